Source: an optimization exercise on an open RTL-to-GDS flow (aim: small area, a short achievable clock period and few clock cycles per item). Production flows keep margins and buffers that such runs may drop.
The RTL was checked by simulation tests, not by an equivalence proof against the original design.
Runs are listed by start time; runs that overlapped did not see each other's results, and the first one shown may already differ from the original design.
The series may have gaps, and a smaller design here may also do less where the tests do not look.
Power figures rest on the tool's default switching activity, not on a simulated workload.

--- design.v ---
module snc_alu_exec (
    input  wire [4:0]  op,
    input  wire        qb,
    input  wire [39:0] a,
    input  wire [39:0] b,
    input  wire [39:0] d,
    input  wire [31:0] div_quo,
    input  wire [31:0] div_rem,
    output wire        need_div,
    output wire [31:0] mag_a,
    output wire [31:0] mag_b,
    output reg  [3:0]  trap,
    output reg  [39:0] word
);
    localparam [3:0] T_EMPTY = 4'h0, T_BOOL = 4'h1, T_INT = 4'h2, T_WORD = 4'h3,
                     T_REAL = 4'h4, T_DUR = 4'h5, T_STAMP = 4'h6, T_SLOT = 4'h7,
                     T_CODE = 4'h8, T_DATA = 4'h9, T_S16 = 4'hA, T_POISON = 4'hF;
    localparam [4:0] O_ADD = 5'd0,  O_SUB = 5'd1,  O_MUL = 5'd2,  O_DIV = 5'd3,
                     O_MOD = 5'd4,  O_NEG = 5'd5,  O_ABS = 5'd6,  O_MIN = 5'd7,
                     O_MAX = 5'd8,  O_LIM = 5'd9,
                     O_EQ  = 5'd10, O_NE  = 5'd11, O_LT  = 5'd12, O_LE  = 5'd13,
                     O_GT  = 5'd14, O_GE  = 5'd15,
                     O_AND = 5'd16, O_OR  = 5'd17, O_XOR = 5'd18, O_NOT = 5'd19,
                     O_ANDN = 5'd20, O_SHL = 5'd21, O_SHR = 5'd22, O_SAR = 5'd23,
                     O_ROL = 5'd24, O_ROR = 5'd25, O_POPC = 5'd26, O_CLZ = 5'd27,
                     O_BTST = 5'd28, O_BSET = 5'd29, O_BCLR = 5'd30, O_BPUT = 5'd31;
    localparam [3:0] C_NONE = 4'h0, C_POISON = 4'h3, C_EMPTY = 4'h7, C_TYPE = 4'h8,
                     C_OVERFLOW = 4'h9, C_DIVIDE = 4'hA;
    wire [3:0]  ta = a[35:32], tb = b[35:32], td = d[35:32];
    wire [31:0] pa = a[31:0],  pb = b[31:0],  pd = d[31:0];
    wire one_op = (op == O_NEG) || (op == O_ABS) || (op == O_NOT) ||
                  (op == O_POPC) || (op == O_CLZ);
    wire use_b  = !one_op;
    wire use_d  = (op == O_LIM) || (op == O_BPUT);
    reg bad_a, bad_b, bad_d;
    always @* begin
        bad_a = (ta == T_POISON) || (ta >= 4'hB) ||
                (ta == T_EMPTY && pa != 32'd0) || (ta == T_BOOL && pa[31:1] != 31'd0) ||
                (ta == T_SLOT && pa[31:18] != 14'd0) || (ta == T_DATA && pa[31:22] != 10'd0) ||
                (ta == T_CODE && pa[0]);
        bad_b = (tb == T_POISON) || (tb >= 4'hB) ||
                (tb == T_EMPTY && pb != 32'd0) || (tb == T_BOOL && pb[31:1] != 31'd0) ||
                (tb == T_SLOT && pb[31:18] != 14'd0) || (tb == T_DATA && pb[31:22] != 10'd0) ||
                (tb == T_CODE && pb[0]);
        bad_d = (td == T_POISON) || (td >= 4'hB) ||
                (td == T_EMPTY && pd != 32'd0) || (td == T_BOOL && pd[31:1] != 31'd0) ||
                (td == T_SLOT && pd[31:18] != 14'd0) || (td == T_DATA && pd[31:22] != 10'd0) ||
                (td == T_CODE && pd[0]);
    end
    wire is_poison = bad_a || (use_b && bad_b) || (use_d && bad_d);
    wire is_empty  = (ta == T_EMPTY) || (use_b && tb == T_EMPTY) || (use_d && td == T_EMPTY);
    wire f_or = a[38] | (use_b & b[38]) | (use_d & d[38]);
    wire s_or = a[39] | (use_b & b[39]) | (use_d & d[39]);
    wire [1:0] qa = a[37:36];
    wire [1:0] qbv = use_b ? b[37:36] : 2'd0;
    wire [1:0] qd = use_d ? d[37:36] : 2'd0;
    wire [1:0] q_ab = (qa > qbv) ? qa : qbv;
    wire [1:0] q_worst = (q_ab > qd) ? q_ab : qd;
    wire a_num = (ta == T_INT) || (ta == T_WORD) || (ta == T_DUR);
    wire b_num = (tb == T_INT) || (tb == T_WORD) || (tb == T_DUR);
    wire d_num = (td == T_INT) || (td == T_WORD) || (td == T_DUR);
    wire a_iw  = (ta == T_INT) || (ta == T_WORD);
    wire b_iw  = (tb == T_INT) || (tb == T_WORD);
    wire a_bw  = (ta == T_BOOL) || (ta == T_WORD);
    wire b_bw  = (tb == T_BOOL) || (tb == T_WORD);
    wire b_cnt = b_iw;
    wire a_ord = a_num || (ta == T_STAMP);
    reg       ok;
    reg [3:0] rt;
    reg [3:0] nom;
    always @* begin
        ok  = 1'b0;
        rt  = T_INT;
        nom = T_INT;
        case (op)
            O_ADD, O_SUB: begin
                if (ta == tb && a_num) begin
                    ok = 1'b1; rt = ta;
                end else if (tb == T_INT && (ta == T_STAMP || ta == T_DATA || ta == T_SLOT)) begin
                    ok = 1'b1; rt = ta;
                end else if (op == O_SUB && ta == T_STAMP && tb == T_STAMP) begin
                    ok = 1'b1; rt = T_INT;
                end
                if (ok)                                                    nom = rt;
                else if (a_num || ta == T_STAMP || ta == T_DATA || ta == T_SLOT) nom = ta;
                else if (b_num)                                            nom = tb;
                else                                                       nom = T_INT;
            end
            O_MUL, O_DIV: begin
                if (ta == tb && a_iw) begin
                    ok = 1'b1; rt = ta;
                end else if (ta == T_DUR && tb == T_INT) begin
                    ok = 1'b1; rt = T_DUR;
                end
                if (ok)                        nom = rt;
                else if (a_iw || ta == T_DUR)  nom = ta;
                else if (b_iw)                 nom = tb;
                else                           nom = T_INT;
            end
            O_MOD: begin
                ok = (ta == tb) && a_iw;
                rt = ta;
                if (a_iw)      nom = ta;
                else if (b_iw) nom = tb;
                else           nom = T_INT;
            end
            O_NEG, O_ABS: begin
                ok = (ta == T_INT) || (ta == T_DUR);
                rt = ta;
                nom = ok ? ta : T_INT;
            end
            O_MIN, O_MAX: begin
                ok = a_num && (tb == ta);
                rt = ta;
                if (a_num)      nom = ta;
                else if (b_num) nom = tb;
                else            nom = T_INT;
            end
            O_LIM: begin
                ok = d_num && (ta == td) && (tb == td);
                rt = td;
                if (d_num)      nom = td;
                else if (a_num) nom = ta;
                else if (b_num) nom = tb;
                else            nom = T_INT;
            end
            O_EQ, O_NE: begin
                ok = (ta == tb) && (ta != T_REAL);
                rt = T_BOOL; nom = T_BOOL;
            end
            O_LT, O_LE, O_GT, O_GE: begin
                ok = (ta == tb) && a_ord;
                rt = T_BOOL; nom = T_BOOL;
            end
            O_AND, O_OR, O_XOR, O_ANDN: begin
                ok = a_bw && (tb == ta);
                rt = ta;
                if (a_bw)      nom = ta;
                else if (b_bw) nom = tb;
                else           nom = T_BOOL;
            end
            O_NOT: begin
                ok = a_bw;
                rt = ta;
                nom = ok ? ta : T_BOOL;
            end
            O_SHL, O_SHR, O_ROL, O_ROR, O_BSET, O_BCLR: begin
                ok = (ta == T_WORD) && b_cnt;
                rt = T_WORD; nom = T_WORD;
            end
            O_SAR: begin
                ok = (ta == T_INT) && b_cnt;
                rt = T_INT; nom = T_INT;
            end
            O_POPC, O_CLZ: begin
                ok = (ta == T_WORD);
                rt = T_INT; nom = T_INT;
            end
            O_BTST: begin
                ok = (ta == T_WORD) && b_cnt;
                rt = T_BOOL; nom = T_BOOL;
            end
            default: begin  
                ok = (td == T_WORD) && (ta == T_BOOL) && b_cnt;
                rt = T_WORD; nom = T_WORD;
            end
        endcase
    end
    wire checks_pass = !is_poison && !is_empty && ok;
    wire a_signed = (ta == T_INT) || (ta == T_DUR);
    wire b_signed = (tb == T_INT) || (tb == T_DUR);
    wire a_neg = a_signed & pa[31];
    wire b_neg = b_signed & pb[31];
    wire [33:0] xa = {{2{a_neg}}, pa};
    wire [33:0] xb = {{2{b_neg}}, pb};
    assign mag_a = a_neg ? (~pa + 32'd1) : pa;
    assign mag_b = b_neg ? (~pb + 32'd1) : pb;
    wire div_zero = (pb == 32'd0);
    wire is_divop = (op == O_DIV) || (op == O_MOD);
    assign need_div = is_divop && checks_pass && !div_zero;
    wire [33:0] sum  = xa + xb;
    wire [33:0] diff = xa - xb;
    wire [65:0] prod = $signed({xa[32:0]}) * $signed({xb[32:0]});
    wire [33:0] neg_a = 34'd0 - xa;
    wire [33:0] quo_s = (a_neg ^ b_neg) ? (34'd0 - {2'b00, div_quo}) : {2'b00, div_quo};
    wire [33:0] rem_s = a_neg ? (34'd0 - {2'b00, div_rem}) : {2'b00, div_rem};
    wire a_lt_b_s = $signed(xa) < $signed(xb);
    wire a_eq_b   = (pa == pb);
    wire [31:0] sdiff = pa - pb;
    reg cmp_lt, cmp_eq, cmp_gt;
    always @* begin
        cmp_eq = a_eq_b;
        if (ta == T_STAMP) begin
            cmp_lt = !a_eq_b && sdiff[31] && (sdiff[30:0] != 31'd0);
            cmp_gt = !a_eq_b && !sdiff[31];
        end else begin
            cmp_lt = a_lt_b_s;
            cmp_gt = !a_lt_b_s && !a_eq_b;
        end
    end
    wire [33:0] xd = {{2{(td != T_WORD) & pd[31]}}, pd};
    wire [33:0] xa_l = {{2{(td != T_WORD) & pa[31]}}, pa};
    wire [33:0] xb_l = {{2{(td != T_WORD) & pb[31]}}, pb};
    wire [31:0] max_da = ($signed(xa_l) > $signed(xd)) ? pa : pd;
    wire [33:0] xmax_da = {{2{(td != T_WORD) & max_da[31]}}, max_da};
    wire [31:0] lim_r  = ($signed(xb_l) < $signed(xmax_da)) ? pb : max_da;
    wire [31:0] min_ab = a_lt_b_s ? pa : pb;
    wire [31:0] max_ab = (!a_lt_b_s && !a_eq_b) ? pa : pb;
    wire [4:0]  k = pb[4:0];
    wire [31:0] shl_r = pa << k;
    wire [31:0] shr_r = pa >> k;
    wire [31:0] sar_r = $signed(pa) >>> k;
    wire [63:0] rol_w = {pa, pa} << k;
    wire [63:0] ror_w = {pa, pa} >> k;
    wire [31:0] bit_k = 32'd1 << k;
    reg [5:0] popc;
    reg [5:0] clz;
    reg       clz_found;
    integer i;
    always @* begin
        popc = 6'd0;
        for (i = 0; i < 32; i = i + 1)
            popc = popc + {5'd0, pa[i]};
        clz = 6'd0;
        clz_found = 1'b0;
        for (i = 31; i >= 0; i = i - 1) begin
            if (pa[i]) clz_found = 1'b1;
            if (!clz_found) clz = clz + 6'd1;
        end
    end
    reg [65:0] ival;        
    reg        use_ival;    
    reg [31:0] pay;         
    always @* begin
        ival = 66'd0;
        use_ival = 1'b0;
        pay = 32'd0;
        case (op)
            O_ADD:  begin use_ival = 1'b1; ival = {{32{sum[33]}}, sum}; end
            O_SUB:  begin use_ival = 1'b1; ival = {{32{diff[33]}}, diff}; end
            O_MUL:  begin use_ival = 1'b1; ival = prod; end
            O_DIV:  begin use_ival = 1'b1; ival = {{32{quo_s[33]}}, quo_s}; end
            O_MOD:  begin use_ival = 1'b1; ival = {{32{rem_s[33]}}, rem_s}; end
            O_NEG:  begin use_ival = 1'b1; ival = {{32{neg_a[33]}}, neg_a}; end
            O_ABS:  begin use_ival = 1'b1;
                          ival = a_neg ? {{32{neg_a[33]}}, neg_a} : {{32{xa[33]}}, xa}; end
            O_MIN:  pay = min_ab;
            O_MAX:  pay = max_ab;
            O_LIM:  pay = lim_r;
            O_EQ:   pay = {31'd0, cmp_eq};
            O_NE:   pay = {31'd0, !cmp_eq};
            O_LT:   pay = {31'd0, cmp_lt};
            O_LE:   pay = {31'd0, cmp_lt | cmp_eq};
            O_GT:   pay = {31'd0, cmp_gt};
            O_GE:   pay = {31'd0, cmp_gt | cmp_eq};
            O_AND:  pay = pa & pb;
            O_OR:   pay = pa | pb;
            O_XOR:  pay = pa ^ pb;
            O_NOT:  pay = (ta == T_BOOL) ? {31'd0, ~pa[0]} : ~pa;
            O_ANDN: pay = (ta == T_BOOL) ? {31'd0, pa[0] & ~pb[0]} : (pa & ~pb);
            O_SHL:  pay = shl_r;
            O_SHR:  pay = shr_r;
            O_SAR:  pay = sar_r;
            O_ROL:  pay = rol_w[63:32];
            O_ROR:  pay = ror_w[31:0];
            O_POPC: pay = {26'd0, popc};
            O_CLZ:  pay = {26'd0, clz};
            O_BTST: pay = {31'd0, |(pa & bit_k)};
            O_BSET: pay = pa | bit_k;
            O_BCLR: pay = pa & ~bit_k;
            default: pay = pa[0] ? (pd | bit_k) : (pd & ~bit_k);  
        endcase
    end
    wire stamp_diff = (ta == T_STAMP) && (tb == T_STAMP);
    reg        ovf;
    reg [31:0] ipay;
    wire       ineg = ival[65];
    wire       fits32s = (ival[65:31] == {35{1'b0}}) || (ival[65:31] == {35{1'b1}});
    always @* begin
        ovf = 1'b0;
        ipay = ival[31:0];
        case (rt)
            T_INT, T_DUR: begin
                if (!stamp_diff && !fits32s) begin
                    ovf = 1'b1;
                    ipay = ineg ? 32'h8000_0000 : 32'h7FFF_FFFF;
                end
            end
            T_SLOT: begin
                if (ineg || ival[65:18] != 48'd0) begin
                    ovf = 1'b1;
                    ipay = ineg ? 32'd0 : 32'h0003_FFFF;
                end
            end
            T_DATA: begin
                if (ineg || ival[65:22] != 44'd0) begin
                    ovf = 1'b1;
                    ipay = ineg ? 32'd0 : 32'h003F_FFFF;
                end
            end
            default: ;  
        endcase
    end
    wire [1:0] q_out = qb ? 2'd0 : q_worst;
    always @* begin
        if (is_poison) begin
            trap = C_POISON;
            word = 40'd0;
        end else if (is_empty) begin
            trap = C_EMPTY;
            word = {s_or, f_or, 2'd3, nom, 32'd0};
        end else if (!ok) begin
            trap = C_TYPE;
            word = {s_or, f_or, 2'd3, nom, 32'd0};
        end else if (is_divop && div_zero) begin
            trap = C_DIVIDE;
            word = {s_or, f_or, 2'd3, rt,
                    a_neg ? 32'h8000_0000 : (pa != 32'd0) ? 32'h7FFF_FFFF : 32'd0};
        end else if (use_ival && ovf) begin
            trap = C_OVERFLOW;
            word = {s_or, f_or, 2'd3, rt, ipay};
        end else begin
            trap = C_NONE;
            word = {s_or, f_or, q_out, rt, use_ival ? ipay : pay};
        end
    end
endmodule
module snc_alu (
    input  wire        clk,
    input  wire        rst,
    input  wire        in_valid,
    output wire        in_ready,
    input  wire [4:0]  op,
    input  wire        qb,
    input  wire [39:0] a,
    input  wire [39:0] b,
    input  wire [39:0] d,
    output reg         out_valid,
    output reg  [3:0]  out_trap,
    output reg  [39:0] out_word
);
    reg        v1;
    reg [4:0]  op1;
    reg        qb1;
    reg [39:0] a1, b1, d1;
    reg        div_run;
    reg        div_done;
    reg [5:0]  div_cnt;
    reg [32:0] div_rem;
    reg [31:0] div_quo;
    reg [31:0] div_dsr;
    wire       need_div;       
    wire [3:0] ex_trap;
    wire [39:0] ex_word;
    wire [31:0] ex_mag_a;
    wire [31:0] ex_mag_b;
    wire stall1 = v1 && need_div && !div_done;
    assign in_ready = !v1 || !stall1;
    always @(posedge clk) begin
        if (rst) begin
            v1 <= 1'b0;
        end else if (in_ready) begin
            v1 <= in_valid;
        end
        if (in_ready && in_valid) begin
            op1 <= op;
            qb1 <= qb;
            a1  <= a;
            b1  <= b;
            d1  <= d;
        end
    end
    wire [32:0] div_shift = {div_rem[31:0], div_quo[31]};
    wire        div_ge    = div_shift >= {1'b0, div_dsr};
    always @(posedge clk) begin
        if (rst) begin
            div_run  <= 1'b0;
            div_done <= 1'b0;
            div_cnt  <= 6'd0;
        end else if (div_done) begin
            div_done <= 1'b0;
        end else if (div_run) begin
            div_rem <= div_ge ? div_shift - {1'b0, div_dsr} : div_shift;
            div_quo <= {div_quo[30:0], div_ge};
            div_cnt <= div_cnt - 6'd1;
            if (div_cnt == 6'd1) begin
                div_run  <= 1'b0;
                div_done <= 1'b1;
            end
        end else if (v1 && need_div) begin
            div_run <= 1'b1;
            div_cnt <= 6'd32;
            div_rem <= 33'd0;
            div_quo <= ex_mag_a;
            div_dsr <= ex_mag_b;
        end
    end
    always @(posedge clk) begin
        if (rst) begin
            out_valid <= 1'b0;
            out_trap  <= 4'd0;
            out_word  <= 40'd0;
        end else begin
            out_valid <= v1 && !stall1;
            if (v1 && !stall1) begin
                out_trap <= ex_trap;
                out_word <= ex_word;
            end
        end
    end
    snc_alu_exec u_exec (
        .op       (op1),
        .qb       (qb1),
        .a        (a1),
        .b        (b1),
        .d        (d1),
        .div_quo  (div_quo),
        .div_rem  (div_rem[31:0]),
        .need_div (need_div),
        .mag_a    (ex_mag_a),
        .mag_b    (ex_mag_b),
        .trap     (ex_trap),
        .word     (ex_word)
    );
endmodule
--- run.sh ---
#!/bin/bash
# synth_recipe.tcl (not shown) runs the flow's synth.tcl, then flattens the netlist and writes it again
# the make line also repeats each setting of config.mk as NAME=value (left out here)
make -C /OpenROAD-flow-scripts/flow DESIGN_CONFIG=/design/flow/config.mk WORK_HOME=/design/flow/orfs CLKGATE_MAP_FILE= SYNTH_SCRIPT=/design/flow/synth_recipe.tcl finish
--- config.mk ---
export PLATFORM = sky130hd
export DESIGN_NAME = snc_alu
export DESIGN_NICKNAME = snc_alu
export VERILOG_FILES = /design/flow/design.v
export SDC_FILE = /design/flow/constraint.sdc
export NUM_CORES = 4
export LEC_CHECK = 0
export CAP_MARGIN = 30
export CORE_MARGIN = 2
export CORE_UTILIZATION = 35
export PLACE_DENSITY = 0.55
export SLEW_MARGIN = 30
--- constraint.sdc ---
create_clock -name core_clock -period 16.0 [get_ports {clk}]
set_input_delay 3.2000 -clock core_clock [delete_from_list [all_inputs] [get_ports {clk}]]
set_output_delay 3.2000 -clock core_clock [all_outputs]
set_load 0.01 [all_outputs]
==> out/metrics.csv, run 1 <==
stage,metric,value,unit
route,routed_wl,409000,um
placement,dp_hpwl,317000,um
setup_path,crit_path_frequent_cell,ha_1,
floorplanning,die_h,464,um
cells_and_area,regArea,7750,um^2
global_route,grt-ovfl-total,0,
setup_path,rr_worst_depth,77,
route,drt_iter0_drc,9682,
global_route,grt_pass1_wl,569000,um
cells_and_area,final_common_cell,nand2_1,
yosys,ys_seq_elements,276,
cells_and_area,multi_input_area,59500,um^2
yosys,synth_nets,10900,
setup_path,max_stage_delay,0.43,ns
setup_path,setup.worst_path.end_class,flip-flop,
route,ant_nets,0,
sta,slew_headroom,21.1,%
placement,port_buffers,174,
floorplanning,die_w,464,um
sta,worst_pin_slew,1.18,ns
floorplanning,dieArea,215000,um^2
clock_network,clk_latency,0.74,ns
route,drt_first_pass_iters,7,
yosys,async_reset_ff_share,0,%
floorplanning,start_util,35.3,%
yosys,seq_area_frac_synth,10.5,%
route,drc,0,
global_route,antenna_found_initial,64,
yosys,synth.distinct_cells,106,
sta,setup_violations,0,
cells_and_area,drive_above_1_share,6.20,%
flow_run,max_cap_viol_count,0,
yosys,synth_edf_count,222,
clock_network,h-tree-depth,2,
route,wl_per_cell,34.3,um
cells_and_area,nNetsFinal,10800,
setup_path,cp.arrival,15.57,ns
min_path,min_path_cells,2,
clock_network,cts_hold_buf,0,
placement,place_congestion,1.08,
setup_path,cp_data_required_time,16.55,ns
yosys,syn_area_per_cell,8.10,um^2
cells_and_area,fill_cells,21800,
clock_network,clkSinkCount,276,
route,dr_total_vias,73400,
sta,fin_crit_sh,93.9,%
setup_path,cp-start-kind,flip-flop,
clock_network,cts_inserted_buffers,40,
yosys,syn_area,74000,um^2
floorplanning,fp.coreArea,210000,um^2
global_route,grt_use_total,37.4,%
sta,worst_clock_skew,0.0642,ns
cells_and_area,area_growth_syn_to_layout,9.81,%
sta,finalCriticalPeriod,15.02,ns
route,vias_per_cell,6.16,
global_route,first_global_vias,73500,
sta,fmax,0.0666,GHz
cells_and_area,final_cell_mix,"1290 x nand2_1, 1266 x inv_1, 1172 x fa_1, 835 x nor2_1, 571 x a21oi_1",
status,status,"complete, no violations",
setup_path,crit_slowest_cell,or3_1,
setup_path,path_class,flip-flop to flip-flop,
global_route,grt_max_degree,69,
sta,slew_viol_final,0,
floorplanning,row_count,168,
yosys,synthCells,9135,
clock_network,cts_max_path_buffers,3,
sta,timing.final.hold_violations,0,
clock_network,clockRootBuffer,clkbuf_16,
clock_network,cts.clk_slew.worst_paths,0.06,ns
sta,setup_tns,0,ns
yosys,ys.flop_type,edfxtp_1,
min_path,hold_path.class,flip-flop to flip-flop,
clock_network,cts_tree,built,
floorplanning,ios,175,
setup_path,critical_path.max_fanout,5,
yosys,synth_warnings,2,
metrics by stage:
stage | cells | hold WS, ns | instance area (um^2) | setup WS [ns] | utilization, %
6_report | 11900 | 0.456 | 81300 | 0.979 | 38.7
5_1_grt | 11900 | 0.468 | 81200 | -0.0295 | 38.7
4_1_cts | 11900 | 0.455 | 81100 | 0.695 | 38.7
3_5_place_dp | 11800 | 0.448 | 79900 | 0.798 | 38.1
3_3_place_gp | 11800 | 0.440 | 79700 | 0.508 | 38.0
2_1_floorplan | 9135 | 0.463 | 74000 | 2.05 | -
timing repair:
| action | in CTS | in global routing |
|---|---|---|
| resized for setup | 0 | 11 |
| setup buffers | 0 | 3 |
| setup endpoints to repair | 0 | 5 |
area by class of cell:
type,instances,area share [%]
Multi-Input combinational cell,6963,73.2
Sequential cell,276,9.54
Inverter,1298,6.00
Timing Repair Buffer,493,5.36
Tap cell,2805,4.32
Clock buffer,46,1.26
Clock inverter,27,0.289
Antenna cell,17,0.0524
worst max-delay path, delay by kind of cell (launching register included):
family / cells / cell delay (ns)
mux: 8 / 1.71
buf+inv: 3 / 0.29
xor+xnor: 3 / 0.72
simple gates: 19 / 2.87
compound gates: 30 / 5.11
fa+ha+maj: 14 / 3.72
flops: 1 / 0.42
state kept, by name, indices dropped and copies added (netlist names), 6 cells and up:
signal	cells
div_rem	32
div_cnt	6
div_dsr	32
out_word	40
div_quo	32
a1	40
d1	40
b1	40
cells by family after synthesis:
| group | after synthesis | synth area share [%] |
|---|---|---|
| AO/OA/AOI/OAI | 1859 | 15.9 |
| XOR/XNOR | 301 | 3.76 |
| adder cells (fa/ha/maj) | 1615 | 39.2 |
| buffers and inverters | 1896 | 9.64 |
| flip-flops | 276 | 10.5 |
| multiplexers | 248 | 3.53 |
| AND/OR/NAND/NOR | 2940 | 17.5 |
synth_stat cells, drive strengths merged (62+ instances only):
master,n,area (um^2)
nand2,1296,4870
inv,1283,4820
fa,1172,23500
nor2,850,3200
a21oi,577,2900
clkbuf,476,1790
o21ai,444,2220
ha,440,5510
edfxtp,222,6670
mux2i,202,2040
xnor2,193,1710
nor3,125,631
buf,122,472
nand3,104,521
xor2,99,867
a21o,98,736
and2,85,532
nand2b,82,513
nand4,76,475
o22ai,76,475
a221oi,69,604
a211oi,68,510
nor4,63,413
o221ai,62,543
final timing paths:
kind	startpoint	endpoint	slack (ns)
max	a1[31]	out_word[5]	0.98
min reg2reg	out_word[25]	out_word[25]	0.46
max reg2reg	a1[31]	out_word[5]	0.98
min	out_word[25]	out_word[25]	0.46
routing by layer:
metal | up-vias | global-route usage (%) | routed length [um]
met1 | 37000 | 47.0 | 156000
met2 | 4919 | 53.5 | 167000
met3 | 1341 | 13.3 | 52400
met5 | - | 0 | 348
met4 | 54 | 25.2 | 33500
li1 | 30100 | - | -
Testbench counts, summed over its fixed seeds: cycles 57,973, items 24,000.
Power of run 1 is left out: the tool's default activity adds up to more than one toggle a clock period on the data nets, which glitch-free logic cannot reach.
==> run 2: changes to the inputs <==
==> design.v (replaced) <==
module snc_alu_exec (
    input  wire [4:0]  op,
    input  wire        qb,
    input  wire [39:0] a,
    input  wire [39:0] b,
    input  wire [39:0] d,
    output reg  [3:0]  trap,       
    output wire [3:0]  hdr,        
    output reg  [3:0]  ty,         
    output wire        arith,      
    output reg  [1:0]  cls,        
    output wire        mul,        
    output wire        psign,      
    output wire        mbig,       
    output reg  [33:0] x,
    output reg  [33:0] y,
    output reg         ci,
    output wire        dv,         
    output wire        md,         
    output wire        ng,         
    output wire        need_div,   
    output wire [31:0] mag_a,
    output wire [32:0] div_b,      
    output wire [4:0]  div_k       
);
    localparam [3:0] T_EMPTY = 4'h0, T_BOOL = 4'h1, T_INT = 4'h2, T_WORD = 4'h3,
                     T_REAL = 4'h4, T_DUR = 4'h5, T_STAMP = 4'h6, T_SLOT = 4'h7,
                     T_CODE = 4'h8, T_DATA = 4'h9, T_S16 = 4'hA, T_POISON = 4'hF;
    localparam [4:0] O_ADD = 5'd0,  O_SUB = 5'd1,  O_MUL = 5'd2,  O_DIV = 5'd3,
                     O_MOD = 5'd4,  O_NEG = 5'd5,  O_ABS = 5'd6,  O_MIN = 5'd7,
                     O_MAX = 5'd8,  O_LIM = 5'd9,
                     O_EQ  = 5'd10, O_NE  = 5'd11, O_LT  = 5'd12, O_LE  = 5'd13,
                     O_GT  = 5'd14, O_GE  = 5'd15,
                     O_AND = 5'd16, O_OR  = 5'd17, O_XOR = 5'd18, O_NOT = 5'd19,
                     O_ANDN = 5'd20, O_SHL = 5'd21, O_SHR = 5'd22, O_SAR = 5'd23,
                     O_ROL = 5'd24, O_ROR = 5'd25, O_POPC = 5'd26, O_CLZ = 5'd27,
                     O_BTST = 5'd28, O_BSET = 5'd29, O_BCLR = 5'd30, O_BPUT = 5'd31;
    localparam [3:0] C_NONE = 4'h0, C_POISON = 4'h3, C_EMPTY = 4'h7, C_TYPE = 4'h8,
                     C_OVERFLOW = 4'h9, C_DIVIDE = 4'hA;
    wire [3:0]  ta = a[35:32], tb = b[35:32], td = d[35:32];
    wire [31:0] pa = a[31:0],  pb = b[31:0],  pd = d[31:0];
    wire one_op = (op == O_NEG) || (op == O_ABS) || (op == O_NOT) ||
                  (op == O_POPC) || (op == O_CLZ);
    wire use_b  = !one_op;
    wire use_d  = (op == O_LIM) || (op == O_BPUT);
    reg bad_a, bad_b, bad_d;
    always @* begin
        bad_a = (ta == T_POISON) || (ta >= 4'hB) ||
                (ta == T_EMPTY && pa != 32'd0) || (ta == T_BOOL && pa[31:1] != 31'd0) ||
                (ta == T_SLOT && pa[31:18] != 14'd0) || (ta == T_DATA && pa[31:22] != 10'd0) ||
                (ta == T_CODE && pa[0]);
        bad_b = (tb == T_POISON) || (tb >= 4'hB) ||
                (tb == T_EMPTY && pb != 32'd0) || (tb == T_BOOL && pb[31:1] != 31'd0) ||
                (tb == T_SLOT && pb[31:18] != 14'd0) || (tb == T_DATA && pb[31:22] != 10'd0) ||
                (tb == T_CODE && pb[0]);
        bad_d = (td == T_POISON) || (td >= 4'hB) ||
                (td == T_EMPTY && pd != 32'd0) || (td == T_BOOL && pd[31:1] != 31'd0) ||
                (td == T_SLOT && pd[31:18] != 14'd0) || (td == T_DATA && pd[31:22] != 10'd0) ||
                (td == T_CODE && pd[0]);
    end
    wire is_poison = bad_a || (use_b && bad_b) || (use_d && bad_d);
    wire is_empty  = (ta == T_EMPTY) || (use_b && tb == T_EMPTY) || (use_d && td == T_EMPTY);
    wire f_or = a[38] | (use_b & b[38]) | (use_d & d[38]);
    wire s_or = a[39] | (use_b & b[39]) | (use_d & d[39]);
    wire [1:0] qa = a[37:36];
    wire [1:0] qbv = use_b ? b[37:36] : 2'd0;
    wire [1:0] qd = use_d ? d[37:36] : 2'd0;
    wire [1:0] q_ab = (qa > qbv) ? qa : qbv;
    wire [1:0] q_worst = (q_ab > qd) ? q_ab : qd;
    assign hdr = {s_or, f_or, qb ? 2'd0 : q_worst};
    wire a_num = (ta == T_INT) || (ta == T_WORD) || (ta == T_DUR);
    wire b_num = (tb == T_INT) || (tb == T_WORD) || (tb == T_DUR);
    wire d_num = (td == T_INT) || (td == T_WORD) || (td == T_DUR);
    wire a_iw  = (ta == T_INT) || (ta == T_WORD);
    wire b_iw  = (tb == T_INT) || (tb == T_WORD);
    wire a_bw  = (ta == T_BOOL) || (ta == T_WORD);
    wire b_bw  = (tb == T_BOOL) || (tb == T_WORD);
    wire b_cnt = b_iw;
    wire a_ord = a_num || (ta == T_STAMP);
    reg       ok;
    reg [3:0] rt;
    reg [3:0] nom;
    always @* begin
        ok  = 1'b0;
        rt  = T_INT;
        nom = T_INT;
        case (op)
            O_ADD, O_SUB: begin
                if (ta == tb && a_num) begin
                    ok = 1'b1; rt = ta;
                end else if (tb == T_INT && (ta == T_STAMP || ta == T_DATA || ta == T_SLOT)) begin
                    ok = 1'b1; rt = ta;
                end else if (op == O_SUB && ta == T_STAMP && tb == T_STAMP) begin
                    ok = 1'b1; rt = T_INT;
                end
                if (ok)                                                    nom = rt;
                else if (a_num || ta == T_STAMP || ta == T_DATA || ta == T_SLOT) nom = ta;
                else if (b_num)                                            nom = tb;
                else                                                       nom = T_INT;
            end
            O_MUL, O_DIV: begin
                if (ta == tb && a_iw) begin
                    ok = 1'b1; rt = ta;
                end else if (ta == T_DUR && tb == T_INT) begin
                    ok = 1'b1; rt = T_DUR;
                end
                if (ok)                        nom = rt;
                else if (a_iw || ta == T_DUR)  nom = ta;
                else if (b_iw)                 nom = tb;
                else                           nom = T_INT;
            end
            O_MOD: begin
                ok = (ta == tb) && a_iw;
                rt = ta;
                if (a_iw)      nom = ta;
                else if (b_iw) nom = tb;
                else           nom = T_INT;
            end
            O_NEG, O_ABS: begin
                ok = (ta == T_INT) || (ta == T_DUR);
                rt = ta;
                nom = ok ? ta : T_INT;
            end
            O_MIN, O_MAX: begin
                ok = a_num && (tb == ta);
                rt = ta;
                if (a_num)      nom = ta;
                else if (b_num) nom = tb;
                else            nom = T_INT;
            end
            O_LIM: begin
                ok = d_num && (ta == td) && (tb == td);
                rt = td;
                if (d_num)      nom = td;
                else if (a_num) nom = ta;
                else if (b_num) nom = tb;
                else            nom = T_INT;
            end
            O_EQ, O_NE: begin
                ok = (ta == tb) && (ta != T_REAL);
                rt = T_BOOL; nom = T_BOOL;
            end
            O_LT, O_LE, O_GT, O_GE: begin
                ok = (ta == tb) && a_ord;
                rt = T_BOOL; nom = T_BOOL;
            end
            O_AND, O_OR, O_XOR, O_ANDN: begin
                ok = a_bw && (tb == ta);
                rt = ta;
                if (a_bw)      nom = ta;
                else if (b_bw) nom = tb;
                else           nom = T_BOOL;
            end
            O_NOT: begin
                ok = a_bw;
                rt = ta;
                nom = ok ? ta : T_BOOL;
            end
            O_SHL, O_SHR, O_ROL, O_ROR, O_BSET, O_BCLR: begin
                ok = (ta == T_WORD) && b_cnt;
                rt = T_WORD; nom = T_WORD;
            end
            O_SAR: begin
                ok = (ta == T_INT) && b_cnt;
                rt = T_INT; nom = T_INT;
            end
            O_POPC, O_CLZ: begin
                ok = (ta == T_WORD);
                rt = T_INT; nom = T_INT;
            end
            O_BTST: begin
                ok = (ta == T_WORD) && b_cnt;
                rt = T_BOOL; nom = T_BOOL;
            end
            default: begin  
                ok = (td == T_WORD) && (ta == T_BOOL) && b_cnt;
                rt = T_WORD; nom = T_WORD;
            end
        endcase
    end
    wire checks_pass = !is_poison && !is_empty && ok;
    wire a_signed = (ta == T_INT) || (ta == T_DUR);
    wire b_signed = (tb == T_INT) || (tb == T_DUR);
    wire a_neg = a_signed & pa[31];
    wire b_neg = b_signed & pb[31];
    wire [33:0] xa = {{2{a_neg}}, pa};
    wire [33:0] xb = {{2{b_neg}}, pb};
    wire [31:0] la = pa ^ {32{a_neg}};
    wire [31:0] lb = pb ^ {32{b_neg}};
    reg  [5:0]  na, nb;
    integer i;
    always @* begin
        na = 6'd32;
        for (i = 0; i < 32; i = i + 1)
            if (la[i]) na = 6'd31 - i[5:0];
        nb = 6'd32;
        for (i = 0; i < 32; i = i + 1)
            if (lb[i]) nb = 6'd31 - i[5:0];
    end
    wire div_zero = (pb == 32'd0);
    wire is_divop = (op == O_DIV) || (op == O_MOD);
    assign need_div = is_divop && checks_pass && !div_zero;
    assign mag_a = a_neg ? (32'd0 - pa) : pa;
    wire [31:0] mag_b = b_neg ? (32'd0 - pb) : pb;
    wire [6:0] dt = {1'b0, nb} - {1'b0, na} + {6'd0, a_neg};
    assign div_k = dt[6] ? 5'd0 : ({1'b0, dt[5:1]} + 5'd1);
    wire [5:0] dsh = {dt[5:1], 1'b0};
    assign div_b = {1'b0, mag_b} << dsh;
    assign dv = need_div;
    assign md = (op == O_MOD);
    assign ng = md ? a_neg : (a_neg ^ b_neg);
    wire [33:0] m_s, m_c;
    snc_alu_mulcsa u_mul (.x(xa), .y(xb), .s(m_s), .c(m_c));
    assign psign = a_neg ^ b_neg;
    assign mbig  = (op == O_MUL) && (({1'b0, na} + {1'b0, nb}) <= 7'd30);
    assign mul   = (op == O_MUL);
    wire sgn = a_signed;
    wire [33:0] ca = {{2{sgn & pa[31]}}, pa};
    wire [33:0] cb = {{2{sgn & pb[31]}}, pb};
    wire [33:0] cd = {{2{sgn & pd[31]}}, pd};
    wire [33:0] dba = cb - ca;
    wire lt_ba = dba[33];                     
    wire lt_da = $signed(cd) < $signed(ca);   
    wire lt_bd = $signed(cb) < $signed(cd);   
    wire eq_lo = (pa[30:0] == pb[30:0]);
    wire eq    = eq_lo & (pa[31] == pb[31]);
    reg  c_lt, c_gt;
    always @* begin
        if (ta == T_STAMP) begin
            c_gt = dba[31] & !eq_lo;
            c_lt = !dba[31] & !eq;
        end else begin
            c_gt = lt_ba;
            c_lt = !lt_ba & !eq;
        end
    end
    wire [31:0] min_ab = lt_ba ? pb : pa;
    wire [31:0] max_ab = lt_ba ? pa : pb;
    wire [31:0] lim_r  = lt_da ? (lt_ba ? pb : pa) : (lt_bd ? pb : pd);
    wire [4:0]  k = pb[4:0];
    wire        left = (op == O_SHL) || (op == O_ROL);
    wire        rot  = (op == O_ROL) || (op == O_ROR);
    wire [31:0] pa_rev;
    genvar g;
    generate
        for (g = 0; g < 32; g = g + 1) begin : g_rev
            assign pa_rev[g] = pa[31 - g];
        end
    endgenerate
    wire [31:0] r_in = left ? pa_rev : pa;
    wire [63:0] r_w  = {r_in, r_in} >> k;
    wire [31:0] r_o  = r_w[31:0];
    wire [31:0] lmask = 32'hFFFF_FFFF >> k;          
    wire        fill = (op == O_SAR) & pa[31];
    wire [31:0] sh_r = rot ? r_o : ((r_o & lmask) | (~lmask & {32{fill}}));
    wire [31:0] sh_rev;
    generate
        for (g = 0; g < 32; g = g + 1) begin : g_rev2
            assign sh_rev[g] = sh_r[31 - g];
        end
    endgenerate
    wire [31:0] sh_out = left ? sh_rev : sh_r;
    wire [31:0] bit_k = 32'd1 << k;
    wire        bput  = (op == O_BPUT);
    wire [31:0] bbase = bput ? pd : pa;
    wire        bset  = (op == O_BSET) | (bput & pa[0]);
    wire [31:0] bit_r = bset ? (bbase | bit_k) : (bbase & ~bit_k);
    reg [5:0] popc;
    always @* begin
        popc = 6'd0;
        for (i = 0; i < 32; i = i + 1)
            popc = popc + {5'd0, pa[i]};
    end
    reg [31:0] pay;
    always @* begin
        case (op)
            O_MIN:  pay = min_ab;
            O_MAX:  pay = max_ab;
            O_LIM:  pay = lim_r;
            O_EQ:   pay = {31'd0, eq};
            O_NE:   pay = {31'd0, !eq};
            O_LT:   pay = {31'd0, c_lt};
            O_LE:   pay = {31'd0, c_lt | eq};
            O_GT:   pay = {31'd0, c_gt};
            O_GE:   pay = {31'd0, c_gt | eq};
            O_AND:  pay = pa & pb;
            O_OR:   pay = pa | pb;
            O_XOR:  pay = pa ^ pb;
            O_NOT:  pay = (ta == T_BOOL) ? {31'd0, ~pa[0]} : ~pa;
            O_ANDN: pay = pa & ~pb;
            O_POPC: pay = {26'd0, popc};
            O_CLZ:  pay = {26'd0, na};
            O_BTST: pay = {31'd0, r_o[0]};
            O_BSET, O_BCLR, O_BPUT: pay = bit_r;
            default: pay = sh_out;    
        endcase
    end
    wire stamp_diff = (ta == T_STAMP) && (tb == T_STAMP);
    wire is_arith = (op <= O_ABS);
    assign arith = is_arith;
    always @* begin
        if (is_poison)                   trap = C_POISON;
        else if (is_empty)               trap = C_EMPTY;
        else if (!ok)                    trap = C_TYPE;
        else if (is_divop && div_zero)   trap = C_DIVIDE;
        else                             trap = C_NONE;
        ty = checks_pass ? rt : nom;
        case (rt)
            T_INT, T_DUR: cls = stamp_diff ? 2'd0 : 2'd1;
            T_SLOT:       cls = 2'd2;
            T_DATA:       cls = 2'd3;
            default:      cls = 2'd0;
        endcase
        x  = 34'd0;
        y  = 34'd0;
        ci = 1'b0;
        if (!checks_pass) begin
            x = 34'd0;
        end else if (is_divop) begin
            x = {2'b00, a_neg ? 32'h8000_0000 : (pa != 32'd0) ? 32'h7FFF_FFFF : 32'd0};
        end else begin
            case (op)
                O_ADD: begin x = xa; y = xb; end
                O_SUB: begin x = xa; y = ~xb; ci = 1'b1; end
                O_MUL: begin x = m_s; y = m_c; end
                O_NEG: begin y = ~xa; ci = 1'b1; end
                O_ABS: begin
                    if (a_neg) begin y = ~xa; ci = 1'b1; end
                    else       x = xa;
                end
                default: x = {2'b00, pay};
            endcase
        end
    end
endmodule
module snc_alu_mulcsa (
    input  wire [33:0] x,
    input  wire [33:0] y,
    output wire [33:0] s,
    output wire [33:0] c
);
    wire [34:0] yy = {y, 1'b0};
    wire [35:0] xx = {1'b0, x, 1'b0};   
    wire b_one0 = yy[1] ^ yy[0];
    wire b_two0 = (yy[2] & ~yy[1] & ~yy[0]) | (~yy[2] & yy[1] & yy[0]);
    wire b_neg0 = yy[2];
    wire [33:0] pp0;
    assign pp0[0] = ((b_one0 & xx[1]) | (b_two0 & xx[0])) ^ b_neg0;
    assign pp0[1] = ((b_one0 & xx[2]) | (b_two0 & xx[1])) ^ b_neg0;
    assign pp0[2] = ((b_one0 & xx[3]) | (b_two0 & xx[2])) ^ b_neg0;
    assign pp0[3] = ((b_one0 & xx[4]) | (b_two0 & xx[3])) ^ b_neg0;
    assign pp0[4] = ((b_one0 & xx[5]) | (b_two0 & xx[4])) ^ b_neg0;
    assign pp0[5] = ((b_one0 & xx[6]) | (b_two0 & xx[5])) ^ b_neg0;
    assign pp0[6] = ((b_one0 & xx[7]) | (b_two0 & xx[6])) ^ b_neg0;
    assign pp0[7] = ((b_one0 & xx[8]) | (b_two0 & xx[7])) ^ b_neg0;
    assign pp0[8] = ((b_one0 & xx[9]) | (b_two0 & xx[8])) ^ b_neg0;
    assign pp0[9] = ((b_one0 & xx[10]) | (b_two0 & xx[9])) ^ b_neg0;
    assign pp0[10] = ((b_one0 & xx[11]) | (b_two0 & xx[10])) ^ b_neg0;
    assign pp0[11] = ((b_one0 & xx[12]) | (b_two0 & xx[11])) ^ b_neg0;
    assign pp0[12] = ((b_one0 & xx[13]) | (b_two0 & xx[12])) ^ b_neg0;
    assign pp0[13] = ((b_one0 & xx[14]) | (b_two0 & xx[13])) ^ b_neg0;
    assign pp0[14] = ((b_one0 & xx[15]) | (b_two0 & xx[14])) ^ b_neg0;
    assign pp0[15] = ((b_one0 & xx[16]) | (b_two0 & xx[15])) ^ b_neg0;
    assign pp0[16] = ((b_one0 & xx[17]) | (b_two0 & xx[16])) ^ b_neg0;
    assign pp0[17] = ((b_one0 & xx[18]) | (b_two0 & xx[17])) ^ b_neg0;
    assign pp0[18] = ((b_one0 & xx[19]) | (b_two0 & xx[18])) ^ b_neg0;
    assign pp0[19] = ((b_one0 & xx[20]) | (b_two0 & xx[19])) ^ b_neg0;
    assign pp0[20] = ((b_one0 & xx[21]) | (b_two0 & xx[20])) ^ b_neg0;
    assign pp0[21] = ((b_one0 & xx[22]) | (b_two0 & xx[21])) ^ b_neg0;
    assign pp0[22] = ((b_one0 & xx[23]) | (b_two0 & xx[22])) ^ b_neg0;
    assign pp0[23] = ((b_one0 & xx[24]) | (b_two0 & xx[23])) ^ b_neg0;
    assign pp0[24] = ((b_one0 & xx[25]) | (b_two0 & xx[24])) ^ b_neg0;
    assign pp0[25] = ((b_one0 & xx[26]) | (b_two0 & xx[25])) ^ b_neg0;
    assign pp0[26] = ((b_one0 & xx[27]) | (b_two0 & xx[26])) ^ b_neg0;
    assign pp0[27] = ((b_one0 & xx[28]) | (b_two0 & xx[27])) ^ b_neg0;
    assign pp0[28] = ((b_one0 & xx[29]) | (b_two0 & xx[28])) ^ b_neg0;
    assign pp0[29] = ((b_one0 & xx[30]) | (b_two0 & xx[29])) ^ b_neg0;
    assign pp0[30] = ((b_one0 & xx[31]) | (b_two0 & xx[30])) ^ b_neg0;
    assign pp0[31] = ((b_one0 & xx[32]) | (b_two0 & xx[31])) ^ b_neg0;
    assign pp0[32] = ((b_one0 & xx[33]) | (b_two0 & xx[32])) ^ b_neg0;
    assign pp0[33] = ((b_one0 & xx[34]) | (b_two0 & xx[33])) ^ b_neg0;
    wire b_one1 = yy[3] ^ yy[2];
    wire b_two1 = (yy[4] & ~yy[3] & ~yy[2]) | (~yy[4] & yy[3] & yy[2]);
    wire b_neg1 = yy[4];
    wire [31:0] pp1;
    assign pp1[0] = ((b_one1 & xx[1]) | (b_two1 & xx[0])) ^ b_neg1;
    assign pp1[1] = ((b_one1 & xx[2]) | (b_two1 & xx[1])) ^ b_neg1;
    assign pp1[2] = ((b_one1 & xx[3]) | (b_two1 & xx[2])) ^ b_neg1;
    assign pp1[3] = ((b_one1 & xx[4]) | (b_two1 & xx[3])) ^ b_neg1;
    assign pp1[4] = ((b_one1 & xx[5]) | (b_two1 & xx[4])) ^ b_neg1;
    assign pp1[5] = ((b_one1 & xx[6]) | (b_two1 & xx[5])) ^ b_neg1;
    assign pp1[6] = ((b_one1 & xx[7]) | (b_two1 & xx[6])) ^ b_neg1;
    assign pp1[7] = ((b_one1 & xx[8]) | (b_two1 & xx[7])) ^ b_neg1;
    assign pp1[8] = ((b_one1 & xx[9]) | (b_two1 & xx[8])) ^ b_neg1;
    assign pp1[9] = ((b_one1 & xx[10]) | (b_two1 & xx[9])) ^ b_neg1;
    assign pp1[10] = ((b_one1 & xx[11]) | (b_two1 & xx[10])) ^ b_neg1;
    assign pp1[11] = ((b_one1 & xx[12]) | (b_two1 & xx[11])) ^ b_neg1;
    assign pp1[12] = ((b_one1 & xx[13]) | (b_two1 & xx[12])) ^ b_neg1;
    assign pp1[13] = ((b_one1 & xx[14]) | (b_two1 & xx[13])) ^ b_neg1;
    assign pp1[14] = ((b_one1 & xx[15]) | (b_two1 & xx[14])) ^ b_neg1;
    assign pp1[15] = ((b_one1 & xx[16]) | (b_two1 & xx[15])) ^ b_neg1;
    assign pp1[16] = ((b_one1 & xx[17]) | (b_two1 & xx[16])) ^ b_neg1;
    assign pp1[17] = ((b_one1 & xx[18]) | (b_two1 & xx[17])) ^ b_neg1;
    assign pp1[18] = ((b_one1 & xx[19]) | (b_two1 & xx[18])) ^ b_neg1;
    assign pp1[19] = ((b_one1 & xx[20]) | (b_two1 & xx[19])) ^ b_neg1;
    assign pp1[20] = ((b_one1 & xx[21]) | (b_two1 & xx[20])) ^ b_neg1;
    assign pp1[21] = ((b_one1 & xx[22]) | (b_two1 & xx[21])) ^ b_neg1;
    assign pp1[22] = ((b_one1 & xx[23]) | (b_two1 & xx[22])) ^ b_neg1;
    assign pp1[23] = ((b_one1 & xx[24]) | (b_two1 & xx[23])) ^ b_neg1;
    assign pp1[24] = ((b_one1 & xx[25]) | (b_two1 & xx[24])) ^ b_neg1;
    assign pp1[25] = ((b_one1 & xx[26]) | (b_two1 & xx[25])) ^ b_neg1;
    assign pp1[26] = ((b_one1 & xx[27]) | (b_two1 & xx[26])) ^ b_neg1;
    assign pp1[27] = ((b_one1 & xx[28]) | (b_two1 & xx[27])) ^ b_neg1;
    assign pp1[28] = ((b_one1 & xx[29]) | (b_two1 & xx[28])) ^ b_neg1;
    assign pp1[29] = ((b_one1 & xx[30]) | (b_two1 & xx[29])) ^ b_neg1;
    assign pp1[30] = ((b_one1 & xx[31]) | (b_two1 & xx[30])) ^ b_neg1;
    assign pp1[31] = ((b_one1 & xx[32]) | (b_two1 & xx[31])) ^ b_neg1;
    wire b_one2 = yy[5] ^ yy[4];
    wire b_two2 = (yy[6] & ~yy[5] & ~yy[4]) | (~yy[6] & yy[5] & yy[4]);
    wire b_neg2 = yy[6];
    wire [29:0] pp2;
    assign pp2[0] = ((b_one2 & xx[1]) | (b_two2 & xx[0])) ^ b_neg2;
    assign pp2[1] = ((b_one2 & xx[2]) | (b_two2 & xx[1])) ^ b_neg2;
    assign pp2[2] = ((b_one2 & xx[3]) | (b_two2 & xx[2])) ^ b_neg2;
    assign pp2[3] = ((b_one2 & xx[4]) | (b_two2 & xx[3])) ^ b_neg2;
    assign pp2[4] = ((b_one2 & xx[5]) | (b_two2 & xx[4])) ^ b_neg2;
    assign pp2[5] = ((b_one2 & xx[6]) | (b_two2 & xx[5])) ^ b_neg2;
    assign pp2[6] = ((b_one2 & xx[7]) | (b_two2 & xx[6])) ^ b_neg2;
    assign pp2[7] = ((b_one2 & xx[8]) | (b_two2 & xx[7])) ^ b_neg2;
    assign pp2[8] = ((b_one2 & xx[9]) | (b_two2 & xx[8])) ^ b_neg2;
    assign pp2[9] = ((b_one2 & xx[10]) | (b_two2 & xx[9])) ^ b_neg2;
    assign pp2[10] = ((b_one2 & xx[11]) | (b_two2 & xx[10])) ^ b_neg2;
    assign pp2[11] = ((b_one2 & xx[12]) | (b_two2 & xx[11])) ^ b_neg2;
    assign pp2[12] = ((b_one2 & xx[13]) | (b_two2 & xx[12])) ^ b_neg2;
    assign pp2[13] = ((b_one2 & xx[14]) | (b_two2 & xx[13])) ^ b_neg2;
    assign pp2[14] = ((b_one2 & xx[15]) | (b_two2 & xx[14])) ^ b_neg2;
    assign pp2[15] = ((b_one2 & xx[16]) | (b_two2 & xx[15])) ^ b_neg2;
    assign pp2[16] = ((b_one2 & xx[17]) | (b_two2 & xx[16])) ^ b_neg2;
    assign pp2[17] = ((b_one2 & xx[18]) | (b_two2 & xx[17])) ^ b_neg2;
    assign pp2[18] = ((b_one2 & xx[19]) | (b_two2 & xx[18])) ^ b_neg2;
    assign pp2[19] = ((b_one2 & xx[20]) | (b_two2 & xx[19])) ^ b_neg2;
    assign pp2[20] = ((b_one2 & xx[21]) | (b_two2 & xx[20])) ^ b_neg2;
    assign pp2[21] = ((b_one2 & xx[22]) | (b_two2 & xx[21])) ^ b_neg2;
    assign pp2[22] = ((b_one2 & xx[23]) | (b_two2 & xx[22])) ^ b_neg2;
    assign pp2[23] = ((b_one2 & xx[24]) | (b_two2 & xx[23])) ^ b_neg2;
    assign pp2[24] = ((b_one2 & xx[25]) | (b_two2 & xx[24])) ^ b_neg2;
    assign pp2[25] = ((b_one2 & xx[26]) | (b_two2 & xx[25])) ^ b_neg2;
    assign pp2[26] = ((b_one2 & xx[27]) | (b_two2 & xx[26])) ^ b_neg2;
    assign pp2[27] = ((b_one2 & xx[28]) | (b_two2 & xx[27])) ^ b_neg2;
    assign pp2[28] = ((b_one2 & xx[29]) | (b_two2 & xx[28])) ^ b_neg2;
    assign pp2[29] = ((b_one2 & xx[30]) | (b_two2 & xx[29])) ^ b_neg2;
    wire b_one3 = yy[7] ^ yy[6];
    wire b_two3 = (yy[8] & ~yy[7] & ~yy[6]) | (~yy[8] & yy[7] & yy[6]);
    wire b_neg3 = yy[8];
    wire [27:0] pp3;
    assign pp3[0] = ((b_one3 & xx[1]) | (b_two3 & xx[0])) ^ b_neg3;
    assign pp3[1] = ((b_one3 & xx[2]) | (b_two3 & xx[1])) ^ b_neg3;
    assign pp3[2] = ((b_one3 & xx[3]) | (b_two3 & xx[2])) ^ b_neg3;
    assign pp3[3] = ((b_one3 & xx[4]) | (b_two3 & xx[3])) ^ b_neg3;
    assign pp3[4] = ((b_one3 & xx[5]) | (b_two3 & xx[4])) ^ b_neg3;
    assign pp3[5] = ((b_one3 & xx[6]) | (b_two3 & xx[5])) ^ b_neg3;
    assign pp3[6] = ((b_one3 & xx[7]) | (b_two3 & xx[6])) ^ b_neg3;
    assign pp3[7] = ((b_one3 & xx[8]) | (b_two3 & xx[7])) ^ b_neg3;
    assign pp3[8] = ((b_one3 & xx[9]) | (b_two3 & xx[8])) ^ b_neg3;
    assign pp3[9] = ((b_one3 & xx[10]) | (b_two3 & xx[9])) ^ b_neg3;
    assign pp3[10] = ((b_one3 & xx[11]) | (b_two3 & xx[10])) ^ b_neg3;
    assign pp3[11] = ((b_one3 & xx[12]) | (b_two3 & xx[11])) ^ b_neg3;
    assign pp3[12] = ((b_one3 & xx[13]) | (b_two3 & xx[12])) ^ b_neg3;
    assign pp3[13] = ((b_one3 & xx[14]) | (b_two3 & xx[13])) ^ b_neg3;
    assign pp3[14] = ((b_one3 & xx[15]) | (b_two3 & xx[14])) ^ b_neg3;
    assign pp3[15] = ((b_one3 & xx[16]) | (b_two3 & xx[15])) ^ b_neg3;
    assign pp3[16] = ((b_one3 & xx[17]) | (b_two3 & xx[16])) ^ b_neg3;
    assign pp3[17] = ((b_one3 & xx[18]) | (b_two3 & xx[17])) ^ b_neg3;
    assign pp3[18] = ((b_one3 & xx[19]) | (b_two3 & xx[18])) ^ b_neg3;
    assign pp3[19] = ((b_one3 & xx[20]) | (b_two3 & xx[19])) ^ b_neg3;
    assign pp3[20] = ((b_one3 & xx[21]) | (b_two3 & xx[20])) ^ b_neg3;
    assign pp3[21] = ((b_one3 & xx[22]) | (b_two3 & xx[21])) ^ b_neg3;
    assign pp3[22] = ((b_one3 & xx[23]) | (b_two3 & xx[22])) ^ b_neg3;
    assign pp3[23] = ((b_one3 & xx[24]) | (b_two3 & xx[23])) ^ b_neg3;
    assign pp3[24] = ((b_one3 & xx[25]) | (b_two3 & xx[24])) ^ b_neg3;
    assign pp3[25] = ((b_one3 & xx[26]) | (b_two3 & xx[25])) ^ b_neg3;
    assign pp3[26] = ((b_one3 & xx[27]) | (b_two3 & xx[26])) ^ b_neg3;
    assign pp3[27] = ((b_one3 & xx[28]) | (b_two3 & xx[27])) ^ b_neg3;
    wire b_one4 = yy[9] ^ yy[8];
    wire b_two4 = (yy[10] & ~yy[9] & ~yy[8]) | (~yy[10] & yy[9] & yy[8]);
    wire b_neg4 = yy[10];
    wire [25:0] pp4;
    assign pp4[0] = ((b_one4 & xx[1]) | (b_two4 & xx[0])) ^ b_neg4;
    assign pp4[1] = ((b_one4 & xx[2]) | (b_two4 & xx[1])) ^ b_neg4;
    assign pp4[2] = ((b_one4 & xx[3]) | (b_two4 & xx[2])) ^ b_neg4;
    assign pp4[3] = ((b_one4 & xx[4]) | (b_two4 & xx[3])) ^ b_neg4;
    assign pp4[4] = ((b_one4 & xx[5]) | (b_two4 & xx[4])) ^ b_neg4;
    assign pp4[5] = ((b_one4 & xx[6]) | (b_two4 & xx[5])) ^ b_neg4;
    assign pp4[6] = ((b_one4 & xx[7]) | (b_two4 & xx[6])) ^ b_neg4;
    assign pp4[7] = ((b_one4 & xx[8]) | (b_two4 & xx[7])) ^ b_neg4;
    assign pp4[8] = ((b_one4 & xx[9]) | (b_two4 & xx[8])) ^ b_neg4;
    assign pp4[9] = ((b_one4 & xx[10]) | (b_two4 & xx[9])) ^ b_neg4;
    assign pp4[10] = ((b_one4 & xx[11]) | (b_two4 & xx[10])) ^ b_neg4;
    assign pp4[11] = ((b_one4 & xx[12]) | (b_two4 & xx[11])) ^ b_neg4;
    assign pp4[12] = ((b_one4 & xx[13]) | (b_two4 & xx[12])) ^ b_neg4;
    assign pp4[13] = ((b_one4 & xx[14]) | (b_two4 & xx[13])) ^ b_neg4;
    assign pp4[14] = ((b_one4 & xx[15]) | (b_two4 & xx[14])) ^ b_neg4;
    assign pp4[15] = ((b_one4 & xx[16]) | (b_two4 & xx[15])) ^ b_neg4;
    assign pp4[16] = ((b_one4 & xx[17]) | (b_two4 & xx[16])) ^ b_neg4;
    assign pp4[17] = ((b_one4 & xx[18]) | (b_two4 & xx[17])) ^ b_neg4;
    assign pp4[18] = ((b_one4 & xx[19]) | (b_two4 & xx[18])) ^ b_neg4;
    assign pp4[19] = ((b_one4 & xx[20]) | (b_two4 & xx[19])) ^ b_neg4;
    assign pp4[20] = ((b_one4 & xx[21]) | (b_two4 & xx[20])) ^ b_neg4;
    assign pp4[21] = ((b_one4 & xx[22]) | (b_two4 & xx[21])) ^ b_neg4;
    assign pp4[22] = ((b_one4 & xx[23]) | (b_two4 & xx[22])) ^ b_neg4;
    assign pp4[23] = ((b_one4 & xx[24]) | (b_two4 & xx[23])) ^ b_neg4;
    assign pp4[24] = ((b_one4 & xx[25]) | (b_two4 & xx[24])) ^ b_neg4;
    assign pp4[25] = ((b_one4 & xx[26]) | (b_two4 & xx[25])) ^ b_neg4;
    wire b_one5 = yy[11] ^ yy[10];
    wire b_two5 = (yy[12] & ~yy[11] & ~yy[10]) | (~yy[12] & yy[11] & yy[10]);
    wire b_neg5 = yy[12];
    wire [23:0] pp5;
    assign pp5[0] = ((b_one5 & xx[1]) | (b_two5 & xx[0])) ^ b_neg5;
    assign pp5[1] = ((b_one5 & xx[2]) | (b_two5 & xx[1])) ^ b_neg5;
    assign pp5[2] = ((b_one5 & xx[3]) | (b_two5 & xx[2])) ^ b_neg5;
    assign pp5[3] = ((b_one5 & xx[4]) | (b_two5 & xx[3])) ^ b_neg5;
    assign pp5[4] = ((b_one5 & xx[5]) | (b_two5 & xx[4])) ^ b_neg5;
    assign pp5[5] = ((b_one5 & xx[6]) | (b_two5 & xx[5])) ^ b_neg5;
    assign pp5[6] = ((b_one5 & xx[7]) | (b_two5 & xx[6])) ^ b_neg5;
    assign pp5[7] = ((b_one5 & xx[8]) | (b_two5 & xx[7])) ^ b_neg5;
    assign pp5[8] = ((b_one5 & xx[9]) | (b_two5 & xx[8])) ^ b_neg5;
    assign pp5[9] = ((b_one5 & xx[10]) | (b_two5 & xx[9])) ^ b_neg5;
    assign pp5[10] = ((b_one5 & xx[11]) | (b_two5 & xx[10])) ^ b_neg5;
    assign pp5[11] = ((b_one5 & xx[12]) | (b_two5 & xx[11])) ^ b_neg5;
    assign pp5[12] = ((b_one5 & xx[13]) | (b_two5 & xx[12])) ^ b_neg5;
    assign pp5[13] = ((b_one5 & xx[14]) | (b_two5 & xx[13])) ^ b_neg5;
    assign pp5[14] = ((b_one5 & xx[15]) | (b_two5 & xx[14])) ^ b_neg5;
    assign pp5[15] = ((b_one5 & xx[16]) | (b_two5 & xx[15])) ^ b_neg5;
    assign pp5[16] = ((b_one5 & xx[17]) | (b_two5 & xx[16])) ^ b_neg5;
    assign pp5[17] = ((b_one5 & xx[18]) | (b_two5 & xx[17])) ^ b_neg5;
    assign pp5[18] = ((b_one5 & xx[19]) | (b_two5 & xx[18])) ^ b_neg5;
    assign pp5[19] = ((b_one5 & xx[20]) | (b_two5 & xx[19])) ^ b_neg5;
    assign pp5[20] = ((b_one5 & xx[21]) | (b_two5 & xx[20])) ^ b_neg5;
    assign pp5[21] = ((b_one5 & xx[22]) | (b_two5 & xx[21])) ^ b_neg5;
    assign pp5[22] = ((b_one5 & xx[23]) | (b_two5 & xx[22])) ^ b_neg5;
    assign pp5[23] = ((b_one5 & xx[24]) | (b_two5 & xx[23])) ^ b_neg5;
    wire b_one6 = yy[13] ^ yy[12];
    wire b_two6 = (yy[14] & ~yy[13] & ~yy[12]) | (~yy[14] & yy[13] & yy[12]);
    wire b_neg6 = yy[14];
    wire [21:0] pp6;
    assign pp6[0] = ((b_one6 & xx[1]) | (b_two6 & xx[0])) ^ b_neg6;
    assign pp6[1] = ((b_one6 & xx[2]) | (b_two6 & xx[1])) ^ b_neg6;
    assign pp6[2] = ((b_one6 & xx[3]) | (b_two6 & xx[2])) ^ b_neg6;
    assign pp6[3] = ((b_one6 & xx[4]) | (b_two6 & xx[3])) ^ b_neg6;
    assign pp6[4] = ((b_one6 & xx[5]) | (b_two6 & xx[4])) ^ b_neg6;
    assign pp6[5] = ((b_one6 & xx[6]) | (b_two6 & xx[5])) ^ b_neg6;
    assign pp6[6] = ((b_one6 & xx[7]) | (b_two6 & xx[6])) ^ b_neg6;
    assign pp6[7] = ((b_one6 & xx[8]) | (b_two6 & xx[7])) ^ b_neg6;
    assign pp6[8] = ((b_one6 & xx[9]) | (b_two6 & xx[8])) ^ b_neg6;
    assign pp6[9] = ((b_one6 & xx[10]) | (b_two6 & xx[9])) ^ b_neg6;
    assign pp6[10] = ((b_one6 & xx[11]) | (b_two6 & xx[10])) ^ b_neg6;
    assign pp6[11] = ((b_one6 & xx[12]) | (b_two6 & xx[11])) ^ b_neg6;
    assign pp6[12] = ((b_one6 & xx[13]) | (b_two6 & xx[12])) ^ b_neg6;
    assign pp6[13] = ((b_one6 & xx[14]) | (b_two6 & xx[13])) ^ b_neg6;
    assign pp6[14] = ((b_one6 & xx[15]) | (b_two6 & xx[14])) ^ b_neg6;
    assign pp6[15] = ((b_one6 & xx[16]) | (b_two6 & xx[15])) ^ b_neg6;
    assign pp6[16] = ((b_one6 & xx[17]) | (b_two6 & xx[16])) ^ b_neg6;
    assign pp6[17] = ((b_one6 & xx[18]) | (b_two6 & xx[17])) ^ b_neg6;
    assign pp6[18] = ((b_one6 & xx[19]) | (b_two6 & xx[18])) ^ b_neg6;
    assign pp6[19] = ((b_one6 & xx[20]) | (b_two6 & xx[19])) ^ b_neg6;
    assign pp6[20] = ((b_one6 & xx[21]) | (b_two6 & xx[20])) ^ b_neg6;
    assign pp6[21] = ((b_one6 & xx[22]) | (b_two6 & xx[21])) ^ b_neg6;
    wire b_one7 = yy[15] ^ yy[14];
    wire b_two7 = (yy[16] & ~yy[15] & ~yy[14]) | (~yy[16] & yy[15] & yy[14]);
    wire b_neg7 = yy[16];
    wire [19:0] pp7;
    assign pp7[0] = ((b_one7 & xx[1]) | (b_two7 & xx[0])) ^ b_neg7;
    assign pp7[1] = ((b_one7 & xx[2]) | (b_two7 & xx[1])) ^ b_neg7;
    assign pp7[2] = ((b_one7 & xx[3]) | (b_two7 & xx[2])) ^ b_neg7;
    assign pp7[3] = ((b_one7 & xx[4]) | (b_two7 & xx[3])) ^ b_neg7;
    assign pp7[4] = ((b_one7 & xx[5]) | (b_two7 & xx[4])) ^ b_neg7;
    assign pp7[5] = ((b_one7 & xx[6]) | (b_two7 & xx[5])) ^ b_neg7;
    assign pp7[6] = ((b_one7 & xx[7]) | (b_two7 & xx[6])) ^ b_neg7;
    assign pp7[7] = ((b_one7 & xx[8]) | (b_two7 & xx[7])) ^ b_neg7;
    assign pp7[8] = ((b_one7 & xx[9]) | (b_two7 & xx[8])) ^ b_neg7;
    assign pp7[9] = ((b_one7 & xx[10]) | (b_two7 & xx[9])) ^ b_neg7;
    assign pp7[10] = ((b_one7 & xx[11]) | (b_two7 & xx[10])) ^ b_neg7;
    assign pp7[11] = ((b_one7 & xx[12]) | (b_two7 & xx[11])) ^ b_neg7;
    assign pp7[12] = ((b_one7 & xx[13]) | (b_two7 & xx[12])) ^ b_neg7;
    assign pp7[13] = ((b_one7 & xx[14]) | (b_two7 & xx[13])) ^ b_neg7;
    assign pp7[14] = ((b_one7 & xx[15]) | (b_two7 & xx[14])) ^ b_neg7;
    assign pp7[15] = ((b_one7 & xx[16]) | (b_two7 & xx[15])) ^ b_neg7;
    assign pp7[16] = ((b_one7 & xx[17]) | (b_two7 & xx[16])) ^ b_neg7;
    assign pp7[17] = ((b_one7 & xx[18]) | (b_two7 & xx[17])) ^ b_neg7;
    assign pp7[18] = ((b_one7 & xx[19]) | (b_two7 & xx[18])) ^ b_neg7;
    assign pp7[19] = ((b_one7 & xx[20]) | (b_two7 & xx[19])) ^ b_neg7;
    wire b_one8 = yy[17] ^ yy[16];
    wire b_two8 = (yy[18] & ~yy[17] & ~yy[16]) | (~yy[18] & yy[17] & yy[16]);
    wire b_neg8 = yy[18];
    wire [17:0] pp8;
    assign pp8[0] = ((b_one8 & xx[1]) | (b_two8 & xx[0])) ^ b_neg8;
    assign pp8[1] = ((b_one8 & xx[2]) | (b_two8 & xx[1])) ^ b_neg8;
    assign pp8[2] = ((b_one8 & xx[3]) | (b_two8 & xx[2])) ^ b_neg8;
    assign pp8[3] = ((b_one8 & xx[4]) | (b_two8 & xx[3])) ^ b_neg8;
    assign pp8[4] = ((b_one8 & xx[5]) | (b_two8 & xx[4])) ^ b_neg8;
    assign pp8[5] = ((b_one8 & xx[6]) | (b_two8 & xx[5])) ^ b_neg8;
    assign pp8[6] = ((b_one8 & xx[7]) | (b_two8 & xx[6])) ^ b_neg8;
    assign pp8[7] = ((b_one8 & xx[8]) | (b_two8 & xx[7])) ^ b_neg8;
    assign pp8[8] = ((b_one8 & xx[9]) | (b_two8 & xx[8])) ^ b_neg8;
    assign pp8[9] = ((b_one8 & xx[10]) | (b_two8 & xx[9])) ^ b_neg8;
    assign pp8[10] = ((b_one8 & xx[11]) | (b_two8 & xx[10])) ^ b_neg8;
    assign pp8[11] = ((b_one8 & xx[12]) | (b_two8 & xx[11])) ^ b_neg8;
    assign pp8[12] = ((b_one8 & xx[13]) | (b_two8 & xx[12])) ^ b_neg8;
    assign pp8[13] = ((b_one8 & xx[14]) | (b_two8 & xx[13])) ^ b_neg8;
    assign pp8[14] = ((b_one8 & xx[15]) | (b_two8 & xx[14])) ^ b_neg8;
    assign pp8[15] = ((b_one8 & xx[16]) | (b_two8 & xx[15])) ^ b_neg8;
    assign pp8[16] = ((b_one8 & xx[17]) | (b_two8 & xx[16])) ^ b_neg8;
    assign pp8[17] = ((b_one8 & xx[18]) | (b_two8 & xx[17])) ^ b_neg8;
    wire b_one9 = yy[19] ^ yy[18];
    wire b_two9 = (yy[20] & ~yy[19] & ~yy[18]) | (~yy[20] & yy[19] & yy[18]);
    wire b_neg9 = yy[20];
    wire [15:0] pp9;
    assign pp9[0] = ((b_one9 & xx[1]) | (b_two9 & xx[0])) ^ b_neg9;
    assign pp9[1] = ((b_one9 & xx[2]) | (b_two9 & xx[1])) ^ b_neg9;
    assign pp9[2] = ((b_one9 & xx[3]) | (b_two9 & xx[2])) ^ b_neg9;
    assign pp9[3] = ((b_one9 & xx[4]) | (b_two9 & xx[3])) ^ b_neg9;
    assign pp9[4] = ((b_one9 & xx[5]) | (b_two9 & xx[4])) ^ b_neg9;
    assign pp9[5] = ((b_one9 & xx[6]) | (b_two9 & xx[5])) ^ b_neg9;
    assign pp9[6] = ((b_one9 & xx[7]) | (b_two9 & xx[6])) ^ b_neg9;
    assign pp9[7] = ((b_one9 & xx[8]) | (b_two9 & xx[7])) ^ b_neg9;
    assign pp9[8] = ((b_one9 & xx[9]) | (b_two9 & xx[8])) ^ b_neg9;
    assign pp9[9] = ((b_one9 & xx[10]) | (b_two9 & xx[9])) ^ b_neg9;
    assign pp9[10] = ((b_one9 & xx[11]) | (b_two9 & xx[10])) ^ b_neg9;
    assign pp9[11] = ((b_one9 & xx[12]) | (b_two9 & xx[11])) ^ b_neg9;
    assign pp9[12] = ((b_one9 & xx[13]) | (b_two9 & xx[12])) ^ b_neg9;
    assign pp9[13] = ((b_one9 & xx[14]) | (b_two9 & xx[13])) ^ b_neg9;
    assign pp9[14] = ((b_one9 & xx[15]) | (b_two9 & xx[14])) ^ b_neg9;
    assign pp9[15] = ((b_one9 & xx[16]) | (b_two9 & xx[15])) ^ b_neg9;
    wire b_one10 = yy[21] ^ yy[20];
    wire b_two10 = (yy[22] & ~yy[21] & ~yy[20]) | (~yy[22] & yy[21] & yy[20]);
    wire b_neg10 = yy[22];
    wire [13:0] pp10;
    assign pp10[0] = ((b_one10 & xx[1]) | (b_two10 & xx[0])) ^ b_neg10;
    assign pp10[1] = ((b_one10 & xx[2]) | (b_two10 & xx[1])) ^ b_neg10;
    assign pp10[2] = ((b_one10 & xx[3]) | (b_two10 & xx[2])) ^ b_neg10;
    assign pp10[3] = ((b_one10 & xx[4]) | (b_two10 & xx[3])) ^ b_neg10;
    assign pp10[4] = ((b_one10 & xx[5]) | (b_two10 & xx[4])) ^ b_neg10;
    assign pp10[5] = ((b_one10 & xx[6]) | (b_two10 & xx[5])) ^ b_neg10;
    assign pp10[6] = ((b_one10 & xx[7]) | (b_two10 & xx[6])) ^ b_neg10;
    assign pp10[7] = ((b_one10 & xx[8]) | (b_two10 & xx[7])) ^ b_neg10;
    assign pp10[8] = ((b_one10 & xx[9]) | (b_two10 & xx[8])) ^ b_neg10;
    assign pp10[9] = ((b_one10 & xx[10]) | (b_two10 & xx[9])) ^ b_neg10;
    assign pp10[10] = ((b_one10 & xx[11]) | (b_two10 & xx[10])) ^ b_neg10;
    assign pp10[11] = ((b_one10 & xx[12]) | (b_two10 & xx[11])) ^ b_neg10;
    assign pp10[12] = ((b_one10 & xx[13]) | (b_two10 & xx[12])) ^ b_neg10;
    assign pp10[13] = ((b_one10 & xx[14]) | (b_two10 & xx[13])) ^ b_neg10;
    wire b_one11 = yy[23] ^ yy[22];
    wire b_two11 = (yy[24] & ~yy[23] & ~yy[22]) | (~yy[24] & yy[23] & yy[22]);
    wire b_neg11 = yy[24];
    wire [11:0] pp11;
    assign pp11[0] = ((b_one11 & xx[1]) | (b_two11 & xx[0])) ^ b_neg11;
    assign pp11[1] = ((b_one11 & xx[2]) | (b_two11 & xx[1])) ^ b_neg11;
    assign pp11[2] = ((b_one11 & xx[3]) | (b_two11 & xx[2])) ^ b_neg11;
    assign pp11[3] = ((b_one11 & xx[4]) | (b_two11 & xx[3])) ^ b_neg11;
    assign pp11[4] = ((b_one11 & xx[5]) | (b_two11 & xx[4])) ^ b_neg11;
    assign pp11[5] = ((b_one11 & xx[6]) | (b_two11 & xx[5])) ^ b_neg11;
    assign pp11[6] = ((b_one11 & xx[7]) | (b_two11 & xx[6])) ^ b_neg11;
    assign pp11[7] = ((b_one11 & xx[8]) | (b_two11 & xx[7])) ^ b_neg11;
    assign pp11[8] = ((b_one11 & xx[9]) | (b_two11 & xx[8])) ^ b_neg11;
    assign pp11[9] = ((b_one11 & xx[10]) | (b_two11 & xx[9])) ^ b_neg11;
    assign pp11[10] = ((b_one11 & xx[11]) | (b_two11 & xx[10])) ^ b_neg11;
    assign pp11[11] = ((b_one11 & xx[12]) | (b_two11 & xx[11])) ^ b_neg11;
    wire b_one12 = yy[25] ^ yy[24];
    wire b_two12 = (yy[26] & ~yy[25] & ~yy[24]) | (~yy[26] & yy[25] & yy[24]);
    wire b_neg12 = yy[26];
    wire [9:0] pp12;
    assign pp12[0] = ((b_one12 & xx[1]) | (b_two12 & xx[0])) ^ b_neg12;
    assign pp12[1] = ((b_one12 & xx[2]) | (b_two12 & xx[1])) ^ b_neg12;
    assign pp12[2] = ((b_one12 & xx[3]) | (b_two12 & xx[2])) ^ b_neg12;
    assign pp12[3] = ((b_one12 & xx[4]) | (b_two12 & xx[3])) ^ b_neg12;
    assign pp12[4] = ((b_one12 & xx[5]) | (b_two12 & xx[4])) ^ b_neg12;
    assign pp12[5] = ((b_one12 & xx[6]) | (b_two12 & xx[5])) ^ b_neg12;
    assign pp12[6] = ((b_one12 & xx[7]) | (b_two12 & xx[6])) ^ b_neg12;
    assign pp12[7] = ((b_one12 & xx[8]) | (b_two12 & xx[7])) ^ b_neg12;
    assign pp12[8] = ((b_one12 & xx[9]) | (b_two12 & xx[8])) ^ b_neg12;
    assign pp12[9] = ((b_one12 & xx[10]) | (b_two12 & xx[9])) ^ b_neg12;
    wire b_one13 = yy[27] ^ yy[26];
    wire b_two13 = (yy[28] & ~yy[27] & ~yy[26]) | (~yy[28] & yy[27] & yy[26]);
    wire b_neg13 = yy[28];
    wire [7:0] pp13;
    assign pp13[0] = ((b_one13 & xx[1]) | (b_two13 & xx[0])) ^ b_neg13;
    assign pp13[1] = ((b_one13 & xx[2]) | (b_two13 & xx[1])) ^ b_neg13;
    assign pp13[2] = ((b_one13 & xx[3]) | (b_two13 & xx[2])) ^ b_neg13;
    assign pp13[3] = ((b_one13 & xx[4]) | (b_two13 & xx[3])) ^ b_neg13;
    assign pp13[4] = ((b_one13 & xx[5]) | (b_two13 & xx[4])) ^ b_neg13;
    assign pp13[5] = ((b_one13 & xx[6]) | (b_two13 & xx[5])) ^ b_neg13;
    assign pp13[6] = ((b_one13 & xx[7]) | (b_two13 & xx[6])) ^ b_neg13;
    assign pp13[7] = ((b_one13 & xx[8]) | (b_two13 & xx[7])) ^ b_neg13;
    wire b_one14 = yy[29] ^ yy[28];
    wire b_two14 = (yy[30] & ~yy[29] & ~yy[28]) | (~yy[30] & yy[29] & yy[28]);
    wire b_neg14 = yy[30];
    wire [5:0] pp14;
    assign pp14[0] = ((b_one14 & xx[1]) | (b_two14 & xx[0])) ^ b_neg14;
    assign pp14[1] = ((b_one14 & xx[2]) | (b_two14 & xx[1])) ^ b_neg14;
    assign pp14[2] = ((b_one14 & xx[3]) | (b_two14 & xx[2])) ^ b_neg14;
    assign pp14[3] = ((b_one14 & xx[4]) | (b_two14 & xx[3])) ^ b_neg14;
    assign pp14[4] = ((b_one14 & xx[5]) | (b_two14 & xx[4])) ^ b_neg14;
    assign pp14[5] = ((b_one14 & xx[6]) | (b_two14 & xx[5])) ^ b_neg14;
    wire b_one15 = yy[31] ^ yy[30];
    wire b_two15 = (yy[32] & ~yy[31] & ~yy[30]) | (~yy[32] & yy[31] & yy[30]);
    wire b_neg15 = yy[32];
    wire [3:0] pp15;
    assign pp15[0] = ((b_one15 & xx[1]) | (b_two15 & xx[0])) ^ b_neg15;
    assign pp15[1] = ((b_one15 & xx[2]) | (b_two15 & xx[1])) ^ b_neg15;
    assign pp15[2] = ((b_one15 & xx[3]) | (b_two15 & xx[2])) ^ b_neg15;
    assign pp15[3] = ((b_one15 & xx[4]) | (b_two15 & xx[3])) ^ b_neg15;
    wire b_one16 = yy[33] ^ yy[32];
    wire b_two16 = (yy[34] & ~yy[33] & ~yy[32]) | (~yy[34] & yy[33] & yy[32]);
    wire b_neg16 = yy[34];
    wire [1:0] pp16;
    assign pp16[0] = ((b_one16 & xx[1]) | (b_two16 & xx[0])) ^ b_neg16;
    assign pp16[1] = ((b_one16 & xx[2]) | (b_two16 & xx[1])) ^ b_neg16;
    wire hs1 = pp0[24] ^ pp1[22];
    wire hc2 = pp0[24] & pp1[22];
    wire hs3 = pp0[25] ^ pp1[23];
    wire hc4 = pp0[25] & pp1[23];
    wire fs5 = pp0[26] ^ pp1[24] ^ pp2[22];
    wire fc6 = (pp0[26] & pp1[24]) | (pp2[22] & (pp0[26] ^ pp1[24]));
    wire hs7 = pp3[20] ^ pp4[18];
    wire hc8 = pp3[20] & pp4[18];
    wire fs9 = pp0[27] ^ pp1[25] ^ pp2[23];
    wire fc10 = (pp0[27] & pp1[25]) | (pp2[23] & (pp0[27] ^ pp1[25]));
    wire hs11 = pp3[21] ^ pp4[19];
    wire hc12 = pp3[21] & pp4[19];
    wire fs13 = pp0[28] ^ pp1[26] ^ pp2[24];
    wire fc14 = (pp0[28] & pp1[26]) | (pp2[24] & (pp0[28] ^ pp1[26]));
    wire fs15 = pp3[22] ^ pp4[20] ^ pp5[18];
    wire fc16 = (pp3[22] & pp4[20]) | (pp5[18] & (pp3[22] ^ pp4[20]));
    wire hs17 = pp6[16] ^ pp7[14];
    wire hc18 = pp6[16] & pp7[14];
    wire fs19 = pp0[29] ^ pp1[27] ^ pp2[25];
    wire fc20 = (pp0[29] & pp1[27]) | (pp2[25] & (pp0[29] ^ pp1[27]));
    wire fs21 = pp3[23] ^ pp4[21] ^ pp5[19];
    wire fc22 = (pp3[23] & pp4[21]) | (pp5[19] & (pp3[23] ^ pp4[21]));
    wire hs23 = pp6[17] ^ pp7[15];
    wire hc24 = pp6[17] & pp7[15];
    wire fs25 = pp0[30] ^ pp1[28] ^ pp2[26];
    wire fc26 = (pp0[30] & pp1[28]) | (pp2[26] & (pp0[30] ^ pp1[28]));
    wire fs27 = pp3[24] ^ pp4[22] ^ pp5[20];
    wire fc28 = (pp3[24] & pp4[22]) | (pp5[20] & (pp3[24] ^ pp4[22]));
    wire fs29 = pp6[18] ^ pp7[16] ^ pp8[14];
    wire fc30 = (pp6[18] & pp7[16]) | (pp8[14] & (pp6[18] ^ pp7[16]));
    wire hs31 = pp9[12] ^ pp10[10];
    wire hc32 = pp9[12] & pp10[10];
    wire fs33 = pp0[31] ^ pp1[29] ^ pp2[27];
    wire fc34 = (pp0[31] & pp1[29]) | (pp2[27] & (pp0[31] ^ pp1[29]));
    wire fs35 = pp3[25] ^ pp4[23] ^ pp5[21];
    wire fc36 = (pp3[25] & pp4[23]) | (pp5[21] & (pp3[25] ^ pp4[23]));
    wire fs37 = pp6[19] ^ pp7[17] ^ pp8[15];
    wire fc38 = (pp6[19] & pp7[17]) | (pp8[15] & (pp6[19] ^ pp7[17]));
    wire hs39 = pp9[13] ^ pp10[11];
    wire hc40 = pp9[13] & pp10[11];
    wire fs41 = pp0[32] ^ pp1[30] ^ pp2[28];
    wire fc42 = (pp0[32] & pp1[30]) | (pp2[28] & (pp0[32] ^ pp1[30]));
    wire fs43 = pp3[26] ^ pp4[24] ^ pp5[22];
    wire fc44 = (pp3[26] & pp4[24]) | (pp5[22] & (pp3[26] ^ pp4[24]));
    wire fs45 = pp6[20] ^ pp7[18] ^ pp8[16];
    wire fc46 = (pp6[20] & pp7[18]) | (pp8[16] & (pp6[20] ^ pp7[18]));
    wire fs47 = pp9[14] ^ pp10[12] ^ pp11[10];
    wire fc48 = (pp9[14] & pp10[12]) | (pp11[10] & (pp9[14] ^ pp10[12]));
    wire hs49 = pp12[8] ^ pp13[6];
    wire hc50 = pp12[8] & pp13[6];
    wire fs51 = pp0[33] ^ pp1[31] ^ pp2[29];
    wire fs53 = pp3[27] ^ pp4[25] ^ pp5[23];
    wire fs55 = pp6[21] ^ pp7[19] ^ pp8[17];
    wire fs57 = pp9[15] ^ pp10[13] ^ pp11[11];
    wire hs59 = pp12[9] ^ pp13[7];
    wire hs61 = pp0[16] ^ pp1[14];
    wire hc62 = pp0[16] & pp1[14];
    wire hs63 = pp0[17] ^ pp1[15];
    wire hc64 = pp0[17] & pp1[15];
    wire fs65 = pp0[18] ^ pp1[16] ^ pp2[14];
    wire fc66 = (pp0[18] & pp1[16]) | (pp2[14] & (pp0[18] ^ pp1[16]));
    wire hs67 = pp3[12] ^ pp4[10];
    wire hc68 = pp3[12] & pp4[10];
    wire fs69 = pp0[19] ^ pp1[17] ^ pp2[15];
    wire fc70 = (pp0[19] & pp1[17]) | (pp2[15] & (pp0[19] ^ pp1[17]));
    wire hs71 = pp3[13] ^ pp4[11];
    wire hc72 = pp3[13] & pp4[11];
    wire fs73 = pp0[20] ^ pp1[18] ^ pp2[16];
    wire fc74 = (pp0[20] & pp1[18]) | (pp2[16] & (pp0[20] ^ pp1[18]));
    wire fs75 = pp3[14] ^ pp4[12] ^ pp5[10];
    wire fc76 = (pp3[14] & pp4[12]) | (pp5[10] & (pp3[14] ^ pp4[12]));
    wire hs77 = pp6[8] ^ pp7[6];
    wire hc78 = pp6[8] & pp7[6];
    wire fs79 = pp0[21] ^ pp1[19] ^ pp2[17];
    wire fc80 = (pp0[21] & pp1[19]) | (pp2[17] & (pp0[21] ^ pp1[19]));
    wire fs81 = pp3[15] ^ pp4[13] ^ pp5[11];
    wire fc82 = (pp3[15] & pp4[13]) | (pp5[11] & (pp3[15] ^ pp4[13]));
    wire hs83 = pp6[9] ^ pp7[7];
    wire hc84 = pp6[9] & pp7[7];
    wire fs85 = pp0[22] ^ pp1[20] ^ pp2[18];
    wire fc86 = (pp0[22] & pp1[20]) | (pp2[18] & (pp0[22] ^ pp1[20]));
    wire fs87 = pp3[16] ^ pp4[14] ^ pp5[12];
    wire fc88 = (pp3[16] & pp4[14]) | (pp5[12] & (pp3[16] ^ pp4[14]));
    wire fs89 = pp6[10] ^ pp7[8] ^ pp8[6];
    wire fc90 = (pp6[10] & pp7[8]) | (pp8[6] & (pp6[10] ^ pp7[8]));
    wire hs91 = pp9[4] ^ pp10[2];
    wire hc92 = pp9[4] & pp10[2];
    wire fs93 = pp0[23] ^ pp1[21] ^ pp2[19];
    wire fc94 = (pp0[23] & pp1[21]) | (pp2[19] & (pp0[23] ^ pp1[21]));
    wire fs95 = pp3[17] ^ pp4[15] ^ pp5[13];
    wire fc96 = (pp3[17] & pp4[15]) | (pp5[13] & (pp3[17] ^ pp4[15]));
    wire fs97 = pp6[11] ^ pp7[9] ^ pp8[7];
    wire fc98 = (pp6[11] & pp7[9]) | (pp8[7] & (pp6[11] ^ pp7[9]));
    wire hs99 = pp9[5] ^ pp10[3];
    wire hc100 = pp9[5] & pp10[3];
    wire fs101 = pp2[20] ^ pp3[18] ^ pp4[16];
    wire fc102 = (pp2[20] & pp3[18]) | (pp4[16] & (pp2[20] ^ pp3[18]));
    wire fs103 = pp5[14] ^ pp6[12] ^ pp7[10];
    wire fc104 = (pp5[14] & pp6[12]) | (pp7[10] & (pp5[14] ^ pp6[12]));
    wire fs105 = pp8[8] ^ pp9[6] ^ pp10[4];
    wire fc106 = (pp8[8] & pp9[6]) | (pp10[4] & (pp8[8] ^ pp9[6]));
    wire fs107 = pp11[2] ^ pp12[0] ^ b_neg12;
    wire fc108 = (pp11[2] & pp12[0]) | (b_neg12 & (pp11[2] ^ pp12[0]));
    wire fs109 = pp2[21] ^ pp3[19] ^ pp4[17];
    wire fc110 = (pp2[21] & pp3[19]) | (pp4[17] & (pp2[21] ^ pp3[19]));
    wire fs111 = pp5[15] ^ pp6[13] ^ pp7[11];
    wire fc112 = (pp5[15] & pp6[13]) | (pp7[11] & (pp5[15] ^ pp6[13]));
    wire fs113 = pp8[9] ^ pp9[7] ^ pp10[5];
    wire fc114 = (pp8[9] & pp9[7]) | (pp10[5] & (pp8[9] ^ pp9[7]));
    wire fs115 = pp11[3] ^ pp12[1] ^ hs3;
    wire fc116 = (pp11[3] & pp12[1]) | (hs3 & (pp11[3] ^ pp12[1]));
    wire fs117 = pp5[16] ^ pp6[14] ^ pp7[12];
    wire fc118 = (pp5[16] & pp6[14]) | (pp7[12] & (pp5[16] ^ pp6[14]));
    wire fs119 = pp8[10] ^ pp9[8] ^ pp10[6];
    wire fc120 = (pp8[10] & pp9[8]) | (pp10[6] & (pp8[10] ^ pp9[8]));
    wire fs121 = pp11[4] ^ pp12[2] ^ pp13[0];
    wire fc122 = (pp11[4] & pp12[2]) | (pp13[0] & (pp11[4] ^ pp12[2]));
    wire fs123 = b_neg13 ^ fs5 ^ hs7;
    wire fc124 = (b_neg13 & fs5) | (hs7 & (b_neg13 ^ fs5));
    wire fs125 = pp5[17] ^ pp6[15] ^ pp7[13];
    wire fc126 = (pp5[17] & pp6[15]) | (pp7[13] & (pp5[17] ^ pp6[15]));
    wire fs127 = pp8[11] ^ pp9[9] ^ pp10[7];
    wire fc128 = (pp8[11] & pp9[9]) | (pp10[7] & (pp8[11] ^ pp9[9]));
    wire fs129 = pp11[5] ^ pp12[3] ^ pp13[1];
    wire fc130 = (pp11[5] & pp12[3]) | (pp13[1] & (pp11[5] ^ pp12[3]));
    wire fs131 = fs9 ^ hs11 ^ fc6;
    wire fc132 = (fs9 & hs11) | (fc6 & (fs9 ^ hs11));
    wire fs133 = pp8[12] ^ pp9[10] ^ pp10[8];
    wire fc134 = (pp8[12] & pp9[10]) | (pp10[8] & (pp8[12] ^ pp9[10]));
    wire fs135 = pp11[6] ^ pp12[4] ^ pp13[2];
    wire fc136 = (pp11[6] & pp12[4]) | (pp13[2] & (pp11[6] ^ pp12[4]));
    wire fs137 = pp14[0] ^ b_neg14 ^ fs13;
    wire fc138 = (pp14[0] & b_neg14) | (fs13 & (pp14[0] ^ b_neg14));
    wire fs139 = fs15 ^ hs17 ^ fc10;
    wire fc140 = (fs15 & hs17) | (fc10 & (fs15 ^ hs17));
    wire fs141 = pp8[13] ^ pp9[11] ^ pp10[9];
    wire fc142 = (pp8[13] & pp9[11]) | (pp10[9] & (pp8[13] ^ pp9[11]));
    wire fs143 = pp11[7] ^ pp12[5] ^ pp13[3];
    wire fc144 = (pp11[7] & pp12[5]) | (pp13[3] & (pp11[7] ^ pp12[5]));
    wire fs145 = pp14[1] ^ fs19 ^ fs21;
    wire fc146 = (pp14[1] & fs19) | (fs21 & (pp14[1] ^ fs19));
    wire fs147 = hs23 ^ fc14 ^ fc16;
    wire fc148 = (hs23 & fc14) | (fc16 & (hs23 ^ fc14));
    wire fs149 = pp11[8] ^ pp12[6] ^ pp13[4];
    wire fc150 = (pp11[8] & pp12[6]) | (pp13[4] & (pp11[8] ^ pp12[6]));
    wire fs151 = pp14[2] ^ pp15[0] ^ b_neg15;
    wire fc152 = (pp14[2] & pp15[0]) | (b_neg15 & (pp14[2] ^ pp15[0]));
    wire fs153 = fs25 ^ fs27 ^ fs29;
    wire fc154 = (fs25 & fs27) | (fs29 & (fs25 ^ fs27));
    wire fs155 = hs31 ^ fc20 ^ fc22;
    wire fc156 = (hs31 & fc20) | (fc22 & (hs31 ^ fc20));
    wire fs157 = pp11[9] ^ pp12[7] ^ pp13[5];
    wire fc158 = (pp11[9] & pp12[7]) | (pp13[5] & (pp11[9] ^ pp12[7]));
    wire fs159 = pp14[3] ^ pp15[1] ^ fs33;
    wire fc160 = (pp14[3] & pp15[1]) | (fs33 & (pp14[3] ^ pp15[1]));
    wire fs161 = fs35 ^ fs37 ^ hs39;
    wire fc162 = (fs35 & fs37) | (hs39 & (fs35 ^ fs37));
    wire fs163 = fc26 ^ fc28 ^ fc30;
    wire fc164 = (fc26 & fc28) | (fc30 & (fc26 ^ fc28));
    wire fs165 = pp14[4] ^ pp15[2] ^ pp16[0];
    wire fc166 = (pp14[4] & pp15[2]) | (pp16[0] & (pp14[4] ^ pp15[2]));
    wire fs167 = b_neg16 ^ fs41 ^ fs43;
    wire fc168 = (b_neg16 & fs41) | (fs43 & (b_neg16 ^ fs41));
    wire fs169 = fs45 ^ fs47 ^ hs49;
    wire fc170 = (fs45 & fs47) | (hs49 & (fs45 ^ fs47));
    wire fs171 = fc34 ^ fc36 ^ fc38;
    wire fc172 = (fc34 & fc36) | (fc38 & (fc34 ^ fc36));
    wire fs173 = pp14[5] ^ pp15[3] ^ pp16[1];
    wire fs175 = fs51 ^ fs53 ^ fs55;
    wire fs177 = fs57 ^ hs59 ^ fc42;
    wire fs179 = fc44 ^ fc46 ^ fc48;
    wire hs181 = pp0[10] ^ pp1[8];
    wire hc182 = pp0[10] & pp1[8];
    wire hs183 = pp0[11] ^ pp1[9];
    wire hc184 = pp0[11] & pp1[9];
    wire fs185 = pp0[12] ^ pp1[10] ^ pp2[8];
    wire fc186 = (pp0[12] & pp1[10]) | (pp2[8] & (pp0[12] ^ pp1[10]));
    wire hs187 = pp3[6] ^ pp4[4];
    wire hc188 = pp3[6] & pp4[4];
    wire fs189 = pp0[13] ^ pp1[11] ^ pp2[9];
    wire fc190 = (pp0[13] & pp1[11]) | (pp2[9] & (pp0[13] ^ pp1[11]));
    wire hs191 = pp3[7] ^ pp4[5];
    wire hc192 = pp3[7] & pp4[5];
    wire fs193 = pp0[14] ^ pp1[12] ^ pp2[10];
    wire fc194 = (pp0[14] & pp1[12]) | (pp2[10] & (pp0[14] ^ pp1[12]));
    wire fs195 = pp3[8] ^ pp4[6] ^ pp5[4];
    wire fc196 = (pp3[8] & pp4[6]) | (pp5[4] & (pp3[8] ^ pp4[6]));
    wire hs197 = pp6[2] ^ pp7[0];
    wire hc198 = pp6[2] & pp7[0];
    wire fs199 = pp0[15] ^ pp1[13] ^ pp2[11];
    wire fc200 = (pp0[15] & pp1[13]) | (pp2[11] & (pp0[15] ^ pp1[13]));
    wire fs201 = pp3[9] ^ pp4[7] ^ pp5[5];
    wire fc202 = (pp3[9] & pp4[7]) | (pp5[5] & (pp3[9] ^ pp4[7]));
    wire hs203 = pp6[3] ^ pp7[1];
    wire hc204 = pp6[3] & pp7[1];
    wire fs205 = pp2[12] ^ pp3[10] ^ pp4[8];
    wire fc206 = (pp2[12] & pp3[10]) | (pp4[8] & (pp2[12] ^ pp3[10]));
    wire fs207 = pp5[6] ^ pp6[4] ^ pp7[2];
    wire fc208 = (pp5[6] & pp6[4]) | (pp7[2] & (pp5[6] ^ pp6[4]));
    wire fs209 = pp8[0] ^ b_neg8 ^ hs61;
    wire fc210 = (pp8[0] & b_neg8) | (hs61 & (pp8[0] ^ b_neg8));
    wire fs211 = pp2[13] ^ pp3[11] ^ pp4[9];
    wire fc212 = (pp2[13] & pp3[11]) | (pp4[9] & (pp2[13] ^ pp3[11]));
    wire fs213 = pp5[7] ^ pp6[5] ^ pp7[3];
    wire fc214 = (pp5[7] & pp6[5]) | (pp7[3] & (pp5[7] ^ pp6[5]));
    wire fs215 = pp8[1] ^ hs63 ^ hc62;
    wire fc216 = (pp8[1] & hs63) | (hc62 & (pp8[1] ^ hs63));
    wire fs217 = pp5[8] ^ pp6[6] ^ pp7[4];
    wire fc218 = (pp5[8] & pp6[6]) | (pp7[4] & (pp5[8] ^ pp6[6]));
    wire fs219 = pp8[2] ^ pp9[0] ^ b_neg9;
    wire fc220 = (pp8[2] & pp9[0]) | (b_neg9 & (pp8[2] ^ pp9[0]));
    wire fs221 = fs65 ^ hs67 ^ hc64;
    wire fc222 = (fs65 & hs67) | (hc64 & (fs65 ^ hs67));
    wire fs223 = pp5[9] ^ pp6[7] ^ pp7[5];
    wire fc224 = (pp5[9] & pp6[7]) | (pp7[5] & (pp5[9] ^ pp6[7]));
    wire fs225 = pp8[3] ^ pp9[1] ^ fs69;
    wire fc226 = (pp8[3] & pp9[1]) | (fs69 & (pp8[3] ^ pp9[1]));
    wire fs227 = hs71 ^ fc66 ^ hc68;
    wire fc228 = (hs71 & fc66) | (hc68 & (hs71 ^ fc66));
    wire fs229 = pp8[4] ^ pp9[2] ^ pp10[0];
    wire fc230 = (pp8[4] & pp9[2]) | (pp10[0] & (pp8[4] ^ pp9[2]));
    wire fs231 = b_neg10 ^ fs73 ^ fs75;
    wire fc232 = (b_neg10 & fs73) | (fs75 & (b_neg10 ^ fs73));
    wire fs233 = hs77 ^ fc70 ^ hc72;
    wire fc234 = (hs77 & fc70) | (hc72 & (hs77 ^ fc70));
    wire fs235 = pp8[5] ^ pp9[3] ^ pp10[1];
    wire fc236 = (pp8[5] & pp9[3]) | (pp10[1] & (pp8[5] ^ pp9[3]));
    wire fs237 = fs79 ^ fs81 ^ hs83;
    wire fc238 = (fs79 & fs81) | (hs83 & (fs79 ^ fs81));
    wire fs239 = fc74 ^ fc76 ^ hc78;
    wire fc240 = (fc74 & fc76) | (hc78 & (fc74 ^ fc76));
    wire fs241 = pp11[0] ^ b_neg11 ^ fs85;
    wire fc242 = (pp11[0] & b_neg11) | (fs85 & (pp11[0] ^ b_neg11));
    wire fs243 = fs87 ^ fs89 ^ hs91;
    wire fc244 = (fs87 & fs89) | (hs91 & (fs87 ^ fs89));
    wire fs245 = fc80 ^ fc82 ^ hc84;
    wire fc246 = (fc80 & fc82) | (hc84 & (fc80 ^ fc82));
    wire fs247 = pp11[1] ^ fs93 ^ fs95;
    wire fc248 = (pp11[1] & fs93) | (fs95 & (pp11[1] ^ fs93));
    wire fs249 = fs97 ^ hs99 ^ fc86;
    wire fc250 = (fs97 & hs99) | (fc86 & (fs97 ^ hs99));
    wire fs251 = fc88 ^ fc90 ^ hc92;
    wire fc252 = (fc88 & fc90) | (hc92 & (fc88 ^ fc90));
    wire fs253 = hs1 ^ fs101 ^ fs103;
    wire fc254 = (hs1 & fs101) | (fs103 & (hs1 ^ fs101));
    wire fs255 = fs105 ^ fs107 ^ fc94;
    wire fc256 = (fs105 & fs107) | (fc94 & (fs105 ^ fs107));
    wire fs257 = fc96 ^ fc98 ^ hc100;
    wire fc258 = (fc96 & fc98) | (hc100 & (fc96 ^ fc98));
    wire fs259 = hc2 ^ fs109 ^ fs111;
    wire fc260 = (hc2 & fs109) | (fs111 & (hc2 ^ fs109));
    wire fs261 = fs113 ^ fs115 ^ fc102;
    wire fc262 = (fs113 & fs115) | (fc102 & (fs113 ^ fs115));
    wire fs263 = fc104 ^ fc106 ^ fc108;
    wire fc264 = (fc104 & fc106) | (fc108 & (fc104 ^ fc106));
    wire fs265 = hc4 ^ fs117 ^ fs119;
    wire fc266 = (hc4 & fs117) | (fs119 & (hc4 ^ fs117));
    wire fs267 = fs121 ^ fs123 ^ fc110;
    wire fc268 = (fs121 & fs123) | (fc110 & (fs121 ^ fs123));
    wire fs269 = fc112 ^ fc114 ^ fc116;
    wire fc270 = (fc112 & fc114) | (fc116 & (fc112 ^ fc114));
    wire fs271 = hc8 ^ fs125 ^ fs127;
    wire fc272 = (hc8 & fs125) | (fs127 & (hc8 ^ fs125));
    wire fs273 = fs129 ^ fs131 ^ fc118;
    wire fc274 = (fs129 & fs131) | (fc118 & (fs129 ^ fs131));
    wire fs275 = fc120 ^ fc122 ^ fc124;
    wire fc276 = (fc120 & fc122) | (fc124 & (fc120 ^ fc122));
    wire fs277 = hc12 ^ fs133 ^ fs135;
    wire fc278 = (hc12 & fs133) | (fs135 & (hc12 ^ fs133));
    wire fs279 = fs137 ^ fs139 ^ fc126;
    wire fc280 = (fs137 & fs139) | (fc126 & (fs137 ^ fs139));
    wire fs281 = fc128 ^ fc130 ^ fc132;
    wire fc282 = (fc128 & fc130) | (fc132 & (fc128 ^ fc130));
    wire fs283 = hc18 ^ fs141 ^ fs143;
    wire fc284 = (hc18 & fs141) | (fs143 & (hc18 ^ fs141));
    wire fs285 = fs145 ^ fs147 ^ fc134;
    wire fc286 = (fs145 & fs147) | (fc134 & (fs145 ^ fs147));
    wire fs287 = fc136 ^ fc138 ^ fc140;
    wire fc288 = (fc136 & fc138) | (fc140 & (fc136 ^ fc138));
    wire fs289 = hc24 ^ fs149 ^ fs151;
    wire fc290 = (hc24 & fs149) | (fs151 & (hc24 ^ fs149));
    wire fs291 = fs153 ^ fs155 ^ fc142;
    wire fc292 = (fs153 & fs155) | (fc142 & (fs153 ^ fs155));
    wire fs293 = fc144 ^ fc146 ^ fc148;
    wire fc294 = (fc144 & fc146) | (fc148 & (fc144 ^ fc146));
    wire fs295 = hc32 ^ fs157 ^ fs159;
    wire fc296 = (hc32 & fs157) | (fs159 & (hc32 ^ fs157));
    wire fs297 = fs161 ^ fs163 ^ fc150;
    wire fc298 = (fs161 & fs163) | (fc150 & (fs161 ^ fs163));
    wire fs299 = fc152 ^ fc154 ^ fc156;
    wire fc300 = (fc152 & fc154) | (fc156 & (fc152 ^ fc154));
    wire fs301 = hc40 ^ fs165 ^ fs167;
    wire fc302 = (hc40 & fs165) | (fs167 & (hc40 ^ fs165));
    wire fs303 = fs169 ^ fs171 ^ fc158;
    wire fc304 = (fs169 & fs171) | (fc158 & (fs169 ^ fs171));
    wire fs305 = fc160 ^ fc162 ^ fc164;
    wire fc306 = (fc160 & fc162) | (fc164 & (fc160 ^ fc162));
    wire fs307 = hc50 ^ fs173 ^ fs175;
    wire fs309 = fs177 ^ fs179 ^ fc166;
    wire fs311 = fc168 ^ fc170 ^ fc172;
    wire hs313 = pp0[6] ^ pp1[4];
    wire hc314 = pp0[6] & pp1[4];
    wire hs315 = pp0[7] ^ pp1[5];
    wire hc316 = pp0[7] & pp1[5];
    wire fs317 = pp0[8] ^ pp1[6] ^ pp2[4];
    wire fc318 = (pp0[8] & pp1[6]) | (pp2[4] & (pp0[8] ^ pp1[6]));
    wire hs319 = pp3[2] ^ pp4[0];
    wire hc320 = pp3[2] & pp4[0];
    wire fs321 = pp0[9] ^ pp1[7] ^ pp2[5];
    wire fc322 = (pp0[9] & pp1[7]) | (pp2[5] & (pp0[9] ^ pp1[7]));
    wire hs323 = pp3[3] ^ pp4[1];
    wire hc324 = pp3[3] & pp4[1];
    wire fs325 = pp2[6] ^ pp3[4] ^ pp4[2];
    wire fc326 = (pp2[6] & pp3[4]) | (pp4[2] & (pp2[6] ^ pp3[4]));
    wire fs327 = pp5[0] ^ b_neg5 ^ hs181;
    wire fc328 = (pp5[0] & b_neg5) | (hs181 & (pp5[0] ^ b_neg5));
    wire fs329 = pp2[7] ^ pp3[5] ^ pp4[3];
    wire fc330 = (pp2[7] & pp3[5]) | (pp4[3] & (pp2[7] ^ pp3[5]));
    wire fs331 = pp5[1] ^ hs183 ^ hc182;
    wire fc332 = (pp5[1] & hs183) | (hc182 & (pp5[1] ^ hs183));
    wire fs333 = pp5[2] ^ pp6[0] ^ b_neg6;
    wire fc334 = (pp5[2] & pp6[0]) | (b_neg6 & (pp5[2] ^ pp6[0]));
    wire fs335 = fs185 ^ hs187 ^ hc184;
    wire fc336 = (fs185 & hs187) | (hc184 & (fs185 ^ hs187));
    wire fs337 = pp5[3] ^ pp6[1] ^ fs189;
    wire fc338 = (pp5[3] & pp6[1]) | (fs189 & (pp5[3] ^ pp6[1]));
    wire fs339 = hs191 ^ fc186 ^ hc188;
    wire fc340 = (hs191 & fc186) | (hc188 & (hs191 ^ fc186));
    wire fs341 = b_neg7 ^ fs193 ^ fs195;
    wire fc342 = (b_neg7 & fs193) | (fs195 & (b_neg7 ^ fs193));
    wire fs343 = hs197 ^ fc190 ^ hc192;
    wire fc344 = (hs197 & fc190) | (hc192 & (hs197 ^ fc190));
    wire fs345 = fs199 ^ fs201 ^ hs203;
    wire fc346 = (fs199 & fs201) | (hs203 & (fs199 ^ fs201));
    wire fs347 = fc194 ^ fc196 ^ hc198;
    wire fc348 = (fc194 & fc196) | (hc198 & (fc194 ^ fc196));
    wire fs349 = fs205 ^ fs207 ^ fs209;
    wire fc350 = (fs205 & fs207) | (fs209 & (fs205 ^ fs207));
    wire fs351 = fc200 ^ fc202 ^ hc204;
    wire fc352 = (fc200 & fc202) | (hc204 & (fc200 ^ fc202));
    wire fs353 = fs211 ^ fs213 ^ fs215;
    wire fc354 = (fs211 & fs213) | (fs215 & (fs211 ^ fs213));
    wire fs355 = fc206 ^ fc208 ^ fc210;
    wire fc356 = (fc206 & fc208) | (fc210 & (fc206 ^ fc208));
    wire fs357 = fs217 ^ fs219 ^ fs221;
    wire fc358 = (fs217 & fs219) | (fs221 & (fs217 ^ fs219));
    wire fs359 = fc212 ^ fc214 ^ fc216;
    wire fc360 = (fc212 & fc214) | (fc216 & (fc212 ^ fc214));
    wire fs361 = fs223 ^ fs225 ^ fs227;
    wire fc362 = (fs223 & fs225) | (fs227 & (fs223 ^ fs225));
    wire fs363 = fc218 ^ fc220 ^ fc222;
    wire fc364 = (fc218 & fc220) | (fc222 & (fc218 ^ fc220));
    wire fs365 = fs229 ^ fs231 ^ fs233;
    wire fc366 = (fs229 & fs231) | (fs233 & (fs229 ^ fs231));
    wire fs367 = fc224 ^ fc226 ^ fc228;
    wire fc368 = (fc224 & fc226) | (fc228 & (fc224 ^ fc226));
    wire fs369 = fs235 ^ fs237 ^ fs239;
    wire fc370 = (fs235 & fs237) | (fs239 & (fs235 ^ fs237));
    wire fs371 = fc230 ^ fc232 ^ fc234;
    wire fc372 = (fc230 & fc232) | (fc234 & (fc230 ^ fc232));
    wire fs373 = fs241 ^ fs243 ^ fs245;
    wire fc374 = (fs241 & fs243) | (fs245 & (fs241 ^ fs243));
    wire fs375 = fc236 ^ fc238 ^ fc240;
    wire fc376 = (fc236 & fc238) | (fc240 & (fc236 ^ fc238));
    wire fs377 = fs247 ^ fs249 ^ fs251;
    wire fc378 = (fs247 & fs249) | (fs251 & (fs247 ^ fs249));
    wire fs379 = fc242 ^ fc244 ^ fc246;
    wire fc380 = (fc242 & fc244) | (fc246 & (fc242 ^ fc244));
    wire fs381 = fs253 ^ fs255 ^ fs257;
    wire fc382 = (fs253 & fs255) | (fs257 & (fs253 ^ fs255));
    wire fs383 = fc248 ^ fc250 ^ fc252;
    wire fc384 = (fc248 & fc250) | (fc252 & (fc248 ^ fc250));
    wire fs385 = fs259 ^ fs261 ^ fs263;
    wire fc386 = (fs259 & fs261) | (fs263 & (fs259 ^ fs261));
    wire fs387 = fc254 ^ fc256 ^ fc258;
    wire fc388 = (fc254 & fc256) | (fc258 & (fc254 ^ fc256));
    wire fs389 = fs265 ^ fs267 ^ fs269;
    wire fc390 = (fs265 & fs267) | (fs269 & (fs265 ^ fs267));
    wire fs391 = fc260 ^ fc262 ^ fc264;
    wire fc392 = (fc260 & fc262) | (fc264 & (fc260 ^ fc262));
    wire fs393 = fs271 ^ fs273 ^ fs275;
    wire fc394 = (fs271 & fs273) | (fs275 & (fs271 ^ fs273));
    wire fs395 = fc266 ^ fc268 ^ fc270;
    wire fc396 = (fc266 & fc268) | (fc270 & (fc266 ^ fc268));
    wire fs397 = fs277 ^ fs279 ^ fs281;
    wire fc398 = (fs277 & fs279) | (fs281 & (fs277 ^ fs279));
    wire fs399 = fc272 ^ fc274 ^ fc276;
    wire fc400 = (fc272 & fc274) | (fc276 & (fc272 ^ fc274));
    wire fs401 = fs283 ^ fs285 ^ fs287;
    wire fc402 = (fs283 & fs285) | (fs287 & (fs283 ^ fs285));
    wire fs403 = fc278 ^ fc280 ^ fc282;
    wire fc404 = (fc278 & fc280) | (fc282 & (fc278 ^ fc280));
    wire fs405 = fs289 ^ fs291 ^ fs293;
    wire fc406 = (fs289 & fs291) | (fs293 & (fs289 ^ fs291));
    wire fs407 = fc284 ^ fc286 ^ fc288;
    wire fc408 = (fc284 & fc286) | (fc288 & (fc284 ^ fc286));
    wire fs409 = fs295 ^ fs297 ^ fs299;
    wire fc410 = (fs295 & fs297) | (fs299 & (fs295 ^ fs297));
    wire fs411 = fc290 ^ fc292 ^ fc294;
    wire fc412 = (fc290 & fc292) | (fc294 & (fc290 ^ fc292));
    wire fs413 = fs301 ^ fs303 ^ fs305;
    wire fc414 = (fs301 & fs303) | (fs305 & (fs301 ^ fs303));
    wire fs415 = fc296 ^ fc298 ^ fc300;
    wire fc416 = (fc296 & fc298) | (fc300 & (fc296 ^ fc298));
    wire fs417 = fs307 ^ fs309 ^ fs311;
    wire fs419 = fc302 ^ fc304 ^ fc306;
    wire hs421 = pp0[4] ^ pp1[2];
    wire hc422 = pp0[4] & pp1[2];
    wire hs423 = pp0[5] ^ pp1[3];
    wire hc424 = pp0[5] & pp1[3];
    wire fs425 = pp2[2] ^ pp3[0] ^ b_neg3;
    wire fc426 = (pp2[2] & pp3[0]) | (b_neg3 & (pp2[2] ^ pp3[0]));
    wire fs427 = pp2[3] ^ pp3[1] ^ hs315;
    wire fc428 = (pp2[3] & pp3[1]) | (hs315 & (pp2[3] ^ pp3[1]));
    wire fs429 = b_neg4 ^ fs317 ^ hs319;
    wire fc430 = (b_neg4 & fs317) | (hs319 & (b_neg4 ^ fs317));
    wire fs431 = fs321 ^ hs323 ^ fc318;
    wire fc432 = (fs321 & hs323) | (fc318 & (fs321 ^ hs323));
    wire fs433 = fs325 ^ fs327 ^ fc322;
    wire fc434 = (fs325 & fs327) | (fc322 & (fs325 ^ fs327));
    wire fs435 = fs329 ^ fs331 ^ fc326;
    wire fc436 = (fs329 & fs331) | (fc326 & (fs329 ^ fs331));
    wire fs437 = fs333 ^ fs335 ^ fc330;
    wire fc438 = (fs333 & fs335) | (fc330 & (fs333 ^ fs335));
    wire fs439 = fs337 ^ fs339 ^ fc334;
    wire fc440 = (fs337 & fs339) | (fc334 & (fs337 ^ fs339));
    wire fs441 = fs341 ^ fs343 ^ fc338;
    wire fc442 = (fs341 & fs343) | (fc338 & (fs341 ^ fs343));
    wire fs443 = fs345 ^ fs347 ^ fc342;
    wire fc444 = (fs345 & fs347) | (fc342 & (fs345 ^ fs347));
    wire fs445 = fs349 ^ fs351 ^ fc346;
    wire fc446 = (fs349 & fs351) | (fc346 & (fs349 ^ fs351));
    wire fs447 = fs353 ^ fs355 ^ fc350;
    wire fc448 = (fs353 & fs355) | (fc350 & (fs353 ^ fs355));
    wire fs449 = fs357 ^ fs359 ^ fc354;
    wire fc450 = (fs357 & fs359) | (fc354 & (fs357 ^ fs359));
    wire fs451 = fs361 ^ fs363 ^ fc358;
    wire fc452 = (fs361 & fs363) | (fc358 & (fs361 ^ fs363));
    wire fs453 = fs365 ^ fs367 ^ fc362;
    wire fc454 = (fs365 & fs367) | (fc362 & (fs365 ^ fs367));
    wire fs455 = fs369 ^ fs371 ^ fc366;
    wire fc456 = (fs369 & fs371) | (fc366 & (fs369 ^ fs371));
    wire fs457 = fs373 ^ fs375 ^ fc370;
    wire fc458 = (fs373 & fs375) | (fc370 & (fs373 ^ fs375));
    wire fs459 = fs377 ^ fs379 ^ fc374;
    wire fc460 = (fs377 & fs379) | (fc374 & (fs377 ^ fs379));
    wire fs461 = fs381 ^ fs383 ^ fc378;
    wire fc462 = (fs381 & fs383) | (fc378 & (fs381 ^ fs383));
    wire fs463 = fs385 ^ fs387 ^ fc382;
    wire fc464 = (fs385 & fs387) | (fc382 & (fs385 ^ fs387));
    wire fs465 = fs389 ^ fs391 ^ fc386;
    wire fc466 = (fs389 & fs391) | (fc386 & (fs389 ^ fs391));
    wire fs467 = fs393 ^ fs395 ^ fc390;
    wire fc468 = (fs393 & fs395) | (fc390 & (fs393 ^ fs395));
    wire fs469 = fs397 ^ fs399 ^ fc394;
    wire fc470 = (fs397 & fs399) | (fc394 & (fs397 ^ fs399));
    wire fs471 = fs401 ^ fs403 ^ fc398;
    wire fc472 = (fs401 & fs403) | (fc398 & (fs401 ^ fs403));
    wire fs473 = fs405 ^ fs407 ^ fc402;
    wire fc474 = (fs405 & fs407) | (fc402 & (fs405 ^ fs407));
    wire fs475 = fs409 ^ fs411 ^ fc406;
    wire fc476 = (fs409 & fs411) | (fc406 & (fs409 ^ fs411));
    wire fs477 = fs413 ^ fs415 ^ fc410;
    wire fc478 = (fs413 & fs415) | (fc410 & (fs413 ^ fs415));
    wire fs479 = fs417 ^ fs419 ^ fc414;
    wire hs481 = pp0[2] ^ pp1[0];
    wire hc482 = pp0[2] & pp1[0];
    wire hs483 = pp0[3] ^ pp1[1];
    wire hc484 = pp0[3] & pp1[1];
    wire fs485 = pp2[0] ^ b_neg2 ^ hs421;
    wire fc486 = (pp2[0] & b_neg2) | (hs421 & (pp2[0] ^ b_neg2));
    wire fs487 = pp2[1] ^ hs423 ^ hc422;
    wire fc488 = (pp2[1] & hs423) | (hc422 & (pp2[1] ^ hs423));
    wire fs489 = hs313 ^ fs425 ^ hc424;
    wire fc490 = (hs313 & fs425) | (hc424 & (hs313 ^ fs425));
    wire fs491 = hc314 ^ fs427 ^ fc426;
    wire fc492 = (hc314 & fs427) | (fc426 & (hc314 ^ fs427));
    wire fs493 = hc316 ^ fs429 ^ fc428;
    wire fc494 = (hc316 & fs429) | (fc428 & (hc316 ^ fs429));
    wire fs495 = hc320 ^ fs431 ^ fc430;
    wire fc496 = (hc320 & fs431) | (fc430 & (hc320 ^ fs431));
    wire fs497 = hc324 ^ fs433 ^ fc432;
    wire fc498 = (hc324 & fs433) | (fc432 & (hc324 ^ fs433));
    wire fs499 = fc328 ^ fs435 ^ fc434;
    wire fc500 = (fc328 & fs435) | (fc434 & (fc328 ^ fs435));
    wire fs501 = fc332 ^ fs437 ^ fc436;
    wire fc502 = (fc332 & fs437) | (fc436 & (fc332 ^ fs437));
    wire fs503 = fc336 ^ fs439 ^ fc438;
    wire fc504 = (fc336 & fs439) | (fc438 & (fc336 ^ fs439));
    wire fs505 = fc340 ^ fs441 ^ fc440;
    wire fc506 = (fc340 & fs441) | (fc440 & (fc340 ^ fs441));
    wire fs507 = fc344 ^ fs443 ^ fc442;
    wire fc508 = (fc344 & fs443) | (fc442 & (fc344 ^ fs443));
    wire fs509 = fc348 ^ fs445 ^ fc444;
    wire fc510 = (fc348 & fs445) | (fc444 & (fc348 ^ fs445));
    wire fs511 = fc352 ^ fs447 ^ fc446;
    wire fc512 = (fc352 & fs447) | (fc446 & (fc352 ^ fs447));
    wire fs513 = fc356 ^ fs449 ^ fc448;
    wire fc514 = (fc356 & fs449) | (fc448 & (fc356 ^ fs449));
    wire fs515 = fc360 ^ fs451 ^ fc450;
    wire fc516 = (fc360 & fs451) | (fc450 & (fc360 ^ fs451));
    wire fs517 = fc364 ^ fs453 ^ fc452;
    wire fc518 = (fc364 & fs453) | (fc452 & (fc364 ^ fs453));
    wire fs519 = fc368 ^ fs455 ^ fc454;
    wire fc520 = (fc368 & fs455) | (fc454 & (fc368 ^ fs455));
    wire fs521 = fc372 ^ fs457 ^ fc456;
    wire fc522 = (fc372 & fs457) | (fc456 & (fc372 ^ fs457));
    wire fs523 = fc376 ^ fs459 ^ fc458;
    wire fc524 = (fc376 & fs459) | (fc458 & (fc376 ^ fs459));
    wire fs525 = fc380 ^ fs461 ^ fc460;
    wire fc526 = (fc380 & fs461) | (fc460 & (fc380 ^ fs461));
    wire fs527 = fc384 ^ fs463 ^ fc462;
    wire fc528 = (fc384 & fs463) | (fc462 & (fc384 ^ fs463));
    wire fs529 = fc388 ^ fs465 ^ fc464;
    wire fc530 = (fc388 & fs465) | (fc464 & (fc388 ^ fs465));
    wire fs531 = fc392 ^ fs467 ^ fc466;
    wire fc532 = (fc392 & fs467) | (fc466 & (fc392 ^ fs467));
    wire fs533 = fc396 ^ fs469 ^ fc468;
    wire fc534 = (fc396 & fs469) | (fc468 & (fc396 ^ fs469));
    wire fs535 = fc400 ^ fs471 ^ fc470;
    wire fc536 = (fc400 & fs471) | (fc470 & (fc400 ^ fs471));
    wire fs537 = fc404 ^ fs473 ^ fc472;
    wire fc538 = (fc404 & fs473) | (fc472 & (fc404 ^ fs473));
    wire fs539 = fc408 ^ fs475 ^ fc474;
    wire fc540 = (fc408 & fs475) | (fc474 & (fc408 ^ fs475));
    wire fs541 = fc412 ^ fs477 ^ fc476;
    wire fc542 = (fc412 & fs477) | (fc476 & (fc412 ^ fs477));
    wire fs543 = fc416 ^ fs479 ^ fc478;
    assign s[0] = pp0[0];
    assign c[0] = b_neg0;
    assign s[1] = pp0[1];
    assign c[1] = 1'b0;
    assign s[2] = b_neg1;
    assign c[2] = hs481;
    assign s[3] = hs483;
    assign c[3] = hc482;
    assign s[4] = fs485;
    assign c[4] = hc484;
    assign s[5] = fs487;
    assign c[5] = fc486;
    assign s[6] = fs489;
    assign c[6] = fc488;
    assign s[7] = fs491;
    assign c[7] = fc490;
    assign s[8] = fs493;
    assign c[8] = fc492;
    assign s[9] = fs495;
    assign c[9] = fc494;
    assign s[10] = fs497;
    assign c[10] = fc496;
    assign s[11] = fs499;
    assign c[11] = fc498;
    assign s[12] = fs501;
    assign c[12] = fc500;
    assign s[13] = fs503;
    assign c[13] = fc502;
    assign s[14] = fs505;
    assign c[14] = fc504;
    assign s[15] = fs507;
    assign c[15] = fc506;
    assign s[16] = fs509;
    assign c[16] = fc508;
    assign s[17] = fs511;
    assign c[17] = fc510;
    assign s[18] = fs513;
    assign c[18] = fc512;
    assign s[19] = fs515;
    assign c[19] = fc514;
    assign s[20] = fs517;
    assign c[20] = fc516;
    assign s[21] = fs519;
    assign c[21] = fc518;
    assign s[22] = fs521;
    assign c[22] = fc520;
    assign s[23] = fs523;
    assign c[23] = fc522;
    assign s[24] = fs525;
    assign c[24] = fc524;
    assign s[25] = fs527;
    assign c[25] = fc526;
    assign s[26] = fs529;
    assign c[26] = fc528;
    assign s[27] = fs531;
    assign c[27] = fc530;
    assign s[28] = fs533;
    assign c[28] = fc532;
    assign s[29] = fs535;
    assign c[29] = fc534;
    assign s[30] = fs537;
    assign c[30] = fc536;
    assign s[31] = fs539;
    assign c[31] = fc538;
    assign s[32] = fs541;
    assign c[32] = fc540;
    assign s[33] = fs543;
    assign c[33] = fc542;
endmodule
module snc_alu (
    input  wire        clk,
    input  wire        rst,
    input  wire        in_valid,
    output wire        in_ready,
    input  wire [4:0]  op,
    input  wire        qb,
    input  wire [39:0] a,
    input  wire [39:0] b,
    input  wire [39:0] d,
    output reg         out_valid,
    output reg  [3:0]  out_trap,
    output reg  [39:0] out_word
);
    reg        v0;
    reg [4:0]  op0;
    reg        qb0;
    reg [39:0] a0, b0, d0;
    reg        busy;           
    assign in_ready = !busy;
    always @(posedge clk) begin
        if (rst) begin
            v0 <= 1'b0;
        end else if (!busy) begin
            v0 <= in_valid;
        end
        if (!busy && in_valid) begin
            op0 <= op;
            qb0 <= qb;
            a0  <= a;
            b0  <= b;
            d0  <= d;
        end
    end
    wire [3:0]  e_trap;
    wire [3:0]  e_hdr;
    wire [3:0]  e_ty;
    wire        e_arith, e_mul, e_psign, e_mbig, e_ci, e_dv, e_md, e_ng;
    wire [1:0]  e_cls;
    wire [33:0] e_x, e_y;
    wire        e_need_div;
    wire [31:0] e_mag_a;
    wire [32:0] e_div_b;
    wire [4:0]  e_div_k;
    snc_alu_exec u_exec (
        .op(op0), .qb(qb0), .a(a0), .b(b0), .d(d0),
        .trap(e_trap), .hdr(e_hdr), .ty(e_ty), .arith(e_arith), .cls(e_cls),
        .mul(e_mul), .psign(e_psign), .mbig(e_mbig),
        .x(e_x), .y(e_y), .ci(e_ci), .dv(e_dv), .md(e_md), .ng(e_ng),
        .need_div(e_need_div), .mag_a(e_mag_a), .div_b(e_div_b), .div_k(e_div_k)
    );
    reg        v1;
    reg [3:0]  trap1;
    reg [3:0]  hdr1;
    reg [3:0]  ty1;
    reg        arith1, mul1, psign1, mbig1, ci1, dv1, md1, ng1;
    reg [1:0]  cls1;
    reg [33:0] x1, y1;
    always @(posedge clk) begin
        if (rst) begin
            v1 <= 1'b0;
        end else if (!busy) begin
            v1 <= v0;
        end
        if (!busy) begin
            trap1  <= e_trap;
            hdr1   <= e_hdr;
            ty1    <= e_ty;
            arith1 <= e_arith;
            cls1   <= e_cls;
            mul1   <= e_mul;
            psign1 <= e_psign;
            mbig1  <= e_mbig;
            x1     <= e_x;
            y1     <= e_y;
            ci1    <= e_ci;
            dv1    <= e_dv;
            md1    <= e_md;
            ng1    <= e_ng;
        end
    end
    reg [31:0] rem;
    reg [31:0] quo;
    reg [32:0] dvb;
    reg [4:0]  cnt;
    wire [35:0] r_1 = {4'd0, rem} - {3'd0, dvb};
    wire [35:0] r_2 = {4'd0, rem} - {2'd0, dvb, 1'b0};
    wire [35:0] r_3 = {4'd0, rem} - {3'd0, dvb} - {2'd0, dvb, 1'b0};
    reg  [1:0]  digit;
    reg  [31:0] rem_n;
    always @* begin
        if (!r_3[35])      begin digit = 2'd3; rem_n = r_3[31:0]; end
        else if (!r_2[35]) begin digit = 2'd2; rem_n = r_2[31:0]; end
        else if (!r_1[35]) begin digit = 2'd1; rem_n = r_1[31:0]; end
        else               begin digit = 2'd0; rem_n = rem;       end
    end
    wire start_div = v0 && e_need_div && (e_div_k != 5'd0);
    always @(posedge clk) begin
        if (rst) begin
            busy <= 1'b0;
        end else if (!busy) begin
            busy <= start_div;
        end else begin
            busy <= (cnt != 5'd1);
        end
        if (!busy) begin
            rem <= e_mag_a;
            quo <= 32'd0;
            dvb <= e_div_b;
            cnt <= e_div_k;
        end else begin
            rem <= rem_n;
            quo <= {quo[29:0], digit};
            dvb <= {2'b00, dvb[32:2]};
            cnt <= cnt - 5'd1;
        end
    end
    wire [33:0] fx  = dv1 ? 34'd0 : x1;
    wire [33:0] fy  = dv1 ? ({2'b00, md1 ? rem : quo} ^ {34{ng1}}) : y1;
    wire        fci = dv1 ? ng1 : ci1;
    wire [33:0] r   = fx + fy + {33'd0, fci};
    reg        ovf;
    reg [31:0] sat;
    always @* begin
        case (cls1)
            2'd1: begin
                ovf = mbig1 || !((r[33] == r[32]) && (r[32] == r[31]));
                sat = (mul1 ? psign1 : r[33]) ? 32'h8000_0000 : 32'h7FFF_FFFF;
            end
            2'd2: begin
                ovf = r[33] || (r[32:18] != 15'd0);
                sat = r[33] ? 32'd0 : 32'h0003_FFFF;
            end
            2'd3: begin
                ovf = r[33] || (r[32:22] != 11'd0);
                sat = r[33] ? 32'd0 : 32'h003F_FFFF;
            end
            default: begin
                ovf = 1'b0;
                sat = 32'd0;
            end
        endcase
    end
    wire trapped = (trap1 != 4'd0);
    wire ovf_t   = !trapped && arith1 && ovf;
    always @(posedge clk) begin
        if (rst) begin
            out_valid <= 1'b0;
        end else begin
            out_valid <= v1 && !busy;
        end
        out_trap <= trapped ? trap1 : (ovf_t ? 4'h9 : 4'h0);
        out_word <= {hdr1[3:2], (trapped || ovf_t) ? 2'd3 : hdr1[1:0], ty1,
                     ovf_t ? sat : r[31:0]};
    end
endmodule
--- a/config.mk
+++ b/config.mk
@@ -5,6 +5,7 @@
 export SDC_FILE = /design/flow/constraint.sdc
 export NUM_CORES = 4
 export LEC_CHECK = 0
+export ABC_CLOCK_PERIOD_IN_PS = 4000
 export CAP_MARGIN = 30
 export CORE_MARGIN = 2
 export CORE_UTILIZATION = 35
==> run 2 against run 1 <==
Sequential cell count rose by 90. Highest routed layer unchanged. Critical path depth fell by 55. Worst hold slack got worse by 0.11 ns. Core utilization rose by 0.55 points. Register-to-register slack improved by 7.3 ns. Critical endpoint is now x1[4]. Global-route usage fell by 1.4 points. Worst setup slack improved by 7.3 ns. Critical path type unchanged.
==> out/metrics.csv, run 2 <==
stage,metric,value,unit
clock_network,h-tree-depth,2,
yosys,synthTopCellsByCount,"492 x xnor2_1, 419 x a21oi_1, 415 x inv_1",
setup_path,crit_path_frequent_cell,fa_1,
cells_and_area,area_growth_syn_to_layout,11.3,%
cells_and_area,regArea,9810,um^2
placement,port_buffers,174,
yosys,synth.distinct_cells,104,
clock_network,cts.clk_slew.worst_paths,0.06,ns
floorplanning,ios,175,
sta,setup_tns,0,ns
cells_and_area,postLayoutCoreUtil,39.3,%
cells_and_area,fill_cells,14700,
route,drc,0,
power_and_ir_drop,leakagePower,22.2,nW
sta,hold_ws,0.343,ns
cells_and_area,final_common_cell,xnor2_1,
clock_network,cts_hold_buf,0,
setup_path,path_class,flip-flop to flip-flop,
cells_and_area,multi_input_area,37600,um^2
global_route,grt-ovfl-total,0,
global_route,first_global_vias,49000,
power_and_ir_drop,ir_drop,0.000229,V
flow_run,max_cap_viol_count,0,
global_route,grt_max_degree,73,
route,vias_per_cell,6.57,
route,dr_total_vias,51700,
setup_path,crit_slowest_cell,inv_1,
clock_network,cts-resized-gates,0,
yosys,ys.flop_type,edfxtp_1,
floorplanning,fp.coreArea,144000,um^2
setup_path,crit_chain,"buf_4, inv_1, ha_1, inv_1, fa_1, fa_1, fa_1, fa_1, fa_1, fa_1, fa_1, fa_1, inv_1, a21o_1, a21oi_1, xnor2_1, nor2_1, a2111oi_0, o221ai_1, a31oi_1, nand3_1, o32a_1",
clock_network,postCtsSetupBuffers,0,
route,drt_first_pass_iters,19,
yosys,synth_top_cell_area_share,14.7,%
route,routed_wl,274000,um
yosys,async_reset_ff_share,0,%
setup_path,cp-start-kind,flip-flop,
placement,dp_hpwl,198000,um
min_path,hold_path.class,flip-flop to flip-flop,
route,wl_per_cell,34.8,um
sta,fmax,0.130,GHz
sta,worst_pin_slew,1.20,ns
sta,slew_viol_final,0,
sta,worst_clock_skew,0.0388,ns
placement,place_congestion,1.08,
floorplanning,die_h,385,um
setup_path,cp_data_required_time,16.44,ns
clock_network,cts_tree,built,
cells_and_area,nNetsFinal,6694,
floorplanning,dieArea,148000,um^2
clock_network,clkSinkCount,366,
yosys,synth_nets,6729,
yosys,syn_area,50700,um^2
route,drt_iter0_drc,7851,
yosys,synth_warnings,2,
setup_path,critical_path.max_fanout,26,
clock_network,clockRootBuffer,clkbuf_16,
clock_network,cts_max_path_buffers,3,
cells_and_area,drive_above_1_share,8.47,%
setup_path,max_stage_delay,0.56,ns
yosys,syn_area_per_cell,8.52,um^2
route,ant_nets,0,
floorplanning,start_util,35.3,%
setup_path,setup.worst_path.end_class,flip-flop,
status,status,"complete, no violations",
cells_and_area,final_cell_mix,"491 x xnor2_1, 418 x a21oi_1, 411 x inv_1, 405 x ha_1, 395 x nand2_1",
global_route,antenna_found_initial,24,
sta,grt_setup_unrepaired,no,
sta,finalCriticalPeriod,7.72,ns
yosys,seq_area_frac_synth,19.3,%
sta,fin_crit_sh,48.3,%
yosys,yosysMostFrequentCell,xnor2_1,
yosys,synthCells,5948,
sta,slew_headroom,19.8,%
clock_network,cts_inserted_buffers,46,
global_route,grt_use_total,36.0,%
global_route,grt_pass1_wl,379000,um
floorplanning,die_w,385,um
yosys,yosysTopAreaCell,edfxtp_1,
yosys,ys_seq_elements,366,
power_and_ir_drop,power.density,149,nW/um^2
floorplanning,row_count,139,
yosys,synth_edf_count,248,
sta,setup_violations,0,
clock_network,clk_latency,0.69,ns
setup_path,cp.arrival,8.16,ns
sta,timing.final.hold_violations,0,
yosys,synth_area_leaders,"edfxtp_1 15%, ha_1 10%, fa_1 9.7%, xnor2_1 8.5%, dfxtp_1 4.7%",
## run 2: cell count changes in the layout (fill, tap and decap cells not counted), sizes merged, moves of 97 or more
cell and change:
a21oi -155, buf -97, inv -861, nand2 -899, xnor2 +299, fa -926
o21ai -184, a22oi +287, nor2 -489
## run 2: worst max-delay path, delay by kind of cell, from the launching register on
kind | cells | cell delay, ns
XOR/XNOR | 1 | 0.14
flip-flops | 1 | 0.32
adder cells (fa/ha/maj) | 9 | 4.23
AO/OA/AOI/OAI | 6 | 1.38
AND/OR/NAND/NOR | 2 | 0.15
buffers and inverters | 4 | 1.25
## run 2: path summary, 6_finish.rpt
check / start / endpoint / slack [ns] / cells after the start
setup / recovery: a0[0] / x1[4] / 8.28 / 22
hold / removal: ty1[1] / out_word[33] / 0.34 / 0
setup reg to reg: a0[0] / x1[4] / 8.28 / 22
hold reg to reg: ty1[1] / out_word[33] / 0.34 / 0
## run 2: kinds of logic (layout without fill, tap and decap cells)
family,count (synthesis),count (layout),synth area share (%)
AO/OA/AOI/OAI,1832,1832,24.6
AND/OR/NAND/NOR,1344,1344,12.7
buffers and inverters,913,915,6.96
adder cells (fa/ha/maj),652,652,19.7
XOR/XNOR,570,570,9.85
flip-flops,366,366,19.3
multiplexers,271,271,6.78
other,0,12,0
## run 2: layout make-up
class | count | share of cell area (%)
repair buffers | 397 | 6.05
clock buffers | 54 | 2.15
flip-flops and latches | 366 | 17.4
diodes | 12 | 0.0532
multi-input cells | 4669 | 66.7
clock inverters | 31 | 0.539
inverters | 433 | 2.89
well taps | 1903 | 4.22
## run 2: per-stage QoR
step / power, mW / instances / instance area [um^2] / setup WS, ns
floorplan: 4.89 / 5948 / 50700 / 6.68
global placement: 7.07 / 7765 / 54800 / 8.48
detailed placement: 7.11 / 7768 / 54900 / 8.48
CTS: 8.21 / 7853 / 56400 / 8.43
global route: 8.88 / 7853 / 56400 / 8.01
finish: 8.40 / 7865 / 56400 / 8.28
## run 2: power breakdown
| group | internal, mW | total (mW) | switching [mW] |
|---|---|---|---|
| logic | 2.40 | 6.19 | 3.80 |
| clock network | 0.598 | 1.07 | 0.472 |
| registers | 1.07 | 1.14 | 0.0661 |
## run 2: per-layer routing
| layer | up-vias | wire length (um) | global-route usage (%) |
|---|---|---|---|
| met5 | - | 184 | 0.325 |
| met4 | 26 | 23300 | 24.2 |
| met3 | 1076 | 32900 | 12.3 |
| met2 | 3701 | 111000 | 51.3 |
| met1 | 25200 | 106000 | 45.6 |
| li1 | 21700 | - | - |
Testbench counts for the RTL of run 2, summed over its fixed seeds: cycles 28,623, items 24,000.
==> run 3: changes to the inputs <==
--- a/config.mk
+++ b/config.mk
@@ -5,7 +5,6 @@
 export SDC_FILE = /design/flow/constraint.sdc
 export NUM_CORES = 4
 export LEC_CHECK = 0
-export ABC_CLOCK_PERIOD_IN_PS = 4000
 export CAP_MARGIN = 30
 export CORE_MARGIN = 2
 export CORE_UTILIZATION = 35
==> run 3 against run 2 <==
Still clean on timing, DRC and antenna. Clock power is essentially flat. Sequential power is essentially flat. Clock skew is the same. Sequential share of layout area is the same. Area after synthesis is the same. Cell area is the same. Wire length is the same. Cell count is the same. First-iteration DRC count is the same. Core utilization is the same. Synthesized cell count is the same. Critical endpoint unchanged.
==> out/metrics.csv, run 3 <==
stage,metric,value,unit
sta,slew_viol_final,0,
yosys,synth_warnings,2,
sta,timing.final.hold_violations,0,
sta,slew_headroom,19.8,%
floorplanning,die_w,385,um
global_route,grt_pass1_wl,379000,um
setup_path,path_class,flip-flop to flip-flop,
global_route,first_global_vias,49000,
sta,setup_tns,0,ns
yosys,ys_seq_elements,366,
sta,setup_violations,0,
clock_network,clkSinkCount,366,
yosys,async_reset_ff_share,0,%
route,dr_total_vias,51700,
placement,place_congestion,1.08,
power_and_ir_drop,p_clk_share,12.7,%
power_and_ir_drop,combPwrFrac,73.7,%
route,drc,0,
floorplanning,ios,175,
yosys,synth_edf_count,248,
clock_network,cts.clk_slew.worst_paths,0.06,ns
cells_and_area,drive_above_1_share,8.47,%
sta,fmax,0.130,GHz
yosys,synth_xor_area_share,9.85,%
yosys,synth_mux_area_share,6.78,%
cells_and_area,final_common_cell,xnor2_1,
global_route,grt_use_total,36.0,%
yosys,synth-compound-area-share,24.6,%
yosys,synth_nets,6729,
route,ant_nets,0,
route,wl_per_cell,34.8,um
yosys,ys.flop_type,edfxtp_1,
setup_path,reg2reg_slack,8.28,ns
sta,finalCriticalPeriod,7.72,ns
flow_run,max_cap_viol_count,0,
clock_network,postCtsSetupBuffers,0,
yosys,yosysMostFrequentCell,xnor2_1,
yosys,syn_area,50700,um^2
placement,pre_cts_slack,8.48,ns
power_and_ir_drop,swShare,51.6,%
clock_network,h-tree-depth,2,
yosys,syn_area_per_cell,8.52,um^2
yosys,yosysTopAreaCell,edfxtp_1,
yosys,synth.distinct_cells,104,
floorplanning,row_count,139,
yosys,synth_area_leaders,"edfxtp_1 15%, ha_1 10%, fa_1 9.7%, xnor2_1 8.5%, dfxtp_1 4.7%",
route,routed_wl,274000,um
power_and_ir_drop,p_int,4.07,mW
placement,port_buffers,174,
global_route,grt-ovfl-total,0,
yosys,synth_comb_area_leader,compound AO/OA/AOI/OAI gates,
setup_path,cp-start-kind,flip-flop,
clock_network,cts_inserted_buffers,46,
cells_and_area,final_cell_mix,"491 x xnor2_1, 418 x a21oi_1, 411 x inv_1, 405 x ha_1, 395 x nand2_1",
clock_network,cts_max_path_buffers,3,
min_path,hold_path.class,flip-flop to flip-flop,
power_and_ir_drop,p_switching,4.33,mW
setup_path,setup.worst_path.end_class,flip-flop,
floorplanning,die_h,385,um
cells_and_area,fill_cells,14700,
power_and_ir_drop,seqPwrFrac,13.6,%
yosys,synth_top_cell_area_share,14.7,%
sta,setup_ws,8.28,ns
setup_path,critical_path.max_fanout,26,
sta,grt_setup_unrepaired,no,
status,status,"complete, no violations",
placement,dp_hpwl,198000,um
setup_path,cp.arrival,8.16,ns
setup_path,cp_data_required_time,16.44,ns
power_and_ir_drop,ir_drop,0.000229,V
yosys,synthAdderAreaFrac,19.7,%
cells_and_area,multi_input_area,37600,um^2
power_and_ir_drop,leakagePower,22.2,nW
floorplanning,dieArea,148000,um^2
floorplanning,start_util,35.3,%
route,drt_iter0_drc,7851,
cells_and_area,nNetsFinal,6694,
route,vias_per_cell,6.57,
global_route,grt_max_degree,73,
power_and_ir_drop,power.density,149,nW/um^2
clock_network,cts_hold_buf,0,
sta,worst_pin_slew,1.20,ns
clock_network,clockRootBuffer,clkbuf_16,
clock_network,cts_tree,built,
yosys,synthSimpleGateAreaFrac,12.7,%
clock_network,cts-resized-gates,0,
cells_and_area,area_growth_syn_to_layout,11.3,%
floorplanning,fp.coreArea,144000,um^2
sta,worst_clock_skew,0.0388,ns
yosys,synthTopCellsByCount,"492 x xnor2_1, 419 x a21oi_1, 415 x inv_1",
sta,fin_crit_sh,48.3,%
cells_and_area,regArea,9810,um^2
clock_network,clk_latency,0.69,ns
yosys,seq_area_frac_synth,19.3,%
route,drt_first_pass_iters,19,
global_route,antenna_found_initial,24,
yosys,synthCells,5948,
[run 3: cell counts after synthesis]
Identical to the previous run, type by type.
[run 3: kinds of logic (layout without fill, tap and decap cells)]
group                      Yosys count  count (layout)
other                                0              12
muxes                              271             271
and+or+nand+nor                   1344            1344
xor gates and xnor gates           570             570
DFF                                366             366
AOI/OAI and AO/OA                 1832            1832
buffers and inverters              913             915
adders and majority gates          652             652
[run 3: final timing paths]
check | from | to | depth (start not counted)
min reg2reg | ty1[1] | out_word[33] | 0
min | ty1[1] | out_word[33] | 0
max reg2reg | a0[0] | x1[4] | 22
max | a0[0] | x1[4] | 22
[run 3: area by class of cell]
class | instances | area share (%)
well taps | 1903 | 4.22
multi-input cells | 4669 | 66.7
diodes | 12 | 0.0532
clock inverters | 31 | 0.539
flip-flops and latches | 366 | 17.4
clock buffers | 54 | 2.15
repair buffers | 397 | 6.05
inverters | 433 | 2.89
[run 3: power by group through the flow]
stage / sequential [mW] / clock, mW / combinational, mW
after floorplan: 1.13 / 0 / 3.76
after global placement: 1.16 / 0 / 5.92
after detailed placement: 1.16 / 0 / 5.96
after CTS: 1.14 / 1.08 / 5.99
after global routing: 1.14 / 1.12 / 6.62
final: 1.14 / 1.07 / 6.19
[run 3: worst max-delay path, stage by stage, from the launching register on]
cell,delay [ns]
edfxtp_1,0.32
buf_4,0.54
inv_1,0.56
ha_1,0.50
inv_1,0.08
fa_1,0.46
fa_1,0.49
fa_1,0.54
fa_1,0.44
fa_1,0.54
fa_1,0.43
fa_1,0.42
fa_1,0.41
inv_1,0.07
a21o_1,0.12
a21oi_1,0.07
xnor2_1,0.14
nor2_1,0.06
a2111oi_0,0.40
o221ai_1,0.28
a31oi_1,0.21
nand3_1,0.09
o32a_1,0.30
[run 3: per-layer routing]
layer	share of wire, %	track usage (%)	vias up	routed length [um]
met3	12	12.3	1076	32900
met1	39	45.6	25200	106000
li1	-	-	21700	-
met2	41	51.3	3701	111000
met4	8.5	24.2	26	23300
met5	0.067	0.325	-	184
[run 3: through the flow]
| stage | power (mW) | utilization, % | hold slack, ns | instances | area, um^2 |
|---|---|---|---|---|---|
| after detailed placement | 7.11 | 38.2 | 0.327 | 7768 | 54900 |
| after CTS | 8.21 | 39.2 | 0.342 | 7853 | 56400 |
| after global routing | 8.88 | 39.3 | 0.355 | 7853 | 56400 |
| after global placement | 7.07 | 38.1 | 0.325 | 7765 | 54800 |
| final | 8.40 | 39.3 | 0.343 | 7865 | 56400 |
| after floorplan | 4.89 | - | 0.323 | 5948 | 50700 |
==> run 4: changes to the inputs <==
--- a/design.v
+++ b/design.v
@@ -12,16 +12,21 @@
     output wire        mul,        
     output wire        psign,      
     output wire        mbig,       
+    output wire [1:0]  tpay,       
+    output wire [33:0] ms,         
+    output wire [33:0] mc,
     output reg  [33:0] x,
     output reg  [33:0] y,
     output reg         ci,
-    output wire        dv,         
-    output wire        md,         
+    output wire        selq,       
+    output wire        selr,       
     output wire        ng,         
     output wire        need_div,   
     output wire [31:0] mag_a,
-    output wire [32:0] div_b,      
-    output wire [4:0]  div_k       
+    output wire [31:0] mag_b,
+    output wire        a_neg,
+    output reg  [5:0]  na,         
+    output reg  [5:0]  nb
 );
     localparam [3:0] T_EMPTY = 4'h0, T_BOOL = 4'h1, T_INT = 4'h2, T_WORD = 4'h3,
                      T_REAL = 4'h4, T_DUR = 4'h5, T_STAMP = 4'h6, T_SLOT = 4'h7,
@@ -179,41 +184,56 @@
         endcase
     end
     wire checks_pass = !is_poison && !is_empty && ok;
+    function [5:0] clz32;
+        input [31:0] v;
+        reg   [15:0] h;
+        reg   [7:0]  q;
+        reg   [3:0]  e;
+        reg   [1:0]  w;
+        reg   [4:0]  n;
+        begin
+            n[4] = (v[31:16] == 16'd0);
+            h    = n[4] ? v[15:0] : v[31:16];
+            n[3] = (h[15:8] == 8'd0);
+            q    = n[3] ? h[7:0] : h[15:8];
+            n[2] = (q[7:4] == 4'd0);
+            e    = n[2] ? q[3:0] : q[7:4];
+            n[1] = (e[3:2] == 2'd0);
+            w    = n[1] ? e[1:0] : e[3:2];
+            n[0] = !w[1];
+            clz32 = (v == 32'd0) ? 6'd32 : {1'b0, n};
+        end
+    endfunction
     wire a_signed = (ta == T_INT) || (ta == T_DUR);
     wire b_signed = (tb == T_INT) || (tb == T_DUR);
-    wire a_neg = a_signed & pa[31];
+    assign a_neg = a_signed & pa[31];
     wire b_neg = b_signed & pb[31];
     wire [33:0] xa = {{2{a_neg}}, pa};
     wire [33:0] xb = {{2{b_neg}}, pb};
     wire [31:0] la = pa ^ {32{a_neg}};
     wire [31:0] lb = pb ^ {32{b_neg}};
-    reg  [5:0]  na, nb;
     integer i;
     always @* begin
-        na = 6'd32;
-        for (i = 0; i < 32; i = i + 1)
-            if (la[i]) na = 6'd31 - i[5:0];
-        nb = 6'd32;
-        for (i = 0; i < 32; i = i + 1)
-            if (lb[i]) nb = 6'd31 - i[5:0];
+        na = clz32(la);
+        nb = clz32(lb);
     end
     wire div_zero = (pb == 32'd0);
     wire is_divop = (op == O_DIV) || (op == O_MOD);
     assign need_div = is_divop && checks_pass && !div_zero;
     assign mag_a = a_neg ? (32'd0 - pa) : pa;
-    wire [31:0] mag_b = b_neg ? (32'd0 - pb) : pb;
-    wire [6:0] dt = {1'b0, nb} - {1'b0, na} + {6'd0, a_neg};
-    assign div_k = dt[6] ? 5'd0 : ({1'b0, dt[5:1]} + 5'd1);
-    wire [5:0] dsh = {dt[5:1], 1'b0};
-    assign div_b = {1'b0, mag_b} << dsh;
-    assign dv = need_div;
-    assign md = (op == O_MOD);
-    assign ng = md ? a_neg : (a_neg ^ b_neg);
+    assign mag_b = b_neg ? (32'd0 - pb) : pb;
+    assign selq = need_div && (op == O_DIV);
+    assign selr = need_div && (op == O_MOD);
+    assign ng = need_div && ((op == O_MOD) ? a_neg : (a_neg ^ b_neg));
+    wire dz = is_divop && checks_pass && div_zero;
+    assign tpay = {dz & a_neg, dz & !a_neg & (pa != 32'd0)};
     wire [33:0] m_s, m_c;
     snc_alu_mulcsa u_mul (.x(xa), .y(xb), .s(m_s), .c(m_c));
     assign psign = a_neg ^ b_neg;
     assign mbig  = (op == O_MUL) && (({1'b0, na} + {1'b0, nb}) <= 7'd30);
     assign mul   = (op == O_MUL);
+    assign ms    = m_s & {34{mul}};
+    assign mc    = m_c & {34{mul}};
     wire sgn = a_signed;
     wire [33:0] ca = {{2{sgn & pa[31]}}, pa};
     wire [33:0] cb = {{2{sgn & pb[31]}}, pb};
@@ -314,23 +334,18 @@
         x  = 34'd0;
         y  = 34'd0;
         ci = 1'b0;
-        if (!checks_pass) begin
-            x = 34'd0;
-        end else if (is_divop) begin
-            x = {2'b00, a_neg ? 32'h8000_0000 : (pa != 32'd0) ? 32'h7FFF_FFFF : 32'd0};
-        end else begin
-            case (op)
-                O_ADD: begin x = xa; y = xb; end
-                O_SUB: begin x = xa; y = ~xb; ci = 1'b1; end
-                O_MUL: begin x = m_s; y = m_c; end
-                O_NEG: begin y = ~xa; ci = 1'b1; end
-                O_ABS: begin
-                    if (a_neg) begin y = ~xa; ci = 1'b1; end
-                    else       x = xa;
-                end
-                default: x = {2'b00, pay};
-            endcase
-        end
+        case (op)
+            O_ADD: begin x = xa; y = xb; end
+            O_SUB: begin x = xa; y = ~xb; ci = 1'b1; end
+            O_MUL: ;
+            O_DIV, O_MOD: ;
+            O_NEG: begin y = ~xa; ci = 1'b1; end
+            O_ABS: begin
+                if (a_neg) begin y = ~xa; ci = 1'b1; end
+                else       x = xa;
+            end
+            default: x = {2'b00, pay};
+        endcase
     end
 endmodule
 module snc_alu_mulcsa (
@@ -340,7 +355,7 @@
     output wire [33:0] c
 );
     wire [34:0] yy = {y, 1'b0};
-    wire [35:0] xx = {1'b0, x, 1'b0};   
+    wire [34:0] xx = {x, 1'b0};   
     wire b_one0 = yy[1] ^ yy[0];
     wire b_two0 = (yy[2] & ~yy[1] & ~yy[0]) | (~yy[2] & yy[1] & yy[0]);
     wire b_neg0 = yy[2];
@@ -715,38 +730,38 @@
     wire [1:0] pp16;
     assign pp16[0] = ((b_one16 & xx[1]) | (b_two16 & xx[0])) ^ b_neg16;
     assign pp16[1] = ((b_one16 & xx[2]) | (b_two16 & xx[1])) ^ b_neg16;
-    wire hs1 = pp0[24] ^ pp1[22];
-    wire hc2 = pp0[24] & pp1[22];
+    wire hs1 = b_neg12 ^ pp0[24];
+    wire hc2 = b_neg12 & pp0[24];
     wire hs3 = pp0[25] ^ pp1[23];
     wire hc4 = pp0[25] & pp1[23];
-    wire fs5 = pp0[26] ^ pp1[24] ^ pp2[22];
-    wire fc6 = (pp0[26] & pp1[24]) | (pp2[22] & (pp0[26] ^ pp1[24]));
-    wire hs7 = pp3[20] ^ pp4[18];
-    wire hc8 = pp3[20] & pp4[18];
+    wire fs5 = b_neg13 ^ pp0[26] ^ pp1[24];
+    wire fc6 = (b_neg13 & pp0[26]) | (pp1[24] & (b_neg13 ^ pp0[26]));
+    wire hs7 = pp2[22] ^ pp3[20];
+    wire hc8 = pp2[22] & pp3[20];
     wire fs9 = pp0[27] ^ pp1[25] ^ pp2[23];
     wire fc10 = (pp0[27] & pp1[25]) | (pp2[23] & (pp0[27] ^ pp1[25]));
     wire hs11 = pp3[21] ^ pp4[19];
     wire hc12 = pp3[21] & pp4[19];
-    wire fs13 = pp0[28] ^ pp1[26] ^ pp2[24];
-    wire fc14 = (pp0[28] & pp1[26]) | (pp2[24] & (pp0[28] ^ pp1[26]));
-    wire fs15 = pp3[22] ^ pp4[20] ^ pp5[18];
-    wire fc16 = (pp3[22] & pp4[20]) | (pp5[18] & (pp3[22] ^ pp4[20]));
-    wire hs17 = pp6[16] ^ pp7[14];
-    wire hc18 = pp6[16] & pp7[14];
+    wire fs13 = b_neg14 ^ pp0[28] ^ pp1[26];
+    wire fc14 = (b_neg14 & pp0[28]) | (pp1[26] & (b_neg14 ^ pp0[28]));
+    wire fs15 = pp2[24] ^ pp3[22] ^ pp4[20];
+    wire fc16 = (pp2[24] & pp3[22]) | (pp4[20] & (pp2[24] ^ pp3[22]));
+    wire hs17 = pp5[18] ^ pp6[16];
+    wire hc18 = pp5[18] & pp6[16];
     wire fs19 = pp0[29] ^ pp1[27] ^ pp2[25];
     wire fc20 = (pp0[29] & pp1[27]) | (pp2[25] & (pp0[29] ^ pp1[27]));
     wire fs21 = pp3[23] ^ pp4[21] ^ pp5[19];
     wire fc22 = (pp3[23] & pp4[21]) | (pp5[19] & (pp3[23] ^ pp4[21]));
     wire hs23 = pp6[17] ^ pp7[15];
     wire hc24 = pp6[17] & pp7[15];
-    wire fs25 = pp0[30] ^ pp1[28] ^ pp2[26];
-    wire fc26 = (pp0[30] & pp1[28]) | (pp2[26] & (pp0[30] ^ pp1[28]));
-    wire fs27 = pp3[24] ^ pp4[22] ^ pp5[20];
-    wire fc28 = (pp3[24] & pp4[22]) | (pp5[20] & (pp3[24] ^ pp4[22]));
-    wire fs29 = pp6[18] ^ pp7[16] ^ pp8[14];
-    wire fc30 = (pp6[18] & pp7[16]) | (pp8[14] & (pp6[18] ^ pp7[16]));
-    wire hs31 = pp9[12] ^ pp10[10];
-    wire hc32 = pp9[12] & pp10[10];
+    wire fs25 = b_neg15 ^ pp0[30] ^ pp1[28];
+    wire fc26 = (b_neg15 & pp0[30]) | (pp1[28] & (b_neg15 ^ pp0[30]));
+    wire fs27 = pp2[26] ^ pp3[24] ^ pp4[22];
+    wire fc28 = (pp2[26] & pp3[24]) | (pp4[22] & (pp2[26] ^ pp3[24]));
+    wire fs29 = pp5[20] ^ pp6[18] ^ pp7[16];
+    wire fc30 = (pp5[20] & pp6[18]) | (pp7[16] & (pp5[20] ^ pp6[18]));
+    wire hs31 = pp8[14] ^ pp9[12];
+    wire hc32 = pp8[14] & pp9[12];
     wire fs33 = pp0[31] ^ pp1[29] ^ pp2[27];
     wire fc34 = (pp0[31] & pp1[29]) | (pp2[27] & (pp0[31] ^ pp1[29]));
     wire fs35 = pp3[25] ^ pp4[23] ^ pp5[21];
@@ -755,53 +770,53 @@
     wire fc38 = (pp6[19] & pp7[17]) | (pp8[15] & (pp6[19] ^ pp7[17]));
     wire hs39 = pp9[13] ^ pp10[11];
     wire hc40 = pp9[13] & pp10[11];
-    wire fs41 = pp0[32] ^ pp1[30] ^ pp2[28];
-    wire fc42 = (pp0[32] & pp1[30]) | (pp2[28] & (pp0[32] ^ pp1[30]));
-    wire fs43 = pp3[26] ^ pp4[24] ^ pp5[22];
-    wire fc44 = (pp3[26] & pp4[24]) | (pp5[22] & (pp3[26] ^ pp4[24]));
-    wire fs45 = pp6[20] ^ pp7[18] ^ pp8[16];
-    wire fc46 = (pp6[20] & pp7[18]) | (pp8[16] & (pp6[20] ^ pp7[18]));
-    wire fs47 = pp9[14] ^ pp10[12] ^ pp11[10];
-    wire fc48 = (pp9[14] & pp10[12]) | (pp11[10] & (pp9[14] ^ pp10[12]));
-    wire hs49 = pp12[8] ^ pp13[6];
-    wire hc50 = pp12[8] & pp13[6];
+    wire fs41 = b_neg16 ^ pp0[32] ^ pp1[30];
+    wire fc42 = (b_neg16 & pp0[32]) | (pp1[30] & (b_neg16 ^ pp0[32]));
+    wire fs43 = pp2[28] ^ pp3[26] ^ pp4[24];
+    wire fc44 = (pp2[28] & pp3[26]) | (pp4[24] & (pp2[28] ^ pp3[26]));
+    wire fs45 = pp5[22] ^ pp6[20] ^ pp7[18];
+    wire fc46 = (pp5[22] & pp6[20]) | (pp7[18] & (pp5[22] ^ pp6[20]));
+    wire fs47 = pp8[16] ^ pp9[14] ^ pp10[12];
+    wire fc48 = (pp8[16] & pp9[14]) | (pp10[12] & (pp8[16] ^ pp9[14]));
+    wire hs49 = pp11[10] ^ pp12[8];
+    wire hc50 = pp11[10] & pp12[8];
     wire fs51 = pp0[33] ^ pp1[31] ^ pp2[29];
     wire fs53 = pp3[27] ^ pp4[25] ^ pp5[23];
     wire fs55 = pp6[21] ^ pp7[19] ^ pp8[17];
     wire fs57 = pp9[15] ^ pp10[13] ^ pp11[11];
     wire hs59 = pp12[9] ^ pp13[7];
-    wire hs61 = pp0[16] ^ pp1[14];
-    wire hc62 = pp0[16] & pp1[14];
+    wire hs61 = b_neg8 ^ pp0[16];
+    wire hc62 = b_neg8 & pp0[16];
     wire hs63 = pp0[17] ^ pp1[15];
     wire hc64 = pp0[17] & pp1[15];
-    wire fs65 = pp0[18] ^ pp1[16] ^ pp2[14];
-    wire fc66 = (pp0[18] & pp1[16]) | (pp2[14] & (pp0[18] ^ pp1[16]));
-    wire hs67 = pp3[12] ^ pp4[10];
-    wire hc68 = pp3[12] & pp4[10];
+    wire fs65 = b_neg9 ^ pp0[18] ^ pp1[16];
+    wire fc66 = (b_neg9 & pp0[18]) | (pp1[16] & (b_neg9 ^ pp0[18]));
+    wire hs67 = pp2[14] ^ pp3[12];
+    wire hc68 = pp2[14] & pp3[12];
     wire fs69 = pp0[19] ^ pp1[17] ^ pp2[15];
     wire fc70 = (pp0[19] & pp1[17]) | (pp2[15] & (pp0[19] ^ pp1[17]));
     wire hs71 = pp3[13] ^ pp4[11];
     wire hc72 = pp3[13] & pp4[11];
-    wire fs73 = pp0[20] ^ pp1[18] ^ pp2[16];
-    wire fc74 = (pp0[20] & pp1[18]) | (pp2[16] & (pp0[20] ^ pp1[18]));
-    wire fs75 = pp3[14] ^ pp4[12] ^ pp5[10];
-    wire fc76 = (pp3[14] & pp4[12]) | (pp5[10] & (pp3[14] ^ pp4[12]));
-    wire hs77 = pp6[8] ^ pp7[6];
-    wire hc78 = pp6[8] & pp7[6];
+    wire fs73 = b_neg10 ^ pp0[20] ^ pp1[18];
+    wire fc74 = (b_neg10 & pp0[20]) | (pp1[18] & (b_neg10 ^ pp0[20]));
+    wire fs75 = pp2[16] ^ pp3[14] ^ pp4[12];
+    wire fc76 = (pp2[16] & pp3[14]) | (pp4[12] & (pp2[16] ^ pp3[14]));
+    wire hs77 = pp5[10] ^ pp6[8];
+    wire hc78 = pp5[10] & pp6[8];
     wire fs79 = pp0[21] ^ pp1[19] ^ pp2[17];
     wire fc80 = (pp0[21] & pp1[19]) | (pp2[17] & (pp0[21] ^ pp1[19]));
     wire fs81 = pp3[15] ^ pp4[13] ^ pp5[11];
     wire fc82 = (pp3[15] & pp4[13]) | (pp5[11] & (pp3[15] ^ pp4[13]));
     wire hs83 = pp6[9] ^ pp7[7];
     wire hc84 = pp6[9] & pp7[7];
-    wire fs85 = pp0[22] ^ pp1[20] ^ pp2[18];
-    wire fc86 = (pp0[22] & pp1[20]) | (pp2[18] & (pp0[22] ^ pp1[20]));
-    wire fs87 = pp3[16] ^ pp4[14] ^ pp5[12];
-    wire fc88 = (pp3[16] & pp4[14]) | (pp5[12] & (pp3[16] ^ pp4[14]));
-    wire fs89 = pp6[10] ^ pp7[8] ^ pp8[6];
-    wire fc90 = (pp6[10] & pp7[8]) | (pp8[6] & (pp6[10] ^ pp7[8]));
-    wire hs91 = pp9[4] ^ pp10[2];
-    wire hc92 = pp9[4] & pp10[2];
+    wire fs85 = b_neg11 ^ pp0[22] ^ pp1[20];
+    wire fc86 = (b_neg11 & pp0[22]) | (pp1[20] & (b_neg11 ^ pp0[22]));
+    wire fs87 = pp2[18] ^ pp3[16] ^ pp4[14];
+    wire fc88 = (pp2[18] & pp3[16]) | (pp4[14] & (pp2[18] ^ pp3[16]));
+    wire fs89 = pp5[12] ^ pp6[10] ^ pp7[8];
+    wire fc90 = (pp5[12] & pp6[10]) | (pp7[8] & (pp5[12] ^ pp6[10]));
+    wire hs91 = pp8[6] ^ pp9[4];
+    wire hc92 = pp8[6] & pp9[4];
     wire fs93 = pp0[23] ^ pp1[21] ^ pp2[19];
     wire fc94 = (pp0[23] & pp1[21]) | (pp2[19] & (pp0[23] ^ pp1[21]));
     wire fs95 = pp3[17] ^ pp4[15] ^ pp5[13];
@@ -810,14 +825,14 @@
     wire fc98 = (pp6[11] & pp7[9]) | (pp8[7] & (pp6[11] ^ pp7[9]));
     wire hs99 = pp9[5] ^ pp10[3];
     wire hc100 = pp9[5] & pp10[3];
-    wire fs101 = pp2[20] ^ pp3[18] ^ pp4[16];
-    wire fc102 = (pp2[20] & pp3[18]) | (pp4[16] & (pp2[20] ^ pp3[18]));
-    wire fs103 = pp5[14] ^ pp6[12] ^ pp7[10];
-    wire fc104 = (pp5[14] & pp6[12]) | (pp7[10] & (pp5[14] ^ pp6[12]));
-    wire fs105 = pp8[8] ^ pp9[6] ^ pp10[4];
-    wire fc106 = (pp8[8] & pp9[6]) | (pp10[4] & (pp8[8] ^ pp9[6]));
-    wire fs107 = pp11[2] ^ pp12[0] ^ b_neg12;
-    wire fc108 = (pp11[2] & pp12[0]) | (b_neg12 & (pp11[2] ^ pp12[0]));
+    wire fs101 = pp1[22] ^ pp2[20] ^ pp3[18];
+    wire fc102 = (pp1[22] & pp2[20]) | (pp3[18] & (pp1[22] ^ pp2[20]));
+    wire fs103 = pp4[16] ^ pp5[14] ^ pp6[12];
+    wire fc104 = (pp4[16] & pp5[14]) | (pp6[12] & (pp4[16] ^ pp5[14]));
+    wire fs105 = pp7[10] ^ pp8[8] ^ pp9[6];
+    wire fc106 = (pp7[10] & pp8[8]) | (pp9[6] & (pp7[10] ^ pp8[8]));
+    wire fs107 = pp10[4] ^ pp11[2] ^ pp12[0];
+    wire fc108 = (pp10[4] & pp11[2]) | (pp12[0] & (pp10[4] ^ pp11[2]));
     wire fs109 = pp2[21] ^ pp3[19] ^ pp4[17];
     wire fc110 = (pp2[21] & pp3[19]) | (pp4[17] & (pp2[21] ^ pp3[19]));
     wire fs111 = pp5[15] ^ pp6[13] ^ pp7[11];
@@ -826,14 +841,14 @@
     wire fc114 = (pp8[9] & pp9[7]) | (pp10[5] & (pp8[9] ^ pp9[7]));
     wire fs115 = pp11[3] ^ pp12[1] ^ hs3;
     wire fc116 = (pp11[3] & pp12[1]) | (hs3 & (pp11[3] ^ pp12[1]));
-    wire fs117 = pp5[16] ^ pp6[14] ^ pp7[12];
-    wire fc118 = (pp5[16] & pp6[14]) | (pp7[12] & (pp5[16] ^ pp6[14]));
-    wire fs119 = pp8[10] ^ pp9[8] ^ pp10[6];
-    wire fc120 = (pp8[10] & pp9[8]) | (pp10[6] & (pp8[10] ^ pp9[8]));
-    wire fs121 = pp11[4] ^ pp12[2] ^ pp13[0];
-    wire fc122 = (pp11[4] & pp12[2]) | (pp13[0] & (pp11[4] ^ pp12[2]));
-    wire fs123 = b_neg13 ^ fs5 ^ hs7;
-    wire fc124 = (b_neg13 & fs5) | (hs7 & (b_neg13 ^ fs5));
+    wire fs117 = pp4[18] ^ pp5[16] ^ pp6[14];
+    wire fc118 = (pp4[18] & pp5[16]) | (pp6[14] & (pp4[18] ^ pp5[16]));
+    wire fs119 = pp7[12] ^ pp8[10] ^ pp9[8];
+    wire fc120 = (pp7[12] & pp8[10]) | (pp9[8] & (pp7[12] ^ pp8[10]));
+    wire fs121 = pp10[6] ^ pp11[4] ^ pp12[2];
+    wire fc122 = (pp10[6] & pp11[4]) | (pp12[2] & (pp10[6] ^ pp11[4]));
+    wire fs123 = pp13[0] ^ fs5 ^ hs7;
+    wire fc124 = (pp13[0] & fs5) | (hs7 & (pp13[0] ^ fs5));
     wire fs125 = pp5[17] ^ pp6[15] ^ pp7[13];
     wire fc126 = (pp5[17] & pp6[15]) | (pp7[13] & (pp5[17] ^ pp6[15]));
     wire fs127 = pp8[11] ^ pp9[9] ^ pp10[7];
@@ -842,12 +857,12 @@
     wire fc130 = (pp11[5] & pp12[3]) | (pp13[1] & (pp11[5] ^ pp12[3]));
     wire fs131 = fs9 ^ hs11 ^ fc6;
     wire fc132 = (fs9 & hs11) | (fc6 & (fs9 ^ hs11));
-    wire fs133 = pp8[12] ^ pp9[10] ^ pp10[8];
-    wire fc134 = (pp8[12] & pp9[10]) | (pp10[8] & (pp8[12] ^ pp9[10]));
-    wire fs135 = pp11[6] ^ pp12[4] ^ pp13[2];
-    wire fc136 = (pp11[6] & pp12[4]) | (pp13[2] & (pp11[6] ^ pp12[4]));
-    wire fs137 = pp14[0] ^ b_neg14 ^ fs13;
-    wire fc138 = (pp14[0] & b_neg14) | (fs13 & (pp14[0] ^ b_neg14));
+    wire fs133 = pp7[14] ^ pp8[12] ^ pp9[10];
+    wire fc134 = (pp7[14] & pp8[12]) | (pp9[10] & (pp7[14] ^ pp8[12]));
+    wire fs135 = pp10[8] ^ pp11[6] ^ pp12[4];
+    wire fc136 = (pp10[8] & pp11[6]) | (pp12[4] & (pp10[8] ^ pp11[6]));
+    wire fs137 = pp13[2] ^ pp14[0] ^ fs13;
+    wire fc138 = (pp13[2] & pp14[0]) | (fs13 & (pp13[2] ^ pp14[0]));
     wire fs139 = fs15 ^ hs17 ^ fc10;
     wire fc140 = (fs15 & hs17) | (fc10 & (fs15 ^ hs17));
     wire fs141 = pp8[13] ^ pp9[11] ^ pp10[9];
@@ -858,10 +873,10 @@
     wire fc146 = (pp14[1] & fs19) | (fs21 & (pp14[1] ^ fs19));
     wire fs147 = hs23 ^ fc14 ^ fc16;
     wire fc148 = (hs23 & fc14) | (fc16 & (hs23 ^ fc14));
-    wire fs149 = pp11[8] ^ pp12[6] ^ pp13[4];
-    wire fc150 = (pp11[8] & pp12[6]) | (pp13[4] & (pp11[8] ^ pp12[6]));
-    wire fs151 = pp14[2] ^ pp15[0] ^ b_neg15;
-    wire fc152 = (pp14[2] & pp15[0]) | (b_neg15 & (pp14[2] ^ pp15[0]));
+    wire fs149 = pp10[10] ^ pp11[8] ^ pp12[6];
+    wire fc150 = (pp10[10] & pp11[8]) | (pp12[6] & (pp10[10] ^ pp11[8]));
+    wire fs151 = pp13[4] ^ pp14[2] ^ pp15[0];
+    wire fc152 = (pp13[4] & pp14[2]) | (pp15[0] & (pp13[4] ^ pp14[2]));
     wire fs153 = fs25 ^ fs27 ^ fs29;
     wire fc154 = (fs25 & fs27) | (fs29 & (fs25 ^ fs27));
     wire fs155 = hs31 ^ fc20 ^ fc22;
@@ -874,10 +889,10 @@
     wire fc162 = (fs35 & fs37) | (hs39 & (fs35 ^ fs37));
     wire fs163 = fc26 ^ fc28 ^ fc30;
     wire fc164 = (fc26 & fc28) | (fc30 & (fc26 ^ fc28));
-    wire fs165 = pp14[4] ^ pp15[2] ^ pp16[0];
-    wire fc166 = (pp14[4] & pp15[2]) | (pp16[0] & (pp14[4] ^ pp15[2]));
-    wire fs167 = b_neg16 ^ fs41 ^ fs43;
-    wire fc168 = (b_neg16 & fs41) | (fs43 & (b_neg16 ^ fs41));
+    wire fs165 = pp13[6] ^ pp14[4] ^ pp15[2];
+    wire fc166 = (pp13[6] & pp14[4]) | (pp15[2] & (pp13[6] ^ pp14[4]));
+    wire fs167 = pp16[0] ^ fs41 ^ fs43;
+    wire fc168 = (pp16[0] & fs41) | (fs43 & (pp16[0] ^ fs41));
     wire fs169 = fs45 ^ fs47 ^ hs49;
     wire fc170 = (fs45 & fs47) | (hs49 & (fs45 ^ fs47));
     wire fs171 = fc34 ^ fc36 ^ fc38;
@@ -886,46 +901,46 @@
     wire fs175 = fs51 ^ fs53 ^ fs55;
     wire fs177 = fs57 ^ hs59 ^ fc42;
     wire fs179 = fc44 ^ fc46 ^ fc48;
-    wire hs181 = pp0[10] ^ pp1[8];
-    wire hc182 = pp0[10] & pp1[8];
+    wire hs181 = b_neg5 ^ pp0[10];
+    wire hc182 = b_neg5 & pp0[10];
     wire hs183 = pp0[11] ^ pp1[9];
     wire hc184 = pp0[11] & pp1[9];
-    wire fs185 = pp0[12] ^ pp1[10] ^ pp2[8];
-    wire fc186 = (pp0[12] & pp1[10]) | (pp2[8] & (pp0[12] ^ pp1[10]));
-    wire hs187 = pp3[6] ^ pp4[4];
-    wire hc188 = pp3[6] & pp4[4];
+    wire fs185 = b_neg6 ^ pp0[12] ^ pp1[10];
+    wire fc186 = (b_neg6 & pp0[12]) | (pp1[10] & (b_neg6 ^ pp0[12]));
+    wire hs187 = pp2[8] ^ pp3[6];
+    wire hc188 = pp2[8] & pp3[6];
     wire fs189 = pp0[13] ^ pp1[11] ^ pp2[9];
     wire fc190 = (pp0[13] & pp1[11]) | (pp2[9] & (pp0[13] ^ pp1[11]));
     wire hs191 = pp3[7] ^ pp4[5];
     wire hc192 = pp3[7] & pp4[5];
-    wire fs193 = pp0[14] ^ pp1[12] ^ pp2[10];
-    wire fc194 = (pp0[14] & pp1[12]) | (pp2[10] & (pp0[14] ^ pp1[12]));
-    wire fs195 = pp3[8] ^ pp4[6] ^ pp5[4];
-    wire fc196 = (pp3[8] & pp4[6]) | (pp5[4] & (pp3[8] ^ pp4[6]));
-    wire hs197 = pp6[2] ^ pp7[0];
-    wire hc198 = pp6[2] & pp7[0];
+    wire fs193 = b_neg7 ^ pp0[14] ^ pp1[12];
+    wire fc194 = (b_neg7 & pp0[14]) | (pp1[12] & (b_neg7 ^ pp0[14]));
+    wire fs195 = pp2[10] ^ pp3[8] ^ pp4[6];
+    wire fc196 = (pp2[10] & pp3[8]) | (pp4[6] & (pp2[10] ^ pp3[8]));
+    wire hs197 = pp5[4] ^ pp6[2];
+    wire hc198 = pp5[4] & pp6[2];
     wire fs199 = pp0[15] ^ pp1[13] ^ pp2[11];
     wire fc200 = (pp0[15] & pp1[13]) | (pp2[11] & (pp0[15] ^ pp1[13]));
     wire fs201 = pp3[9] ^ pp4[7] ^ pp5[5];
     wire fc202 = (pp3[9] & pp4[7]) | (pp5[5] & (pp3[9] ^ pp4[7]));
     wire hs203 = pp6[3] ^ pp7[1];
     wire hc204 = pp6[3] & pp7[1];
-    wire fs205 = pp2[12] ^ pp3[10] ^ pp4[8];
-    wire fc206 = (pp2[12] & pp3[10]) | (pp4[8] & (pp2[12] ^ pp3[10]));
-    wire fs207 = pp5[6] ^ pp6[4] ^ pp7[2];
-    wire fc208 = (pp5[6] & pp6[4]) | (pp7[2] & (pp5[6] ^ pp6[4]));
-    wire fs209 = pp8[0] ^ b_neg8 ^ hs61;
-    wire fc210 = (pp8[0] & b_neg8) | (hs61 & (pp8[0] ^ b_neg8));
+    wire fs205 = pp1[14] ^ pp2[12] ^ pp3[10];
+    wire fc206 = (pp1[14] & pp2[12]) | (pp3[10] & (pp1[14] ^ pp2[12]));
+    wire fs207 = pp4[8] ^ pp5[6] ^ pp6[4];
+    wire fc208 = (pp4[8] & pp5[6]) | (pp6[4] & (pp4[8] ^ pp5[6]));
+    wire fs209 = pp7[2] ^ pp8[0] ^ hs61;
+    wire fc210 = (pp7[2] & pp8[0]) | (hs61 & (pp7[2] ^ pp8[0]));
     wire fs211 = pp2[13] ^ pp3[11] ^ pp4[9];
     wire fc212 = (pp2[13] & pp3[11]) | (pp4[9] & (pp2[13] ^ pp3[11]));
     wire fs213 = pp5[7] ^ pp6[5] ^ pp7[3];
     wire fc214 = (pp5[7] & pp6[5]) | (pp7[3] & (pp5[7] ^ pp6[5]));
     wire fs215 = pp8[1] ^ hs63 ^ hc62;
     wire fc216 = (pp8[1] & hs63) | (hc62 & (pp8[1] ^ hs63));
-    wire fs217 = pp5[8] ^ pp6[6] ^ pp7[4];
-    wire fc218 = (pp5[8] & pp6[6]) | (pp7[4] & (pp5[8] ^ pp6[6]));
-    wire fs219 = pp8[2] ^ pp9[0] ^ b_neg9;
-    wire fc220 = (pp8[2] & pp9[0]) | (b_neg9 & (pp8[2] ^ pp9[0]));
+    wire fs217 = pp4[10] ^ pp5[8] ^ pp6[6];
+    wire fc218 = (pp4[10] & pp5[8]) | (pp6[6] & (pp4[10] ^ pp5[8]));
+    wire fs219 = pp7[4] ^ pp8[2] ^ pp9[0];
+    wire fc220 = (pp7[4] & pp8[2]) | (pp9[0] & (pp7[4] ^ pp8[2]));
     wire fs221 = fs65 ^ hs67 ^ hc64;
     wire fc222 = (fs65 & hs67) | (hc64 & (fs65 ^ hs67));
     wire fs223 = pp5[9] ^ pp6[7] ^ pp7[5];
@@ -934,10 +949,10 @@
     wire fc226 = (pp8[3] & pp9[1]) | (fs69 & (pp8[3] ^ pp9[1]));
     wire fs227 = hs71 ^ fc66 ^ hc68;
     wire fc228 = (hs71 & fc66) | (hc68 & (hs71 ^ fc66));
-    wire fs229 = pp8[4] ^ pp9[2] ^ pp10[0];
-    wire fc230 = (pp8[4] & pp9[2]) | (pp10[0] & (pp8[4] ^ pp9[2]));
-    wire fs231 = b_neg10 ^ fs73 ^ fs75;
-    wire fc232 = (b_neg10 & fs73) | (fs75 & (b_neg10 ^ fs73));
+    wire fs229 = pp7[6] ^ pp8[4] ^ pp9[2];
+    wire fc230 = (pp7[6] & pp8[4]) | (pp9[2] & (pp7[6] ^ pp8[4]));
+    wire fs231 = pp10[0] ^ fs73 ^ fs75;
+    wire fc232 = (pp10[0] & fs73) | (fs75 & (pp10[0] ^ fs73));
     wire fs233 = hs77 ^ fc70 ^ hc72;
     wire fc234 = (hs77 & fc70) | (hc72 & (hs77 ^ fc70));
     wire fs235 = pp8[5] ^ pp9[3] ^ pp10[1];
@@ -946,8 +961,8 @@
     wire fc238 = (fs79 & fs81) | (hs83 & (fs79 ^ fs81));
     wire fs239 = fc74 ^ fc76 ^ hc78;
     wire fc240 = (fc74 & fc76) | (hc78 & (fc74 ^ fc76));
-    wire fs241 = pp11[0] ^ b_neg11 ^ fs85;
-    wire fc242 = (pp11[0] & b_neg11) | (fs85 & (pp11[0] ^ b_neg11));
+    wire fs241 = pp10[2] ^ pp11[0] ^ fs85;
+    wire fc242 = (pp10[2] & pp11[0]) | (fs85 & (pp10[2] ^ pp11[0]));
     wire fs243 = fs87 ^ fs89 ^ hs91;
     wire fc244 = (fs87 & fs89) | (hs91 & (fs87 ^ fs89));
     wire fs245 = fc80 ^ fc82 ^ hc84;
@@ -966,119 +981,119 @@
     wire fc258 = (fc96 & fc98) | (hc100 & (fc96 ^ fc98));
     wire fs259 = hc2 ^ fs109 ^ fs111;
     wire fc260 = (hc2 & fs109) | (fs111 & (hc2 ^ fs109));
-    wire fs261 = fs113 ^ fs115 ^ fc102;
-    wire fc262 = (fs113 & fs115) | (fc102 & (fs113 ^ fs115));
-    wire fs263 = fc104 ^ fc106 ^ fc108;
-    wire fc264 = (fc104 & fc106) | (fc108 & (fc104 ^ fc106));
+    wire fs261 = fs113 ^ fc102 ^ fc104;
+    wire fc262 = (fs113 & fc102) | (fc104 & (fs113 ^ fc102));
+    wire fs263 = fc106 ^ fc108 ^ fs115;
+    wire fc264 = (fc106 & fc108) | (fs115 & (fc106 ^ fc108));
     wire fs265 = hc4 ^ fs117 ^ fs119;
     wire fc266 = (hc4 & fs117) | (fs119 & (hc4 ^ fs117));
-    wire fs267 = fs121 ^ fs123 ^ fc110;
-    wire fc268 = (fs121 & fs123) | (fc110 & (fs121 ^ fs123));
-    wire fs269 = fc112 ^ fc114 ^ fc116;
-    wire fc270 = (fc112 & fc114) | (fc116 & (fc112 ^ fc114));
+    wire fs267 = fs121 ^ fc110 ^ fc112;
+    wire fc268 = (fs121 & fc110) | (fc112 & (fs121 ^ fc110));
+    wire fs269 = fc114 ^ fs123 ^ fc116;
+    wire fc270 = (fc114 & fs123) | (fc116 & (fc114 ^ fs123));
     wire fs271 = hc8 ^ fs125 ^ fs127;
     wire fc272 = (hc8 & fs125) | (fs127 & (hc8 ^ fs125));
-    wire fs273 = fs129 ^ fs131 ^ fc118;
-    wire fc274 = (fs129 & fs131) | (fc118 & (fs129 ^ fs131));
-    wire fs275 = fc120 ^ fc122 ^ fc124;
-    wire fc276 = (fc120 & fc122) | (fc124 & (fc120 ^ fc122));
+    wire fs273 = fs129 ^ fc118 ^ fc120;
+    wire fc274 = (fs129 & fc118) | (fc120 & (fs129 ^ fc118));
+    wire fs275 = fc122 ^ fs131 ^ fc124;
+    wire fc276 = (fc122 & fs131) | (fc124 & (fc122 ^ fs131));
     wire fs277 = hc12 ^ fs133 ^ fs135;
     wire fc278 = (hc12 & fs133) | (fs135 & (hc12 ^ fs133));
-    wire fs279 = fs137 ^ fs139 ^ fc126;
-    wire fc280 = (fs137 & fs139) | (fc126 & (fs137 ^ fs139));
-    wire fs281 = fc128 ^ fc130 ^ fc132;
-    wire fc282 = (fc128 & fc130) | (fc132 & (fc128 ^ fc130));
+    wire fs279 = fc126 ^ fc128 ^ fc130;
+    wire fc280 = (fc126 & fc128) | (fc130 & (fc126 ^ fc128));
+    wire fs281 = fs137 ^ fs139 ^ fc132;
+    wire fc282 = (fs137 & fs139) | (fc132 & (fs137 ^ fs139));
     wire fs283 = hc18 ^ fs141 ^ fs143;
     wire fc284 = (hc18 & fs141) | (fs143 & (hc18 ^ fs141));
-    wire fs285 = fs145 ^ fs147 ^ fc134;
-    wire fc286 = (fs145 & fs147) | (fc134 & (fs145 ^ fs147));
-    wire fs287 = fc136 ^ fc138 ^ fc140;
-    wire fc288 = (fc136 & fc138) | (fc140 & (fc136 ^ fc138));
+    wire fs285 = fc134 ^ fc136 ^ fs145;
+    wire fc286 = (fc134 & fc136) | (fs145 & (fc134 ^ fc136));
+    wire fs287 = fs147 ^ fc138 ^ fc140;
+    wire fc288 = (fs147 & fc138) | (fc140 & (fs147 ^ fc138));
     wire fs289 = hc24 ^ fs149 ^ fs151;
     wire fc290 = (hc24 & fs149) | (fs151 & (hc24 ^ fs149));
-    wire fs291 = fs153 ^ fs155 ^ fc142;
-    wire fc292 = (fs153 & fs155) | (fc142 & (fs153 ^ fs155));
-    wire fs293 = fc144 ^ fc146 ^ fc148;
-    wire fc294 = (fc144 & fc146) | (fc148 & (fc144 ^ fc146));
-    wire fs295 = hc32 ^ fs157 ^ fs159;
-    wire fc296 = (hc32 & fs157) | (fs159 & (hc32 ^ fs157));
-    wire fs297 = fs161 ^ fs163 ^ fc150;
-    wire fc298 = (fs161 & fs163) | (fc150 & (fs161 ^ fs163));
-    wire fs299 = fc152 ^ fc154 ^ fc156;
-    wire fc300 = (fc152 & fc154) | (fc156 & (fc152 ^ fc154));
-    wire fs301 = hc40 ^ fs165 ^ fs167;
-    wire fc302 = (hc40 & fs165) | (fs167 & (hc40 ^ fs165));
-    wire fs303 = fs169 ^ fs171 ^ fc158;
-    wire fc304 = (fs169 & fs171) | (fc158 & (fs169 ^ fs171));
+    wire fs291 = fc142 ^ fc144 ^ fs153;
+    wire fc292 = (fc142 & fc144) | (fs153 & (fc142 ^ fc144));
+    wire fs293 = fs155 ^ fc146 ^ fc148;
+    wire fc294 = (fs155 & fc146) | (fc148 & (fs155 ^ fc146));
+    wire fs295 = hc32 ^ fs157 ^ fc150;
+    wire fc296 = (hc32 & fs157) | (fc150 & (hc32 ^ fs157));
+    wire fs297 = fc152 ^ fs159 ^ fs161;
+    wire fc298 = (fc152 & fs159) | (fs161 & (fc152 ^ fs159));
+    wire fs299 = fs163 ^ fc154 ^ fc156;
+    wire fc300 = (fs163 & fc154) | (fc156 & (fs163 ^ fc154));
+    wire fs301 = hc40 ^ fs165 ^ fc158;
+    wire fc302 = (hc40 & fs165) | (fc158 & (hc40 ^ fs165));
+    wire fs303 = fs167 ^ fs169 ^ fs171;
+    wire fc304 = (fs167 & fs169) | (fs171 & (fs167 ^ fs169));
     wire fs305 = fc160 ^ fc162 ^ fc164;
     wire fc306 = (fc160 & fc162) | (fc164 & (fc160 ^ fc162));
-    wire fs307 = hc50 ^ fs173 ^ fs175;
-    wire fs309 = fs177 ^ fs179 ^ fc166;
+    wire fs307 = hc50 ^ fs173 ^ fc166;
+    wire fs309 = fs175 ^ fs177 ^ fs179;
     wire fs311 = fc168 ^ fc170 ^ fc172;
-    wire hs313 = pp0[6] ^ pp1[4];
-    wire hc314 = pp0[6] & pp1[4];
+    wire hs313 = b_neg3 ^ pp0[6];
+    wire hc314 = b_neg3 & pp0[6];
     wire hs315 = pp0[7] ^ pp1[5];
     wire hc316 = pp0[7] & pp1[5];
-    wire fs317 = pp0[8] ^ pp1[6] ^ pp2[4];
-    wire fc318 = (pp0[8] & pp1[6]) | (pp2[4] & (pp0[8] ^ pp1[6]));
-    wire hs319 = pp3[2] ^ pp4[0];
-    wire hc320 = pp3[2] & pp4[0];
+    wire fs317 = b_neg4 ^ pp0[8] ^ pp1[6];
+    wire fc318 = (b_neg4 & pp0[8]) | (pp1[6] & (b_neg4 ^ pp0[8]));
+    wire hs319 = pp2[4] ^ pp3[2];
+    wire hc320 = pp2[4] & pp3[2];
     wire fs321 = pp0[9] ^ pp1[7] ^ pp2[5];
     wire fc322 = (pp0[9] & pp1[7]) | (pp2[5] & (pp0[9] ^ pp1[7]));
     wire hs323 = pp3[3] ^ pp4[1];
     wire hc324 = pp3[3] & pp4[1];
-    wire fs325 = pp2[6] ^ pp3[4] ^ pp4[2];
-    wire fc326 = (pp2[6] & pp3[4]) | (pp4[2] & (pp2[6] ^ pp3[4]));
-    wire fs327 = pp5[0] ^ b_neg5 ^ hs181;
-    wire fc328 = (pp5[0] & b_neg5) | (hs181 & (pp5[0] ^ b_neg5));
+    wire fs325 = pp1[8] ^ pp2[6] ^ pp3[4];
+    wire fc326 = (pp1[8] & pp2[6]) | (pp3[4] & (pp1[8] ^ pp2[6]));
+    wire fs327 = pp4[2] ^ pp5[0] ^ hs181;
+    wire fc328 = (pp4[2] & pp5[0]) | (hs181 & (pp4[2] ^ pp5[0]));
     wire fs329 = pp2[7] ^ pp3[5] ^ pp4[3];
     wire fc330 = (pp2[7] & pp3[5]) | (pp4[3] & (pp2[7] ^ pp3[5]));
     wire fs331 = pp5[1] ^ hs183 ^ hc182;
     wire fc332 = (pp5[1] & hs183) | (hc182 & (pp5[1] ^ hs183));
-    wire fs333 = pp5[2] ^ pp6[0] ^ b_neg6;
-    wire fc334 = (pp5[2] & pp6[0]) | (b_neg6 & (pp5[2] ^ pp6[0]));
+    wire fs333 = pp4[4] ^ pp5[2] ^ pp6[0];
+    wire fc334 = (pp4[4] & pp5[2]) | (pp6[0] & (pp4[4] ^ pp5[2]));
     wire fs335 = fs185 ^ hs187 ^ hc184;
     wire fc336 = (fs185 & hs187) | (hc184 & (fs185 ^ hs187));
     wire fs337 = pp5[3] ^ pp6[1] ^ fs189;
     wire fc338 = (pp5[3] & pp6[1]) | (fs189 & (pp5[3] ^ pp6[1]));
     wire fs339 = hs191 ^ fc186 ^ hc188;
     wire fc340 = (hs191 & fc186) | (hc188 & (hs191 ^ fc186));
-    wire fs341 = b_neg7 ^ fs193 ^ fs195;
-    wire fc342 = (b_neg7 & fs193) | (fs195 & (b_neg7 ^ fs193));
+    wire fs341 = pp7[0] ^ fs193 ^ fs195;
+    wire fc342 = (pp7[0] & fs193) | (fs195 & (pp7[0] ^ fs193));
     wire fs343 = hs197 ^ fc190 ^ hc192;
     wire fc344 = (hs197 & fc190) | (hc192 & (hs197 ^ fc190));
     wire fs345 = fs199 ^ fs201 ^ hs203;
     wire fc346 = (fs199 & fs201) | (hs203 & (fs199 ^ fs201));
     wire fs347 = fc194 ^ fc196 ^ hc198;
     wire fc348 = (fc194 & fc196) | (hc198 & (fc194 ^ fc196));
-    wire fs349 = fs205 ^ fs207 ^ fs209;
-    wire fc350 = (fs205 & fs207) | (fs209 & (fs205 ^ fs207));
-    wire fs351 = fc200 ^ fc202 ^ hc204;
-    wire fc352 = (fc200 & fc202) | (hc204 & (fc200 ^ fc202));
-    wire fs353 = fs211 ^ fs213 ^ fs215;
-    wire fc354 = (fs211 & fs213) | (fs215 & (fs211 ^ fs213));
-    wire fs355 = fc206 ^ fc208 ^ fc210;
-    wire fc356 = (fc206 & fc208) | (fc210 & (fc206 ^ fc208));
-    wire fs357 = fs217 ^ fs219 ^ fs221;
-    wire fc358 = (fs217 & fs219) | (fs221 & (fs217 ^ fs219));
-    wire fs359 = fc212 ^ fc214 ^ fc216;
-    wire fc360 = (fc212 & fc214) | (fc216 & (fc212 ^ fc214));
-    wire fs361 = fs223 ^ fs225 ^ fs227;
-    wire fc362 = (fs223 & fs225) | (fs227 & (fs223 ^ fs225));
-    wire fs363 = fc218 ^ fc220 ^ fc222;
-    wire fc364 = (fc218 & fc220) | (fc222 & (fc218 ^ fc220));
-    wire fs365 = fs229 ^ fs231 ^ fs233;
-    wire fc366 = (fs229 & fs231) | (fs233 & (fs229 ^ fs231));
-    wire fs367 = fc224 ^ fc226 ^ fc228;
-    wire fc368 = (fc224 & fc226) | (fc228 & (fc224 ^ fc226));
-    wire fs369 = fs235 ^ fs237 ^ fs239;
-    wire fc370 = (fs235 & fs237) | (fs239 & (fs235 ^ fs237));
-    wire fs371 = fc230 ^ fc232 ^ fc234;
-    wire fc372 = (fc230 & fc232) | (fc234 & (fc230 ^ fc232));
-    wire fs373 = fs241 ^ fs243 ^ fs245;
-    wire fc374 = (fs241 & fs243) | (fs245 & (fs241 ^ fs243));
-    wire fs375 = fc236 ^ fc238 ^ fc240;
-    wire fc376 = (fc236 & fc238) | (fc240 & (fc236 ^ fc238));
+    wire fs349 = fs205 ^ fs207 ^ fc200;
+    wire fc350 = (fs205 & fs207) | (fc200 & (fs205 ^ fs207));
+    wire fs351 = fc202 ^ hc204 ^ fs209;
+    wire fc352 = (fc202 & hc204) | (fs209 & (fc202 ^ hc204));
+    wire fs353 = fs211 ^ fs213 ^ fc206;
+    wire fc354 = (fs211 & fs213) | (fc206 & (fs211 ^ fs213));
+    wire fs355 = fc208 ^ fs215 ^ fc210;
+    wire fc356 = (fc208 & fs215) | (fc210 & (fc208 ^ fs215));
+    wire fs357 = fs217 ^ fs219 ^ fc212;
+    wire fc358 = (fs217 & fs219) | (fc212 & (fs217 ^ fs219));
+    wire fs359 = fc214 ^ fs221 ^ fc216;
+    wire fc360 = (fc214 & fs221) | (fc216 & (fc214 ^ fs221));
+    wire fs361 = fs223 ^ fc218 ^ fc220;
+    wire fc362 = (fs223 & fc218) | (fc220 & (fs223 ^ fc218));
+    wire fs363 = fs225 ^ fs227 ^ fc222;
+    wire fc364 = (fs225 & fs227) | (fc222 & (fs225 ^ fs227));
+    wire fs365 = fs229 ^ fc224 ^ fs231;
+    wire fc366 = (fs229 & fc224) | (fs231 & (fs229 ^ fc224));
+    wire fs367 = fs233 ^ fc226 ^ fc228;
+    wire fc368 = (fs233 & fc226) | (fc228 & (fs233 ^ fc226));
+    wire fs369 = fs235 ^ fc230 ^ fs237;
+    wire fc370 = (fs235 & fc230) | (fs237 & (fs235 ^ fc230));
+    wire fs371 = fs239 ^ fc232 ^ fc234;
+    wire fc372 = (fs239 & fc232) | (fc234 & (fs239 ^ fc232));
+    wire fs373 = fc236 ^ fs241 ^ fs243;
+    wire fc374 = (fc236 & fs241) | (fs243 & (fc236 ^ fs241));
+    wire fs375 = fs245 ^ fc238 ^ fc240;
+    wire fc376 = (fs245 & fc238) | (fc240 & (fs245 ^ fc238));
     wire fs377 = fs247 ^ fs249 ^ fs251;
     wire fc378 = (fs247 & fs249) | (fs251 & (fs247 ^ fs249));
     wire fs379 = fc242 ^ fc244 ^ fc246;
@@ -1087,74 +1102,74 @@
     wire fc382 = (fs253 & fs255) | (fs257 & (fs253 ^ fs255));
     wire fs383 = fc248 ^ fc250 ^ fc252;
     wire fc384 = (fc248 & fc250) | (fc252 & (fc248 ^ fc250));
-    wire fs385 = fs259 ^ fs261 ^ fs263;
-    wire fc386 = (fs259 & fs261) | (fs263 & (fs259 ^ fs261));
-    wire fs387 = fc254 ^ fc256 ^ fc258;
-    wire fc388 = (fc254 & fc256) | (fc258 & (fc254 ^ fc256));
-    wire fs389 = fs265 ^ fs267 ^ fs269;
-    wire fc390 = (fs265 & fs267) | (fs269 & (fs265 ^ fs267));
-    wire fs391 = fc260 ^ fc262 ^ fc264;
-    wire fc392 = (fc260 & fc262) | (fc264 & (fc260 ^ fc262));
-    wire fs393 = fs271 ^ fs273 ^ fs275;
-    wire fc394 = (fs271 & fs273) | (fs275 & (fs271 ^ fs273));
-    wire fs395 = fc266 ^ fc268 ^ fc270;
-    wire fc396 = (fc266 & fc268) | (fc270 & (fc266 ^ fc268));
-    wire fs397 = fs277 ^ fs279 ^ fs281;
-    wire fc398 = (fs277 & fs279) | (fs281 & (fs277 ^ fs279));
-    wire fs399 = fc272 ^ fc274 ^ fc276;
-    wire fc400 = (fc272 & fc274) | (fc276 & (fc272 ^ fc274));
-    wire fs401 = fs283 ^ fs285 ^ fs287;
-    wire fc402 = (fs283 & fs285) | (fs287 & (fs283 ^ fs285));
-    wire fs403 = fc278 ^ fc280 ^ fc282;
-    wire fc404 = (fc278 & fc280) | (fc282 & (fc278 ^ fc280));
-    wire fs405 = fs289 ^ fs291 ^ fs293;
-    wire fc406 = (fs289 & fs291) | (fs293 & (fs289 ^ fs291));
-    wire fs407 = fc284 ^ fc286 ^ fc288;
-    wire fc408 = (fc284 & fc286) | (fc288 & (fc284 ^ fc286));
-    wire fs409 = fs295 ^ fs297 ^ fs299;
-    wire fc410 = (fs295 & fs297) | (fs299 & (fs295 ^ fs297));
-    wire fs411 = fc290 ^ fc292 ^ fc294;
-    wire fc412 = (fc290 & fc292) | (fc294 & (fc290 ^ fc292));
-    wire fs413 = fs301 ^ fs303 ^ fs305;
-    wire fc414 = (fs301 & fs303) | (fs305 & (fs301 ^ fs303));
-    wire fs415 = fc296 ^ fc298 ^ fc300;
-    wire fc416 = (fc296 & fc298) | (fc300 & (fc296 ^ fc298));
-    wire fs417 = fs307 ^ fs309 ^ fs311;
-    wire fs419 = fc302 ^ fc304 ^ fc306;
-    wire hs421 = pp0[4] ^ pp1[2];
-    wire hc422 = pp0[4] & pp1[2];
+    wire fs385 = fs259 ^ fs261 ^ fc254;
+    wire fc386 = (fs259 & fs261) | (fc254 & (fs259 ^ fs261));
+    wire fs387 = fc256 ^ fc258 ^ fs263;
+    wire fc388 = (fc256 & fc258) | (fs263 & (fc256 ^ fc258));
+    wire fs389 = fs265 ^ fs267 ^ fc260;
+    wire fc390 = (fs265 & fs267) | (fc260 & (fs265 ^ fs267));
+    wire fs391 = fc262 ^ fs269 ^ fc264;
+    wire fc392 = (fc262 & fs269) | (fc264 & (fc262 ^ fs269));
+    wire fs393 = fs271 ^ fs273 ^ fc266;
+    wire fc394 = (fs271 & fs273) | (fc266 & (fs271 ^ fs273));
+    wire fs395 = fc268 ^ fs275 ^ fc270;
+    wire fc396 = (fc268 & fs275) | (fc270 & (fc268 ^ fs275));
+    wire fs397 = fs277 ^ fs279 ^ fc272;
+    wire fc398 = (fs277 & fs279) | (fc272 & (fs277 ^ fs279));
+    wire fs399 = fc274 ^ fs281 ^ fc276;
+    wire fc400 = (fc274 & fs281) | (fc276 & (fc274 ^ fs281));
+    wire fs401 = fs283 ^ fc278 ^ fc280;
+    wire fc402 = (fs283 & fc278) | (fc280 & (fs283 ^ fc278));
+    wire fs403 = fs285 ^ fs287 ^ fc282;
+    wire fc404 = (fs285 & fs287) | (fc282 & (fs285 ^ fs287));
+    wire fs405 = fs289 ^ fc284 ^ fs291;
+    wire fc406 = (fs289 & fc284) | (fs291 & (fs289 ^ fc284));
+    wire fs407 = fs293 ^ fc286 ^ fc288;
+    wire fc408 = (fs293 & fc286) | (fc288 & (fs293 ^ fc286));
+    wire fs409 = fs295 ^ fc290 ^ fs297;
+    wire fc410 = (fs295 & fc290) | (fs297 & (fs295 ^ fc290));
+    wire fs411 = fs299 ^ fc292 ^ fc294;
+    wire fc412 = (fs299 & fc292) | (fc294 & (fs299 ^ fc292));
+    wire fs413 = fs301 ^ fc296 ^ fs303;
+    wire fc414 = (fs301 & fc296) | (fs303 & (fs301 ^ fc296));
+    wire fs415 = fs305 ^ fc298 ^ fc300;
+    wire fc416 = (fs305 & fc298) | (fc300 & (fs305 ^ fc298));
+    wire fs417 = fs307 ^ fc302 ^ fs309;
+    wire fs419 = fs311 ^ fc304 ^ fc306;
+    wire hs421 = b_neg2 ^ pp0[4];
+    wire hc422 = b_neg2 & pp0[4];
     wire hs423 = pp0[5] ^ pp1[3];
     wire hc424 = pp0[5] & pp1[3];
-    wire fs425 = pp2[2] ^ pp3[0] ^ b_neg3;
-    wire fc426 = (pp2[2] & pp3[0]) | (b_neg3 & (pp2[2] ^ pp3[0]));
+    wire fs425 = pp1[4] ^ pp2[2] ^ pp3[0];
+    wire fc426 = (pp1[4] & pp2[2]) | (pp3[0] & (pp1[4] ^ pp2[2]));
     wire fs427 = pp2[3] ^ pp3[1] ^ hs315;
     wire fc428 = (pp2[3] & pp3[1]) | (hs315 & (pp2[3] ^ pp3[1]));
-    wire fs429 = b_neg4 ^ fs317 ^ hs319;
-    wire fc430 = (b_neg4 & fs317) | (hs319 & (b_neg4 ^ fs317));
+    wire fs429 = pp4[0] ^ fs317 ^ hs319;
+    wire fc430 = (pp4[0] & fs317) | (hs319 & (pp4[0] ^ fs317));
     wire fs431 = fs321 ^ hs323 ^ fc318;
     wire fc432 = (fs321 & hs323) | (fc318 & (fs321 ^ hs323));
-    wire fs433 = fs325 ^ fs327 ^ fc322;
-    wire fc434 = (fs325 & fs327) | (fc322 & (fs325 ^ fs327));
-    wire fs435 = fs329 ^ fs331 ^ fc326;
-    wire fc436 = (fs329 & fs331) | (fc326 & (fs329 ^ fs331));
-    wire fs437 = fs333 ^ fs335 ^ fc330;
-    wire fc438 = (fs333 & fs335) | (fc330 & (fs333 ^ fs335));
-    wire fs439 = fs337 ^ fs339 ^ fc334;
-    wire fc440 = (fs337 & fs339) | (fc334 & (fs337 ^ fs339));
+    wire fs433 = fs325 ^ fc322 ^ hc324;
+    wire fc434 = (fs325 & fc322) | (hc324 & (fs325 ^ fc322));
+    wire fs435 = fs329 ^ fc326 ^ fs331;
+    wire fc436 = (fs329 & fc326) | (fs331 & (fs329 ^ fc326));
+    wire fs437 = fs333 ^ fc330 ^ fs335;
+    wire fc438 = (fs333 & fc330) | (fs335 & (fs333 ^ fc330));
+    wire fs439 = fc334 ^ fs337 ^ fs339;
+    wire fc440 = (fc334 & fs337) | (fs339 & (fc334 ^ fs337));
     wire fs441 = fs341 ^ fs343 ^ fc338;
     wire fc442 = (fs341 & fs343) | (fc338 & (fs341 ^ fs343));
     wire fs443 = fs345 ^ fs347 ^ fc342;
     wire fc444 = (fs345 & fs347) | (fc342 & (fs345 ^ fs347));
-    wire fs445 = fs349 ^ fs351 ^ fc346;
-    wire fc446 = (fs349 & fs351) | (fc346 & (fs349 ^ fs351));
-    wire fs447 = fs353 ^ fs355 ^ fc350;
-    wire fc448 = (fs353 & fs355) | (fc350 & (fs353 ^ fs355));
-    wire fs449 = fs357 ^ fs359 ^ fc354;
-    wire fc450 = (fs357 & fs359) | (fc354 & (fs357 ^ fs359));
-    wire fs451 = fs361 ^ fs363 ^ fc358;
-    wire fc452 = (fs361 & fs363) | (fc358 & (fs361 ^ fs363));
-    wire fs453 = fs365 ^ fs367 ^ fc362;
-    wire fc454 = (fs365 & fs367) | (fc362 & (fs365 ^ fs367));
+    wire fs445 = fs349 ^ fc346 ^ fc348;
+    wire fc446 = (fs349 & fc346) | (fc348 & (fs349 ^ fc346));
+    wire fs447 = fs353 ^ fc350 ^ fs355;
+    wire fc448 = (fs353 & fc350) | (fs355 & (fs353 ^ fc350));
+    wire fs449 = fs357 ^ fc354 ^ fs359;
+    wire fc450 = (fs357 & fc354) | (fs359 & (fs357 ^ fc354));
+    wire fs451 = fs361 ^ fc358 ^ fs363;
+    wire fc452 = (fs361 & fc358) | (fs363 & (fs361 ^ fc358));
+    wire fs453 = fc362 ^ fs365 ^ fs367;
+    wire fc454 = (fc362 & fs365) | (fs367 & (fc362 ^ fs365));
     wire fs455 = fs369 ^ fs371 ^ fc366;
     wire fc456 = (fs369 & fs371) | (fc366 & (fs369 ^ fs371));
     wire fs457 = fs373 ^ fs375 ^ fc370;
@@ -1163,43 +1178,43 @@
     wire fc460 = (fs377 & fs379) | (fc374 & (fs377 ^ fs379));
     wire fs461 = fs381 ^ fs383 ^ fc378;
     wire fc462 = (fs381 & fs383) | (fc378 & (fs381 ^ fs383));
-    wire fs463 = fs385 ^ fs387 ^ fc382;
-    wire fc464 = (fs385 & fs387) | (fc382 & (fs385 ^ fs387));
-    wire fs465 = fs389 ^ fs391 ^ fc386;
-    wire fc466 = (fs389 & fs391) | (fc386 & (fs389 ^ fs391));
-    wire fs467 = fs393 ^ fs395 ^ fc390;
-    wire fc468 = (fs393 & fs395) | (fc390 & (fs393 ^ fs395));
-    wire fs469 = fs397 ^ fs399 ^ fc394;
-    wire fc470 = (fs397 & fs399) | (fc394 & (fs397 ^ fs399));
-    wire fs471 = fs401 ^ fs403 ^ fc398;
-    wire fc472 = (fs401 & fs403) | (fc398 & (fs401 ^ fs403));
-    wire fs473 = fs405 ^ fs407 ^ fc402;
-    wire fc474 = (fs405 & fs407) | (fc402 & (fs405 ^ fs407));
+    wire fs463 = fs385 ^ fc382 ^ fc384;
+    wire fc464 = (fs385 & fc382) | (fc384 & (fs385 ^ fc382));
+    wire fs465 = fs389 ^ fc386 ^ fs391;
+    wire fc466 = (fs389 & fc386) | (fs391 & (fs389 ^ fc386));
+    wire fs467 = fs393 ^ fc390 ^ fs395;
+    wire fc468 = (fs393 & fc390) | (fs395 & (fs393 ^ fc390));
+    wire fs469 = fs397 ^ fc394 ^ fs399;
+    wire fc470 = (fs397 & fc394) | (fs399 & (fs397 ^ fc394));
+    wire fs471 = fs401 ^ fc398 ^ fs403;
+    wire fc472 = (fs401 & fc398) | (fs403 & (fs401 ^ fc398));
+    wire fs473 = fc402 ^ fs405 ^ fs407;
+    wire fc474 = (fc402 & fs405) | (fs407 & (fc402 ^ fs405));
     wire fs475 = fs409 ^ fs411 ^ fc406;
     wire fc476 = (fs409 & fs411) | (fc406 & (fs409 ^ fs411));
     wire fs477 = fs413 ^ fs415 ^ fc410;
     wire fc478 = (fs413 & fs415) | (fc410 & (fs413 ^ fs415));
     wire fs479 = fs417 ^ fs419 ^ fc414;
-    wire hs481 = pp0[2] ^ pp1[0];
-    wire hc482 = pp0[2] & pp1[0];
+    wire hs481 = b_neg1 ^ pp0[2];
+    wire hc482 = b_neg1 & pp0[2];
     wire hs483 = pp0[3] ^ pp1[1];
     wire hc484 = pp0[3] & pp1[1];
-    wire fs485 = pp2[0] ^ b_neg2 ^ hs421;
-    wire fc486 = (pp2[0] & b_neg2) | (hs421 & (pp2[0] ^ b_neg2));
+    wire fs485 = pp1[2] ^ pp2[0] ^ hs421;
+    wire fc486 = (pp1[2] & pp2[0]) | (hs421 & (pp1[2] ^ pp2[0]));
     wire fs487 = pp2[1] ^ hs423 ^ hc422;
     wire fc488 = (pp2[1] & hs423) | (hc422 & (pp2[1] ^ hs423));
     wire fs489 = hs313 ^ fs425 ^ hc424;
     wire fc490 = (hs313 & fs425) | (hc424 & (hs313 ^ fs425));
-    wire fs491 = hc314 ^ fs427 ^ fc426;
-    wire fc492 = (hc314 & fs427) | (fc426 & (hc314 ^ fs427));
+    wire fs491 = hc314 ^ fc426 ^ fs427;
+    wire fc492 = (hc314 & fc426) | (fs427 & (hc314 ^ fc426));
     wire fs493 = hc316 ^ fs429 ^ fc428;
     wire fc494 = (hc316 & fs429) | (fc428 & (hc316 ^ fs429));
     wire fs495 = hc320 ^ fs431 ^ fc430;
     wire fc496 = (hc320 & fs431) | (fc430 & (hc320 ^ fs431));
-    wire fs497 = hc324 ^ fs433 ^ fc432;
-    wire fc498 = (hc324 & fs433) | (fc432 & (hc324 ^ fs433));
-    wire fs499 = fc328 ^ fs435 ^ fc434;
-    wire fc500 = (fc328 & fs435) | (fc434 & (fc328 ^ fs435));
+    wire fs497 = fs327 ^ fs433 ^ fc432;
+    wire fc498 = (fs327 & fs433) | (fc432 & (fs327 ^ fs433));
+    wire fs499 = fc328 ^ fc434 ^ fs435;
+    wire fc500 = (fc328 & fc434) | (fs435 & (fc328 ^ fc434));
     wire fs501 = fc332 ^ fs437 ^ fc436;
     wire fc502 = (fc332 & fs437) | (fc436 & (fc332 ^ fs437));
     wire fs503 = fc336 ^ fs439 ^ fc438;
@@ -1208,10 +1223,10 @@
     wire fc506 = (fc340 & fs441) | (fc440 & (fc340 ^ fs441));
     wire fs507 = fc344 ^ fs443 ^ fc442;
     wire fc508 = (fc344 & fs443) | (fc442 & (fc344 ^ fs443));
-    wire fs509 = fc348 ^ fs445 ^ fc444;
-    wire fc510 = (fc348 & fs445) | (fc444 & (fc348 ^ fs445));
-    wire fs511 = fc352 ^ fs447 ^ fc446;
-    wire fc512 = (fc352 & fs447) | (fc446 & (fc352 ^ fs447));
+    wire fs509 = fs351 ^ fs445 ^ fc444;
+    wire fc510 = (fs351 & fs445) | (fc444 & (fs351 ^ fs445));
+    wire fs511 = fc352 ^ fc446 ^ fs447;
+    wire fc512 = (fc352 & fc446) | (fs447 & (fc352 ^ fc446));
     wire fs513 = fc356 ^ fs449 ^ fc448;
     wire fc514 = (fc356 & fs449) | (fc448 & (fc356 ^ fs449));
     wire fs515 = fc360 ^ fs451 ^ fc450;
@@ -1226,10 +1241,10 @@
     wire fc524 = (fc376 & fs459) | (fc458 & (fc376 ^ fs459));
     wire fs525 = fc380 ^ fs461 ^ fc460;
     wire fc526 = (fc380 & fs461) | (fc460 & (fc380 ^ fs461));
-    wire fs527 = fc384 ^ fs463 ^ fc462;
-    wire fc528 = (fc384 & fs463) | (fc462 & (fc384 ^ fs463));
-    wire fs529 = fc388 ^ fs465 ^ fc464;
-    wire fc530 = (fc388 & fs465) | (fc464 & (fc388 ^ fs465));
+    wire fs527 = fs387 ^ fs463 ^ fc462;
+    wire fc528 = (fs387 & fs463) | (fc462 & (fs387 ^ fs463));
+    wire fs529 = fc388 ^ fc464 ^ fs465;
+    wire fc530 = (fc388 & fc464) | (fs465 & (fc388 ^ fc464));
     wire fs531 = fc392 ^ fs467 ^ fc466;
     wire fc532 = (fc392 & fs467) | (fc466 & (fc392 ^ fs467));
     wire fs533 = fc396 ^ fs469 ^ fc468;
@@ -1243,11 +1258,11 @@
     wire fs541 = fc412 ^ fs477 ^ fc476;
     wire fc542 = (fc412 & fs477) | (fc476 & (fc412 ^ fs477));
     wire fs543 = fc416 ^ fs479 ^ fc478;
-    assign s[0] = pp0[0];
-    assign c[0] = b_neg0;
+    assign s[0] = b_neg0;
+    assign c[0] = pp0[0];
     assign s[1] = pp0[1];
     assign c[1] = 1'b0;
-    assign s[2] = b_neg1;
+    assign s[2] = pp1[0];
     assign c[2] = hs481;
     assign s[3] = hs483;
     assign c[3] = hc482;
@@ -1331,7 +1346,8 @@
     reg        qb0;
     reg [39:0] a0, b0, d0;
     reg        busy;           
-    assign in_ready = !busy;
+    reg        rdy;            
+    assign in_ready = rdy;
     always @(posedge clk) begin
         if (rst) begin
             v0 <= 1'b0;
@@ -1349,27 +1365,27 @@
     wire [3:0]  e_trap;
     wire [3:0]  e_hdr;
     wire [3:0]  e_ty;
-    wire        e_arith, e_mul, e_psign, e_mbig, e_ci, e_dv, e_md, e_ng;
-    wire [1:0]  e_cls;
-    wire [33:0] e_x, e_y;
-    wire        e_need_div;
-    wire [31:0] e_mag_a;
-    wire [32:0] e_div_b;
-    wire [4:0]  e_div_k;
+    wire        e_arith, e_mul, e_psign, e_mbig, e_ci, e_selq, e_selr, e_ng;
+    wire [1:0]  e_cls, e_tpay;
+    wire [33:0] e_x, e_y, e_ms, e_mc;
+    wire        e_need_div, e_a_neg;
+    wire [31:0] e_mag_a, e_mag_b;
+    wire [5:0]  e_na, e_nb;
     snc_alu_exec u_exec (
         .op(op0), .qb(qb0), .a(a0), .b(b0), .d(d0),
         .trap(e_trap), .hdr(e_hdr), .ty(e_ty), .arith(e_arith), .cls(e_cls),
-        .mul(e_mul), .psign(e_psign), .mbig(e_mbig),
-        .x(e_x), .y(e_y), .ci(e_ci), .dv(e_dv), .md(e_md), .ng(e_ng),
-        .need_div(e_need_div), .mag_a(e_mag_a), .div_b(e_div_b), .div_k(e_div_k)
+        .mul(e_mul), .psign(e_psign), .mbig(e_mbig), .tpay(e_tpay),
+        .ms(e_ms), .mc(e_mc), .x(e_x), .y(e_y), .ci(e_ci), .selq(e_selq), .selr(e_selr), .ng(e_ng),
+        .need_div(e_need_div), .mag_a(e_mag_a), .mag_b(e_mag_b), .a_neg(e_a_neg),
+        .na(e_na), .nb(e_nb)
     );
     reg        v1;
     reg [3:0]  trap1;
     reg [3:0]  hdr1;
     reg [3:0]  ty1;
-    reg        arith1, mul1, psign1, mbig1, ci1, dv1, md1, ng1;
-    reg [1:0]  cls1;
-    reg [33:0] x1, y1;
+    reg        arith1, mul1, psign1, mbig1, ci1, selq1, selr1, ng1;
+    reg [1:0]  cls1, tpay1;
+    reg [33:0] x1, y1, ms1, mc1;
     always @(posedge clk) begin
         if (rst) begin
             v1 <= 1'b0;
@@ -1385,43 +1401,74 @@
             mul1   <= e_mul;
             psign1 <= e_psign;
             mbig1  <= e_mbig;
+            tpay1  <= e_tpay;
             x1     <= e_x;
+            ms1    <= e_ms;
+            mc1    <= e_mc;
             y1     <= e_y;
             ci1    <= e_ci;
-            dv1    <= e_dv;
-            md1    <= e_md;
+            selq1  <= e_selq;
+            selr1  <= e_selr;
             ng1    <= e_ng;
         end
     end
     reg [31:0] rem;
     reg [31:0] quo;
     reg [32:0] dvb;
+    reg [5:0]  na1, nb1;
+    reg        an1;
+    reg        aln;            
     reg [4:0]  cnt;
+    wire [6:0] s_t  = {1'b0, e_nb} + {6'd0, e_a_neg} - {1'b0, e_na};
+    wire [6:0] a_t  = {1'b0, nb1} + {6'd0, an1} - {1'b0, na1};
+    wire [5:0] a_sh = {a_t[5:1], 1'b0};
+    wire [4:0] a_k  = a_t[5:1] + 5'd1;
     wire [35:0] r_1 = {4'd0, rem} - {3'd0, dvb};
     wire [35:0] r_2 = {4'd0, rem} - {2'd0, dvb, 1'b0};
-    wire [35:0] r_3 = {4'd0, rem} - {3'd0, dvb} - {2'd0, dvb, 1'b0};
-    reg  [1:0]  digit;
-    reg  [31:0] rem_n;
-    always @* begin
-        if (!r_3[35])      begin digit = 2'd3; rem_n = r_3[31:0]; end
-        else if (!r_2[35]) begin digit = 2'd2; rem_n = r_2[31:0]; end
-        else if (!r_1[35]) begin digit = 2'd1; rem_n = r_1[31:0]; end
-        else               begin digit = 2'd0; rem_n = rem;       end
-    end
-    wire start_div = v0 && e_need_div && (e_div_k != 5'd0);
+    wire [35:0] c_a = {4'd0, rem};
+    wire [35:0] c_b = ~{3'd0, dvb};
+    wire [35:0] c_c = ~{2'd0, dvb, 1'b0};
+    wire [35:0] c_s = c_a ^ c_b ^ c_c;
+    wire [35:0] c_k = {(c_a[34:0] & c_b[34:0]) | (c_c[34:0] & (c_a[34:0] ^ c_b[34:0])), 1'b0};
+    wire [35:0] r_3p = {c_s[35:1], 1'b1} + {c_k[35:1], 1'b1};    
+    wire [35:0] r_3 = {r_3p[35:1], c_s[0]};
+    wire        ge3 = !r_3[35];
+    wire        ge2 = !r_2[35];
+    wire        ge1 = !r_1[35];
+    wire [1:0]  digit = ge3 ? 2'd3 : ge2 ? 2'd2 : ge1 ? 2'd1 : 2'd0;
+    wire        t3 = ge3;
+    wire        t2 = ge2 & !ge3;
+    wire        t1 = ge1 & !ge2;
+    wire        t0 = !ge1;
+    wire [31:0] rem_n = (r_3[31:0] & {32{t3}}) | (r_2[31:0] & {32{t2}}) |
+                        (r_1[31:0] & {32{t1}}) | (rem & {32{t0}});
+    wire start_div = v0 && e_need_div && !s_t[6];
     always @(posedge clk) begin
         if (rst) begin
             busy <= 1'b0;
+            rdy  <= 1'b1;
         end else if (!busy) begin
             busy <= start_div;
+            rdy  <= !start_div;
+        end else if (aln) begin
+            busy <= 1'b1;
+            rdy  <= 1'b0;
         end else begin
             busy <= (cnt != 5'd1);
+            rdy  <= (cnt == 5'd1);
         end
         if (!busy) begin
             rem <= e_mag_a;
             quo <= 32'd0;
-            dvb <= e_div_b;
-            cnt <= e_div_k;
+            dvb <= {1'b0, e_mag_b};
+            na1 <= e_na;
+            nb1 <= e_nb;
+            an1 <= e_a_neg;
+            aln <= 1'b1;
+        end else if (aln) begin
+            dvb <= dvb << a_sh;
+            cnt <= a_k;
+            aln <= 1'b0;
         end else begin
             rem <= rem_n;
             quo <= {quo[29:0], digit};
@@ -1429,10 +1476,12 @@
             cnt <= cnt - 5'd1;
         end
     end
-    wire [33:0] fx  = dv1 ? 34'd0 : x1;
-    wire [33:0] fy  = dv1 ? ({2'b00, md1 ? rem : quo} ^ {34{ng1}}) : y1;
-    wire        fci = dv1 ? ng1 : ci1;
-    wire [33:0] r   = fx + fy + {33'd0, fci};
+    wire [31:0] dres = (rem & {32{selr1}}) | (quo & {32{selq1}});
+    wire [33:0] fx   = x1 | ms1;
+    wire [33:0] fy   = y1 | mc1 | ({2'b00, dres} ^ {34{ng1}});
+    wire        fci  = ci1 | ng1;
+    wire [34:0] rp   = {fx, fci} + {fy, fci};    
+    wire [33:0] r    = rp[34:1];
     reg        ovf;
     reg [31:0] sat;
     always @* begin
@@ -1457,6 +1506,7 @@
     end
     wire trapped = (trap1 != 4'd0);
     wire ovf_t   = !trapped && arith1 && ovf;
+    wire use_r   = !trapped && !ovf_t;
     always @(posedge clk) begin
         if (rst) begin
             out_valid <= 1'b0;
@@ -1464,7 +1514,8 @@
             out_valid <= v1 && !busy;
         end
         out_trap <= trapped ? trap1 : (ovf_t ? 4'h9 : 4'h0);
-        out_word <= {hdr1[3:2], (trapped || ovf_t) ? 2'd3 : hdr1[1:0], ty1,
-                     ovf_t ? sat : r[31:0]};
+        out_word <= {hdr1[3:2], use_r ? hdr1[1:0] : 2'd3, ty1,
+                     (r[31:0] & {32{use_r}}) | (sat & {32{ovf_t}}) |
+                     ({tpay1[1], {31{tpay1[0]}}} & {32{trapped}})};
     end
 endmodule
==> flow/run.sh (new file) <==
#!/bin/bash
set -euo pipefail
bash standard.sh SETUP_SLACK_MARGIN=10 finish > orfs_make.log 2>&1
==> standard.sh (new file) <==
#!/bin/bash
# synth_recipe.tcl (not shown) runs the flow's synth.tcl, then flattens the netlist and writes it again
# the make line also repeats each setting of config.mk as NAME=value (left out here)
make -C /OpenROAD-flow-scripts/flow DESIGN_CONFIG=/design/flow/config.mk WORK_HOME=/design/flow/orfs CLKGATE_MAP_FILE= SYNTH_SCRIPT=/design/flow/synth_recipe.tcl "${@:-finish}"
removed: run.sh
==> run 4 against run 3 <==
Combinational power down 21%. Wire length up 8.8%. Non-clock buffer count up 75. Sequential share of layout area up 2.3 points. First-iteration DRC count down 6.6%. Area after synthesis up 7.8%. Largest cell class unchanged.
==> out/metrics.csv, run 4 <==
stage,metric,value,unit
min_path,holdPathEnd,out_word[34],
yosys,async_reset_ff_share,0,%
yosys,syn_area_per_cell,8.68,um^2
power_and_ir_drop,leakagePower,25.5,nW
yosys,synth_edf_count,336,
floorplanning,die_w,399,um
cells_and_area,drive_above_1_share,10.3,%
sta,timing.final.hold_violations,0,
global_route,grt_use_total,36.3,%
placement,placed_cells,8231,
sta,worst_clock_skew,0.0633,ns
route,routed_wl,298000,um
clock_network,h-tree-depth,2,
sta,finalCriticalPeriod,6.07,ns
global_route,first_global_vias,51800,
min_path,min_path_cells,0,
yosys,synthAdderAreaFrac,20.1,%
yosys,seq_area_frac_synth,22.6,%
cells_and_area,fin_cells,8431,
setup_path,setup.worst_path.end_class,flip-flop,
clock_network,cts_max_path_buffers,3,
power_and_ir_drop,p_int,4.13,mW
sta,fmax,0.165,GHz
cells_and_area,area_growth_syn_to_layout,14.6,%
setup_path,cp-start-kind,flip-flop,
placement,dp_hpwl,216000,um
flow_run,max_cap_viol_count,0,
cells_and_area,final_common_cell,xnor2_1,
floorplanning,die_h,399,um
sta,setup_violations,0,
route,drc,0,
power_and_ir_drop,seqPwrFrac,18.7,%
setup_path,max_stage_delay,0.55,ns
power_and_ir_drop,combPwrFrac,63.0,%
global_route,antenna_found_initial,20,
yosys,synth.distinct_cells,105,
yosys,synth_comb_area_leader,compound AO/OA/AOI/OAI gates,
setup_path,cp.arrival,6.55,ns
route,wl_per_cell,35.3,um
yosys,synth_xor_area_share,9.44,%
setup_path,path_class,flip-flop to flip-flop,
power_and_ir_drop,p_switching,3.63,mW
floorplanning,fp.coreArea,155000,um^2
cells_and_area,fill_cells,15600,
yosys,synth_area_leaders,"edfxtp_1 18%, fa_1 10%, ha_1 9.6%, xnor2_1 8.1%, a22oi_1 4.6%",
power_and_ir_drop,swShare,46.7,%
yosys,syn_area,54600,um^2
setup_path,reg2reg_from,a0[0],
status,status,"complete, no violations",
route,drt_first_pass_iters,6,
global_route,grt-ovfl-total,0,
setup_path,crit_chain,"buf_12, clkinv_16, ha_4, inv_2, fa_1, fa_2, fa_1, fa_2, fa_1, fa_2, fa_2, fa_2, xnor2_2, a221oi_2, o211ai_1, a221oi_2, a31oi_1, or3_1",
yosys,synthCells,6297,
yosys,synth_warnings,2,
power_and_ir_drop,p_clk_share,18.4,%
clock_network,cts.clk_slew.worst_paths,0.08,ns
yosys,synthSimpleGateAreaFrac,12.4,%
yosys,synthTopCellsByCount,"510 x inv_1, 507 x xnor2_1, 422 x nor2_1",
clock_network,cts_tree,built,
clock_network,clkSinkCount,448,
clock_network,clk_latency,0.73,ns
sta,slew_viol_final,0,
cells_and_area,nNetsFinal,7165,
yosys,yosysMostFrequentCell,inv_1,
setup_path,rr_worst_depth,18,
yosys,ys_seq_elements,448,
setup_path,crit_slowest_cell,fa_1,
setup_path,reg2reg_slack,9.93,ns
power_and_ir_drop,ir_drop,0.000104,V
power_and_ir_drop,power.density,124,nW/um^2
floorplanning,row_count,144,
setup_path,critical_path.max_fanout,2,
placement,port_buffers,174,
global_route,grt_max_degree,100,
clock_network,cts_inserted_buffers,58,
cells_and_area,postLayoutCoreUtil,40.5,%
min_path,min_from,ty1[2],
route,drt_iter0_drc,7331,
yosys,synth-compound-area-share,24.6,%
cells_and_area,final_cell_mix,"503 x xnor2_1, 495 x inv_1, 415 x ha_1, 413 x nor2_1, 401 x a21oi_1",
sta,grt_setup_unrepaired,yes,
setup_path,cp_data_required_time,16.48,ns
sta,fin_crit_sh,37.9,%
clock_network,clockRootBuffer,clkbuf_16,
yosys,synth_top_cell_area_share,18.5,%
floorplanning,start_util,35.3,%
sta,setup_tns,0,ns
setup_path,crit_path_frequent_cell,fa_2,
yosys,yosysTopAreaCell,edfxtp_1,
sta,worst_pin_slew,1.10,ns
global_route,grt_pass1_wl,411000,um
floorplanning,ios,175,
route,vias_per_cell,6.46,
floorplanning,dieArea,159000,um^2
route,dr_total_vias,54500,
route,ant_nets,0,
placement,place_congestion,1.04,
sta,slew_headroom,26.6,%
yosys,ys.flop_type,edfxtp_1,
yosys,synth_mux_area_share,3.62,%
yosys,synth_nets,7132,
min_path,hold_path.class,flip-flop to flip-flop,
setup_path,r2r_end,x1[2],
==> run 4: area by class of cell <==
cell class	instances	area [um^2]	area share, %
clock inverter	33	405	0.647
tap	2044	2560	4.08
sequential	448	12300	19.7
clock buffer	75	1620	2.58
timing repair buffer	472	4600	7.35
inverter	526	2110	3.37
multi-input combinational	4824	39000	62.2
antenna	9	22.5	0.0360
==> run 4: worst max-delay path by stage <==
stage	depth (start not counted)	start	slack (ns)	end
2_1_floorplan	22	b0[4]	10.00	ms1[33]
3_3_place_gp	26	a0[32]	8.88	rdy
3_5_place_dp	26	a0[32]	8.83	rdy
4_1_cts	18	a0[0]	9.91	x1[2]
5_1_grt	18	a0[0]	9.78	x1[2]
6_report	18	a0[0]	9.93	x1[2]
==> run 4: critical path, delay by kind of cell (launching register included) <==
kind | cells | cell delay [ns]
XOR/XNOR | 1 | 0.16
AO/OA/AOI/OAI | 4 | 0.69
buffers and inverters | 3 | 0.31
flip-flops | 1 | 0.38
adder cells (fa/ha/maj) | 9 | 3.97
AND/OR/NAND/NOR | 1 | 0.35
==> run 4: routing by layer <==
layer / global-route usage (%) / wire length [um]
met1: 46.5 / 116000
met2: 53.0 / 123000
met3: 10.1 / 34000
met4: 24.6 / 25100
met5: 0 / 100
==> run 4: per-stage QoR <==
step           setup WS [ns]  hold WS [ns]  cell area [um^2]  power [mW]
6_report                9.93         0.338             62600        7.76
5_1_grt                 9.78         0.348             62600        8.31
4_1_cts                 9.91         0.342             61700        7.62
3_5_place_dp            8.83         0.327             58900        6.10
3_3_place_gp            8.88         0.327             58800        6.09
2_1_floorplan          10.00         0.323             54700        4.66
==> run 4: cell families (layout without fill, tap and decap cells) <==
logic type | after synthesis | in the layout
AO/OA/AOI/OAI | 1946 | 1946
XOR/XNOR | 589 | 589
adder cells (fa/ha/maj) | 706 | 706
buffers and inverters | 1025 | 1106
flip-flops | 448 | 448
multiplexers | 155 | 155
other | 0 | 9
AND/OR/NAND/NOR | 1428 | 1428
==> run 4: what timing repair did <==
item	4_1_cts	5_1_grt
resized for setup	104	111
gates cloned	4	4
setup endpoints to repair	20	13
pin swaps	11	25
setup buffers	37	35
hold buffers	0	0
==> run 4: power by group through the flow <==
stage	sequential, mW	combinational [mW]	clock [mW]
finish	1.45	4.88	1.42
global route	1.45	5.37	1.48
CTS	1.45	4.73	1.45
detailed placement	1.48	4.63	0
global placement	1.48	4.61	0
floorplan	1.41	3.24	0
Testbench counts for the RTL of run 4, summed over its fixed seeds: cycles 29,476, items 24,000.
==> run 5: changes to the inputs <==
--- a/design.v
+++ b/design.v
@@ -210,7 +210,7 @@
     wire b_neg = b_signed & pb[31];
     wire [33:0] xa = {{2{a_neg}}, pa};
     wire [33:0] xb = {{2{b_neg}}, pb};
-    wire [31:0] la = pa ^ {32{a_neg}};
+    wire [31:0] la = a_neg ? {~pa[30:0], 1'b1} : pa;
     wire [31:0] lb = pb ^ {32{b_neg}};
     integer i;
     always @* begin
@@ -230,7 +230,9 @@
     wire [33:0] m_s, m_c;
     snc_alu_mulcsa u_mul (.x(xa), .y(xb), .s(m_s), .c(m_c));
     assign psign = a_neg ^ b_neg;
-    assign mbig  = (op == O_MUL) && (({1'b0, na} + {1'b0, nb}) <= 7'd30);
+    wire [6:0] nab = {1'b0, na} + {1'b0, nb};
+    assign mbig  = (op == O_MUL) && (nab[6:5] == 2'd0) &&
+                   (a_neg ? (nab[4:0] < 5'd30) : (nab[4:0] != 5'd31));    
     assign mul   = (op == O_MUL);
     assign ms    = m_s & {34{mul}};
     assign mc    = m_c & {34{mul}};
@@ -285,12 +287,8 @@
     wire [31:0] bbase = bput ? pd : pa;
     wire        bset  = (op == O_BSET) | (bput & pa[0]);
     wire [31:0] bit_r = bset ? (bbase | bit_k) : (bbase & ~bit_k);
-    reg [5:0] popc;
-    always @* begin
-        popc = 6'd0;
-        for (i = 0; i < 32; i = i + 1)
-            popc = popc + {5'd0, pa[i]};
-    end
+    wire [5:0] pc_s, pc_c;
+    snc_alu_popcsa u_popc (.v(pa), .s(pc_s), .c(pc_c));
     reg [31:0] pay;
     always @* begin
         case (op)
@@ -308,7 +306,6 @@
             O_XOR:  pay = pa ^ pb;
             O_NOT:  pay = (ta == T_BOOL) ? {31'd0, ~pa[0]} : ~pa;
             O_ANDN: pay = pa & ~pb;
-            O_POPC: pay = {26'd0, popc};
             O_CLZ:  pay = {26'd0, na};
             O_BTST: pay = {31'd0, r_o[0]};
             O_BSET, O_BCLR, O_BPUT: pay = bit_r;
@@ -339,6 +336,7 @@
             O_SUB: begin x = xa; y = ~xb; ci = 1'b1; end
             O_MUL: ;
             O_DIV, O_MOD: ;
+            O_POPC: begin x = {28'd0, pc_s}; y = {28'd0, pc_c}; end
             O_NEG: begin y = ~xa; ci = 1'b1; end
             O_ABS: begin
                 if (a_neg) begin y = ~xa; ci = 1'b1; end
@@ -1327,6 +1325,76 @@
     assign s[33] = fs543;
     assign c[33] = fc542;
 endmodule
+module snc_alu_popcsa (
+    input  wire [31:0] v,
+    output wire [5:0]  s,
+    output wire [5:0]  c
+);
+    wire [3:0] q0 = v[3:0];
+    wire [2:0] n0 = {1'b0, 1'b0, q0[0]} + {1'b0, 1'b0, q0[1]} + {1'b0, 1'b0, q0[2]} + {1'b0, 1'b0, q0[3]};
+    wire [3:0] q1 = v[7:4];
+    wire [2:0] n1 = {1'b0, 1'b0, q1[0]} + {1'b0, 1'b0, q1[1]} + {1'b0, 1'b0, q1[2]} + {1'b0, 1'b0, q1[3]};
+    wire [3:0] q2 = v[11:8];
+    wire [2:0] n2 = {1'b0, 1'b0, q2[0]} + {1'b0, 1'b0, q2[1]} + {1'b0, 1'b0, q2[2]} + {1'b0, 1'b0, q2[3]};
+    wire [3:0] q3 = v[15:12];
+    wire [2:0] n3 = {1'b0, 1'b0, q3[0]} + {1'b0, 1'b0, q3[1]} + {1'b0, 1'b0, q3[2]} + {1'b0, 1'b0, q3[3]};
+    wire [3:0] q4 = v[19:16];
+    wire [2:0] n4 = {1'b0, 1'b0, q4[0]} + {1'b0, 1'b0, q4[1]} + {1'b0, 1'b0, q4[2]} + {1'b0, 1'b0, q4[3]};
+    wire [3:0] q5 = v[23:20];
+    wire [2:0] n5 = {1'b0, 1'b0, q5[0]} + {1'b0, 1'b0, q5[1]} + {1'b0, 1'b0, q5[2]} + {1'b0, 1'b0, q5[3]};
+    wire [3:0] q6 = v[27:24];
+    wire [2:0] n6 = {1'b0, 1'b0, q6[0]} + {1'b0, 1'b0, q6[1]} + {1'b0, 1'b0, q6[2]} + {1'b0, 1'b0, q6[3]};
+    wire [3:0] q7 = v[31:28];
+    wire [2:0] n7 = {1'b0, 1'b0, q7[0]} + {1'b0, 1'b0, q7[1]} + {1'b0, 1'b0, q7[2]} + {1'b0, 1'b0, q7[3]};
+    wire ps1 = n0[0] ^ n1[0] ^ n2[0];
+    wire pc2 = (n0[0] & n1[0]) | (n2[0] & (n0[0] ^ n1[0]));
+    wire ps3 = n0[1] ^ n1[1] ^ n2[1];
+    wire pc4 = (n0[1] & n1[1]) | (n2[1] & (n0[1] ^ n1[1]));
+    wire qs5 = n3[1] ^ n4[1];
+    wire qc6 = n3[1] & n4[1];
+    wire ps7 = n0[2] ^ n1[2] ^ n2[2];
+    wire pc8 = (n0[2] & n1[2]) | (n2[2] & (n0[2] ^ n1[2]));
+    wire ps9 = n3[2] ^ n4[2] ^ n5[2];
+    wire pc10 = (n3[2] & n4[2]) | (n5[2] & (n3[2] ^ n4[2]));
+    wire ps11 = n3[0] ^ n4[0] ^ n5[0];
+    wire pc12 = (n3[0] & n4[0]) | (n5[0] & (n3[0] ^ n4[0]));
+    wire ps13 = n5[1] ^ n6[1] ^ n7[1];
+    wire pc14 = (n5[1] & n6[1]) | (n7[1] & (n5[1] ^ n6[1]));
+    wire qs15 = ps3 ^ qs5;
+    wire qc16 = ps3 & qs5;
+    wire ps17 = n6[2] ^ n7[2] ^ ps7;
+    wire pc18 = (n6[2] & n7[2]) | (ps7 & (n6[2] ^ n7[2]));
+    wire ps19 = ps9 ^ pc4 ^ qc6;
+    wire pc20 = (ps9 & pc4) | (qc6 & (ps9 ^ pc4));
+    wire qs21 = n6[0] ^ n7[0];
+    wire qc22 = n6[0] & n7[0];
+    wire ps23 = pc2 ^ ps13 ^ pc12;
+    wire pc24 = (pc2 & ps13) | (pc12 & (pc2 ^ ps13));
+    wire ps25 = pc14 ^ ps17 ^ ps19;
+    wire pc26 = (pc14 & ps17) | (ps19 & (pc14 ^ ps17));
+    wire ps27 = pc8 ^ pc10 ^ pc18;
+    wire pc28 = (pc8 & pc10) | (pc18 & (pc8 ^ pc10));
+    wire qs29 = ps1 ^ ps11;
+    wire qc30 = ps1 & ps11;
+    wire ps31 = qc22 ^ qs15 ^ ps23;
+    wire pc32 = (qc22 & qs15) | (ps23 & (qc22 ^ qs15));
+    wire ps33 = qc16 ^ pc24 ^ ps25;
+    wire pc34 = (qc16 & pc24) | (ps25 & (qc16 ^ pc24));
+    wire ps35 = pc20 ^ ps27 ^ pc26;
+    wire pc36 = (pc20 & ps27) | (pc26 & (pc20 ^ ps27));
+    assign s[0] = qs21;
+    assign c[0] = qs29;
+    assign s[1] = ps31;
+    assign c[1] = qc30;
+    assign s[2] = ps33;
+    assign c[2] = pc32;
+    assign s[3] = ps35;
+    assign c[3] = pc34;
+    assign s[4] = pc28;
+    assign c[4] = pc36;
+    assign s[5] = 1'b0;
+    assign c[5] = 1'b0;
+endmodule
 module snc_alu (
     input  wire        clk,
     input  wire        rst,
@@ -1415,14 +1483,10 @@
     reg [31:0] rem;
     reg [31:0] quo;
     reg [32:0] dvb;
-    reg [5:0]  na1, nb1;
-    reg        an1;
-    reg        aln;            
     reg [4:0]  cnt;
-    wire [6:0] s_t  = {1'b0, e_nb} + {6'd0, e_a_neg} - {1'b0, e_na};
-    wire [6:0] a_t  = {1'b0, nb1} + {6'd0, an1} - {1'b0, na1};
-    wire [5:0] a_sh = {a_t[5:1], 1'b0};
-    wire [4:0] a_k  = a_t[5:1] + 5'd1;
+    wire [6:0] s_t  = {1'b0, e_nb} - {1'b0, e_na};
+    wire [5:0] s_sh = {s_t[5:1], 1'b0};
+    wire [4:0] s_k  = s_t[5:1] + 5'd1;
     wire [35:0] r_1 = {4'd0, rem} - {3'd0, dvb};
     wire [35:0] r_2 = {4'd0, rem} - {2'd0, dvb, 1'b0};
     wire [35:0] c_a = {4'd0, rem};
@@ -1450,9 +1514,6 @@
         end else if (!busy) begin
             busy <= start_div;
             rdy  <= !start_div;
-        end else if (aln) begin
-            busy <= 1'b1;
-            rdy  <= 1'b0;
         end else begin
             busy <= (cnt != 5'd1);
             rdy  <= (cnt == 5'd1);
@@ -1460,15 +1521,8 @@
         if (!busy) begin
             rem <= e_mag_a;
             quo <= 32'd0;
-            dvb <= {1'b0, e_mag_b};
-            na1 <= e_na;
-            nb1 <= e_nb;
-            an1 <= e_a_neg;
-            aln <= 1'b1;
-        end else if (aln) begin
-            dvb <= dvb << a_sh;
-            cnt <= a_k;
-            aln <= 1'b0;
+            dvb <= {1'b0, e_mag_b} << s_sh;
+            cnt <= s_k;
         end else begin
             rem <= rem_n;
             quo <= {quo[29:0], digit};
==> flow/run.sh (replaced) <==
#!/bin/bash
set -euo pipefail
bash standard.sh SETUP_SLACK_MARGIN=10.5 ABC_AREA=1 finish > orfs_make.log 2>&1
==> run 5 against run 4 <==
Still clean. Die area decreased by 3.5%. Power is 8.4% higher. Sequential cell count fell by 14. Worst hold slack better by 0.0012 ns. Critical path type unchanged. Critical endpoint is now tpay1[0]. Highest routed layer unchanged.
==> out/metrics.csv, run 5 <==
stage,metric,value,unit
yosys,ys.flop_type,edfxtp_1,
yosys,syn_area_per_cell,7.28,um^2
yosys,yosysMostFrequentCell,nand2_1,
yosys,synth_nets,8021,
setup_path,r2r_end,tpay1[0],
clock_network,clk_latency,0.71,ns
setup_path,cp.arrival,5.96,ns
min_path,min_from,ty1[0],
power_and_ir_drop,seqPwrFrac,17.1,%
cells_and_area,drive_above_1_share,11.5,%
status,status,"complete, no violations",
flow_run,max_cap_viol_count,0,
power_and_ir_drop,ir_drop,0.000185,V
min_path,hold_path.class,flip-flop to flip-flop,
sta,grt_setup_unrepaired,yes,
global_route,grt_use_total,34.2,%
clock_network,h-tree-depth,2,
route,wl_per_cell,28.4,um
route,drt_iter0_drc,6966,
cells_and_area,final_cell_mix,"1295 x nand2_1, 878 x inv_1, 583 x o21ai_0, 501 x nor2_1, 470 x xor2_1",
cells_and_area,area_growth_syn_to_layout,19.0,%
sta,finalCriticalPeriod,5.49,ns
floorplanning,row_count,142,
min_path,holdPathEnd,out_word[32],
floorplanning,die_w,392,um
sta,hold_ws,0.339,ns
sta,worst_clock_skew,0.0544,ns
cells_and_area,nNetsFinal,8267,
clock_network,cts_tree,built,
clock_network,clkSinkCount,434,
clock_network,cts.clk_slew.worst_paths,0.06,ns
route,drc,0,
floorplanning,start_util,35.2,%
yosys,synth_top_cell_area_share,16.1,%
sta,worst_pin_slew,1.11,ns
setup_path,cp-start-kind,flip-flop,
route,dr_total_vias,56000,
placement,port_buffers,174,
route,ant_nets,0,
sta,fmax,0.182,GHz
floorplanning,fp.coreArea,150000,um^2
yosys,synth_warnings,2,
global_route,grt-ovfl-total,0,
sta,slew_viol_final,0,
route,routed_wl,272000,um
power_and_ir_drop,p_clk_share,15.1,%
yosys,synthTopCellsByCount,"1329 x nand2_1, 913 x inv_1, 641 x o21ai_0",
clock_network,clockRootBuffer,clkbuf_16,
floorplanning,dieArea,154000,um^2
setup_path,path_class,flip-flop to flip-flop,
power_and_ir_drop,power.density,134,nW/um^2
clock_network,cts_inserted_buffers,53,
yosys,ys_seq_elements,434,
yosys,synth_area_leaders,"edfxtp_1 16%, fa_1 11%, nand2_1 9.5%, ha_1 8.6%, xor2_1 7.9%",
route,drt_first_pass_iters,9,
power_and_ir_drop,p_switching,4.23,mW
floorplanning,ios,175,
setup_path,critical_path.max_fanout,48,
setup_path,rr_worst_depth,20,
clock_network,cts_max_path_buffers,3,
min_path,min_path_cells,0,
setup_path,cp_data_required_time,16.47,ns
global_route,grt_pass1_wl,380000,um
power_and_ir_drop,combPwrFrac,67.8,%
sta,slew_headroom,25.5,%
setup_path,reg2reg_slack,10.51,ns
cells_and_area,final_common_cell,nand2_1,
yosys,seq_area_frac_synth,21.9,%
yosys,synth.distinct_cells,69,
setup_path,setup.worst_path.end_class,flip-flop,
floorplanning,die_h,392,um
global_route,first_global_vias,52400,
yosys,async_reset_ff_share,0,%
placement,place_congestion,1.02,
sta,setup_violations,0,
power_and_ir_drop,p_int,4.17,mW
yosys,synthCells,7247,
global_route,antenna_found_initial,20,
yosys,synth_edf_count,283,
yosys,syn_area,52700,um^2
route,vias_per_cell,5.86,
power_and_ir_drop,leakagePower,27.9,nW
yosys,yosysTopAreaCell,edfxtp_1,
setup_path,reg2reg_from,b0[0],
clock_network,cts_hold_buf,0,
placement,dp_hpwl,197000,um
sta,setup_tns,0,ns
sta,timing.final.hold_violations,0,
sta,fin_crit_sh,34.3,%
power_and_ir_drop,swShare,50.4,%
global_route,grt_max_degree,98,
run 5: cell count changes after synthesis, moves of 101 or more:
cell | previous run | this run
a21o_1 | 109 | 8
a22oi_1 | 333 | 32
inv_1 | 510 | 913
mux2i_1 | 111 | 10
nand2_1 | 378 | 1329
nand3_1 | 132 | 271
nor2_1 | 422 | 525
o21ai_0 | 290 | 641
o22ai_1 | 64 | 356
xnor2_1 | 507 | 61
xor2_1 | 82 | 477
run 5: worst max-delay path, stage by stage, from the launching register on:
cell and delay [ns]:
edfxtp_1 0.43, clkinv_4 0.13, buf_8 0.30, ha_1 0.35
inv_1 0.14, nor2_1 0.35, nand2_1 0.15, nor3_1 0.25
nand2_1 0.22, nor3_1 0.38, nand3_1 0.16, nor3_1 0.38
nand3_2 0.37, nand3_1 0.16, o2111ai_1 0.10, nand2_1 0.09
nand4_1 0.08, buf_4 0.19, nor2_4 0.28, nand2_1 0.33
nor3_2 0.33
run 5: cells by family after synthesis:
logic type | count (synthesis) | share of synthesized area, %
AO/OA/AOI/OAI | 1819 | 20.4
XOR/XNOR | 538 | 8.94
adder cells (fa/ha/maj) | 645 | 19.4
buffers and inverters | 1391 | 10.1
flip-flops | 434 | 21.9
multiplexers | 10 | 0.190
AND/OR/NAND/NOR | 2410 | 19.2
run 5: final cells by class:
cell class	instances	area, um^2
Timing Repair inverter	5	35.0
Antenna cell	7	17.5
Clock buffer	78	1590
Clock inverter	22	233
Tap cell	2016	2520
Inverter	957	3770
Fill cell	15500	87100
Sequential cell	434	11500
Multi-Input combinational cell	5429	36900
Timing Repair Buffer	613	6180
run 5: how the worst max path moves through the flow:
stage | startpoint | end | slack, ns
floorplan | b0[0] | ms1[31] | 10.50
CTS | b0[32] | dvb[24] | 10.50
finish | b0[0] | tpay1[0] | 10.51
detailed placement | b0[33] | dvb[4] | 7.50
global placement | b0[35] | dvb[5] | 7.60
global route | a0[33] | dvb[18] | 10.33
run 5: power by group through the flow:
stage	combinational, mW	clock, mW	sequential [mW]
floorplan	3.59	0	1.40
global placement	5.27	0	1.46
detailed placement	5.29	0	1.46
CTS	5.47	1.30	1.44
global route	6.30	1.33	1.44
finish	5.70	1.27	1.44
run 5: repair_timing:
| action | in CTS | in global routing |
|---|---|---|
| setup buffers | 102 | 143 |
| setup endpoints to repair | 132 | 111 |
| hold endpoints to repair | 0 | 0 |
| gates resized for setup | 226 | 204 |
| pin swaps | 33 | 70 |
| gates cloned | 23 | 12 |
run 5: through the flow:
| step | util (%) | cell area (um^2) | power [mW] | std cells | setup WS (ns) |
|---|---|---|---|---|---|
| 4_1_cts | 40.5 | 60600 | 8.21 | 9399 | 10.50 |
| 3_5_place_dp | 37.9 | 56700 | 6.76 | 9174 | 7.50 |
| 5_1_grt | 41.9 | 62700 | 9.08 | 9554 | 10.33 |
| 3_3_place_gp | 37.8 | 56700 | 6.73 | 9173 | 7.60 |
| 2_1_floorplan | - | 52800 | 4.99 | 7247 | 10.50 |
| 6_report | 41.9 | 62700 | 8.41 | 9561 | 10.51 |
run 5: layer usage:
layer  track usage (%)  share of wire [%]  routed length [um]  vias to the layer above
met2              50.6                 41              113000                     3491
li1                  -                  -                   -                    24900
met4              19.9                7.3               19800                       20
met1              44.5                 40              108000                    26800
met3              9.19                 11               31300                      852
met5                 0              0.047                 128                        -
Testbench counts for the RTL of run 5, summed over its fixed seeds: cycles 28,623, items 24,000.
==> run 6: changes to the inputs <==
--- a/design.v
+++ b/design.v
@@ -19,7 +19,9 @@
     output reg  [33:0] y,
     output reg         ci,
     output wire        selq,       
+    output wire        selqn,      
     output wire        selr,       
+    output wire        selrn,      
     output wire        ng,         
     output wire        need_div,   
     output wire [31:0] mag_a,
@@ -210,21 +212,26 @@
     wire b_neg = b_signed & pb[31];
     wire [33:0] xa = {{2{a_neg}}, pa};
     wire [33:0] xb = {{2{b_neg}}, pb};
-    wire [31:0] la = a_neg ? {~pa[30:0], 1'b1} : pa;
-    wire [31:0] lb = pb ^ {32{b_neg}};
+    wire [5:0] na_p = clz32(pa);
+    wire [5:0] na_n = clz32({~pa[30:0], 1'b1});
+    wire [5:0] nb_p = clz32(pb);
+    wire [5:0] nb_n = clz32(~pb);
     integer i;
     always @* begin
-        na = clz32(la);
-        nb = clz32(lb);
+        na = a_neg ? na_n : na_p;
+        nb = b_neg ? nb_n : nb_p;
     end
     wire div_zero = (pb == 32'd0);
     wire is_divop = (op == O_DIV) || (op == O_MOD);
     assign need_div = is_divop && checks_pass && !div_zero;
     assign mag_a = a_neg ? (32'd0 - pa) : pa;
     assign mag_b = b_neg ? (32'd0 - pb) : pb;
-    assign selq = need_div && (op == O_DIV);
-    assign selr = need_div && (op == O_MOD);
-    assign ng = need_div && ((op == O_MOD) ? a_neg : (a_neg ^ b_neg));
+    wire q_ng = a_neg ^ b_neg;
+    assign selq = need_div && (op == O_DIV) && !q_ng;
+    assign selqn = need_div && (op == O_DIV) && q_ng;
+    assign selr = need_div && (op == O_MOD) && !a_neg;
+    assign selrn = need_div && (op == O_MOD) && a_neg;
+    assign ng = selqn || selrn;
     wire dz = is_divop && checks_pass && div_zero;
     assign tpay = {dz & a_neg, dz & !a_neg & (pa != 32'd0)};
     wire [33:0] m_s, m_c;
@@ -1434,6 +1441,7 @@
     wire [3:0]  e_hdr;
     wire [3:0]  e_ty;
     wire        e_arith, e_mul, e_psign, e_mbig, e_ci, e_selq, e_selr, e_ng;
+    wire        e_selqn, e_selrn;
     wire [1:0]  e_cls, e_tpay;
     wire [33:0] e_x, e_y, e_ms, e_mc;
     wire        e_need_div, e_a_neg;
@@ -1444,6 +1452,7 @@
         .trap(e_trap), .hdr(e_hdr), .ty(e_ty), .arith(e_arith), .cls(e_cls),
         .mul(e_mul), .psign(e_psign), .mbig(e_mbig), .tpay(e_tpay),
         .ms(e_ms), .mc(e_mc), .x(e_x), .y(e_y), .ci(e_ci), .selq(e_selq), .selr(e_selr), .ng(e_ng),
+        .selqn(e_selqn), .selrn(e_selrn),
         .need_div(e_need_div), .mag_a(e_mag_a), .mag_b(e_mag_b), .a_neg(e_a_neg),
         .na(e_na), .nb(e_nb)
     );
@@ -1451,7 +1460,7 @@
     reg [3:0]  trap1;
     reg [3:0]  hdr1;
     reg [3:0]  ty1;
-    reg        arith1, mul1, psign1, mbig1, ci1, selq1, selr1, ng1;
+    reg        arith1, mul1, psign1, mbig1, ci1, selq1, selr1, ng1, selqn1, selrn1;
     reg [1:0]  cls1, tpay1;
     reg [33:0] x1, y1, ms1, mc1;
     always @(posedge clk) begin
@@ -1477,6 +1486,8 @@
             ci1    <= e_ci;
             selq1  <= e_selq;
             selr1  <= e_selr;
+            selqn1 <= e_selqn;
+            selrn1 <= e_selrn;
             ng1    <= e_ng;
         end
     end
@@ -1530,9 +1541,10 @@
             cnt <= cnt - 5'd1;
         end
     end
-    wire [31:0] dres = (rem & {32{selr1}}) | (quo & {32{selq1}});
+    wire [31:0] dres = (rem & {32{selr1}}) | (~rem & {32{selrn1}}) |
+                       (quo & {32{selq1}}) | (~quo & {32{selqn1}});
     wire [33:0] fx   = x1 | ms1;
-    wire [33:0] fy   = y1 | mc1 | ({2'b00, dres} ^ {34{ng1}});
+    wire [33:0] fy   = y1 | mc1 | {{2{ng1}}, dres};
     wire        fci  = ci1 | ng1;
     wire [34:0] rp   = {fx, fci} + {fy, fci};    
     wire [33:0] r    = rp[34:1];
==> flow/run.sh (replaced) <==
#!/bin/bash
set -euo pipefail
bash standard.sh SETUP_SLACK_MARGIN=11 ABC_AREA=1 finish > orfs_make.log 2>&1
==> run 6 against run 5 <==
Register-to-register slack gained 0.29 ns. Sequential share of layout area shrank 0.35 points. Power shrank 1.1%. Cell count grew 1.7%. Clock skew shrank 0.016 ns. Core utilization grew 0.39 points. Clock power grew 8%. First-iteration DRC count grew 16%. Die area grew 1.8%. Sequential power is essentially flat. Critical path type unchanged. Critical endpoint is now ms1[33]. Largest cell class unchanged.
==> out/metrics.csv, run 6 <==
stage,metric,value,unit
status,status,"complete, no violations",
cells_and_area,nNetsFinal,8410,
global_route,first_global_vias,55900,
route,drt_iter0_drc,8069,
route,ant_nets,0,
yosys,synth_edf_count,285,
yosys,yosysMostFrequentCell,nand2_1,
clock_network,cts_tree,built,
global_route,grt_max_degree,106,
yosys,ys.flop_type,edfxtp_1,
yosys,synth.distinct_cells,74,
route,wl_per_cell,30.6,um
floorplanning,dieArea,157000,um^2
cells_and_area,postLayoutCoreUtil,42.3,%
min_path,min_path_cells,0,
sta,slew_headroom,23.8,%
yosys,synth_top_cell_area_share,15.9,%
placement,pre_cts_slack,8.70,ns
yosys,synthTopCellsByCount,"1334 x nand2_1, 868 x inv_1, 583 x nor2_1",
floorplanning,die_h,396,um
clock_network,cts.clk_slew.worst_paths,0.06,ns
cells_and_area,drive_above_1_share,12.1,%
sta,finalCriticalPeriod,5.20,ns
setup_path,cp-start-kind,flip-flop,
sta,setup_violations,0,
sta,slew_viol_final,0,
clock_network,clockRootBuffer,clkbuf_16,
setup_path,cp.arrival,5.67,ns
setup_path,reg2reg_from,b0[2],
setup_path,rr_worst_depth,24,
setup_path,reg2reg_slack,10.80,ns
power_and_ir_drop,ir_drop,0.000163,V
placement,placed_cells,9345,
power_and_ir_drop,power.density,129,nW/um^2
floorplanning,die_w,396,um
cells_and_area,fill_cells,15800,
placement,place_congestion,1.04,
cells_and_area,fin_cells,9720,
clock_network,cts_inserted_buffers,54,
sta,worst_clock_skew,0.0383,ns
min_path,holdPathEnd,out_word[39],
setup_path,setup.worst_path.end_class,flip-flop,
flow_run,max_cap_viol_count,0,
yosys,synthCells,7431,
route,routed_wl,297000,um
setup_path,r2r_end,ms1[33],
yosys,synth_area_leaders,"edfxtp_1 16%, fa_1 11%, nand2_1 9.3%, ha_1 8.4%, xor2_1 7.4%",
yosys,syn_area_per_cell,7.22,um^2
global_route,grt-ovfl-total,0,
yosys,seq_area_frac_synth,21.6,%
min_path,hold_path.class,flip-flop to flip-flop,
clock_network,h-tree-depth,2,
sta,worst_pin_slew,1.13,ns
setup_path,critical_path.max_fanout,8,
sta,fin_crit_sh,32.5,%
yosys,syn_area,53700,um^2
yosys,ys_seq_elements,436,
clock_network,cts_hold_buf,0,
route,drc,0,
yosys,async_reset_ff_share,0,%
cells_and_area,final_common_cell,nand2_1,
floorplanning,ios,175,
setup_path,cp_data_required_time,16.47,ns
sta,grt_setup_unrepaired,yes,
min_path,min_from,hdr1[3],
global_route,grt_pass1_wl,415000,um
power_and_ir_drop,leakagePower,28.4,nW
global_route,antenna_found_initial,24,
setup_path,path_class,flip-flop to flip-flop,
route,vias_per_cell,6.05,
route,drt_first_pass_iters,9,
yosys,yosysTopAreaCell,edfxtp_1,
floorplanning,start_util,35.3,%
yosys,synth_nets,8206,
sta,timing.final.hold_violations,0,
cells_and_area,area_growth_syn_to_layout,19.7,%
floorplanning,row_count,143,
floorplanning,fp.coreArea,152000,um^2
yosys,synth_warnings,2,
power_and_ir_drop,total_power,8.31,mW
cells_and_area,final_cell_mix,"1309 x nand2_1, 822 x inv_1, 554 x nor2_1, 437 x xor2_1, 429 x a21oi_1",
global_route,grt_use_total,36.8,%
clock_network,clkSinkCount,436,
placement,dp_hpwl,209000,um
route,dr_total_vias,58800,
placement,port_buffers,174,
sta,setup_tns,0,ns
sta,fmax,0.192,GHz
sta,setup_ws,10.80,ns
clock_network,cts_max_path_buffers,3,
clock_network,clk_latency,0.72,ns
## run 6: cell count changes after synthesis, sizes merged, moves of 27 or more
cell    before  now
nand3      272  420
buf        121  194
o21ai      659  590
clkbuf     313  249
nor2       548  615
a21oi      403  436
nor3        82  121
nand4       47   74
## run 6: kinds of logic (layout without fill, tap and decap cells)
logic type	Yosys count	count (layout)	synth area share [%]
DFF	436	436	21.6
AOI/OAI and AO/OA	1762	1762	19.4
muxes	6	6	0.112
and+or+nand+nor	2698	2701	21.6
buffers and inverters	1377	1621	10.0
other	0	12	0
adders and majority gates	646	646	19.0
xor gates and xnor gates	506	506	8.26
## run 6: critical path: stages, from the launching register on
cell and delay (ns):
edfxtp_1 0.39, buf_12 0.14, inv_8 0.03, buf_12 0.12
buf_12 0.14, ha_4 0.33, inv_16 0.06, buf_6 0.12
o22ai_4 0.17, xor2_2 0.16, fa_1 0.46, fa_1 0.61
fa_1 0.49, fa_2 0.41, xor2_2 0.16, xor2_1 0.22
xnor2_1 0.16, xor2_1 0.20, inv_1 0.07, nand2_1 0.08
nand2_2 0.11, inv_2 0.07, nand2_2 0.05, a21oi_2 0.13
nor2_1 0.05
## run 6: timing repair
item / in CTS / in global routing
gates resized for setup: 337 / 204
setup endpoints to repair: 240 / 189
setup buffers: 163 / 67
gates cloned: 30 / 4
pin swaps: 43 / 77
## run 6: final cells by class
| type | count | area [um^2] | area share, % |
|---|---|---|---|
| Multi-Input combinational cell | 5621 | 38000 | 59.0 |
| Sequential cell | 436 | 11600 | 18.0 |
| Timing Repair inverter | 4 | 38.8 | 0.0604 |
| Clock buffer | 65 | 1440 | 2.23 |
| Clock inverter | 34 | 490 | 0.763 |
| Timing Repair Buffer | 584 | 6300 | 9.80 |
| Inverter | 934 | 3900 | 6.07 |
| Tap cell | 2030 | 2540 | 3.95 |
| Antenna cell | 12 | 30.0 | 0.0467 |
## run 6: worst max-delay path by stage
| stage | cells past startpoint | startpoint | slack (ns) | endpoint |
|---|---|---|---|---|
| after floorplan | 2 | in_valid | 10.50 | a0[0] |
| after global placement | 31 | a0[24] | 8.77 | dvb[25] |
| after detailed placement | 31 | a0[24] | 8.70 | dvb[25] |
| after CTS | 18 | b0[2] | 10.87 | ms1[31] |
| after global routing | 24 | b0[2] | 10.62 | ms1[33] |
| final | 24 | b0[2] | 10.80 | ms1[33] |
## run 6: power by group
group | internal, mW | switching, mW
logic | 2.05 | 3.46
registers | 1.31 | 0.114
clock network | 0.779 | 0.590
total | 4.15 | 4.17
## run 6: per-stage QoR
step                      hold slack (ns)  area (um^2)
after floorplan                     0.323        54100
after global placement              0.327        57500
after detailed placement            0.333        57500
after CTS                           0.347        62800
after global routing                0.347        64200
final                               0.346        64300
## run 6: layer usage
metal  global-route usage (%)  share of wire, %
met1                     46.0                38
met2                     53.7                41
met4                     24.9               8.4
met5                        0             0.064
met3                     12.0                13
Testbench counts for the RTL of run 6, summed over its fixed seeds: cycles 28,623, items 24,000.
==> run 7: changes to the inputs <==
==> flow/run.sh (replaced) <==
#!/bin/bash
set -euo pipefail
bash standard.sh SETUP_SLACK_MARGIN=11 ABC_AREA=1 \
    'BUFFER_PORTS_ARGS=-buffer_cell sky130_fd_sc_hd__buf_2' finish > orfs_make.log 2>&1
==> run 7 against run 6 <==
Non-clock buffer count is 73 higher. Global-route usage is 0.24 points higher. Critical path depth is 7 lower. Sequential share of layout area hardly changed. Fmax is 0.96% higher. Die area stayed put. Combinational power is 2% higher. Still clean on timing, DRC and antenna.
==> out/metrics.csv, run 7 <==
stage,metric,value,unit
status,status,"complete, no violations",
power_and_ir_drop,leakagePower,28.9,nW
sta,fmax,0.194,GHz
yosys,yosysMostFrequentCell,nand2_1,
cells_and_area,fill_cells,15800,
min_path,hold_path.class,flip-flop to flip-flop,
placement,pre_cts_slack,8.73,ns
floorplanning,fp.coreArea,152000,um^2
floorplanning,start_util,35.3,%
route,dr_total_vias,59900,
global_route,grt-ovfl-total,0,
clock_network,clk_latency,0.74,ns
sta,worst_pin_slew,1.18,ns
global_route,grt_use_total,37.0,%
clock_network,clkSinkCount,436,
sta,finalCriticalPeriod,5.15,ns
setup_path,cp.arrival,5.58,ns
yosys,synth_warnings,2,
sta,hold_ws,0.349,ns
power_and_ir_drop,seqPwrFrac,17.0,%
yosys,async_reset_ff_share,0,%
setup_path,reg2reg_from,b0[10],
setup_path,path_class,flip-flop to flip-flop,
yosys,synth_nets,8206,
yosys,synth_top_cell_area_share,15.9,%
setup_path,reg2reg_slack,10.85,ns
yosys,seq_area_frac_synth,21.6,%
route,drc,0,
route,wl_per_cell,30.8,um
cells_and_area,fin_cells,9804,
cells_and_area,final_cell_mix,"1303 x nand2_1, 821 x inv_1, 545 x nor2_1, 441 x xor2_1, 425 x a21oi_1",
yosys,synthCells,7431,
clock_network,cts_max_path_buffers,3,
cells_and_area,area_growth_syn_to_layout,20.0,%
power_and_ir_drop,ir_drop,0.000117,V
placement,placed_cells,9357,
power_and_ir_drop,p_switching,4.28,mW
global_route,first_global_vias,55800,
setup_path,r2r_end,ms1[30],
cells_and_area,stdcell_area,64400,um^2
setup_path,cp_data_required_time,16.43,ns
min_path,holdPathEnd,out_word[39],
min_path,min_from,hdr1[3],
sta,timing.final.hold_violations,0,
power_and_ir_drop,total_power,8.44,mW
yosys,ys.flop_type,edfxtp_1,
sta,slew_viol_final,0,
yosys,syn_area,53700,um^2
route,routed_wl,302000,um
yosys,syn_area_per_cell,7.22,um^2
setup_path,rr_worst_depth,17,
setup_path,setup.worst_path.end_class,flip-flop,
setup_path,max_stage_delay,0.56,ns
sta,worst_clock_skew,0.0662,ns
cells_and_area,drive_above_1_share,15.5,%
yosys,synth_edf_count,285,
clock_network,cts_tree,built,
floorplanning,die_h,396,um
global_route,grt_max_degree,100,
power_and_ir_drop,power.density,131,nW/um^2
flow_run,max_cap_viol_count,0,
yosys,synth_area_leaders,"edfxtp_1 16%, fa_1 11%, nand2_1 9.3%, ha_1 8.4%, xor2_1 7.4%",
cells_and_area,postLayoutCoreUtil,42.4,%
power_and_ir_drop,combPwrFrac,66.9,%
route,ant_nets,0,
setup_path,crit_chain,"buf_12, clkinvlp_4, buf_4, o21ai_2, nand2_2, buf_12, o22ai_1, xor2_1, fa_1, fa_2, inv_2, fa_2, fa_2, fa_1, inv_1, fa_1, nor2_1",
yosys,synth.distinct_cells,74,
sta,setup_ws,10.85,ns
power_and_ir_drop,p_int,4.16,mW
placement,placed_cell_area,56700,um^2
floorplanning,row_count,143,
clock_network,cts_inserted_buffers,54,
cells_and_area,final_common_cell,nand2_1,
clock_network,clockRootBuffer,clkbuf_16,
cells_and_area,nNetsFinal,8490,
sta,setup_tns,0,ns
floorplanning,dieArea,157000,um^2
power_and_ir_drop,swShare,50.7,%
setup_path,cp-start-kind,flip-flop,
clock_network,cts_hold_buf,0,
route,drt_first_pass_iters,8,
floorplanning,die_w,396,um
route,vias_per_cell,6.11,
sta,setup_violations,0,
min_path,min_path_cells,0,
sta,fin_crit_sh,32.2,%
power_and_ir_drop,p_clk_share,16.0,%
placement,dp_hpwl,209000,um
route,drt_iter0_drc,9164,
yosys,ys_seq_elements,436,
global_route,antenna_found_initial,24,
floorplanning,ios,175,
clock_network,cts.clk_slew.worst_paths,0.06,ns
clock_network,h-tree-depth,2,
global_route,grt_pass1_wl,417000,um
yosys,synthTopCellsByCount,"1334 x nand2_1, 868 x inv_1, 583 x nor2_1",
setup_path,critical_path.max_fanout,12,
setup_path,crit_slowest_cell,fa_1,
placement,port_buffers,174,
sta,slew_headroom,20.8,%
placement,place_congestion,1.05,
yosys,yosysTopAreaCell,edfxtp_1,
sta,grt_setup_unrepaired,yes,
## run 7: cell count changes in the layout (fill, tap and decap cells not counted), moves of 7 or more
| cell | previous run | this run |
|---|---|---|
| nor2_2 | 38 | 47 |
| clkinv_1 | 11 | 19 |
| nor2_1 | 554 | 545 |
| o21ai_2 | 15 | 22 |
| clkdlybuf4s50_1 | 174 | 0 |
| inv_6 | 11 | 19 |
| nand2_2 | 25 | 32 |
| buf_12 | 44 | 58 |
| buf_2 | 1 | 175 |
| o21ai_1 | 201 | 192 |
| buf_4 | 287 | 331 |
## run 7: how the worst max path moves through the flow
stage / from / end / slack, ns / cells after the start
after floorplan: in_valid / a0[0] / 10.50 / 2
after global placement: a0[24] / dvb[24] / 8.70 / 31
after detailed placement: a0[24] / dvb[24] / 8.73 / 31
after CTS: b0[2] / ms1[28] / 10.81 / 17
after global routing: b0[11] / ms1[29] / 10.75 / 16
final: b0[10] / ms1[30] / 10.85 / 17
## run 7: layout make-up
type | count | area [um^2] | share of cell area (%)
clock inverter | 39 | 520 | 0.808
sequential | 436 | 11600 | 18.0
antenna | 14 | 35.0 | 0.0544
timing repair buffer | 657 | 6300 | 9.78
tap | 2030 | 2540 | 3.94
timing repair inverter | 8 | 68.8 | 0.107
multi-input combinational | 5624 | 38100 | 59.2
inverter | 934 | 3870 | 6.00
clock buffer | 62 | 1400 | 2.18
## run 7: logic make-up (layout without fill, tap and decap cells)
| kind of cell | count (synthesis) | in the layout | synth area share (%) |
|---|---|---|---|
| simple gates | 2698 | 2704 | 21.6 |
| flops | 436 | 436 | 21.6 |
| xor+xnor | 506 | 506 | 8.26 |
| buf+inv | 1377 | 1700 | 10.0 |
| compound gates | 1762 | 1762 | 19.4 |
| other cells | 0 | 14 | 0 |
| mux | 6 | 6 | 0.112 |
| fa+ha+maj | 646 | 646 | 19.0 |
## run 7: power by group through the flow
stage                     Combinational (mW)  Sequential (mW)  Clock, mW
after floorplan                         3.51             1.39          0
after global placement                  5.14             1.46          0
after detailed placement                5.15             1.46          0
after CTS                               5.38             1.43       1.37
after global routing                    6.21             1.44       1.41
final                                   5.65             1.44       1.35
## run 7: per-layer routing
layer  wire length [um]  part of all wire, %  global-route usage (%)  vias to the layer above
met4              25700                  8.5                    24.2                       32
met3              41700                   14                    14.0                     1254
met1             114000                   38                    46.3                    28400
met5                338                 0.11                       0                        -
li1                   -                    -                       -                    25700
met2             121000                   40                    53.0                     4435
## run 7: repair_timing
item	4_1_cts	5_1_grt
setup endpoints to repair	125	122
pin swaps	67	83
gates resized for setup	399	207
gates cloned	35	9
setup buffers	190	97
## run 7: critical path, delay by kind of cell, from the launching register on
kind	cells	cell delay, ns
buffers and inverters	6	0.82
adders and majority gates	6	3.06
xor gates and xnor gates	1	0.19
and+or+nand+nor	2	0.16
DFF	1	0.41
AOI/OAI and AO/OA	2	0.21

[re-timing with driven ports]
Ports are ideal in the flow. The routed layouts listed here were re-timed in OpenROAD. Step 1 (the two cells are an assumption about what drives the block):
set clk [get_ports {clk}]
set_driving_cell -lib_cell sky130_fd_sc_hd__clkbuf_16 $clk
set_driving_cell -lib_cell sky130_fd_sc_hd__buf_2 [delete_from_list [all_inputs] $clk]
Step 2 times the ports against the registers' clock, not the clock port: input delays grow and output delays shrink by t, the midpoint of the rising clock arrivals with the driver on. Three values: no drivers, after step 1, after step 2; two values: the first two.
run	shift t [ns]	slack for setup (ns)	worst hold slack (ns)	worst setup path at the end	latest minus earliest clock arrival (ns)
run 1	0.805	0.979 / 0.979 / 0.979	0.456 / 0.456 / 0.456	register to register	0.066 / 0.066
run 2	0.754	8.279 / 8.279 / 8.279	0.343 / 0.343 / 0.343	register to register	0.040 / 0.039
run 3	0.754	8.279 / 8.279 / 8.279	0.343 / 0.343 / 0.343	register to register	0.040 / 0.039
run 4	0.786	9.930 / 9.930 / 9.873	0.338 / 0.338 / 0.338	input to register	0.064 / 0.064
run 5	0.768	10.508 / 10.508 / 10.152	0.339 / 0.339 / 0.339	input to register	0.056 / 0.056
run 6	0.790	10.798 / 10.798 / 10.446	0.346 / 0.346 / 0.346	input to register	0.040 / 0.039
run 7	0.790	10.847 / 10.847 / 10.539	0.349 / 0.349 / 0.349	input to register	0.066 / 0.066
After both steps setup and hold are still met in every run listed. The setup slack of run 5, which loses most, moves by 0.000 ns with the drivers and by -0.356 ns with both steps.
